What follows belongs to an exercise in optimizing a design on an open flow for small area and a short achievable clock period; a production flow would make more cautious choices. At most, simulation tests tie the RTL to the original design; equivalence was not proved. Runs are listed by start time; runs that overlapped did not see each other's results, and the first one shown may already differ from the original design. The series may have gaps, and a smaller design here may also do less where the tests do not look. Function not checked in runs 1 to 9, 16 and 17: the RTL went through the layout flow alone. No activity file was given, so power comes from the tool's default toggle rates.

==> design/flow/constraint.sdc <==
create_clock -name core_clock -period 20.0 [get_ports {clk}]
set_input_delay 4.0000 -clock core_clock [delete_from_list [all_inputs] [get_ports {clk}]]
set_output_delay 4.0000 -clock core_clock [all_outputs]
set_load 0.01 [all_outputs]
==> design/flow/design.v <==
module dc_blocker (
    input  wire               clk,
    input  wire               rst,        
    input  wire               in_valid,
    input  wire signed [39:0] x,
    input  wire               track,
    input  wire               load,
    input  wire        [2:0]  corner,
    output reg                out_valid,
    output reg  signed [39:0] y,
    output wire signed [71:0] base
);
    reg [19:0] alpha;
    always @* begin
        case (corner)
            3'd0:    alpha = 20'd5622;      
            3'd1:    alpha = 20'd11244;     
            3'd2:    alpha = 20'd28110;     
            3'd3:    alpha = 20'd56221;     
            3'd4:    alpha = 20'd112441;    
            3'd5:    alpha = 20'd281096;    
            3'd6:    alpha = 20'd562173;    
            default: alpha = 20'd0;         
        endcase
    end
    reg  signed [71:0] b;
    reg  signed [39:0] win [0:6];           
    reg  signed [42:0] wsum;
    integer k;
    always @* begin
        wsum = {{3{x[39]}}, x};
        for (k = 0; k < 7; k = k + 1)
            wsum = wsum + {{3{win[k][39]}}, win[k]};
    end
    wire signed [71:0] b_load = {wsum, 29'd0};
    wire signed [71:0] b_use  = load ? b_load : b;
    wire signed [39:0] bq   = b_use[71:32];
    wire        [31:0] br   = b_use[31:0];
    wire               bup  = (br > 32'h80000000) || (br == 32'h80000000 && bq[0]);
    wire signed [41:0] bred = {{2{bq[39]}}, bq} + (bup ? 42'sd1 : 42'sd0);
    wire signed [41:0] ydif = {{2{x[39]}}, x} - bred;
    localparam signed [41:0] YMAX = 42'sd549755813887;
    localparam signed [41:0] YMIN = -42'sd549755813888;
    wire signed [39:0] ysat = (ydif > YMAX) ? YMAX[39:0] :
                              (ydif < YMIN) ? YMIN[39:0] : ydif[39:0];
    wire signed [72:0] d     = {x[39], x, 32'd0} - {b[71], b};
    wire signed [20:0] a_s   = {1'b0, alpha};
    wire signed [93:0] prod  = d * a_s;
    wire signed [61:0] pq    = prod[93:32];
    wire        [31:0] pr    = prod[31:0];
    wire               pup   = (pr > 32'h80000000) || (pr == 32'h80000000 && pq[0]);
    wire signed [62:0] pred  = {pq[61], pq} + (pup ? 63'sd1 : 63'sd0);
    wire signed [73:0] bnew  = {{2{b[71]}}, b} + {{11{pred[62]}}, pred};
    localparam signed [73:0] BMAX = {3'b000, {71{1'b1}}};
    localparam signed [73:0] BMIN = {3'b111, {71{1'b0}}};
    wire signed [71:0] bsat  = (bnew > BMAX) ? BMAX[71:0] :
                               (bnew < BMIN) ? BMIN[71:0] : bnew[71:0];
    assign base = b;
    always @(posedge clk) begin
        if (rst) begin
            b <= 72'sd0;
            for (k = 0; k < 7; k = k + 1)
                win[k] <= 40'sd0;
            out_valid <= 1'b0;
            y <= 40'sd0;
        end else begin
            out_valid <= in_valid;
            if (in_valid) begin
                win[0] <= x;
                for (k = 1; k < 7; k = k + 1)
                    win[k] <= win[k-1];
                y <= ysat;
                if (load)
                    b <= b_load;
                else if (track)
                    b <= bsat;
            end
        end
    end
endmodule
==> design/flow/config.mk <==
export PLATFORM = sky130hd
export DESIGN_NAME = dc_blocker
export DESIGN_NICKNAME = dc_blocker
export VERILOG_FILES = /design/flow/design.v
export SDC_FILE = /design/flow/constraint.sdc
export NUM_CORES = 4
export LEC_CHECK = 0
export CAP_MARGIN = 20
export CORE_MARGIN = 2
export CORE_UTILIZATION = 40
export SLEW_MARGIN = 20
==> design/flow/run.sh <==
#!/bin/bash
# synth_recipe.tcl (not shown) runs the flow's synth.tcl, then flattens the netlist and writes it again
# the make line also repeats each setting of config.mk as NAME=value (left out here)
make -C /OpenROAD-flow-scripts/flow DESIGN_CONFIG=/design/flow/config.mk WORK_HOME=/design/flow/orfs CLKGATE_MAP_FILE= SYNTH_SCRIPT=/design/flow/synth_recipe.tcl finish
==> results of run 1 <==
## placed cells by master, fill, tap and decap left out, types with 44 or more instances in the layout
cell type        count
a211oi_1            72
a21o_1             168
a21oi_1            390
buf_4              187
clkdlybuf4s50_1    157
dfxtp_1            393
fa_1              1543
ha_1               527
inv_1             1882
mux2i_1            295
nand2_1            870
nand3_1             73
nand4_1             54
nor2_1            1071
nor3_1              53
o21ai_0            265
o21bai_1            44
xnor2_1            212
xor2_1             127
## worst register-to-register path, delay by kind of cell (launching register included)
kind / cells / cell delay, ns
AO/OA/AOI/OAI: 17 / 5.05
AND/OR/NAND/NOR: 9 / 2.82
buffers and inverters: 10 / 1.68
XOR/XNOR: 2 / 1.66
flip-flops: 1 / 0.30
adder cells (fa/ha/maj): 10 / 5.02
## final timing paths
path / depth (start not counted) / start / endpoint / slack [ns]
worst max register to register: 48 / b[0] / b[45] / 3.39
worst max-delay path: 50 / x[1] / b[45] / 1.82
worst min-delay path: 2 / win[6][16] / win[6][16] / 0.49
worst min register to register: 2 / win[6][16] / win[6][16] / 0.49
## flip-flops by register name, indices dropped and copies added (netlist names)
| signal | cells |
|---|---|
| win | 280 |
| b | 72 |
| out_valid | 1 |
| y | 40 |
## routing by layer
| layer | part of all wire, % | vias to the layer above | track usage [%] | routed length (um) |
|---|---|---|---|---|
| met1 | 40 | 32200 | 36.8 | 113000 |
| met4 | 5.4 | 4 | 12.7 | 15200 |
| met5 | 0.0064 | - | 0 | 18 |
| met2 | 47 | 2621 | 47.3 | 132000 |
| met3 | 7.9 | 611 | 5.31 | 22400 |
| li1 | - | 28200 | - | - |
## cell families (layout without fill, tap and decap cells)
logic type / Yosys count / after routing / synth area share [%]
muxes: 298 / 298 / 3.82
buffers and inverters: 2238 / 2315 / 10.8
and+or+nand+nor: 2417 / 2417 / 13.1
adders and majority gates: 2070 / 2070 / 48.0
AOI/OAI and AO/OA: 1269 / 1269 / 10.4
xor gates and xnor gates: 344 / 344 / 3.89
DFF: 393 / 393 / 10.1
other: 0 / 4 / 0
## area by class of cell
| type | count | share of cell area [%] |
|---|---|---|
| timing repair buffer | 354 | 3.71 |
| sequential | 393 | 9.28 |
| clock buffer | 59 | 1.40 |
| tap | 2542 | 3.75 |
| multi-input combinational | 6398 | 73.2 |
| clock inverter | 18 | 0.303 |
| antenna | 4 | 0.0118 |
| inverter | 1884 | 8.34 |
## through the flow
step	cells	hold WS, ns	setup WS, ns
2_1_floorplan	9029	0.460	3.51
3_3_place_gp	11600	0.472	1.20
3_5_place_dp	11600	0.484	1.11
4_1_cts	11600	0.499	1.72
5_1_grt	11600	0.512	0.967
6_report	11700	0.492	1.82
==> impl_metrics.tcl, run 1 <==
set metrics [dict create \
    status "finished clean" \
    synth_top_area_share_pct 39.5 \
    n_fill_cell 19400 \
    yosys-top-cells-count "1882 x inv_1, 1543 x fa_1, 1076 x nor2_1, 875 x nand2_1, 527 x ha_1" \
    wl_per_cell_um 24.3 \
    rsz0062_at_grt "false" \
    antenna_found_initial 5 \
    vias_per_cell 5.46 \
    syn2layout_area_growth_pct 8.50 \
    rows 162 \
    die_x_um 446 \
    setup_tns_ns 0 \
    async_flop_share_pct 0 \
    synthesis.area_sq_um 78100 \
    fmax_mhz 55.0 \
    cts_sinks 393 \
    post_dp_cell_area_sq_um 83300 \
    finalCritPeriodShare_pct 90.9 \
    io_pins 161 \
    post-cts-setup-buffer-count 0 \
    yosys.cell_count.top_type "inv_1" \
    multi_input_area_sq_um 62000 \
    drt-pass1-iter-count 8 \
    dpl.hpwl_mm 241 \
    crit_path_end_kind "flop" \
    ys_seq_area_share_pct 10.1 \
    crit_path_start_kind "input port" \
    cts_root_buf "clkbuf_16" \
    dr.first_iter.drc_count 5000 \
    postLayoutCoreUtil_pct 43.6 \
    grt_pass1_wl_mm 428 \
    wl_mm 283 \
    cts_tree "built" \
    path_clk_slew_ns 0.08 \
    grtUsageTotal_pct 28.7 \
    num_vias 63600 \
    tightest_slew_ns 1.20 \
    grt_max_degree 136 \
    h-tree-depth 2 \
    hp-class "flop to flop" \
    synthesis.nets 11100 \
    start_util_pct 40.1 \
    hold_viol_final 0 \
    final-seq-area_sq_um 7870 \
    drc_errors 0 \
    gr-total-overflow 0 \
    path_class "input port to flop" \
    drive_gt1_share_pct 4.04 \
    grt_pass1_vias 67000 \
    critPathRequiredTime_ns 20.51 \
    synth.distinct_cells 89 \
    die_area_sq_um 199000 \
    ant_nets 0 \
    final_net_count 11200 \
    cts_buffers 42 \
    synth_area_leaders "fa_1 40%, dfxtp_1 10%, inv_1 9.0%" \
    slew_headroom_pct 19.3 \
    setup_viol 0 \
    worstSkewPairLatency_ns 0.62 \
    place.gp.congestion 1.02 \
    synth_warnings 2 \
    ctsResizeCount 0 \
    netlist_instances 9029 \
    holdBufCountCts 0 \
    io_buffer_count 160 \
    skew_ns 0.0312 \
    path_common_cell "fa_1" \
    cp_top_family "compound AO/OA/AOI/OAI gates" \
    drv_slew 0 \
    yosys.area.top_type "fa_1" \
    postSynthAreaPerCell_sq_um 8.65 \
    cp_slowest_cell "a2111oi_1" \
    drv_cap 0 \
    cp_num_buf_inv 7 \
    synth_top_flop_cell "dfxtp_1" \
    synth_edf_count 0 \
    core_sq_um 195000 \
    die_h_um 446 \
    cts.path.max_buffers 3 \
    layout_min_cycle_time_ns 18.18 \
    synth-seq-cells 393 \
    final_area_sq_um 84800 \
    arrival_ns 18.69 \
    crit_fanout 47 \
    critPathMaxStageDelay_ns 0.79 \
]
Power of run 1 is left out: the tool's default activity adds up to more than one toggle a clock period on the data nets, which glitch-free logic cannot reach.
==> inputs of run 2 (changes only) <==
==> design/flow/design.v (replaced) <==
module dc_blocker (
    input  wire               clk,
    input  wire               rst,        
    input  wire               in_valid,
    input  wire signed [39:0] x,
    input  wire               track,
    input  wire               load,
    input  wire        [2:0]  corner,
    output reg                out_valid,
    output reg  signed [39:0] y,
    output wire signed [71:0] base
);
    reg        busy;
    reg  [2:0] cyc;
    reg  [39:0] x_r;
    reg        load_r, track_r;
    reg  [2:0] corner_r;
    reg        b_zero, s_zero;
    reg  [2:0] wcount;
    wire last = busy & (cyc == 3'd7);
    wire acc  = in_valid & ~rst & (~busy | last);
    wire spec = ~busy | last;                  
    reg  [77:0] bph;
    reg  [51:0] sph;
    reg  [39:0] win0, win1, win2, win3, win4, win5, win6;
    assign base = bph[77:6];
    reg  [9:0] r_nz, r_two, r_neg;
    reg  [3:0] n_neg;
    always @* begin
        r_nz = 10'd0; r_two = 10'd0; r_neg = 10'd0; n_neg = 4'd0;
        if (load_r) begin
            r_nz = 10'b0100000000;             
        end else if (track_r) begin
            case (corner_r)
            3'd0: begin r_nz = 10'b0001110011; r_two = 10'b0001110011; r_neg = 10'b0000110011; n_neg = 4'd4; end
            3'd1: begin r_nz = 10'b0011100110; r_two = 10'b0000000000; r_neg = 10'b0001100110; n_neg = 4'd4; end
            3'd2: begin r_nz = 10'b0011011101; r_two = 10'b0010010001; r_neg = 10'b0001011001; n_neg = 4'd4; end
            3'd3: begin r_nz = 10'b0101101111; r_two = 10'b0001001100; r_neg = 10'b0001101010; n_neg = 4'd4; end
            3'd4: begin r_nz = 10'b0110111011; r_two = 10'b0100100010; r_neg = 10'b0010110010; n_neg = 4'd4; end
            3'd5: begin r_nz = 10'b1010110010; r_two = 10'b0000110010; r_neg = 10'b0000000000; n_neg = 4'd0; end
            3'd6: begin r_nz = 10'b1011100011; r_two = 10'b1010000000; r_neg = 10'b0000000010; n_neg = 4'd1; end
            default: ;
            endcase
        end
    end
    wire [1:0] xi = cyc[1:0] - 2'd1 - {1'b0, load_r};
    reg  [12:0] xf7;
    always @* begin
        case (xi)
            2'd0: xf7 = {x_r[6:0], 6'd0};
            2'd1: xf7 = x_r[19:7];
            2'd2: xf7 = x_r[32:20];
            default: xf7 = {{6{x_r[39]}}, x_r[39:33]};
        endcase
    end
    reg  [12:0] w6f;
    always @* begin
        case (xi)
            2'd0: w6f = {win6[6:0], 6'd0};
            2'd1: w6f = win6[19:7];
            2'd2: w6f = win6[32:20];
            default: w6f = {{6{win6[39]}}, win6[39:33]};
        endcase
        if (wcount != 3'd7) w6f = 13'd0;
    end
    wire [12:0] s_rd = s_zero ? 13'd0 : sph[12:0];
    reg  [12:0] b_dr;
    always @* begin
        if (~busy)
            b_dr = bph[18:6];
        else if (cyc == 3'd0 || cyc == 3'd7)
            b_dr = bph[31:19];
        else if (cyc == 3'd1)
            b_dr = bph[44:32];
        else if (cyc == 3'd4)
            b_dr = {{6{bph[51]}}, bph[51:45]};
        else
            b_dr = bph[57:45];
        if (b_zero && !last) b_dr = 13'd0;
    end
    reg  [12:0] h0, h1, h2;           
    reg         dcy;
    reg  [13:0] dsum;
    always @* begin
        dsum = 14'd0;
        if (spec)
            dsum = {1'b0, ~b_dr} + 14'd1;
        else if (~load_r) begin
            if (cyc <= 3'd4)
                dsum = {1'b0, (cyc == 3'd0) ? 13'd0 : xf7} + {1'b0, ~b_dr} + {13'd0, dcy};
            else
                dsum = {1'b0, {13{h0[12]}}};
        end else begin
            if (cyc >= 3'd2 && cyc <= 3'd5)
                dsum = {1'b0, xf7} + {1'b0, s_rd} + {13'd0, dcy};
            else if (cyc >= 3'd6)
                dsum = {1'b0, {13{h0[12]}}};
        end
    end
    always @(posedge clk) begin
        h0  <= dsum[12:0];
        dcy <= (~spec & load_r & (cyc <= 3'd1)) ? 1'b0 : dsum[13];
        h1  <= (spec | (load_r & (cyc == 3'd0))) ? 13'd0 : h0;
        h2  <= spec ? 13'd0 : h1;
    end
    wire [38:0] hist = {h0, h1, h2};
    wire [12:0] rr [0:9];
    genvar gi;
    generate
        for (gi = 0; gi < 10; gi = gi + 1) begin : g_row
            wire [12:0] one = hist[26 - 2*gi + 12 : 26 - 2*gi];
            wire [12:0] two = hist[25 - 2*gi + 12 : 25 - 2*gi];
            assign rr[gi] = {13{r_nz[gi]}} & ((r_two[gi] ? two : one) ^ {13{r_neg[gi]}});
        end
    endgenerate
    wire        b0    = b_zero ? 1'b0 : bph[6];
    wire [31:0] bias32 = 32'h80000000 + {28'd0, n_neg} - {31'd0, b0};
    reg  [12:0] bias_t;
    always @* begin
        case (cyc)
            3'd0: bias_t = bias32[12:0];
            3'd1: bias_t = bias32[25:13];
            3'd2: bias_t = {7'd0, bias32[31:26]};
            default: bias_t = 13'd0;
        endcase
    end
    wire [12:0] b_lo  = b_zero ? 13'd0 : bph[12:0];
    wire [12:0] brow  = (load_r || cyc < 3'd2) ? 13'd0 :
                        (cyc == 3'd2) ? {b_lo[12:6], 6'd0} : b_lo;
    reg  [3:0]  acy;
    wire [3:0]  cin = (cyc == 3'd0) ? 4'd0 : acy;
    wire [16:0] bsum = rr[0] + rr[1] + rr[2] + rr[3] + rr[4] + rr[5] + rr[6] +
                       rr[7] + rr[8] + rr[9] + brow + bias_t + cin;
    wire [12:0] bout = bsum[12:0];
    reg         t_z, t_o;
    wire        tie = b0 ? (t_o & (&bout[5:0])) : (t_z & ~(|bout[5:0]));
    wire [12:0] bnew = (cyc == 3'd2) ? {bout[12:7], tie ? b0 : bout[6], 6'd0} : bout;
    always @(posedge clk) begin
        acy <= bsum[16:13];
        if (cyc == 3'd0) begin
            t_z <= ~(|bout);
            t_o <= &bout;
        end else if (cyc == 3'd1) begin
            t_z <= t_z & ~(|bout);
            t_o <= t_o & (&bout);
        end
    end
    wire [12:0] a_d = load_r ? hist[22:10] : b_lo;
    reg         sticky;
    wire        up = a_d[11] & (sticky | (|a_d[10:0]) | a_d[12]);
    reg  [12:0] xf1;
    always @* begin
        case (cyc[1:0])
            2'd0: xf1 = {x_r[0], 12'd0};
            2'd1: xf1 = x_r[13:1];
            2'd2: xf1 = x_r[26:14];
            default: xf1 = x_r[39:27];
        endcase
    end
    reg         ybor;
    wire [13:0] ysub = {x_r[39] & (cyc == 3'd7), xf1} -
                       {a_d[12] & (cyc == 3'd7), (cyc == 3'd4) ? {a_d[12], 12'd0} : a_d} -
                       ((cyc == 3'd4) ? {1'b0, up, 12'd0} : {13'd0, ybor});
    wire        y40 = ysub[13];
    wire        ovf = y40 ^ ysub[12];
    always @(posedge clk) begin
        if (cyc == 3'd2)
            sticky <= |a_d[12:6];
        else if (cyc == 3'd3)
            sticky <= sticky | (|a_d);
        ybor <= ysub[13];
        if (last & ovf)
            y <= y40 ? 40'h8000000000 : 40'h7fffffffff;
        else
            y <= {ysub[12:0], y[39:13]};
    end
    wire [1:0]  sidx = xi;
    wire        sa_act = busy & (load_r ? (cyc >= 3'd2 && cyc <= 3'd5)
                                        : (cyc >= 3'd1 && cyc <= 3'd4));
    reg  [1:0]  scy;
    wire [14:0] ssum = s_rd + xf7 + {2'b00, ~w6f} + ((sidx == 2'd0) ? 2'd1 : scy);
    always @(posedge clk) begin
        scy <= ssum[14:13];
        if (sa_act)
            sph <= {ssum[12:0], sph[51:13]};
    end
    always @(posedge clk) begin
        if (acc) begin
            x_r      <= x;
            load_r   <= load;
            track_r  <= track;
            corner_r <= corner;
        end
        if (busy && cyc >= 3'd2)
            bph <= {bnew, bph[77:13]};
        if (last) begin
            win0 <= x_r; win1 <= win0; win2 <= win1; win3 <= win2;
            win4 <= win3; win5 <= win4; win6 <= win5;
        end
        if (rst) begin
            busy      <= 1'b0;
            cyc       <= 3'd0;
            out_valid <= 1'b0;
            b_zero    <= 1'b1;
            s_zero    <= 1'b1;
            wcount    <= 3'd0;
        end else begin
            out_valid <= last;
            if (acc) begin
                busy <= 1'b1;
                cyc  <= 3'd0;
            end else if (busy) begin
                cyc  <= cyc + 3'd1;
                if (last) busy <= 1'b0;
            end
            if (last) begin
                b_zero <= 1'b0;
                if (wcount != 3'd7) wcount <= wcount + 3'd1;
            end
            if (sa_act && sidx == 2'd3)
                s_zero <= 1'b0;
        end
    end
endmodule
==> impl_metrics.tcl, run 2 <==
set metrics [dict create \
    tightest_slew_ns 1.03 \
    cts.path.max_buffers 3 \
    regMostFlops "bph" \
    postSynthAreaPerCell_sq_um 11.4 \
    dr.first_iter.drc_count 1753 \
    worstSkewPairLatency_ns 0.63 \
    die_x_um 276 \
    die_area_sq_um 76400 \
    layout_min_cycle_time_ns 8.28 \
    path_class "flop to flop" \
    ys_seq_area_share_pct 52.4 \
    crit_path_end_kind "flop" \
    slew_headroom_pct 31.1 \
    yosys-top-cells-count "459 x edfxtp_1, 270 x inv_1, 227 x nand2_1, 197 x nor2_1, 153 x fa_1" \
    status "finished clean" \
    cts_sinks 548 \
    p_leak_nw 12.9 \
    diodes 0 \
    post-cts-setup-buffer-count 0 \
    drv_cap 0 \
    fmax_mhz 121 \
    place.gp.congestion 0.934 \
    holdBufCountCts 0 \
    synthesis.nets 2907 \
    io_pins 161 \
    final_common_cell "edfxtp_1" \
    ant_nets 0 \
    synth_area_leaders "edfxtp_1 46%, fa_1 10%, dfxtp_1 6.0%" \
    skew_ns 0.0335 \
    rows 99 \
    h-tree-depth 2 \
    hp-class "flop to flop" \
    critPathMaxStageDelay_ns 0.55 \
    synthesis.area_sq_um 29700 \
    grt_pass1_vias 19900 \
    final-seq-area_sq_um 15600 \
    die_h_um 276 \
    netlist_instances 2593 \
    antenna_found_initial 0 \
    path_clk_slew_ns 0.08 \
    multi_input_area_sq_um 12100 \
    drt-pass1-iter-count 8 \
    crit_fanout 40 \
    power.density_nw_per_um2 87.7 \
    synth_top_area_share_pct 46.4 \
    yosys.cell_count.top_type "edfxtp_1" \
    syn2layout_area_growth_pct 13.8 \
    arrival_ns 8.73 \
    rsz0062_at_grt "false" \
    drc_errors 0 \
    synth_edf_count 459 \
    drive_gt1_share_pct 7.07 \
    async_flop_share_pct 0 \
    grtUsageTotal_pct 21.9 \
    io_buffer_count 160 \
    crit_path_start_kind "flop" \
    num_vias 19900 \
    critPathRequiredTime_ns 20.44 \
    power_w 0.00296 \
    setup_tns_ns 0 \
    finalCritPeriodShare_pct 41.4 \
    synth_top_flop_cell "edfxtp_1" \
    grt_pass1_wl_mm 127 \
    ctsResizeCount 0 \
    preCtsSetupSlack_ns 11.81 \
    synth.distinct_cells 81 \
    synth-seq-cells 548 \
    vias_per_cell 5.44 \
    layout_setup_ws_ns 11.72 \
    cts_root_buf "clkbuf_16" \
    n_fill_cell 6680 \
    yosys.area.top_type "edfxtp_1" \
    drv_slew 0 \
    largest_reg_flops 78 \
    cts_buffers 58 \
    layout_common_cells "459 x edfxtp_1, 269 x inv_1, 227 x nand2_1" \
    wl_mm 84.8 \
    gr-total-overflow 0 \
    cts_tree "built" \
    hold_viol_final 0 \
    wl_per_cell_um 23.2 \
    dpl.hpwl_mm 63.4 \
    path_common_cell "fa_1" \
    final_net_count 2969 \
    reg.largest.list "bph x78, sph x52" \
    core_sq_um 73200 \
    setup_viol 0 \
    synth_warnings 1 \
    ir_worst_vdd_mv 0.0701 \
    grt_max_degree 80 \
    start_util_pct 40.5 \
    cp_slowest_cell "fa_1" \
]
==> run 2: cells by family (layout without fill, tap and decap cells) <==
group	after synthesis	after routing	synth area share (%)
XOR/XNOR	63	63	1.86
AO/OA/AOI/OAI	564	564	12.3
buffers and inverters	473	581	6.99
AND/OR/NAND/NOR	650	650	10.0
flip-flops	548	548	52.4
adder cells (fa/ha/maj)	266	266	15.1
multiplexers	29	29	1.35
==> run 2: cell type report <==
type,instances,area share (%)
clock inverter,44,1.50
sequential,548,46.1
timing repair buffer,201,5.66
tap,959,3.55
multi-input combinational,1572,35.8
inverter,274,3.07
clock buffer,62,4.34
==> run 2: worst max-delay path, delay by kind of cell, from the launching register on <==
family          cells  cell delay [ns]
xor+xnor            1             0.18
compound gates      7             1.68
fa+ha+maj           9             3.57
flops               1             0.32
simple gates        5             0.98
buf+inv             8             1.31
==> run 2: path summary, 6_finish.rpt <==
kind / from / endpoint / slack (ns) / cells after the start
worst max-delay path: corner_r[1] / t_z / 11.72 / 30
worst min-delay path: win5[34] / win6[34] / 0.41 / 0
worst max register to register: corner_r[1] / t_z / 11.72 / 30
worst min register to register: win5[34] / win6[34] / 0.41 / 0
==> run 2: power by group <==
group | internal [W] | switching [W]
Sequential | 0.00129 | 0.0000388
Clock | 0.000642 | 0.000472
Combinational | 0.000233 | 0.000288
Total | 0.00216 | 0.000799
==> run 2: routing by layer <==
layer	track usage (%)	part of all wire, %
met4	7.73	3.6
met5	0	0
met3	3.14	5.4
met2	36.2	48
met1	29.5	43
==> run 2: through the flow <==
stage	cell area [sq um]	hold slack, ns	utilization, %	instances
finish	33800	0.405	46.1	3660
global route	33800	0.406	46.1	3660
CTS	33800	0.406	46.1	3660
detailed placement	31800	0.405	43.4	3554
global placement	31800	0.400	43.4	3554
floorplan	29700	0.400	-	2593
==> inputs of run 3 (changes only) <==
--- a/design/flow/design.v
+++ b/design/flow/design.v
@@ -15,4 +15,3 @@
     reg  [39:0] x_r;
-    reg        load_r, track_r;
-    reg  [2:0] corner_r;
+    reg  [8:0] sel;          
     reg        b_zero, s_zero;
@@ -22,2 +21,3 @@
     wire spec = ~busy | last;                  
+    wire load_r = sel[7];
     reg  [77:0] bph;
@@ -26,21 +26,34 @@
     assign base = bph[77:6];
-    reg  [9:0] r_nz, r_two, r_neg;
-    reg  [3:0] n_neg;
-    always @* begin
-        r_nz = 10'd0; r_two = 10'd0; r_neg = 10'd0; n_neg = 4'd0;
-        if (load_r) begin
-            r_nz = 10'b0100000000;             
-        end else if (track_r) begin
-            case (corner_r)
-            3'd0: begin r_nz = 10'b0001110011; r_two = 10'b0001110011; r_neg = 10'b0000110011; n_neg = 4'd4; end
-            3'd1: begin r_nz = 10'b0011100110; r_two = 10'b0000000000; r_neg = 10'b0001100110; n_neg = 4'd4; end
-            3'd2: begin r_nz = 10'b0011011101; r_two = 10'b0010010001; r_neg = 10'b0001011001; n_neg = 4'd4; end
-            3'd3: begin r_nz = 10'b0101101111; r_two = 10'b0001001100; r_neg = 10'b0001101010; n_neg = 4'd4; end
-            3'd4: begin r_nz = 10'b0110111011; r_two = 10'b0100100010; r_neg = 10'b0010110010; n_neg = 4'd4; end
-            3'd5: begin r_nz = 10'b1010110010; r_two = 10'b0000110010; r_neg = 10'b0000000000; n_neg = 4'd0; end
-            3'd6: begin r_nz = 10'b1011100011; r_two = 10'b1010000000; r_neg = 10'b0000000010; n_neg = 4'd1; end
-            default: ;
-            endcase
-        end
-    end
+    wire [9:0] r_nz, r_two, r_neg;
+    assign r_nz[0]  = sel[0] | sel[2] | sel[3] | sel[4] | sel[6];
+    assign r_two[0] = sel[0] | sel[2];
+    assign r_neg[0] = sel[0] | sel[2] | sel[5] | sel[7] | sel[8];
+    assign r_nz[1]  = sel[0] | sel[1] | sel[3] | sel[4] | sel[5] | sel[6];
+    assign r_two[1] = sel[0] | sel[4] | sel[5];
+    assign r_neg[1] = sel[0] | sel[1] | sel[3] | sel[4] | sel[6];
+    assign r_nz[2]  = sel[1] | sel[2] | sel[3];
+    assign r_two[2] = sel[3];
+    assign r_neg[2] = sel[1];
+    assign r_nz[3]  = sel[2] | sel[3] | sel[4];
+    assign r_two[3] = sel[3];
+    assign r_neg[3] = sel[2] | sel[3];
+    assign r_nz[4]  = sel[0] | sel[2] | sel[4] | sel[5];
+    assign r_two[4] = sel[0] | sel[2] | sel[5];
+    assign r_neg[4] = sel[0] | sel[2] | sel[4];
+    assign r_nz[5]  = sel[0] | sel[1] | sel[3] | sel[4] | sel[5] | sel[6];
+    assign r_two[5] = sel[0] | sel[4] | sel[5];
+    assign r_neg[5] = sel[0] | sel[1] | sel[3] | sel[4];
+    assign r_nz[6]  = sel[0] | sel[1] | sel[2] | sel[3] | sel[6];
+    assign r_two[6] = sel[0] | sel[3];
+    assign r_neg[6] = sel[1] | sel[2] | sel[3];
+    assign r_nz[7]  = sel[1] | sel[2] | sel[4] | sel[5] | sel[6];
+    assign r_two[7] = sel[2] | sel[6];
+    assign r_neg[7] = sel[4];
+    assign r_nz[8]  = sel[3] | sel[4] | sel[7];
+    assign r_two[8] = sel[4];
+    assign r_neg[8] = 1'b0;
+    assign r_nz[9]  = sel[5] | sel[6];
+    assign r_two[9] = sel[6];
+    assign r_neg[9] = 1'b0;
+    wire       neg4 = |sel[4:0];               
     wire [1:0] xi = cyc[1:0] - 2'd1 - {1'b0, load_r};
@@ -70,12 +83,14 @@
             b_dr = bph[18:6];
-        else if (cyc == 3'd0 || cyc == 3'd7)
-            b_dr = bph[31:19];
-        else if (cyc == 3'd1)
-            b_dr = bph[44:32];
-        else if (cyc == 3'd4)
-            b_dr = {{6{bph[51]}}, bph[51:45]};
-        else
-            b_dr = bph[57:45];
+        else case (cyc)
+            3'd0, 3'd7: b_dr = bph[31:19];
+            3'd1:       b_dr = bph[44:32];
+            3'd2:       b_dr = bph[57:45];
+            3'd3:       b_dr = bph[70:58];
+            default:    b_dr = {{6{bph[77]}}, bph[77:71]};
+        endcase
         if (b_zero && !last) b_dr = 13'd0;
     end
+    wire [12:0] b_rd = b_zero ? 13'd0 :
+                       (cyc == 3'd7) ? bph[77:65] :
+                       (cyc == 3'd2) ? bph[12:0] : bph[25:13];
     reg  [12:0] h0, h1, h2;           
@@ -112,38 +127,66 @@
             wire [12:0] two = hist[25 - 2*gi + 12 : 25 - 2*gi];
-            assign rr[gi] = {13{r_nz[gi]}} & ((r_two[gi] ? two : one) ^ {13{r_neg[gi]}});
+            assign rr[gi] = ({13{r_nz[gi]}} & (r_two[gi] ? two : one)) ^ {13{r_neg[gi]}};
         end
     endgenerate
-    wire        b0    = b_zero ? 1'b0 : bph[6];
-    wire [31:0] bias32 = 32'h80000000 + {28'd0, n_neg} - {31'd0, b0};
-    reg  [12:0] bias_t;
-    always @* begin
-        case (cyc)
-            3'd0: bias_t = bias32[12:0];
-            3'd1: bias_t = bias32[25:13];
-            3'd2: bias_t = {7'd0, bias32[31:26]};
-            default: bias_t = 13'd0;
-        endcase
-    end
-    wire [12:0] b_lo  = b_zero ? 13'd0 : bph[12:0];
-    wire [12:0] brow  = (load_r || cyc < 3'd2) ? 13'd0 :
-                        (cyc == 3'd2) ? {b_lo[12:6], 6'd0} : b_lo;
-    reg  [3:0]  acy;
-    wire [3:0]  cin = (cyc == 3'd0) ? 4'd0 : acy;
-    wire [16:0] bsum = rr[0] + rr[1] + rr[2] + rr[3] + rr[4] + rr[5] + rr[6] +
-                       rr[7] + rr[8] + rr[9] + brow + bias_t + cin;
-    wire [12:0] bout = bsum[12:0];
+    wire [12:0] brow = (cyc < 3'd2) ? 13'd0 :
+                       (cyc == 3'd2) ? {b_rd[12:6] & {7{~load_r}}, 1'b1, 5'd0} :
+                       load_r ? 13'd0 : b_rd;
+    function [26:0] csa;              
+        input [12:0] a, b, c;
+        reg   [12:0] m;
+        begin
+            m   = (a & b) | (a & c) | (b & c);
+            csa = {m[12], m[11:0], 1'b0, a ^ b ^ c};
+        end
+    endfunction
+    wire [26:0] l1a = csa(rr[0], rr[1], rr[2]);
+    wire [26:0] l1b = csa(rr[3], rr[4], rr[5]);
+    wire [26:0] l1c = csa(rr[6], rr[7], rr[8]);
+    wire [26:0] l2a = csa(l1a[12:0], l1a[25:13], l1b[12:0]);
+    wire [26:0] l2b = csa(l1b[25:13], l1c[12:0], l1c[25:13]);
+    wire [26:0] l3a = csa(l2a[12:0], l2a[25:13], l2b[12:0]);
+    wire [26:0] l3b = csa(l2b[25:13], rr[9], brow);
+    wire [26:0] l4  = csa(l3a[12:0], l3a[25:13], l3b[12:0]);
+    wire [26:0] l5  = csa(l4[12:0], l4[25:13], l3b[25:13]);
+    wire [3:0]  ovc = l1a[26] + l1b[26] + l1c[26] + l2a[26] + l2b[26] +
+                      l3a[26] + l3b[26] + l4[26] + l5[26];
+    reg  [12:0] sv, cv;
+    reg  [3:0]  ov;
+    always @(posedge clk) begin
+        sv <= l5[12:0];
+        cv <= l5[25:13];
+        ov <= ovc;
+    end
+    wire        b0  = b_zero ? 1'b0 : bph[6];
+    reg  [3:0]  cr;
+    wire [3:0]  cin = (cyc == 3'd1) ? ((neg4 ? 4'd4 : 4'd1) - {3'd0, b0}) : cr;
+    wire [14:0] rsum = sv + cv + cin;
+    wire [12:0] dig  = rsum[12:0];
+    wire [3:0]  crn  = rsum[14:13] + ov;
     reg         t_z, t_o;
-    wire        tie = b0 ? (t_o & (&bout[5:0])) : (t_z & ~(|bout[5:0]));
-    wire [12:0] bnew = (cyc == 3'd2) ? {bout[12:7], tie ? b0 : bout[6], 6'd0} : bout;
-    always @(posedge clk) begin
-        acy <= bsum[16:13];
-        if (cyc == 3'd0) begin
-            t_z <= ~(|bout);
-            t_o <= &bout;
-        end else if (cyc == 3'd1) begin
-            t_z <= t_z & ~(|bout);
-            t_o <= t_o & (&bout);
-        end
-    end
-    wire [12:0] a_d = load_r ? hist[22:10] : b_lo;
+    wire        tie = b0 ? (t_o & (&dig[5:0])) : (t_z & ~(|dig[5:0]));
+    wire [12:0] bnew = (cyc == 3'd3) ? {dig[12:7], tie ? b0 : dig[6], dig[5:0]} : dig;
+    wire        dsg = h0[12];
+    reg  [3:0]  k7;
+    always @* begin
+        k7 = 4'd1;
+        if (sel[0] | sel[1]) k7 = dsg ? 4'd1 : 4'd4;
+        if (sel[2])          k7 = dsg ? 4'd2 : 4'd4;
+        if (sel[3] | sel[4]) k7 = dsg ? 4'd3 : 4'd4;
+        if (sel[5])          k7 = dsg ? 4'd6 : 4'd1;
+        if (sel[6])          k7 = dsg ? 4'd5 : 4'd1;
+    end
+    wire [12:0] a7   = load_r ? hist[22:10] : b_rd;
+    wire [12:0] dig7 = a7 + {{9{1'b0}}, crn} - {{9{1'b0}}, k7};
+    always @(posedge clk) begin
+        cr <= crn;
+        if (cyc == 3'd1) begin
+            t_z <= ~(|dig);
+            t_o <= &dig;
+        end else if (cyc == 3'd2) begin
+            t_z <= t_z & ~(|dig);
+            t_o <= t_o & (&dig);
+        end
+    end
+    wire [12:0] a_d = load_r ? hist[22:10] : b_rd;
     reg         sticky;
@@ -188,9 +231,15 @@
         if (acc) begin
-            x_r      <= x;
-            load_r   <= load;
-            track_r  <= track;
-            corner_r <= corner;
-        end
-        if (busy && cyc >= 3'd2)
-            bph <= {bnew, bph[77:13]};
+            x_r <= x;
+            sel <= 9'd0;
+            if (load)
+                sel[7] <= 1'b1;
+            else if (track && corner != 3'd7)
+                sel[corner] <= 1'b1;
+            else
+                sel[8] <= 1'b1;
+        end
+        if (busy && cyc >= 3'd3)
+            bph[64:0] <= {bnew, bph[64:13]};
+        if (last)
+            bph[77:65] <= dig7;
         if (last) begin
==> impl_metrics.tcl, run 3 <==
set metrics [dict create \
    num_vias 19900 \
    path_class "flop to flop" \
    h-tree-depth 3 \
    cts_buffers 66 \
    fmax_mhz 118 \
    yosys-top-cells-count "463 x edfxtp_1, 262 x inv_1, 175 x nand2_1, 145 x a21oi_1, 145 x fa_1" \
    drc_errors 0 \
    p_int_w 0.00259 \
    path_common_cell "ha_1" \
    synth_top_flop_cell "edfxtp_1" \
    drv_slew 0 \
    regMostFlops "bph" \
    rows 102 \
    antenna_found_initial 2 \
    layout_common_cells "463 x edfxtp_1, 261 x inv_1, 175 x nand2_1" \
    synthesis.nets 2921 \
    synthesis.area_sq_um 31100 \
    arrival_ns 8.86 \
    dr.first_iter.drc_count 1804 \
    critPathMaxStageDelay_ns 0.62 \
    syn2layout_area_growth_pct 13.8 \
    drt-pass1-iter-count 7 \
    dpl.cell_count 3625 \
    rsz0062_at_grt "false" \
    drive_gt1_share_pct 7.61 \
    pwr-share-clk_pct 30.9 \
    grt_pass1_vias 19800 \
    met2_length_mm 37.5 \
    ant_nets 0 \
    crit_path_start_kind "flop" \
    post-cts-setup-buffer-count 0 \
    wl_mm 81.2 \
    gr-total-overflow 0 \
    core_sq_um 77200 \
    cp_slowest_cell "nor4_2" \
    io_buffer_count 160 \
    holdBufCountCts 0 \
    final_net_count 2982 \
    synth_edf_count 463 \
    setup_tns_ns 0 \
    netlist_instances 2592 \
    pwr-share-seq_pct 38.8 \
    cts_root_buf "clkbuf_16" \
    ctsResizeCount 0 \
    synth.distinct_cells 82 \
    hp-class "flop to flop" \
    largest_reg_flops 78 \
    grt_pass1_wl_mm 124 \
    status "finished clean" \
    ir_worst_vdd_mv 0.0684 \
    start_util_pct 40.3 \
    die_area_sq_um 80000 \
    synth_warnings 1 \
    p_leak_nw 13.8 \
    wl_met3_mm 5.48 \
    dpl.hpwl_mm 58.3 \
    pwr-share-comb_pct 30.4 \
    top_layer "met4" \
    path_clk_slew_ns 0.06 \
    grt_max_degree 149 \
    place.gp.congestion 0.916 \
    cts_tree "built" \
    drv_cap 0 \
    drt-met1-wl_mm 36.1 \
    yosys.cell_count.top_type "edfxtp_1" \
    async_flop_share_pct 0 \
    die_h_um 283 \
    switchingPower_w 0.00120 \
    power.share.switching_pct 31.8 \
    timing.hold.ws_ns 0.404 \
    synth_area_leaders "edfxtp_1 45%, fa_1 9.3%, dfxtp_1 7.5%" \
    layout_min_cycle_time_ns 8.48 \
    io_pins 161 \
    yosys.area.top_type "edfxtp_1" \
    critPathRequiredTime_ns 20.38 \
    synth-seq-cells 580 \
    setup_viol 0 \
    power.density_nw_per_um2 107 \
    crit_path_end_kind "flop" \
    slew_headroom_pct 24.1 \
    fin_cells 3746 \
    finalCritPeriodShare_pct 42.4 \
    worstSkewPairLatency_ns 0.63 \
    tightest_slew_ns 1.13 \
    diodes 0 \
    grtUsageTotal_pct 20.6 \
    die_x_um 283 \
    synth_top_area_share_pct 44.7 \
    reg.largest.list "bph x78, sph x52" \
    postSynthAreaPerCell_sq_um 12.0 \
    crit_fanout 59 \
    wl_per_cell_um 21.7 \
    cts.path.max_buffers 3 \
    cts_sinks 580 \
    vias_per_cell 5.31 \
    hold_viol_final 0 \
    ys_seq_area_share_pct 52.3 \
    final_common_cell "edfxtp_1" \
    skew_ns 0.0553 \
]
run 3: cell types whose count changed after synthesis, sizes merged, moves of 22 or more:
cell and delta:
ha +23, xor2 +26, mux2i +56, o21ai -47
nand3 -22, nor2 -70, xnor2 +35, dfxtp +28
nor2b +28, o22ai -28, nand2 -52
run 3: final timing paths:
kind / from / to / cells past startpoint / slack (ns)
setup / recovery: sel[3] / bph[77] / 33 / 11.52
hold / removal: win1[26] / win2[26] / 0 / 0.40
setup reg to reg: sel[3] / bph[77] / 33 / 11.52
hold reg to reg: win1[26] / win2[26] / 0 / 0.40
run 3: cell type report:
cell class	count	area, sq um
clock buffers	84	1750
clock inverters	37	363
fillers	6862	41800
inverters	263	995
multi-input cells	1547	12800
flip-flops and latches	580	16200
well taps	1040	1300
repair buffers	195	1870
run 3: logic make-up (layout without fill, tap and decap cells):
family,Yosys count,after routing,synth area share (%)
mux,97,97,3.53
buf+inv,465,579,6.59
compound gates,506,506,10.9
fa+ha+maj,281,281,14.8
xor+xnor,124,124,3.49
flops,580,580,52.3
simple gates,539,539,8.36
run 3: per-layer routing:
metal	track usage (%)	vias to the layer above
met4	5.83	0
met3	3.86	103
met5	0	-
met2	32.4	675
li1	-	9161
met1	29.3	9956
run 3: power groups by stage:
stage / Sequential (W) / Combinational (W) / Clock, W
finish: 0.00147 / 0.00115 / 0.00117
global route: 0.00148 / 0.00129 / 0.00124
CTS: 0.00147 / 0.00116 / 0.00120
detailed placement: 0.00149 / 0.00114 / 0
global placement: 0.00149 / 0.00112 / 0
floorplan: 0.00149 / 0.000761 / 0
run 3: critical path: cells and delay by family (launching register included):
kind | cells | cell delay [ns]
buffers and inverters | 5 | 0.84
adder cells (fa/ha/maj) | 8 | 2.37
AO/OA/AOI/OAI | 11 | 2.79
XOR/XNOR | 3 | 0.45
flip-flops | 1 | 0.37
multiplexers | 1 | 0.27
AND/OR/NAND/NOR | 5 | 1.10
run 3: stage by stage:
stage	setup slack (ns)	area (sq um)	utilization, %	total power [W]
2_1_floorplan	11.63	31100	-	0.00225
3_3_place_gp	11.85	33300	43.1	0.00261
3_5_place_dp	11.61	33300	43.1	0.00264
4_1_cts	11.57	35400	45.8	0.00383
5_1_grt	10.98	35400	45.8	0.00401
6_report	11.52	35400	45.8	0.00379
==> inputs of run 4 (changes only) <==
--- a/design/flow/config.mk
+++ b/design/flow/config.mk
@@ -7,2 +7,3 @@
 export LEC_CHECK = 0
+export ABC_CLOCK_PERIOD_IN_PS = 4500
 export CAP_MARGIN = 20
==> impl_metrics.tcl, run 4 <==
set metrics [dict create \
    status "finished clean" \
    postSynthAreaPerCell_sq_um 12.0 \
    diodes 0 \
    yosys-top-cells-count "463 x edfxtp_1, 262 x inv_1, 175 x nand2_1, 145 x a21oi_1, 145 x fa_1" \
    worstSkewPairLatency_ns 0.63 \
    drc_errors 0 \
    synth.distinct_cells 82 \
    setup_viol 0 \
    slew_headroom_pct 24.1 \
    crit_fanout 59 \
    synth_top_area_share_pct 44.7 \
    power_w 0.00379 \
    cts_sinks 580 \
    die_area_sq_um 80000 \
    crit_path_start_kind "flop" \
    synthesis.area_sq_um 31100 \
    reg.largest.list "bph x78, sph x52" \
    layout_common_cells "463 x edfxtp_1, 261 x inv_1, 175 x nand2_1" \
    p_int_w 0.00259 \
    pwr-share-seq_pct 38.8 \
    final_area_sq_um 35400 \
    dpl.hpwl_mm 58.3 \
    async_flop_share_pct 0 \
    grt_max_degree 149 \
    power.share.switching_pct 31.8 \
    critPathRequiredTime_ns 20.38 \
    path_class "flop to flop" \
    skew_ns 0.0553 \
    largest_reg_flops 78 \
    p_leak_nw 13.8 \
    num_vias 19900 \
    cp_slowest_cell "nor4_2" \
    rows 102 \
    yosys.cell_count.top_type "edfxtp_1" \
    fmax_mhz 118 \
    syn2layout_area_growth_pct 13.8 \
    synth_edf_count 463 \
    path_clk_slew_ns 0.06 \
    pwr-share-comb_pct 30.4 \
    gr-total-overflow 0 \
    die_h_um 283 \
    dr.first_iter.drc_count 1804 \
    vias_per_cell 5.31 \
    grt_pass1_wl_mm 124 \
    ys_seq_area_share_pct 52.3 \
    hold_viol_final 0 \
    synth_area_leaders "edfxtp_1 45%, fa_1 9.3%, dfxtp_1 7.5%" \
    preCtsSetupSlack_ns 11.61 \
    ir_worst_vdd_mv 0.0684 \
    holdBufCountCts 0 \
    grt_pass1_vias 19800 \
    h-tree-depth 3 \
    grtUsageTotal_pct 20.6 \
    power.density_nw_per_um2 107 \
    cts_tree "built" \
    path_common_cell "ha_1" \
    final_net_count 2982 \
    pwr-share-clk_pct 30.9 \
    critPathMaxStageDelay_ns 0.62 \
    wl_per_cell_um 21.7 \
    ant_nets 0 \
    io_buffer_count 160 \
    wl_mm 81.2 \
    post_dp_cell_area_sq_um 33300 \
    drv_slew 0 \
    rsz0062_at_grt "false" \
    synthesis.nets 2921 \
    final_common_cell "edfxtp_1" \
    switchingPower_w 0.00120 \
    place.gp.congestion 0.916 \
    post-cts-setup-buffer-count 0 \
    layout_min_cycle_time_ns 8.48 \
    finalCritPeriodShare_pct 42.4 \
    cts_root_buf "clkbuf_16" \
    core_sq_um 77200 \
    setup_tns_ns 0 \
    netlist_instances 2592 \
    arrival_ns 8.86 \
    hp-class "flop to flop" \
    start_util_pct 40.3 \
    die_x_um 283 \
    drt-pass1-iter-count 7 \
    synth-seq-cells 580 \
    drive_gt1_share_pct 7.61 \
    yosys.area.top_type "edfxtp_1" \
    crit_path_end_kind "flop" \
    cts_buffers 66 \
    drv_cap 0 \
    antenna_found_initial 2 \
    cts.path.max_buffers 3 \
    synth_warnings 1 \
    io_pins 161 \
    layout_setup_ws_ns 11.52 \
    tightest_slew_ns 1.13 \
    synth_top_flop_cell "edfxtp_1" \
    ctsResizeCount 0 \
    regMostFlops "bph" \
]
run 4: per-stage QoR:
step	utilization (%)	hold slack, ns	instances
finish	45.8	0.404	3746
CTS	45.8	0.404	3746
floorplan	-	0.400	2592
detailed placement	43.1	0.405	3625
global route	45.8	0.410	3746
global placement	43.1	0.401	3625
run 4: cell families after synthesis:
kind of cell | after synthesis | synth area share (%)
xor gates and xnor gates | 124 | 3.49
muxes | 97 | 3.53
adders and majority gates | 281 | 14.8
buffers and inverters | 465 | 6.59
and+or+nand+nor | 539 | 8.36
AOI/OAI and AO/OA | 506 | 10.9
DFF | 580 | 52.3
run 4: critical path, delay by kind of cell (launching register included):
family / cells / cell delay (ns)
DFF: 1 / 0.37
buffers and inverters: 5 / 0.84
adders and majority gates: 8 / 2.37
xor gates and xnor gates: 3 / 0.45
and+or+nand+nor: 5 / 1.10
muxes: 1 / 0.27
AOI/OAI and AO/OA: 11 / 2.79
run 4: path summary, 6_finish.rpt:
path                               start  endpoint  slack (ns)  cells after the start
worst max-delay path              sel[3]   bph[77]       11.52                     33
worst min-delay path            win1[26]  win2[26]        0.40                      0
worst max register to register    sel[3]   bph[77]       11.52                     33
worst min register to register  win1[26]  win2[26]        0.40                      0
run 4: metal layers:
layer / up-vias / part of all wire, % / GRT usage [%]
met5: - / 0 / 0
met4: 0 / 2.5 / 5.83
met3: 103 / 6.7 / 3.86
met2: 675 / 46 / 32.4
met1: 9956 / 44 / 29.3
li1: 9161 / - / -
run 4: power by group through the flow:
stage / sequential [W] / combinational, W / clock, W
2_1_floorplan: 0.00149 / 0.000761 / 0
3_3_place_gp: 0.00149 / 0.00112 / 0
3_5_place_dp: 0.00149 / 0.00114 / 0
4_1_cts: 0.00147 / 0.00116 / 0.00120
5_1_grt: 0.00148 / 0.00129 / 0.00124
6_report: 0.00147 / 0.00115 / 0.00117
run 4: final cells by class:
| cell class | instances | area (sq um) |
|---|---|---|
| Tap cell | 1040 | 1300 |
| Multi-Input combinational cell | 1547 | 12800 |
| Timing Repair Buffer | 195 | 1870 |
| Clock buffer | 84 | 1750 |
| Fill cell | 6862 | 41800 |
| Inverter | 263 | 995 |
| Sequential cell | 580 | 16200 |
| Clock inverter | 37 | 363 |
==> inputs of run 5 (changes only) <==
--- a/design/flow/design.v
+++ b/design/flow/design.v
@@ -13,3 +13,3 @@
     reg        busy;
-    reg  [2:0] cyc;
+    reg  [7:0] ph;           
     reg  [39:0] x_r;
@@ -18,3 +18,3 @@
     reg  [2:0] wcount;
-    wire last = busy & (cyc == 3'd7);
+    wire last = ph[7];
     wire acc  = in_valid & ~rst & (~busy | last);
@@ -58,22 +58,12 @@
     wire       neg4 = |sel[4:0];               
-    wire [1:0] xi = cyc[1:0] - 2'd1 - {1'b0, load_r};
-    reg  [12:0] xf7;
-    always @* begin
-        case (xi)
-            2'd0: xf7 = {x_r[6:0], 6'd0};
-            2'd1: xf7 = x_r[19:7];
-            2'd2: xf7 = x_r[32:20];
-            default: xf7 = {{6{x_r[39]}}, x_r[39:33]};
-        endcase
-    end
-    reg  [12:0] w6f;
-    always @* begin
-        case (xi)
-            2'd0: w6f = {win6[6:0], 6'd0};
-            2'd1: w6f = win6[19:7];
-            2'd2: w6f = win6[32:20];
-            default: w6f = {{6{win6[39]}}, win6[39:33]};
-        endcase
-        if (wcount != 3'd7) w6f = 13'd0;
-    end
+    wire [3:0] xs = load_r ? ph[5:2] : ph[4:1];
+    wire [12:0] xf7 = ({13{xs[0]}} & {x_r[6:0], 6'd0}) |
+                      ({13{xs[1]}} & x_r[19:7]) |
+                      ({13{xs[2]}} & x_r[32:20]) |
+                      ({13{xs[3]}} & {{6{x_r[39]}}, x_r[39:33]});
+    wire [3:0] ws = xs & {4{wcount == 3'd7}};
+    wire [12:0] w6f = ({13{ws[0]}} & {win6[6:0], 6'd0}) |
+                      ({13{ws[1]}} & win6[19:7]) |
+                      ({13{ws[2]}} & win6[32:20]) |
+                      ({13{ws[3]}} & {{6{win6[39]}}, win6[39:33]});
     wire [12:0] s_rd = s_zero ? 13'd0 : sph[12:0];
@@ -83,9 +73,12 @@
             b_dr = bph[18:6];
-        else case (cyc)
-            3'd0, 3'd7: b_dr = bph[31:19];
-            3'd1:       b_dr = bph[44:32];
-            3'd2:       b_dr = bph[57:45];
-            3'd3:       b_dr = bph[70:58];
-            default:    b_dr = {{6{bph[77]}}, bph[77:71]};
-        endcase
+        else if (ph[0] | ph[7])
+            b_dr = bph[31:19];
+        else if (ph[1])
+            b_dr = bph[44:32];
+        else if (ph[2])
+            b_dr = bph[57:45];
+        else if (ph[3])
+            b_dr = bph[70:58];
+        else
+            b_dr = {{6{bph[77]}}, bph[77:71]};
         if (b_zero && !last) b_dr = 13'd0;
@@ -93,4 +86,4 @@
     wire [12:0] b_rd = b_zero ? 13'd0 :
-                       (cyc == 3'd7) ? bph[77:65] :
-                       (cyc == 3'd2) ? bph[12:0] : bph[25:13];
+                       ph[7] ? bph[77:65] :
+                       ph[2] ? bph[12:0] : bph[25:13];
     reg  [12:0] h0, h1, h2;           
@@ -103,4 +96,4 @@
         else if (~load_r) begin
-            if (cyc <= 3'd4)
-                dsum = {1'b0, (cyc == 3'd0) ? 13'd0 : xf7} + {1'b0, ~b_dr} + {13'd0, dcy};
+            if (~ph[5] & ~ph[6])
+                dsum = {1'b0, xf7} + {1'b0, ~b_dr} + {13'd0, dcy};
             else
@@ -108,5 +101,5 @@
         end else begin
-            if (cyc >= 3'd2 && cyc <= 3'd5)
+            if (|ph[5:2])
                 dsum = {1'b0, xf7} + {1'b0, s_rd} + {13'd0, dcy};
-            else if (cyc >= 3'd6)
+            else if (ph[6])
                 dsum = {1'b0, {13{h0[12]}}};
@@ -116,4 +109,4 @@
         h0  <= dsum[12:0];
-        dcy <= (~spec & load_r & (cyc <= 3'd1)) ? 1'b0 : dsum[13];
-        h1  <= (spec | (load_r & (cyc == 3'd0))) ? 13'd0 : h0;
+        dcy <= (load_r & (ph[0] | ph[1])) ? 1'b0 : dsum[13];
+        h1  <= (spec | (load_r & ph[0])) ? 13'd0 : h0;
         h2  <= spec ? 13'd0 : h1;
@@ -130,4 +123,4 @@
     endgenerate
-    wire [12:0] brow = (cyc < 3'd2) ? 13'd0 :
-                       (cyc == 3'd2) ? {b_rd[12:6] & {7{~load_r}}, 1'b1, 5'd0} :
+    wire [12:0] brow = (ph[0] | ph[1]) ? 13'd0 :
+                       ph[2] ? {b_rd[12:6] & {7{~load_r}}, 1'b1, 5'd0} :
                        load_r ? 13'd0 : b_rd;
@@ -150,14 +143,15 @@
     wire [26:0] l5  = csa(l4[12:0], l4[25:13], l3b[25:13]);
-    wire [3:0]  ovc = l1a[26] + l1b[26] + l1c[26] + l2a[26] + l2b[26] +
-                      l3a[26] + l3b[26] + l4[26] + l5[26];
     reg  [12:0] sv, cv;
-    reg  [3:0]  ov;
-    always @(posedge clk) begin
-        sv <= l5[12:0];
-        cv <= l5[25:13];
-        ov <= ovc;
-    end
+    reg  [8:0]  ovb;
+    always @(posedge clk) begin
+        sv  <= l5[12:0];
+        cv  <= l5[25:13];
+        ovb <= {l1a[26], l1b[26], l1c[26], l2a[26], l2b[26],
+                l3a[26], l3b[26], l4[26], l5[26]};
+    end
+    wire [3:0]  ov = ovb[0] + ovb[1] + ovb[2] + ovb[3] + ovb[4] +
+                     ovb[5] + ovb[6] + ovb[7] + ovb[8];
     wire        b0  = b_zero ? 1'b0 : bph[6];
     reg  [3:0]  cr;
-    wire [3:0]  cin = (cyc == 3'd1) ? ((neg4 ? 4'd4 : 4'd1) - {3'd0, b0}) : cr;
+    wire [3:0]  cin = ph[1] ? ((neg4 ? 4'd4 : 4'd1) - {3'd0, b0}) : cr;
     wire [14:0] rsum = sv + cv + cin;
@@ -167,3 +161,3 @@
     wire        tie = b0 ? (t_o & (&dig[5:0])) : (t_z & ~(|dig[5:0]));
-    wire [12:0] bnew = (cyc == 3'd3) ? {dig[12:7], tie ? b0 : dig[6], dig[5:0]} : dig;
+    wire [12:0] bnew = ph[3] ? {dig[12:7], tie ? b0 : dig[6], dig[5:0]} : dig;
     wire        dsg = h0[12];
@@ -179,9 +173,12 @@
     wire [12:0] a7   = load_r ? hist[22:10] : b_rd;
-    wire [12:0] dig7 = a7 + {{9{1'b0}}, crn} - {{9{1'b0}}, k7};
+    wire [12:0] e7   = a7 + {{9{1'b0}}, ov} - {{9{1'b0}}, k7};
+    wire [12:0] e7p1 = e7 + 13'd1;
+    wire [12:0] e7p2 = e7 + 13'd2;
+    wire [12:0] dig7 = rsum[14] ? e7p2 : rsum[13] ? e7p1 : e7;
     always @(posedge clk) begin
         cr <= crn;
-        if (cyc == 3'd1) begin
+        if (ph[1]) begin
             t_z <= ~(|dig);
             t_o <= &dig;
-        end else if (cyc == 3'd2) begin
+        end else if (ph[2]) begin
             t_z <= t_z & ~(|dig);
@@ -193,15 +190,10 @@
     wire        up = a_d[11] & (sticky | (|a_d[10:0]) | a_d[12]);
-    reg  [12:0] xf1;
-    always @* begin
-        case (cyc[1:0])
-            2'd0: xf1 = {x_r[0], 12'd0};
-            2'd1: xf1 = x_r[13:1];
-            2'd2: xf1 = x_r[26:14];
-            default: xf1 = x_r[39:27];
-        endcase
-    end
+    wire [12:0] xf1 = ({13{ph[4]}} & {x_r[0], 12'd0}) |
+                      ({13{ph[5]}} & x_r[13:1]) |
+                      ({13{ph[6]}} & x_r[26:14]) |
+                      ({13{ph[7]}} & x_r[39:27]);
     reg         ybor;
-    wire [13:0] ysub = {x_r[39] & (cyc == 3'd7), xf1} -
-                       {a_d[12] & (cyc == 3'd7), (cyc == 3'd4) ? {a_d[12], 12'd0} : a_d} -
-                       ((cyc == 3'd4) ? {1'b0, up, 12'd0} : {13'd0, ybor});
+    wire [13:0] ysub = {x_r[39] & ph[7], xf1} -
+                       {a_d[12] & ph[7], ph[4] ? {a_d[12], 12'd0} : a_d} -
+                       (ph[4] ? {1'b0, up, 12'd0} : {13'd0, ybor});
     wire        y40 = ysub[13];
@@ -209,5 +201,5 @@
     always @(posedge clk) begin
-        if (cyc == 3'd2)
+        if (ph[2])
             sticky <= |a_d[12:6];
-        else if (cyc == 3'd3)
+        else if (ph[3])
             sticky <= sticky | (|a_d);
@@ -219,7 +211,5 @@
     end
-    wire [1:0]  sidx = xi;
-    wire        sa_act = busy & (load_r ? (cyc >= 3'd2 && cyc <= 3'd5)
-                                        : (cyc >= 3'd1 && cyc <= 3'd4));
+    wire        sa_act = |xs;
     reg  [1:0]  scy;
-    wire [14:0] ssum = s_rd + xf7 + {2'b00, ~w6f} + ((sidx == 2'd0) ? 2'd1 : scy);
+    wire [14:0] ssum = s_rd + xf7 + {2'b00, ~w6f} + (xs[0] ? 2'd1 : scy);
     always @(posedge clk) begin
@@ -240,3 +230,3 @@
         end
-        if (busy && cyc >= 3'd3)
+        if (|ph[7:3])
             bph[64:0] <= {bnew, bph[64:13]};
@@ -250,3 +240,3 @@
             busy      <= 1'b0;
-            cyc       <= 3'd0;
+            ph        <= 8'd0;
             out_valid <= 1'b0;
@@ -257,9 +247,7 @@
             out_valid <= last;
-            if (acc) begin
+            ph <= {ph[6:0], acc};
+            if (acc)
                 busy <= 1'b1;
-                cyc  <= 3'd0;
-            end else if (busy) begin
-                cyc  <= cyc + 3'd1;
-                if (last) busy <= 1'b0;
-            end
+            else if (last)
+                busy <= 1'b0;
             if (last) begin
@@ -268,3 +256,3 @@
             end
-            if (sa_act && sidx == 2'd3)
+            if (xs[3])
                 s_zero <= 1'b0;
--- a/design/flow/config.mk
+++ b/design/flow/config.mk
@@ -7,3 +7,2 @@
 export LEC_CHECK = 0
-export ABC_CLOCK_PERIOD_IN_PS = 4500
 export CAP_MARGIN = 20
==> impl_metrics.tcl, run 5 <==
set metrics [dict create \
    synth_top_area_share_pct 44.4 \
    hold_depth 0 \
    tightest_slew_ns 1.13 \
    r2r-start "ph[7]" \
    pwr-share-comb_pct 40.0 \
    wl_mm 83.2 \
    h-tree-depth 2 \
    min_to "sph[9]" \
    postSynthAreaPerCell_sq_um 11.8 \
    yosys.cell_count.top_type "edfxtp_1" \
    die_x_um 284 \
    yosys.area.top_type "edfxtp_1" \
    holdBufCountCts 0 \
    fin_cells 3796 \
    synth-seq-cells 590 \
    setup_viol 0 \
    n_fill_cell 7082 \
    finalCritPeriodShare_pct 30.7 \
    antenna_found_initial 3 \
    synth_edf_count 463 \
    post-cts-setup-buffer-count 0 \
    wl_per_cell_um 21.9 \
    layout_min_cycle_time_ns 6.14 \
    synth_area_leaders "edfxtp_1 44%, fa_1 9.3%, dfxtp_1 8.1%" \
    path_clk_slew_ns 0.07 \
    r2r_end "y[1]" \
    grt_max_degree 156 \
    final-seq-area_sq_um 16400 \
    crit_path_end_kind "flop" \
    cts_tree "built" \
    hp-class "flop to flop" \
    p_leak_nw 13.9 \
    gr-total-overflow 0 \
    grt_pass1_vias 20000 \
    netlist_instances 2642 \
    grt_pass1_wl_mm 126 \
    final_net_count 3025 \
    start_util_pct 40.4 \
    io_buffer_count 160 \
    crit_path_start_kind "flop" \
    hp-start "sph[22]" \
    synthesis.area_sq_um 31300 \
    cts_buffers 60 \
    dpl.cell_count 3680 \
    status "finished clean" \
    layout_common_cells "463 x edfxtp_1, 279 x inv_1, 210 x nand2_1" \
    num_vias 20000 \
    die_h_um 284 \
    synth.distinct_cells 78 \
    hold_viol_final 0 \
    path_class "flop to flop" \
    synthesis.nets 2965 \
    critPathRequiredTime_ns 20.51 \
    switchingPower_w 0.00162 \
    drive_gt1_share_pct 7.26 \
    drt-pass1-iter-count 10 \
    pwr-share-seq_pct 33.5 \
    syn2layout_area_growth_pct 14.1 \
    regMostFlops "bph" \
    power.share.switching_pct 34.9 \
    rsz0062_at_grt "false" \
    slew_headroom_pct 24.6 \
    drv_cap 0 \
    r2r_setup_slack_ns 13.86 \
    rows 102 \
    skew_ns 0.0353 \
    grtUsageTotal_pct 20.5 \
    ir_worst_vdd_mv 0.178 \
    cts.path.max_buffers 3 \
    ctsResizeCount 0 \
    power.density_nw_per_um2 130 \
    cts_root_buf "clkbuf_16" \
    reg2regPathDepth 15 \
    synth_top_flop_cell "edfxtp_1" \
    cts_sinks 590 \
    pwr-share-clk_pct 26.6 \
    drv_slew 0 \
    multi_input_area_sq_um 12800 \
    place.gp.congestion 0.895 \
    ant_nets 0 \
    crit_fanout 155 \
    fmax_mhz 163 \
    arrival_ns 6.65 \
    die_area_sq_um 80500 \
    cp-startpoint "ph[7]" \
    p_int_w 0.00302 \
    setup_tns_ns 0 \
    dpl.hpwl_mm 61.9 \
    reg.largest.list "bph x78, sph x52" \
    core_sq_um 77500 \
    dr.first_iter.drc_count 1634 \
    drc_errors 0 \
    vias_per_cell 5.28 \
    yosys-top-cells-count "463 x edfxtp_1, 279 x inv_1, 210 x nand2_1, 145 x fa_1, 141 x nor2_1" \
    largest_reg_flops 78 \
    synth_warnings 1 \
    timing.hold.ws_ns 0.387 \
    final_common_cell "edfxtp_1" \
    async_flop_share_pct 0 \
    worstSkewPairLatency_ns 0.63 \
    io_pins 161 \
    ys_seq_area_share_pct 52.6 \
]
## run 5: cell count changes after synthesis, moves of 10 or more
cell	delta
nand2_1	+35
mux2i_1	+18
inv_1	+17
a21oi_1	-15
nor2_1	+14
a222oi_1	+12
nand4_1	+11
o21ai_0	-11
dfxtp_1	+10
o22ai_1	+10
## run 5: layer usage
layer	vias up	routed length [um]	GRT usage, %
met1	10000	35600	27.2
met5	-	0	0
met3	126	3650	2.28
met4	0	2650	6.89
li1	9281	-	-
met2	597	41300	34.9
## run 5: kinds of logic after synthesis
group                    Yosys count  synth area share, %
AO/OA/AOI/OAI                    462                 10.1
XOR/XNOR                         124                 3.47
adder cells (fa/ha/maj)          275                 14.5
buffers and inverters            480                 6.72
flip-flops                       590                 52.6
multiplexers                     104                 3.44
AND/OR/NAND/NOR                  607                 9.25
## run 5: power by group through the flow
stage                     clock, W  sequential (W)  combinational, W
after floorplan                  0         0.00156           0.00133
final                      0.00123         0.00155           0.00186
after CTS                  0.00126         0.00155           0.00186
after global routing       0.00131         0.00156           0.00208
after global placement           0         0.00158           0.00182
after detailed placement         0         0.00158           0.00184
## run 5: final cells by class
type,count,area share [%]
flip-flops and latches,590,46.1
multi-input cells,1572,35.8
repair buffers,196,5.28
clock buffers,67,4.48
well taps,1040,3.65
inverters,282,2.97
clock inverters,46,1.74
diodes,3,0.0210
## run 5: critical path: stages, from the launching register on
cell	delay, ns
dfxtp_4	0.60
buf_4	0.67
buf_4	0.88
buf_12	0.60
a222oi_1	0.16
ha_1	0.34
inv_1	0.04
ha_1	0.33
a21o_1	0.18
a31o_2	0.22
a41o_1	0.26
o41ai_2	0.31
o21ai_0	0.18
xor2_1	0.19
or3_4	0.53
a21o_1	0.25
## run 5: worst max path at each step
stage,end,slack (ns),cells after the start
after floorplan,y[30],7.45,17
after global placement,y[1],14.03,15
after detailed placement,y[1],13.86,15
after CTS,y[1],13.86,15
after global routing,y[1],13.34,15
final,y[1],13.86,15
## run 5: through the flow
stage / total power, W / instance area, sq um / utilization [%] / setup WS [ns]
2_1_floorplan: 0.00289 / 31300 / - / 7.45
3_3_place_gp: 0.00340 / 33500 / 43.2 / 14.03
3_5_place_dp: 0.00342 / 33500 / 43.2 / 13.86
4_1_cts: 0.00468 / 35700 / 46.1 / 13.86
5_1_grt: 0.00495 / 35700 / 46.1 / 13.34
6_report: 0.00464 / 35700 / 46.1 / 13.86
==> inputs of run 6 (changes only) <==
--- a/design/flow/config.mk
+++ b/design/flow/config.mk
@@ -7,2 +7,3 @@
 export LEC_CHECK = 0
+export ABC_AREA = 1
 export CAP_MARGIN = 20
==> impl_metrics.tcl, run 6 <==
set metrics [dict create \
    grt.busiest_layer "met2" \
    start_util_pct 40.5 \
    grtUsageTotal_pct 20.8 \
    crit_path_start_kind "flop" \
    arrival_ns 1.74 \
    wl_mm 84.7 \
    hp-start "win3[35]" \
    critPathRequiredTime_ns 16.00 \
    final-seq-area_sq_um 16400 \
    ir_worst_vdd_mv 0.200 \
    path_class "flop to output port" \
    grt_pass1_wl_mm 130 \
    cp_num_buf_inv 1 \
    use_met1_pct 29.6 \
    synth-adder-area-share_pct 14.1 \
    synth_area_leaders "edfxtp_1 43%, nand2_1 9.2%, fa_1 9.1%" \
    layout_common_cells "783 x nand2_1, 481 x inv_1, 463 x edfxtp_1" \
    holdBufCountCts 0 \
    die_h_um 287 \
    setup_tns_ns 0 \
    die_area_sq_um 82400 \
    finalCritPeriodShare_pct 28.7 \
    synth_edf_count 463 \
    cp-startpoint "bph[65]" \
    vias_per_cell 5.04 \
    dr.first_iter.drc_count 2013 \
    cts_buffers 66 \
    crit_path_end_kind "output port" \
    wl_per_cell_um 19.0 \
    rsz0062_at_grt "false" \
    synth-seq-cells 590 \
    yosys-top-cells-count "783 x nand2_1, 481 x inv_1, 463 x edfxtp_1, 220 x nor2_1, 188 x o21ai_0" \
    cts_root_buf "clkbuf_16" \
    reg.largest.list "bph x78, sph x52" \
    skew_ns 0.0563 \
    synth_comb_area_leader "simple AND/OR/NAND/NOR gates" \
    drt-pass1-iter-count 5 \
    synth_top_flop_cell "edfxtp_1" \
    p_leak_nw 15.7 \
    tightest_slew_ns 1.02 \
    worstSkewPairLatency_ns 0.65 \
    synthesis.nets 3590 \
    path_clk_slew_ns 0.06 \
    n_fill_cell 7485 \
    r2r_setup_slack_ns 14.29 \
    largest_reg_flops 78 \
    layout_min_cycle_time_ns 5.74 \
    ys_seq_area_share_pct 51.3 \
    r2r-start "ovb[0]" \
    fmax_mhz 174 \
    final_net_count 3684 \
    gr-total-overflow 0 \
    synth_xor_area_share_pct 2.43 \
    cts_sinks 590 \
    rows 103 \
    postSynthAreaPerCell_sq_um 9.81 \
    power.density_nw_per_um2 138 \
    h-tree-depth 3 \
    slew_headroom_pct 31.5 \
    netlist_instances 3267 \
    post-cts-setup-buffer-count 0 \
    cp_top_family "buffers and inverters" \
    yosys.area.top_type "edfxtp_1" \
    multi_input_area_sq_um 12800 \
    critPathMaxStageDelay_ns 0.60 \
    grt_pass1_vias 21700 \
    synth_warnings 1 \
    diodes 0 \
    io_buffer_count 160 \
    cts_tree "built" \
    dpl.hpwl_mm 63.2 \
    synthesis.area_sq_um 32000 \
    drv_cap 0 \
    synth.distinct_cells 49 \
    crit_fanout 3 \
    die_x_um 287 \
    antenna_found_initial 0 \
    use_met3_pct 3.71 \
    drive_gt1_share_pct 4.31 \
    async_flop_share_pct 0 \
    final_common_cell "nand2_1" \
    hold_viol_final 0 \
    num_vias 22500 \
    place.gp.congestion 0.944 \
    yosys.cell_count.top_type "nand2_1" \
    io_pins 161 \
    crit_path_cell_trace "clkdlybuf4s50_1" \
    cp_slowest_cell "clkdlybuf4s50_1" \
    synth_top_area_share_pct 43.4 \
    status "finished clean" \
    muxShareOfSynthArea_pct 0.437 \
    syn2layout_area_growth_pct 13.6 \
    drv_slew 0 \
    preCtsSetupSlack_ns 14.00 \
    fin_cells 4460 \
    synth-simple-area-share_pct 15.7 \
    ctsResizeCount 0 \
    regMostFlops "bph" \
    hp-class "flop to flop" \
    drc_errors 0 \
    core_sq_um 79100 \
    setup_viol 0 \
    ant_nets 0 \
    cts.path.max_buffers 3 \
    layout_setup_ws_ns 14.26 \
    synth_compound_area_share_pct 7.31 \
    grt_max_degree 197 \
    dpl.cell_count 4343 \
    use_met2_pct 32.3 \
]
run 6: cell count changes in the layout (fill, tap and decap cells not counted), sizes merged, moves of 51 or more:
cell / delta
nand3: +116
xnor2: -68
nor2: +87
o21ai: +123
nor2b: -51
mux2i: -63
inv: +211
nand2: +576
run 6: worst reg2reg max path, stage by stage (launching register included):
cell	delay, ns
dfxtp_1	0.30
inv_1	0.05
fa_1	0.55
fa_1	0.46
fa_1	0.47
fa_1	0.44
fa_1	0.45
xor2_1	0.62
fa_1	0.55
inv_1	0.07
ha_1	0.29
nand2_1	0.09
nand2_1	0.06
inv_1	0.07
nand2_1	0.08
nand2_1	0.09
nand2_1	0.12
nor2_1	0.19
nand4_1	0.18
nor2_1	0.17
nand3b_1	0.10
nand2_1	0.09
inv_1	0.04
run 6: cell families (layout without fill, tap and decap cells):
family                     Yosys count  count (layout)
AOI/OAI and AO/OA                  418             418
and+or+nand+nor                   1229            1229
buffers and inverters              652             795
adders and majority gates          275             275
DFF                                590             590
xor gates and xnor gates            89              89
muxes                               14              14
run 6: report_power, final:
group / internal [W] / switching, W
clock: 0.000684 / 0.000517
sequential: 0.00153 / 0.0000661
combinational: 0.000823 / 0.00141
total: 0.00304 / 0.00199
run 6: metal layers:
metal  part of all wire (%)  vias to the layer above  wire length, um
met3                    7.0                      138             5940
met1                     45                    10800            38200
met4                    2.6                        0             2230
li1                       -                    10800                -
met5                      0                        -                0
met2                     45                      767            38300
run 6: path summary, 6_finish.rpt:
| path | endpoint | cells after the start |
|---|---|---|
| max | base[59] | 1 |
| min | win4[35] | 0 |
| max reg2reg | bph[76] | 22 |
| min reg2reg | win4[35] | 0 |
run 6: cell type report:
type	instances	area share, %
inverter	493	5.08
tap	1050	3.61
timing repair buffer	185	4.95
clock buffer	86	4.81
multi-input combinational	2025	35.2
sequential	590	45.2
clock inverter	31	1.12
run 6: through the flow:
stage / hold slack [ns] / power (W) / area (sq um) / util (%)
global placement: 0.400 / 0.00382 / 34200 / 43.3
CTS: 0.396 / 0.00507 / 36400 / 46.0
global route: 0.410 / 0.00547 / 36400 / 46.0
detailed placement: 0.405 / 0.00383 / 34200 / 43.3
floorplan: 0.400 / 0.00320 / 32000 / -
finish: 0.401 / 0.00503 / 36400 / 46.0
==> inputs of run 7 (changes only) <==
--- a/design/flow/config.mk
+++ b/design/flow/config.mk
@@ -10,3 +10,3 @@
 export CORE_MARGIN = 2
-export CORE_UTILIZATION = 40
+export CORE_UTILIZATION = 65
 export SLEW_MARGIN = 20
==> impl_metrics.tcl, run 7 <==
set metrics [dict create \
    synth_top_flop_cell "edfxtp_1" \
    io_pins 161 \
    synth_edf_count 463 \
    ant_nets 0 \
    vias_per_cell 5.99 \
    dpl.hpwl_mm 67.5 \
    hp-start "win4[7]" \
    regMostFlops "bph" \
    skew_ns 0.0425 \
    worstSkewPairLatency_ns 0.68 \
    grt_max_degree 186 \
    diodes 0 \
    r2r_setup_slack_ns 14.26 \
    final_net_count 3677 \
    slew_headroom_pct 14.3 \
    holdBufCountCts 0 \
    finalCritPeriodShare_pct 29.0 \
    ir_worst_vdd_mv 0.226 \
    met2_length_mm 43.2 \
    die_area_sq_um 51100 \
    reg.largest.list "bph x78, sph x52" \
    yosys.area.top_type "edfxtp_1" \
    wl_met3_mm 11.3 \
    die_x_um 226 \
    drive_gt1_share_pct 4.35 \
    syn2layout_area_growth_pct 11.5 \
    synth_warnings 1 \
    hold_viol_final 0 \
    p_leak_nw 15.6 \
    drv_cap 0 \
    cts_buffers 59 \
    reg2regPathDepth 22 \
    drt-pass1-iter-count 6 \
    drv_slew 0 \
    drc_errors 0 \
    top_layer "met5" \
    synth_area_leaders "edfxtp_1 43%, nand2_1 9.2%, fa_1 9.1%" \
    final_common_cell "nand2_1" \
    path_class "flop to output port" \
    cts_tree "built" \
    synth.distinct_cells 49 \
    postSynthAreaPerCell_sq_um 9.81 \
    critPathMaxStageDelay_ns 0.62 \
    path_clk_slew_ns 0.06 \
    r2r_end "bph[77]" \
    wl_mm 95.4 \
    timing.hold.ws_ns 0.386 \
    ctsResizeCount 0 \
    yosys-top-cells-count "783 x nand2_1, 481 x inv_1, 463 x edfxtp_1, 220 x nor2_1, 188 x o21ai_0" \
    hold_depth 0 \
    setup_viol 0 \
    crit_path_end_kind "output port" \
    die_h_um 226 \
    cp_num_buf_inv 1 \
    start_util_pct 65.7 \
    largest_reg_flops 78 \
    layout_min_cycle_time_ns 5.79 \
    setup_tns_ns 0 \
    synthesis.area_sq_um 32000 \
    grt_pass1_vias 24000 \
    hp-class "flop to flop" \
    critPathRequiredTime_ns 16.00 \
    post-cts-setup-buffer-count 0 \
    yosys.cell_count.top_type "nand2_1" \
    layout_common_cells "783 x nand2_1, 481 x inv_1, 463 x edfxtp_1" \
    cp_slowest_cell "clkdlybuf4s50_1" \
    cts_root_buf "clkbuf_16" \
    io_buffer_count 160 \
    n_fill_cell 3298 \
    rsz0062_at_grt "false" \
    tightest_slew_ns 1.29 \
    fmax_mhz 173 \
    synth_top_area_share_pct 43.4 \
    gr-total-overflow 0 \
    netlist_instances 3267 \
    crit_path_start_kind "flop" \
    synth-seq-cells 590 \
    status "finished clean" \
    crit_fanout 3 \
    antenna_found_initial 1 \
    place.gp.congestion 0.979 \
    r2r-start "ovb[0]" \
    cts_sinks 590 \
    ys_seq_area_share_pct 51.3 \
    dr.first_iter.drc_count 3514 \
    crit_path_cell_trace "clkdlybuf4s50_1" \
    wl_per_cell_um 23.5 \
    core_sq_um 48700 \
    cts.path.max_buffers 3 \
    num_vias 24300 \
    synthesis.nets 3590 \
    arrival_ns 1.79 \
    cp_top_family "buffers and inverters" \
    async_flop_share_pct 0 \
    power.density_nw_per_um2 143 \
    min_to "win5[7]" \
    grt_pass1_wl_mm 144 \
    h-tree-depth 2 \
    grtUsageTotal_pct 38.2 \
    drt-met1-wl_mm 36.2 \
    rows 81 \
]
==> run 7: cell counts after synthesis <==
Identical to the previous run, type by type.
==> run 7: routing by layer <==
metal,global-route usage (%),up-vias
met5,0,-
met1,50.8,11500
met2,59.7,1697
met3,10.0,339
li1,-,10800
met4,16.2,2
==> run 7: worst max-delay path by stage <==
| stage | startpoint | endpoint | slack (ns) | depth (start not counted) |
|---|---|---|---|---|
| 2_1_floorplan | ph[7] | sel[0] | 8.47 | 4 |
| 3_3_place_gp | sel[2] | sv[1] | 14.09 | 14 |
| 3_5_place_dp | sel[2] | sv[1] | 14.03 | 14 |
| 4_1_cts | sel[2] | sv[1] | 13.93 | 14 |
| 5_1_grt | ovb[0] | bph[73] | 14.01 | 22 |
| 6_report | bph[65] | base[59] | 14.21 | 1 |
==> run 7: where the power goes <==
group | internal, W | switching (W) | leakage, nW
sequential | 0.00153 | 0.0000751 | 5.30
clock | 0.000618 | 0.000501 | 0.935
combinational | 0.000843 | 0.00154 | 9.33
total | 0.00300 | 0.00212 | 15.6
==> run 7: cell type report <==
class / count / area [sq um] / area share [%]
flip-flops and latches: 590 / 16400 / 46.0
well taps: 664 / 831 / 2.33
repair buffers: 185 / 1800 / 5.04
clock inverters: 34 / 417 / 1.17
inverters: 493 / 1850 / 5.18
multi-input cells: 2025 / 12800 / 35.9
clock buffers: 75 / 1540 / 4.30
==> run 7: logic make-up after synthesis <==
| logic type | count (synthesis) | share of synthesized area, % |
|---|---|---|
| AND/OR/NAND/NOR | 1229 | 15.7 |
| buffers and inverters | 652 | 8.67 |
| flip-flops | 590 | 51.3 |
| AO/OA/AOI/OAI | 418 | 7.31 |
| adder cells (fa/ha/maj) | 275 | 14.1 |
| XOR/XNOR | 89 | 2.43 |
| multiplexers | 14 | 0.437 |
==> run 7: metrics by stage <==
stage | instance area [sq um] | worst slack [ns] | power (W) | std cells | utilization [%]
floorplan | 32000 | 8.47 | 0.00320 | 3267 | -
global placement | 33700 | 14.09 | 0.00380 | 3955 | 69.2
detailed placement | 33700 | 14.03 | 0.00390 | 3955 | 69.2
CTS | 35700 | 13.93 | 0.00507 | 4064 | 73.2
global route | 35700 | 14.01 | 0.00547 | 4066 | 73.3
finish | 35700 | 14.21 | 0.00512 | 4066 | 73.3
==> inputs of run 8 (changes only) <==
--- a/design/flow/config.mk
+++ b/design/flow/config.mk
@@ -7,3 +7,2 @@
 export LEC_CHECK = 0
-export ABC_AREA = 1
 export CAP_MARGIN = 20
@@ -11,2 +10,3 @@
 export CORE_UTILIZATION = 65
+export CTS_BUF_LIST = sky130_fd_sc_hd__clkbuf_4 sky130_fd_sc_hd__clkbuf_8
 export SLEW_MARGIN = 20
==> impl_metrics.tcl, run 8 <==
set metrics [dict create \
    status "finished clean" \
    final_net_count 3049 \
    cts_sinks 590 \
    drt-pass1-iter-count 7 \
    reg2regPathDepth 17 \
    cts_tree "built" \
    worstSkewPairLatency_ns 0.69 \
    dpl.hpwl_mm 55.1 \
    die_h_um 223 \
    switchingPower_w 0.00157 \
    syn2layout_area_growth_pct 11.6 \
    h-tree-depth 3 \
    synth_edf_count 463 \
    path_clk_slew_ns 0.06 \
    final_common_cell "edfxtp_1" \
    vias_per_cell 5.94 \
    synthesis.nets 2965 \
    setup_tns_ns 0 \
    yosys.cell_count.top_type "edfxtp_1" \
    holdBufCountCts 0 \
    grt_pass1_vias 20300 \
    synth_area_leaders "edfxtp_1 44%, fa_1 9.3%, dfxtp_1 8.1%" \
    drive_gt1_share_pct 8.64 \
    slew_headroom_pct 19.7 \
    synth_top_area_share_pct 44.4 \
    io_buffer_count 160 \
    min_to "win3[32]" \
    drc_errors 0 \
    drv_cap 0 \
    crit_fanout 4 \
    diodes 0 \
    grt_pass1_wl_mm 115 \
    pwr-share-clk_pct 24.4 \
    final_area_sq_um 34900 \
    yosys-top-cells-count "463 x edfxtp_1, 279 x inv_1, 210 x nand2_1, 145 x fa_1, 141 x nor2_1" \
    critPathRequiredTime_ns 20.43 \
    ctsResizeCount 0 \
    wl_mm 75.4 \
    hp-class "flop to flop" \
    post-cts-setup-buffer-count 0 \
    cts_root_buf "clkbuf_8" \
    ys_seq_area_share_pct 52.6 \
    layout_common_cells "463 x edfxtp_1, 279 x inv_1, 210 x nand2_1" \
    power.density_nw_per_um2 128 \
    grtUsageTotal_pct 30.5 \
    die_x_um 223 \
    antenna_found_initial 0 \
    postSynthAreaPerCell_sq_um 11.8 \
    ir_worst_vdd_mv 0.213 \
    hold_viol_final 0 \
    cts.path.max_buffers 3 \
    synth_warnings 1 \
    hp-start "win2[32]" \
    regMostFlops "bph" \
    crit_path_end_kind "flop" \
    core_sq_um 47600 \
    skew_ns 0.0357 \
    io_pins 161 \
    setup_viol 0 \
    start_util_pct 65.7 \
    power.share.switching_pct 35.2 \
    critPathMaxStageDelay_ns 0.58 \
    r2r-start "ovb[0]" \
    drv_slew 0 \
    p_leak_nw 13.9 \
    rsz0062_at_grt "false" \
    arrival_ns 6.46 \
    p_int_w 0.00290 \
    pwr-share-seq_pct 34.6 \
    path_common_cell "fa_1" \
    die_area_sq_um 49900 \
    wl_per_cell_um 22.1 \
    path_class "flop to flop" \
    fmax_mhz 166 \
    rows 80 \
    pwr-share-comb_pct 41.0 \
    reg.largest.list "bph x78, sph x52" \
    largest_reg_flops 78 \
    r2r_end "bph[76]" \
    synth_top_flop_cell "edfxtp_1" \
    ant_nets 0 \
    crit_path_cell_trace "inv_1 > fa_1 > fa_1 > fa_1 > fa_1 > fa_1 > fa_1 > inv_1 > fa_1 > a21o_1 > a221oi_1 > nand3_1 > mux2i_1 > o2111ai_1 > nor3_1 > nand4b_1 > xnor2_1" \
    gr-total-overflow 0 \
    num_vias 20300 \
    dr.first_iter.drc_count 1861 \
    synth.distinct_cells 78 \
    cp_slowest_cell "fa_1" \
    hold_depth 0 \
    async_flop_share_pct 0 \
    netlist_instances 2642 \
    tightest_slew_ns 1.20 \
    finalCritPeriodShare_pct 30.1 \
    yosys.area.top_type "edfxtp_1" \
    post_dp_cell_area_sq_um 32900 \
    layout_min_cycle_time_ns 6.03 \
    cts_buffers 91 \
    place.gp.congestion 0.949 \
    crit_path_start_kind "flop" \
    synth-seq-cells 590 \
    r2r_setup_slack_ns 13.97 \
    grt_max_degree 201 \
    synthesis.area_sq_um 31300 \
]
## run 8: cell type report
cell class,count,area (sq um)
Fill cell,3299,12700
Tap cell,615,769
Inverter,282,1060
Clock buffer,119,1510
Timing Repair Buffer,189,1840
Multi-Input combinational cell,1572,12800
Clock inverter,49,509
Sequential cell,590,16400
## run 8: worst max path at each step
stage / startpoint / endpoint / depth (start not counted) / slack, ns
final: ovb[0] / bph[76] / 17 / 13.97
after global routing: ovb[0] / bph[77] / 17 / 13.66
after global placement: rst / sel[0] / 3 / 13.99
after detailed placement: rst / sel[3] / 3 / 13.92
after CTS: ovb[0] / bph[76] / 17 / 13.99
after floorplan: ph[7] / y[30] / 17 / 7.45
## run 8: stage by stage
step / util, % / std cells / hold slack [ns] / total power (W) / setup slack [ns]
after CTS: 73.2 / 3416 / 0.403 / 0.00450 / 13.99
after global routing: 73.3 / 3416 / 0.415 / 0.00477 / 13.66
after floorplan: - / 2642 / 0.400 / 0.00289 / 7.45
after global placement: 69.0 / 3248 / 0.401 / 0.00333 / 13.99
after detailed placement: 69.0 / 3248 / 0.405 / 0.00339 / 13.92
final: 73.3 / 3416 / 0.404 / 0.00447 / 13.97
## run 8: power by group through the flow
stage / Sequential, W / Clock [W] / Combinational (W)
after floorplan: 0.00156 / 0 / 0.00133
after global placement: 0.00157 / 0 / 0.00176
after detailed placement: 0.00157 / 0 / 0.00182
after CTS: 0.00155 / 0.00111 / 0.00184
after global routing: 0.00155 / 0.00117 / 0.00205
final: 0.00155 / 0.00109 / 0.00183
## run 8: routing by layer
metal / wire length (um) / vias to the layer above / share of wire, % / global-route usage (%)
li1: - / 9352 / - / -
met1: 28700 / 9880 / 38 / 37.0
met2: 38300 / 850 / 51 / 53.0
met3: 4670 / 201 / 6.2 / 5.04
met4: 3730 / 0 / 4.9 / 15.1
met5: 0 / - / 0 / 0
## run 8: logic make-up (layout without fill, tap and decap cells)
group,count (synthesis),count (layout),share of synthesized area (%)
and+or+nand+nor,607,607,9.25
DFF,590,590,52.6
buffers and inverters,480,639,6.72
AOI/OAI and AO/OA,462,462,10.1
adders and majority gates,275,275,14.5
xor gates and xnor gates,124,124,3.47
muxes,104,104,3.44
## run 8: critical path, delay by kind of cell, from the launching register on
kind	cells	cell delay, ns
AOI/OAI and AO/OA	3	0.96
xor gates and xnor gates	1	0.16
adders and majority gates	7	3.39
buffers and inverters	2	0.11
DFF	1	0.30
muxes	1	0.23
and+or+nand+nor	3	0.63
==> inputs of run 9 (changes only) <==
==> design/flow/flow/run.sh (new file) <==
#!/bin/bash
set -e
export BUFFER_PORTS_ARGS="-buffer_cell sky130_fd_sc_hd__buf_2"
bash standard.sh > standard.log 2>&1
==> design/flow/standard.sh (new file) <==
#!/bin/bash
# synth_recipe.tcl (not shown) runs the flow's synth.tcl, then flattens the netlist and writes it again
# the make line also repeats each setting of config.mk as NAME=value (left out here)
make -C /OpenROAD-flow-scripts/flow DESIGN_CONFIG=/design/flow/config.mk WORK_HOME=/design/flow/orfs CLKGATE_MAP_FILE= SYNTH_SCRIPT=/design/flow/synth_recipe.tcl "${@:-finish}"
--- a/design/flow/config.mk
+++ b/design/flow/config.mk
@@ -10,3 +10,2 @@
 export CORE_UTILIZATION = 65
-export CTS_BUF_LIST = sky130_fd_sc_hd__clkbuf_4 sky130_fd_sc_hd__clkbuf_8
 export SLEW_MARGIN = 20
removed: design/flow/run.sh
==> impl_metrics.tcl, run 9 <==
set metrics [dict create \
    grt_max_degree 178 \
    drv_cap 0 \
    drt-pass1-iter-count 6 \
    dpl.cell_count 3246 \
    grt_pass1_wl_mm 116 \
    synth.distinct_cells 78 \
    synth-seq-cells 590 \
    pwr-share-seq_pct 34.7 \
    ant_nets 0 \
    switchingPower_w 0.00160 \
    synth_top_flop_cell "edfxtp_1" \
    h-tree-depth 2 \
    power.density_nw_per_um2 131 \
    timing.hold.ws_ns 0.412 \
    setup_tns_ns 0 \
    drc_errors 0 \
    endpoint "bph[76]" \
    crit_fanout 4 \
    fmax_mhz 165 \
    core_sq_um 47600 \
    io_pins 161 \
    slew_headroom_pct 25.6 \
    cts_buffers 57 \
    arrival_ns 6.47 \
    io_buffer_count 160 \
    grtUsageTotal_pct 30.6 \
    p_int_w 0.00286 \
    setup_viol 0 \
    status "finished clean" \
    regMostFlops "bph" \
    gr-total-overflow 0 \
    tightest_slew_ns 1.11 \
    die_area_sq_um 49900 \
    layout_min_cycle_time_ns 6.08 \
    holdBufCountCts 0 \
    grt_pass1_vias 19900 \
    ir_worst_vdd_mv 0.218 \
    antenna_found_initial 1 \
    synth_area_leaders "edfxtp_1 44%, fa_1 9.3%, dfxtp_1 8.1%" \
    cts_root_buf "clkbuf_16" \
    layout_common_cells "463 x edfxtp_1, 279 x inv_1, 210 x nand2_1" \
    power_w 0.00446 \
    ys_seq_area_share_pct 52.6 \
    p_leak_nw 13.7 \
    wl_mm 75.8 \
    pwr-share-clk_pct 24.3 \
    post-cts-setup-buffer-count 0 \
    netlist_instances 2642 \
    syn2layout_area_growth_pct 8.60 \
    synthesis.nets 2965 \
    async_flop_share_pct 0 \
    fin_cells 3354 \
    largest_reg_flops 78 \
    reg.largest.list "bph x78, sph x52" \
    hp-class "flop to flop" \
    yosys.cell_count.top_type "edfxtp_1" \
    synthesis.area_sq_um 31300 \
    drive_gt1_share_pct 12.4 \
    cts_tree "built" \
    yosys-top-cells-count "463 x edfxtp_1, 279 x inv_1, 210 x nand2_1, 145 x fa_1, 141 x nor2_1" \
    wl_per_cell_um 22.6 \
    vias_per_cell 5.97 \
    worstSkewPairLatency_ns 0.64 \
    critPathRequiredTime_ns 20.39 \
    power.share.switching_pct 35.9 \
    r2r-start "ovb[0]" \
    final_net_count 3013 \
    skew_ns 0.0544 \
    postSynthAreaPerCell_sq_um 11.8 \
    num_vias 20000 \
    cts.path.max_buffers 3 \
    start_util_pct 65.7 \
    postLayoutCoreUtil_pct 71.3 \
    synth_edf_count 463 \
    path_class "flop to flop" \
    die_x_um 223 \
    final_common_cell "edfxtp_1" \
    dr.first_iter.drc_count 1730 \
    cp-startpoint "ovb[0]" \
    r2r_setup_slack_ns 13.92 \
    crit_path_start_kind "flop" \
    cts_sinks 590 \
    rsz0062_at_grt "false" \
    crit_path_end_kind "flop" \
    hold_viol_final 0 \
    synth_top_area_share_pct 44.4 \
    dpl.hpwl_mm 55.1 \
    drv_slew 0 \
    place.gp.congestion 0.942 \
    synth_warnings 1 \
    pwr-share-comb_pct 41.0 \
    die_h_um 223 \
    yosys.area.top_type "edfxtp_1" \
    r2r_end "bph[76]" \
    rows 80 \
    finalCritPeriodShare_pct 30.4 \
    path_clk_slew_ns 0.07 \
    reg2regPathDepth 17 \
    ctsResizeCount 0 \
]
[run 9: layout make-up]
class,instances,area (sq um)
Antenna cell,1,2.50
Clock buffer,68,1490
Clock inverter,39,424
Fill cell,3352,13700
Inverter,282,1060
Multi-Input combinational cell,1572,12800
Sequential cell,590,16400
Tap cell,615,769
Timing Repair Buffer,187,1020
[run 9: metrics by stage]
step / instance area [sq um] / setup slack [ns]
floorplan: 31300 / 7.45
global placement: 32100 / 14.17
detailed placement: 32100 / 13.95
CTS: 34000 / 13.94
global route: 34000 / 13.67
finish: 34000 / 13.92
[run 9: metal layers]
layer  wire, um  vias up  track usage (%)
li1           -     9249                -
met1      29500     9928             38.5
met2      39100      684             54.0
met3       4280      160             4.61
met4       2900        0             11.5
met5          0        -                0
[run 9: power groups by stage]
stage	Clock [W]	Sequential [W]	Combinational [W]
2_1_floorplan	0	0.00156	0.00133
3_3_place_gp	0	0.00157	0.00173
3_5_place_dp	0	0.00157	0.00181
4_1_cts	0.00111	0.00155	0.00182
5_1_grt	0.00115	0.00155	0.00203
6_report	0.00109	0.00155	0.00183
[run 9: logic make-up after synthesis]
kind of cell / after synthesis / share of synthesized area (%)
buffers and inverters: 480 / 6.72
AO/OA/AOI/OAI: 462 / 10.1
adder cells (fa/ha/maj): 275 / 14.5
AND/OR/NAND/NOR: 607 / 9.25
XOR/XNOR: 124 / 3.47
flip-flops: 590 / 52.6
multiplexers: 104 / 3.44
[run 9: how the worst min path moves through the flow]
stage / from / endpoint / slack [ns] / cells after the start
floorplan: sph[13] / sph[0] / 0.40 / 0
global placement: win4[10] / win5[10] / 0.40 / 0
detailed placement: sph[35] / sph[22] / 0.40 / 0
CTS: win4[5] / win5[5] / 0.41 / 0
global route: sph[35] / sph[22] / 0.41 / 0
finish: win4[5] / win5[5] / 0.41 / 0
[run 9: worst max-delay path, stage by stage, from the launching register on]
cell,delay [ns]
dfxtp_1,0.31
inv_1,0.06
fa_1,0.56
fa_1,0.44
fa_1,0.48
fa_1,0.43
fa_1,0.57
fa_1,0.54
inv_1,0.07
fa_1,0.41
a21o_1,0.24
a221oi_1,0.49
nand3_1,0.13
mux2i_1,0.20
o2111ai_1,0.19
nor3_1,0.37
nand4b_1,0.18
xnor2_1,0.16
==> inputs of run 10 (changes only) <==
--- a/design/flow/design.v
+++ b/design/flow/design.v
@@ -15,4 +15,6 @@
     reg  [39:0] x_r;
-    reg  [8:0] sel;          
+    reg        load_r;       
+    reg        neg4;         
     reg        b_zero, s_zero;
+    reg        wsh;          
     reg  [2:0] wcount;
@@ -21,3 +23,2 @@
     wire spec = ~busy | last;                  
-    wire load_r = sel[7];
     reg  [77:0] bph;
@@ -26,34 +27,43 @@
     assign base = bph[77:6];
-    wire [9:0] r_nz, r_two, r_neg;
-    assign r_nz[0]  = sel[0] | sel[2] | sel[3] | sel[4] | sel[6];
-    assign r_two[0] = sel[0] | sel[2];
-    assign r_neg[0] = sel[0] | sel[2] | sel[5] | sel[7] | sel[8];
-    assign r_nz[1]  = sel[0] | sel[1] | sel[3] | sel[4] | sel[5] | sel[6];
-    assign r_two[1] = sel[0] | sel[4] | sel[5];
-    assign r_neg[1] = sel[0] | sel[1] | sel[3] | sel[4] | sel[6];
-    assign r_nz[2]  = sel[1] | sel[2] | sel[3];
-    assign r_two[2] = sel[3];
-    assign r_neg[2] = sel[1];
-    assign r_nz[3]  = sel[2] | sel[3] | sel[4];
-    assign r_two[3] = sel[3];
-    assign r_neg[3] = sel[2] | sel[3];
-    assign r_nz[4]  = sel[0] | sel[2] | sel[4] | sel[5];
-    assign r_two[4] = sel[0] | sel[2] | sel[5];
-    assign r_neg[4] = sel[0] | sel[2] | sel[4];
-    assign r_nz[5]  = sel[0] | sel[1] | sel[3] | sel[4] | sel[5] | sel[6];
-    assign r_two[5] = sel[0] | sel[4] | sel[5];
-    assign r_neg[5] = sel[0] | sel[1] | sel[3] | sel[4];
-    assign r_nz[6]  = sel[0] | sel[1] | sel[2] | sel[3] | sel[6];
-    assign r_two[6] = sel[0] | sel[3];
-    assign r_neg[6] = sel[1] | sel[2] | sel[3];
-    assign r_nz[7]  = sel[1] | sel[2] | sel[4] | sel[5] | sel[6];
-    assign r_two[7] = sel[2] | sel[6];
-    assign r_neg[7] = sel[4];
-    assign r_nz[8]  = sel[3] | sel[4] | sel[7];
-    assign r_two[8] = sel[4];
-    assign r_neg[8] = 1'b0;
-    assign r_nz[9]  = sel[5] | sel[6];
-    assign r_two[9] = sel[6];
-    assign r_neg[9] = 1'b0;
-    wire       neg4 = |sel[4:0];               
+    reg  [9:0] r_nz, r_two, r_neg;
+    wire [8:0] sel_in;       
+    assign sel_in[7] = load;
+    assign sel_in[8] = ~load & (~track | (corner == 3'd7));
+    genvar gc;
+    generate
+        for (gc = 0; gc < 7; gc = gc + 1) begin : g_sel
+            assign sel_in[gc] = ~load & track & (corner == gc);
+        end
+    endgenerate
+    wire [9:0] c_nz, c_two, c_neg;
+    assign c_nz[0]  = sel_in[0] | sel_in[2] | sel_in[3] | sel_in[4] | sel_in[6];
+    assign c_two[0] = sel_in[0] | sel_in[2];
+    assign c_neg[0] = sel_in[0] | sel_in[2] | sel_in[5] | sel_in[7] | sel_in[8];
+    assign c_nz[1]  = sel_in[0] | sel_in[1] | sel_in[3] | sel_in[4] | sel_in[5] | sel_in[6];
+    assign c_two[1] = sel_in[0] | sel_in[4] | sel_in[5];
+    assign c_neg[1] = sel_in[0] | sel_in[1] | sel_in[3] | sel_in[4] | sel_in[6];
+    assign c_nz[2]  = sel_in[1] | sel_in[2] | sel_in[3];
+    assign c_two[2] = sel_in[3];
+    assign c_neg[2] = sel_in[1];
+    assign c_nz[3]  = sel_in[2] | sel_in[3] | sel_in[4];
+    assign c_two[3] = sel_in[3];
+    assign c_neg[3] = sel_in[2] | sel_in[3];
+    assign c_nz[4]  = sel_in[0] | sel_in[2] | sel_in[4] | sel_in[5];
+    assign c_two[4] = sel_in[0] | sel_in[2] | sel_in[5];
+    assign c_neg[4] = sel_in[0] | sel_in[2] | sel_in[4];
+    assign c_nz[5]  = sel_in[0] | sel_in[1] | sel_in[3] | sel_in[4] | sel_in[5] | sel_in[6];
+    assign c_two[5] = sel_in[0] | sel_in[4] | sel_in[5];
+    assign c_neg[5] = sel_in[0] | sel_in[1] | sel_in[3] | sel_in[4];
+    assign c_nz[6]  = sel_in[0] | sel_in[1] | sel_in[2] | sel_in[3] | sel_in[6];
+    assign c_two[6] = sel_in[0] | sel_in[3];
+    assign c_neg[6] = sel_in[1] | sel_in[2] | sel_in[3];
+    assign c_nz[7]  = sel_in[1] | sel_in[2] | sel_in[4] | sel_in[5] | sel_in[6];
+    assign c_two[7] = sel_in[2] | sel_in[6];
+    assign c_neg[7] = sel_in[4];
+    assign c_nz[8]  = sel_in[3] | sel_in[4] | sel_in[7];
+    assign c_two[8] = sel_in[4];
+    assign c_neg[8] = 1'b0;
+    assign c_nz[9]  = sel_in[5] | sel_in[6];
+    assign c_two[9] = sel_in[6];
+    assign c_neg[9] = 1'b0;
     wire [3:0] xs = load_r ? ph[5:2] : ph[4:1];
@@ -126,29 +136,28 @@
                        load_r ? 13'd0 : b_rd;
-    function [26:0] csa;              
-        input [12:0] a, b, c;
-        reg   [12:0] m;
+    function [33:0] csa;              
+        input [16:0] a, b, c;
+        reg   [16:0] m;
         begin
             m   = (a & b) | (a & c) | (b & c);
-            csa = {m[12], m[11:0], 1'b0, a ^ b ^ c};
+            csa = {m[15:0], 1'b0, a ^ b ^ c};
         end
     endfunction
-    wire [26:0] l1a = csa(rr[0], rr[1], rr[2]);
-    wire [26:0] l1b = csa(rr[3], rr[4], rr[5]);
-    wire [26:0] l1c = csa(rr[6], rr[7], rr[8]);
-    wire [26:0] l2a = csa(l1a[12:0], l1a[25:13], l1b[12:0]);
-    wire [26:0] l2b = csa(l1b[25:13], l1c[12:0], l1c[25:13]);
-    wire [26:0] l3a = csa(l2a[12:0], l2a[25:13], l2b[12:0]);
-    wire [26:0] l3b = csa(l2b[25:13], rr[9], brow);
-    wire [26:0] l4  = csa(l3a[12:0], l3a[25:13], l3b[12:0]);
-    wire [26:0] l5  = csa(l4[12:0], l4[25:13], l3b[25:13]);
-    reg  [12:0] sv, cv;
-    reg  [8:0]  ovb;
-    always @(posedge clk) begin
-        sv  <= l5[12:0];
-        cv  <= l5[25:13];
-        ovb <= {l1a[26], l1b[26], l1c[26], l2a[26], l2b[26],
-                l3a[26], l3b[26], l4[26], l5[26]};
-    end
-    wire [3:0]  ov = ovb[0] + ovb[1] + ovb[2] + ovb[3] + ovb[4] +
-                     ovb[5] + ovb[6] + ovb[7] + ovb[8];
+    wire [16:0] e0 = {4'd0, rr[0]}, e1 = {4'd0, rr[1]}, e2 = {4'd0, rr[2]},
+                e3 = {4'd0, rr[3]}, e4 = {4'd0, rr[4]}, e5 = {4'd0, rr[5]},
+                e6 = {4'd0, rr[6]}, e7 = {4'd0, rr[7]}, e8 = {4'd0, rr[8]},
+                e9 = {4'd0, rr[9]}, eb = {4'd0, brow};
+    wire [33:0] l1a = csa(e0, e1, e2);
+    wire [33:0] l1b = csa(e3, e4, e5);
+    wire [33:0] l1c = csa(e6, e7, e8);
+    wire [33:0] l2a = csa(l1a[16:0], l1a[33:17], l1b[16:0]);
+    wire [33:0] l2b = csa(l1b[33:17], l1c[16:0], l1c[33:17]);
+    wire [33:0] l3a = csa(l2a[16:0], l2a[33:17], l2b[16:0]);
+    wire [33:0] l3b = csa(l2b[33:17], e9, eb);
+    wire [33:0] l4  = csa(l3a[16:0], l3a[33:17], l3b[16:0]);
+    wire [33:0] l5  = csa(l4[16:0], l4[33:17], l3b[33:17]);
+    reg  [16:0] sv, cv;
+    always @(posedge clk) begin
+        sv  <= l5[16:0];
+        cv  <= l5[33:17];
+    end
     wire        b0  = b_zero ? 1'b0 : bph[6];
@@ -156,5 +165,7 @@
     wire [3:0]  cin = ph[1] ? ((neg4 ? 4'd4 : 4'd1) - {3'd0, b0}) : cr;
-    wire [14:0] rsum = sv + cv + cin;
+    wire [12:0] a7m  = (load_r ? hist[22:10] : b_rd) - {9'd0, k7};
+    wire [25:0] rsum = {ph[7] ? a7m : 13'd0, 13'd0} + {9'd0, sv} + {9'd0, cv} + {22'd0, cin};
     wire [12:0] dig  = rsum[12:0];
-    wire [3:0]  crn  = rsum[14:13] + ov;
+    wire [3:0]  crn  = rsum[16:13];
+    wire [12:0] dig7 = rsum[25:13];
     reg         t_z, t_o;
@@ -162,17 +173,9 @@
     wire [12:0] bnew = ph[3] ? {dig[12:7], tie ? b0 : dig[6], dig[5:0]} : dig;
-    wire        dsg = h0[12];
+    wire [9:0]  r7 = (r_nz & {10{h0[12]}}) ^ r_neg;
+    wire [3:0]  k7n = load_r ? 4'd1 :
+                      r7[0] + r7[1] + r7[2] + r7[3] + r7[4] + r7[5] + r7[6] +
+                      r7[7] + r7[8] + r7[9];
     reg  [3:0]  k7;
-    always @* begin
-        k7 = 4'd1;
-        if (sel[0] | sel[1]) k7 = dsg ? 4'd1 : 4'd4;
-        if (sel[2])          k7 = dsg ? 4'd2 : 4'd4;
-        if (sel[3] | sel[4]) k7 = dsg ? 4'd3 : 4'd4;
-        if (sel[5])          k7 = dsg ? 4'd6 : 4'd1;
-        if (sel[6])          k7 = dsg ? 4'd5 : 4'd1;
-    end
-    wire [12:0] a7   = load_r ? hist[22:10] : b_rd;
-    wire [12:0] e7   = a7 + {{9{1'b0}}, ov} - {{9{1'b0}}, k7};
-    wire [12:0] e7p1 = e7 + 13'd1;
-    wire [12:0] e7p2 = e7 + 13'd2;
-    wire [12:0] dig7 = rsum[14] ? e7p2 : rsum[13] ? e7p1 : e7;
+    always @(posedge clk)
+        k7 <= k7n;
     always @(posedge clk) begin
@@ -220,17 +223,16 @@
     always @(posedge clk) begin
-        if (acc) begin
-            x_r <= x;
-            sel <= 9'd0;
-            if (load)
-                sel[7] <= 1'b1;
-            else if (track && corner != 3'd7)
-                sel[corner] <= 1'b1;
-            else
-                sel[8] <= 1'b1;
-        end
+        if (spec) begin
+            x_r    <= x;
+            load_r <= load;
+            neg4   <= |sel_in[4:0];
+            r_nz   <= c_nz;
+            r_two  <= c_two;
+            r_neg  <= c_neg;
+        end
+        wsh <= ph[6];
         if (|ph[7:3])
             bph[64:0] <= {bnew, bph[64:13]};
-        if (last)
+        if (wsh)
             bph[77:65] <= dig7;
-        if (last) begin
+        if (wsh) begin
             win0 <= x_r; win1 <= win0; win2 <= win1; win3 <= win2;
==> impl_metrics.tcl, run 10 <==
set metrics [dict create \
    status "finished clean" \
    final_area_sq_um 34700 \
    die_x_um 226 \
    grtUsageTotal_pct 30.4 \
    post_dp_cell_area_sq_um 32600 \
    ant_nets 0 \
    ys_seq_area_share_pct 53.2 \
    yosys-top-cells-count "479 x edfxtp_1, 273 x nand2_1, 253 x inv_1, 149 x fa_1, 136 x xnor2_1" \
    synth_area_leaders "edfxtp_1 45%, fa_1 9.4%, dfxtp_1 8.1%" \
    final-seq-area_sq_um 17000 \
    antenna_found_initial 1 \
    post-cts-setup-buffer-count 0 \
    yosys.area.top_type "edfxtp_1" \
    dpl.hpwl_mm 54.4 \
    preCtsSetupSlack_ns 14.68 \
    syn2layout_area_growth_pct 8.87 \
    multi_input_area_sq_um 13000 \
    hp-class "flop to flop" \
    n_fill_cell 3390 \
    cts_buffers 60 \
    ctsResizeCount 0 \
    finalCritPeriodShare_pct 27.3 \
    synth-seq-cells 608 \
    cts.path.max_buffers 3 \
    crit_path_end_kind "flop" \
    layout_common_cells "479 x edfxtp_1, 273 x nand2_1, 253 x inv_1" \
    grt_pass1_vias 19800 \
    grt_pass1_wl_mm 115 \
    io_pins 161 \
    largest_reg_flops 78 \
    synth.distinct_cells 76 \
    drc_errors 0 \
    gr-total-overflow 0 \
    layout_min_cycle_time_ns 5.45 \
    fin_cells 3334 \
    holdBufCountCts 0 \
    p_leak_nw 13.8 \
    start_util_pct 65.6 \
    reg.largest.list "bph x78, sph x52" \
    dr.first_iter.drc_count 1963 \
    final_net_count 2972 \
    synthesis.area_sq_um 31900 \
    num_vias 19900 \
    synth_top_flop_cell "edfxtp_1" \
    synth_top_area_share_pct 45.1 \
    dpl.cell_count 3218 \
    netlist_instances 2597 \
    path_clk_slew_ns 0.07 \
    grt_max_degree 99 \
    rsz0062_at_grt "false" \
    h-tree-depth 2 \
    drive_gt1_share_pct 15.8 \
    fmax_mhz 183 \
    io_buffer_count 160 \
    wl_per_cell_um 22.9 \
    regMostFlops "bph" \
    setup_viol 0 \
    timing.hold.ws_ns 0.412 \
    skew_ns 0.0208 \
    ir_worst_vdd_mv 0.112 \
    die_h_um 226 \
    place.gp.congestion 0.896 \
    cts_root_buf "clkbuf_16" \
    cp_slowest_cell "buf_4" \
    layout_setup_ws_ns 14.55 \
    crit_fanout 55 \
    synthesis.nets 2910 \
    crit_path_cell_trace "buf_4 > inv_1 > o211ai_1 > nand2_1 > inv_1 > ha_1 > fa_1 > nor2_1 > fa_1 > ha_1 > and4_1 > a221oi_1 > o21ai_0 > o21ai_0 > a22oi_1 > and3_1 > o21a_1" \
    setup_tns_ns 0 \
    synth_edf_count 479 \
    crit_path_start_kind "flop" \
    critPathRequiredTime_ns 20.39 \
    core_sq_um 48600 \
    vias_per_cell 5.96 \
    drt-pass1-iter-count 7 \
    async_flop_share_pct 0 \
    synth_warnings 1 \
    slew_headroom_pct 23.4 \
    arrival_ns 5.84 \
    rows 81 \
    cts_sinks 608 \
    critPathMaxStageDelay_ns 0.52 \
    drv_slew 0 \
    yosys.cell_count.top_type "edfxtp_1" \
    final_common_cell "edfxtp_1" \
    die_area_sq_um 50900 \
    cts_tree "built" \
    hold_viol_final 0 \
    power.density_nw_per_um2 111 \
    postSynthAreaPerCell_sq_um 12.3 \
    path_class "flop to flop" \
    drv_cap 0 \
    wl_mm 76.4 \
    worstSkewPairLatency_ns 0.63 \
    tightest_slew_ns 1.14 \
]
run 10: where the power goes:
part	leakage, nW	total [W]	internal, W	switching [W]
Sequential	5.49	0.00158	0.00149	0.0000837
Combinational	7.35	0.00112	0.000482	0.000641
Clock	0.986	0.00115	0.000668	0.000486
Total	13.8	0.00385	0.00264	0.00121
run 10: final cells by class:
type                            instances  area share (%)
Sequential cell                       608            48.9
Multi-Input combinational cell       1554            37.4
Clock buffer                           76            4.55
Timing Repair Buffer                  181            2.83
Inverter                              254            2.75
Tap cell                              622            2.24
Clock inverter                         38            1.33
Antenna cell                            1         0.00721
run 10: stage by stage:
stage,util (%),power [W]
finish,71.4,0.00385
global route,71.4,0.00407
CTS,71.3,0.00389
detailed placement,67.1,0.00272
global placement,67.1,0.00271
floorplan,-,0.00232
run 10: final timing paths:
path | start | endpoint | slack (ns) | cells after the start
worst max register to register | ph[7] | bph[75] | 14.55 | 17
worst min-delay path | win0[32] | win1[32] | 0.41 | 0
worst min register to register | win0[32] | win1[32] | 0.41 | 0
worst max-delay path | ph[7] | bph[75] | 14.55 | 17
run 10: cells by family (layout without fill, tap and decap cells):
group	Yosys count	in the layout	synth area share, %
compound gates	344	344	7.47
xor+xnor	190	190	5.22
fa+ha+maj	265	265	13.9
buf+inv	435	549	6.08
flops	608	608	53.2
mux	148	148	5.13
other cells	0	1	0
simple gates	607	607	9.01
run 10: critical path: cells and delay by family (launching register included):
kind | cells | cell delay [ns]
AO/OA/AOI/OAI | 6 | 1.74
adder cells (fa/ha/maj) | 4 | 1.44
buffers and inverters | 3 | 0.90
AND/OR/NAND/NOR | 4 | 0.75
flip-flops | 1 | 0.36
run 10: per-layer routing:
layer	share of wire (%)	global-route usage [%]	up-vias	routed length [um]
met5	0	0	-	0
met4	4.7	13.9	0	3560
met3	5.8	4.33	197	4420
met2	52	53.2	742	39400
met1	38	37.6	9853	29000
li1	-	-	9083	-
==> inputs of run 11 (changes only) <==
==> design/flow/flow/run.sh (replaced) <==
#!/bin/bash
set -e
export BUFFER_PORTS_ARGS="-buffer_cell sky130_fd_sc_hd__buf_2"
export SETUP_SLACK_MARGIN=14.8
bash standard.sh > standard.log 2>&1
==> impl_metrics.tcl, run 11 <==
set metrics [dict create \
    crit_path_start_kind "flop" \
    async_flop_share_pct 0 \
    worstSkewPairLatency_ns 0.65 \
    drv_cap 0 \
    ir_worst_vdd_mv 0.146 \
    synth_compound_area_share_pct 7.47 \
    cp_top_family "flip-flops" \
    drc_errors 0 \
    timing.hold.ws_ns 0.413 \
    antenna_found_initial 1 \
    arrival_ns 1.34 \
    grt_pass1_wl_mm 117 \
    synth-simple-area-share_pct 9.01 \
    rsz0062_at_grt "true" \
    wl_mm 79.2 \
    postSynthAreaPerCell_sq_um 12.3 \
    core_sq_um 48600 \
    cp_num_buf_inv 1 \
    io_pins 161 \
    yosys.area.top_type "edfxtp_1" \
    h-tree-depth 2 \
    synthesis.area_sq_um 31900 \
    die_area_sq_um 50900 \
    synth_area_leaders "edfxtp_1 45%, fa_1 9.4%, dfxtp_1 8.1%" \
    drive_gt1_share_pct 19.4 \
    status "finished clean" \
    crit_path_end_kind "output port" \
    crit_path_cell_trace "buf_2" \
    muxShareOfSynthArea_pct 5.13 \
    yosys.cell_count.top_type "edfxtp_1" \
    wl_per_cell_um 23.0 \
    gr-total-overflow 0 \
    r2r_setup_slack_ns 14.94 \
    io_buffer_count 160 \
    diodes 0 \
    synth_top_area_share_pct 45.1 \
    fmax_mhz 187 \
    slew_headroom_pct 28.3 \
    setup_tns_ns 0 \
    final_net_count 3080 \
    setup_viol 0 \
    grt_max_degree 87 \
    p_leak_nw 14.4 \
    place.gp.congestion 0.953 \
    largest_reg_flops 78 \
    cts.path.max_buffers 3 \
    critPathRequiredTime_ns 16.00 \
    drt-pass1-iter-count 6 \
    grtUsageTotal_pct 30.8 \
    ant_nets 0 \
    synth-seq-cells 608 \
    yosys-top-cells-count "479 x edfxtp_1, 273 x nand2_1, 253 x inv_1, 149 x fa_1, 136 x xnor2_1" \
    dr.first_iter.drc_count 2329 \
    ys_seq_area_share_pct 53.2 \
    die_h_um 226 \
    netlist_instances 2597 \
    layout_common_cells "479 x edfxtp_1, 273 x nand2_1, 253 x inv_1" \
    cts_buffers 59 \
    synth_top_flop_cell "edfxtp_1" \
    die_x_um 226 \
    power.density_nw_per_um2 108 \
    postLayoutCoreUtil_pct 73.2 \
    cts_sinks 608 \
    finalCritPeriodShare_pct 26.7 \
    syn2layout_area_growth_pct 11.6 \
    crit_fanout 2 \
    synth_warnings 1 \
    rows 81 \
    grt_pass1_vias 20200 \
    critPathMaxStageDelay_ns 0.49 \
    synth_xor_area_share_pct 5.22 \
    holdBufCountCts 0 \
    hold_viol_final 0 \
    synth-adder-area-share_pct 13.9 \
    path_class "flop to output port" \
    hp-class "flop to flop" \
    vias_per_cell 6.01 \
    cts_tree "built" \
    synthesis.nets 2910 \
    skew_ns 0.0498 \
    layout_min_cycle_time_ns 5.34 \
    start_util_pct 65.6 \
    regMostFlops "bph" \
    num_vias 20700 \
    dpl.hpwl_mm 54.8 \
    reg.largest.list "bph x78, sph x52" \
    path_clk_slew_ns 0.07 \
    final_common_cell "edfxtp_1" \
    synth.distinct_cells 76 \
    cp_slowest_cell "edfxtp_1" \
    cts_root_buf "clkbuf_16" \
    drv_slew 0 \
    tightest_slew_ns 1.08 \
    synth_comb_area_leader "adder cells" \
    synth_edf_count 479 \
]
[run 11: cell count changes in the layout (fill, tap and decap cells not counted), moves of 2 or more]
cell / previous run / this run
clkbuf_16: 60 / 62
o21ai_0: 53 / 50
dfxtp_1: 127 / 124
inv_6: 2 / 4
buf_2: 160 / 157
buf_4: 19 / 123
buf_6: 1 / 5
o21ai_1: 0 / 3
and2_1: 30 / 28
clkinvlp_4: 3 / 5
dfxtp_2: 1 / 4
and2_2: 0 / 2
clkbuf_1: 14 / 10
bufinv_16: 8 / 6
[run 11: worst paths after layout]
check / start / endpoint / depth (start not counted)
hold reg to reg: win0[15] / win1[15] / 0
hold / removal: win0[15] / win1[15] / 0
setup reg to reg: load_r / sph[50] / 19
setup / recovery: bph[73] / base[67] / 1
[run 11: per-layer routing]
metal / routed length [um] / vias up / global-route usage [%] / share of wire [%]
li1: - / 9294 / - / -
met1: 29400 / 10200 / 37.3 / 37
met2: 40600 / 857 / 54.2 / 51
met3: 4780 / 277 / 4.26 / 6.0
met4: 4420 / 0 / 15.3 / 5.6
met5: 0 / - / 0 / 0
[run 11: cell families after synthesis]
logic type | Yosys count
DFF | 608
xor gates and xnor gates | 190
and+or+nand+nor | 607
AOI/OAI and AO/OA | 344
buffers and inverters | 435
muxes | 148
adders and majority gates | 265
[run 11: stage by stage]
| step | std cells | worst slack [ns] | instance area [sq um] | power [W] |
|---|---|---|---|---|
| 3_5_place_dp | 3215 | 14.60 | 32600 | 0.00272 |
| 6_report | 3440 | 14.66 | 35600 | 0.00385 |
| 5_1_grt | 3440 | 14.66 | 35600 | 0.00405 |
| 2_1_floorplan | 2597 | 14.86 | 31900 | 0.00232 |
| 4_1_cts | 3400 | 14.64 | 35200 | 0.00387 |
| 3_3_place_gp | 3215 | 14.81 | 32600 | 0.00271 |
[run 11: final cells by class]
cell class                 count  area, sq um
clock buffer                  72         1560
clock inverter                40          450
fill                        3295        13100
inverter                     254          953
multi-input combinational   1554        13000
sequential                   608        17000
tap                          622          778
timing repair buffer         290         1860
[run 11: power breakdown]
group	total [W]	internal (W)	leakage (nW)	switching [W]
sequential	0.00158	0.00149	5.49	0.0000857
clock	0.00113	0.000641	0.965	0.000492
combinational	0.00114	0.000489	7.90	0.000649
[run 11: what timing repair did]
action / 4_1_cts / 5_1_grt
cloned: 0 / 2
endpoints found under the setup margin: 85 / 125
resized for setup: 4 / 19
setup buffers: 73 / 36
endpoints found under the hold margin: 0 / 0
==> inputs of run 12 (changes only) <==
--- a/design/flow/design.v
+++ b/design/flow/design.v
@@ -27,3 +27,4 @@
     assign base = bph[77:6];
-    reg  [9:0] r_nz, r_two, r_neg;
+    reg  [7:0] r_sa, r_sb, r_neg;
+    reg  [3:0] r_p8;
     wire [8:0] sel_in;       
@@ -68,2 +69,3 @@
     assign c_neg[9] = 1'b0;
+    wire [3:0] c_p8 = {sel_in[6], sel_in[5], sel_in[4], sel_in[3] | sel_in[7]};
     wire [3:0] xs = load_r ? ph[5:2] : ph[4:1];
@@ -124,11 +126,13 @@
     wire [38:0] hist = {h0, h1, h2};
-    wire [12:0] rr [0:9];
+    wire [12:0] rr [0:8];
     genvar gi;
     generate
-        for (gi = 0; gi < 10; gi = gi + 1) begin : g_row
+        for (gi = 0; gi < 8; gi = gi + 1) begin : g_row
             wire [12:0] one = hist[26 - 2*gi + 12 : 26 - 2*gi];
             wire [12:0] two = hist[25 - 2*gi + 12 : 25 - 2*gi];
-            assign rr[gi] = ({13{r_nz[gi]}} & (r_two[gi] ? two : one)) ^ {13{r_neg[gi]}};
+            assign rr[gi] = (({13{r_sa[gi]}} & one) | ({13{r_sb[gi]}} & two)) ^ {13{r_neg[gi]}};
         end
     endgenerate
+    assign rr[8] = ({13{r_p8[0]}} & hist[22:10]) | ({13{r_p8[1]}} & hist[21:9]) |
+                   ({13{r_p8[2]}} & hist[20:8])  | ({13{r_p8[3]}} & hist[19:7]);
     wire [12:0] brow = (ph[0] | ph[1]) ? 13'd0 :
@@ -147,3 +151,3 @@
                 e6 = {4'd0, rr[6]}, e7 = {4'd0, rr[7]}, e8 = {4'd0, rr[8]},
-                e9 = {4'd0, rr[9]}, eb = {4'd0, brow};
+                eb = {4'd0, brow};
     wire [33:0] l1a = csa(e0, e1, e2);
@@ -153,6 +157,5 @@
     wire [33:0] l2b = csa(l1b[33:17], l1c[16:0], l1c[33:17]);
-    wire [33:0] l3a = csa(l2a[16:0], l2a[33:17], l2b[16:0]);
-    wire [33:0] l3b = csa(l2b[33:17], e9, eb);
-    wire [33:0] l4  = csa(l3a[16:0], l3a[33:17], l3b[16:0]);
-    wire [33:0] l5  = csa(l4[16:0], l4[33:17], l3b[33:17]);
+    wire [33:0] l3  = csa(l2a[16:0], l2a[33:17], l2b[16:0]);
+    wire [33:0] l4  = csa(l3[16:0], l3[33:17], l2b[33:17]);
+    wire [33:0] l5  = csa(l4[16:0], l4[33:17], eb);
     reg  [16:0] sv, cv;
@@ -173,6 +176,6 @@
     wire [12:0] bnew = ph[3] ? {dig[12:7], tie ? b0 : dig[6], dig[5:0]} : dig;
-    wire [9:0]  r7 = (r_nz & {10{h0[12]}}) ^ r_neg;
+    wire [8:0]  r7 = {(|r_p8) & h0[12], ((r_sa | r_sb) & {8{h0[12]}}) ^ r_neg};
     wire [3:0]  k7n = load_r ? 4'd1 :
                       r7[0] + r7[1] + r7[2] + r7[3] + r7[4] + r7[5] + r7[6] +
-                      r7[7] + r7[8] + r7[9];
+                      r7[7] + r7[8];
     reg  [3:0]  k7;
@@ -227,5 +230,6 @@
             neg4   <= |sel_in[4:0];
-            r_nz   <= c_nz;
-            r_two  <= c_two;
-            r_neg  <= c_neg;
+            r_sa   <= c_nz[7:0] & ~c_two[7:0];
+            r_sb   <= c_nz[7:0] & c_two[7:0];
+            r_neg  <= c_neg[7:0];
+            r_p8   <= c_p8;
         end
--- a/design/flow/config.mk
+++ b/design/flow/config.mk
@@ -10,2 +10,3 @@
 export CORE_UTILIZATION = 65
+export CTS_BUF_LIST = sky130_fd_sc_hd__clkbuf_8
 export SLEW_MARGIN = 20
==> impl_metrics.tcl, run 12 <==
set metrics [dict create \
    cp_num_cells 1 \
    rows 79 \
    muxShareOfSynthArea_pct 1.32 \
    ir_worst_vdd_mv 0.141 \
    synth.distinct_cells 87 \
    arrival_ns 1.37 \
    layout_common_cells "481 x edfxtp_1, 259 x inv_1, 144 x nand2_1" \
    yosys.cell_count.top_type "edfxtp_1" \
    n_fill_cell 2989 \
    synth_comb_area_leader "adder cells" \
    critPathRequiredTime_ns 16.00 \
    holdBufCountCts 0 \
    largest_reg_flops 78 \
    synth-seq-cells 611 \
    use_met3_pct 5.33 \
    final_net_count 2933 \
    critPathMaxStageDelay_ns 0.48 \
    final-seq-area_sq_um 17100 \
    cts_tree "built" \
    synth_top_area_share_pct 46.7 \
    vias_per_cell 6.06 \
    cts_sinks 611 \
    pwr-share-seq_pct 41.5 \
    pwr-share-clk_pct 26.2 \
    ant_nets 0 \
    drt-pass1-iter-count 7 \
    synthesis.area_sq_um 30900 \
    power.density_nw_per_um2 112 \
    synth_area_leaders "edfxtp_1 47%, fa_1 8.7%, dfxtp_1 8.4%" \
    crit_path_end_kind "output port" \
    dpl.hpwl_mm 54.7 \
    core_sq_um 46800 \
    ys_seq_area_share_pct 55.1 \
    path_clk_slew_ns 0.06 \
    cp-startpoint "bph[77]" \
    cp_slowest_cell "edfxtp_1" \
    setup_tns_ns 0 \
    synth_top_flop_cell "edfxtp_1" \
    post_dp_cell_area_sq_um 31600 \
    drv_cap 0 \
    slew_headroom_pct 26.2 \
    synth-adder-area-share_pct 13.4 \
    die_h_um 222 \
    crit_fanout 2 \
    yosys.area.top_type "edfxtp_1" \
    final_common_cell "edfxtp_1" \
    drive_gt1_share_pct 17.9 \
    grt_pass1_vias 20700 \
    place.gp.congestion 0.915 \
    status "finished clean" \
    io_buffer_count 160 \
    final_area_sq_um 34500 \
    p_int_w 0.00257 \
    cts_buffers 94 \
    use_met1_pct 40.2 \
    die_x_um 222 \
    hp-class "flop to flop" \
    synth_warnings 1 \
    multi_input_area_sq_um 12000 \
    num_vias 20100 \
    p_leak_nw 13.8 \
    finalCritPeriodShare_pct 26.9 \
    r2r_end "sph[50]" \
    postSynthAreaPerCell_sq_um 12.6 \
    switchingPower_w 0.00129 \
    grtUsageTotal_pct 32.2 \
    grt_pass1_wl_mm 120 \
    fmax_mhz 186 \
    drv_slew 0 \
    h-tree-depth 3 \
    cts_root_buf "clkbuf_8" \
    reg2regPathDepth 20 \
    skew_ns 0.0391 \
    grt_max_degree 203 \
    r2r-start "load_r" \
    cp_top_family "flip-flops" \
    tightest_slew_ns 1.11 \
    regMostFlops "bph" \
    dr.first_iter.drc_count 2098 \
    use_met2_pct 55.8 \
    endpoint "base[71]" \
    crit_path_cell_trace "buf_2" \
    drc_errors 0 \
    synth_xor_area_share_pct 5.24 \
    worstSkewPairLatency_ns 0.72 \
    netlist_instances 2456 \
    synth_edf_count 481 \
    cp_num_buf_inv 1 \
    reg.largest.list "bph x78, sph x52" \
    cts.path.max_buffers 3 \
    r2r_setup_slack_ns 14.87 \
    rsz0062_at_grt "true" \
    syn2layout_area_growth_pct 11.6 \
    gr-total-overflow 0 \
    layout_min_cycle_time_ns 5.37 \
    yosys-top-cells-count "481 x edfxtp_1, 224 x inv_1, 144 x nand2_1, 135 x fa_1, 130 x dfxtp_1" \
    antenna_found_initial 0 \
    crit_path_start_kind "flop" \
    wl_per_cell_um 23.6 \
    setup_viol 0 \
    pwr-share-comb_pct 32.3 \
    wl_mm 78.5 \
    grt.busiest_layer "met2" \
    io_pins 161 \
    power.share.switching_pct 33.4 \
    synthesis.nets 2755 \
    path_class "flop to output port" \
    async_flop_share_pct 0 \
    start_util_pct 66.2 \
    die_area_sq_um 49400 \
    synth_compound_area_share_pct 11.1 \
    hold_viol_final 0 \
    synth-simple-area-share_pct 7.70 \
]
==> run 12: changes by cell type after synthesis, moves of 10 or more <==
cell / delta
a22o_1: +11
a22oi_1: +96
xor2_1: +13
fa_1: -14
mux2_2: -111
nand2_1: -129
xnor2_1: -18
inv_1: -29
clkbuf_1: +14
o211ai_1: +10
==> run 12: power by group through the flow <==
stage	sequential, W	combinational (W)	clock [W]
5_1_grt	0.00161	0.00139	0.00109
3_5_place_dp	0.00161	0.00118	0
3_3_place_gp	0.00161	0.00116	0
6_report	0.00160	0.00124	0.00101
4_1_cts	0.00159	0.00123	0.00103
2_1_floorplan	0.00159	0.000801	0
==> run 12: metrics by stage <==
stage | utilization (%) | total power (W) | setup WS, ns | std cells | hold WS (ns)
floorplan | - | 0.00239 | 14.86 | 2456 | 0.326
global placement | 67.6 | 0.00277 | 14.67 | 3048 | 0.400
detailed placement | 67.6 | 0.00280 | 14.64 | 3049 | 0.405
CTS | 73.1 | 0.00385 | 14.57 | 3292 | 0.400
global route | 73.8 | 0.00408 | 14.58 | 3321 | 0.409
finish | 73.8 | 0.00386 | 14.63 | 3322 | 0.399
==> run 12: cell type report <==
class                           count  share of cell area (%)
Sequential cell                   611                    49.5
Tap cell                          607                    2.20
Antenna cell                        1                 0.00725
Clock buffer                      101                    4.03
Timing Repair Buffer              277                    5.61
Multi-Input combinational cell   1424                    34.9
Inverter                          226                    2.47
Clock inverter                     75                    1.33
==> run 12: cell families (layout without fill, tap and decap cells) <==
family / count (synthesis) / in the layout
DFF: 611 / 611
AOI/OAI and AO/OA: 477 / 477
and+or+nand+nor: 472 / 472
buffers and inverters: 421 / 679
adders and majority gates: 251 / 251
xor gates and xnor gates: 185 / 185
muxes: 39 / 39
other: 0 / 1
==> run 12: timing repair <==
| action | in CTS | in global routing |
|---|---|---|
| endpoints found under the setup margin | 142 | 135 |
| pin swaps | 0 | 2 |
| gates resized for setup | 52 | 29 |
| setup buffers | 67 | 28 |
==> run 12: routing by layer <==
metal / part of all wire [%] / vias up / wire length [um]
met3: 6.6 / 203 / 5210
met4: 4.4 / 0 / 3420
met1: 38 / 9932 / 29800
met5: 0 / - / 0
li1: - / 9071 / -
met2: 51 / 911 / 40100
==> run 12: how the worst min path moves through the flow <==
stage	from	slack, ns	end	cells after the start
2_1_floorplan	ph[6]	0.33	wsh	0
3_3_place_gp	win0[15]	0.40	win1[15]	0
3_5_place_dp	sph[34]	0.40	sph[21]	0
4_1_cts	win1[35]	0.40	win2[35]	0
5_1_grt	win0[0]	0.41	win1[0]	0
6_report	win1[35]	0.40	win2[35]	0
==> inputs of run 13 (changes only) <==
--- a/design/flow/config.mk
+++ b/design/flow/config.mk
@@ -10,3 +10,2 @@
 export CORE_UTILIZATION = 65
-export CTS_BUF_LIST = sky130_fd_sc_hd__clkbuf_8
 export SLEW_MARGIN = 20
==> impl_metrics.tcl, run 13 <==
set metrics [dict create \
    ant_nets 0 \
    largest_reg_flops 78 \
    cts_sinks 611 \
    cp_num_buf_inv 1 \
    postSynthAreaPerCell_sq_um 12.6 \
    muxShareOfSynthArea_pct 1.32 \
    synthesis.nets 2755 \
    ys_seq_area_share_pct 55.1 \
    drive_gt1_share_pct 16.6 \
    path_clk_slew_ns 0.07 \
    path_class "flop to output port" \
    crit_fanout 2 \
    setup_viol 0 \
    die_h_um 222 \
    ir_worst_vdd_mv 0.138 \
    finalCritPeriodShare_pct 26.5 \
    synth_warnings 1 \
    final_common_cell "edfxtp_1" \
    synth-simple-area-share_pct 7.70 \
    netlist_instances 2456 \
    worstSkewPairLatency_ns 0.65 \
    place.gp.congestion 0.915 \
    grt_pass1_vias 20600 \
    hp-class "flop to flop" \
    cp_slowest_cell "edfxtp_1" \
    drc_errors 0 \
    fmax_mhz 188 \
    async_flop_share_pct 0 \
    synthesis.area_sq_um 30900 \
    dpl.cell_count 3049 \
    synth_comb_area_leader "adder cells" \
    status "finished clean" \
    reg.largest.list "bph x78, sph x52" \
    setup_tns_ns 0 \
    die_x_um 222 \
    critPathRequiredTime_ns 16.00 \
    antenna_found_initial 1 \
    die_area_sq_um 49400 \
    io_pins 161 \
    synth_top_flop_cell "edfxtp_1" \
    slew_headroom_pct 27.9 \
    arrival_ns 1.31 \
    dpl.hpwl_mm 54.7 \
    cp_top_family "flip-flops" \
    tightest_slew_ns 1.05 \
    core_sq_um 46800 \
    grt_pass1_wl_mm 122 \
    hold_viol_final 0 \
    h-tree-depth 2 \
    cts_buffers 60 \
    synth.distinct_cells 87 \
    wl_per_cell_um 24.4 \
    power.density_nw_per_um2 115 \
    io_buffer_count 160 \
    syn2layout_area_growth_pct 11.7 \
    wl_mm 79.5 \
    yosys-top-cells-count "481 x edfxtp_1, 224 x inv_1, 144 x nand2_1, 135 x fa_1, 130 x dfxtp_1" \
    rows 79 \
    dr.first_iter.drc_count 2528 \
    crit_path_end_kind "output port" \
    vias_per_cell 6.16 \
    cts_root_buf "clkbuf_16" \
    synth_top_area_share_pct 46.7 \
    crit_path_cell_trace "buf_2" \
    synth_area_leaders "edfxtp_1 47%, fa_1 8.7%, dfxtp_1 8.4%" \
    yosys.area.top_type "edfxtp_1" \
    drt-pass1-iter-count 8 \
    final_net_count 2897 \
    crit_path_start_kind "flop" \
    synth_compound_area_share_pct 11.1 \
    num_vias 20100 \
    gr-total-overflow 0 \
    power_w 0.00397 \
    synth-seq-cells 611 \
    grtUsageTotal_pct 32.7 \
    fin_cells 3257 \
    cts_tree "built" \
    grt_max_degree 203 \
    yosys.cell_count.top_type "edfxtp_1" \
    layout_min_cycle_time_ns 5.31 \
    timing.hold.ws_ns 0.376 \
    regMostFlops "bph" \
    p_leak_nw 13.7 \
    layout_common_cells "481 x edfxtp_1, 223 x inv_1, 152 x buf_2" \
    synth-adder-area-share_pct 13.4 \
    skew_ns 0.0487 \
    cts.path.max_buffers 3 \
    synth_xor_area_share_pct 5.24 \
    synth_edf_count 481 \
    drv_slew 0 \
    rsz0062_at_grt "true" \
    diodes 0 \
    critPathMaxStageDelay_ns 0.48 \
    drv_cap 0 \
    start_util_pct 66.2 \
]
[run 13: path summary, 6_finish.rpt]
kind	slack [ns]	startpoint	end	cells past startpoint
worst max-delay path	14.69	bph[77]	base[71]	1
worst min-delay path	0.38	win2[6]	win3[6]	0
worst max register to register	14.80	load_r	sph[50]	20
worst min register to register	0.38	win2[6]	win3[6]	0
[run 13: metrics by stage]
| step | cell area (sq um) | utilization (%) | worst slack (ns) |
|---|---|---|---|
| finish | 34600 | 73.9 | 14.69 |
| detailed placement | 31600 | 67.6 | 14.64 |
| floorplan | 30900 | - | 14.86 |
| global route | 34600 | 73.9 | 14.63 |
| CTS | 34300 | 73.3 | 14.67 |
| global placement | 31600 | 67.6 | 14.67 |
[run 13: cells by family (layout without fill, tap and decap cells)]
group	after synthesis	after routing
muxes	39	39
buffers and inverters	421	615
adders and majority gates	251	251
and+or+nand+nor	472	472
AOI/OAI and AO/OA	477	477
DFF	611	611
xor gates and xnor gates	185	185
[run 13: metal layers]
metal  part of all wire, %  vias to the layer above  routed length [um]  GRT usage (%)
li1                      -                     8973                   -              -
met1                    38                     9881               29800           41.2
met2                    51                      980               40700           57.2
met3                   6.9                      219                5500           4.10
met4                   4.4                        2                3470           13.9
met5                 0.016                        -                  13              0
[run 13: what timing repair did]
item,CTS,global route
setup buffers,69,24
gates resized for setup,8,30
hold buffers,0,0
pin swaps,1,5
cloned,0,0
endpoints found under the setup margin,115,118
[run 13: cell type report]
cell class | instances | area [sq um]
clock buffer | 73 | 1630
tap | 607 | 759
sequential | 611 | 17100
multi-input combinational | 1424 | 12000
fill | 3007 | 12200
clock inverter | 41 | 458
inverter | 226 | 856
timing repair buffer | 275 | 1770
[run 13: report_power, final]
group	leakage, nW	switching, W	internal [W]	total, W
logic	7.15	0.000697	0.000517	0.00121
registers	5.52	0.0000854	0.00150	0.00159
clock network	1.00	0.000504	0.000664	0.00117
total	13.7	0.00129	0.00268	0.00397
==> inputs of run 14 (changes only) <==
==> design/flow/flow/run.sh (replaced) <==
#!/bin/bash
set -e
export BUFFER_PORTS_ARGS="-buffer_cell sky130_fd_sc_hd__buf_2"
export SETUP_SLACK_MARGIN=14.7
bash standard.sh > standard.log 2>&1
==> impl_metrics.tcl, run 14 <==
set metrics [dict create \
    status "finished clean" \
    synth_top_area_share_pct 46.7 \
    cp_slowest_cell "edfxtp_1" \
    ant_nets 0 \
    ir_worst_vdd_mv 0.135 \
    start_util_pct 66.2 \
    wl_mm 78.5 \
    path_clk_slew_ns 0.07 \
    drv_cap 0 \
    synth-seq-cells 611 \
    final_area_sq_um 33900 \
    power.density_nw_per_um2 116 \
    cts_tree "built" \
    rows 79 \
    layout_common_cells "481 x edfxtp_1, 223 x inv_1, 159 x buf_2" \
    core_sq_um 46800 \
    p_leak_nw 13.3 \
    num_vias 19800 \
    async_flop_share_pct 0 \
    crit_path_end_kind "output port" \
    power.share.switching_pct 32.2 \
    syn2layout_area_growth_pct 9.64 \
    antenna_found_initial 0 \
    die_h_um 222 \
    tightest_slew_ns 1.11 \
    netlist_instances 2456 \
    grt_pass1_wl_mm 119 \
    holdBufCountCts 0 \
    arrival_ns 1.30 \
    io_buffer_count 160 \
    cts_buffers 59 \
    drc_errors 0 \
    largest_reg_flops 78 \
    setup_viol 0 \
    pwr-share-comb_pct 30.5 \
    power_w 0.00393 \
    yosys-top-cells-count "481 x edfxtp_1, 224 x inv_1, 144 x nand2_1, 135 x fa_1, 130 x dfxtp_1" \
    hold_viol_final 0 \
    n_fill_cell 3108 \
    h-tree-depth 2 \
    grtUsageTotal_pct 32.3 \
    reg.largest.list "bph x78, sph x52" \
    yosys.area.top_type "edfxtp_1" \
    p_int_w 0.00267 \
    synth_top_flop_cell "edfxtp_1" \
    dpl.cell_count 3046 \
    vias_per_cell 6.22 \
    yosys.cell_count.top_type "edfxtp_1" \
    finalCritPeriodShare_pct 26.5 \
    slew_headroom_pct 24.4 \
    switchingPower_w 0.00127 \
    critPathMaxStageDelay_ns 0.47 \
    worstSkewPairLatency_ns 0.64 \
    synthesis.nets 2755 \
    synth_area_leaders "edfxtp_1 47%, fa_1 8.7%, dfxtp_1 8.4%" \
    fin_cells 3188 \
    gr-total-overflow 0 \
    place.gp.congestion 0.958 \
    cp_top_family "flip-flops" \
    die_x_um 222 \
    grt_max_degree 87 \
    path_class "flop to output port" \
    pwr-share-clk_pct 29.2 \
    skew_ns 0.0336 \
    crit_path_cell_trace "buf_2" \
    regMostFlops "bph" \
    dr.first_iter.drc_count 2287 \
    drt-pass1-iter-count 7 \
    cts.path.max_buffers 3 \
    synth.distinct_cells 87 \
    drive_gt1_share_pct 14.2 \
    hp-class "flop to flop" \
    fmax_mhz 189 \
    rsz0062_at_grt "true" \
    wl_per_cell_um 24.6 \
    cts_root_buf "clkbuf_16" \
    crit_path_start_kind "flop" \
    io_pins 161 \
    cts_sinks 611 \
    ys_seq_area_share_pct 55.1 \
    cp-startpoint "bph[74]" \
    synth_edf_count 481 \
    layout_min_cycle_time_ns 5.30 \
    cp_num_buf_inv 1 \
    drv_slew 0 \
    hp-start "win1[4]" \
    synth_warnings 1 \
    die_area_sq_um 49400 \
    post_dp_cell_area_sq_um 31600 \
    final_net_count 2831 \
    postLayoutCoreUtil_pct 72.6 \
    postSynthAreaPerCell_sq_um 12.6 \
    pwr-share-seq_pct 40.3 \
    diodes 0 \
    setup_tns_ns 0 \
    critPathRequiredTime_ns 16.00 \
    crit_fanout 3 \
    final_common_cell "edfxtp_1" \
    synthesis.area_sq_um 30900 \
    grt_pass1_vias 19900 \
    r2r-start "load_r" \
    dpl.hpwl_mm 55.1 \
]
==> run 14: cell counts after synthesis <==
No cell type changed its count.
==> run 14: routing by layer <==
layer | part of all wire, % | wire length (um) | global-route usage (%)
met1 | 38 | 29500 | 41.1
met2 | 51 | 39900 | 55.6
met3 | 7.0 | 5500 | 4.19
met4 | 4.6 | 3620 | 14.5
met5 | 0 | 0 | 0
==> run 14: path summary, 6_finish.rpt <==
kind	end	depth (start not counted)	slack [ns]
setup / recovery	base[68]	1	14.70
hold reg to reg	win2[4]	0	0.40
setup reg to reg	sph[50]	19	14.92
hold / removal	win2[4]	0	0.40
==> run 14: what timing repair did <==
item	CTS	global route
resized for setup	4	14
setup endpoints to repair	65	59
setup buffers	24	8
pin swaps	0	2
==> run 14: layout make-up <==
type / instances / area [sq um] / share of cell area (%)
Clock buffer: 71 / 1650 / 4.85
Clock inverter: 39 / 400 / 1.18
Inverter: 226 / 857 / 2.53
Multi-Input combinational cell: 1424 / 12000 / 35.4
Sequential cell: 611 / 17100 / 50.3
Tap cell: 607 / 759 / 2.24
Timing Repair Buffer: 210 / 1200 / 3.53
==> run 14: power by group through the flow <==
stage | clock network [W] | logic, W | registers [W]
final | 0.00115 | 0.00120 | 0.00159
after global routing | 0.00121 | 0.00135 | 0.00159
after CTS | 0.00116 | 0.00121 | 0.00159
after detailed placement | 0 | 0.00118 | 0.00161
after global placement | 0 | 0.00116 | 0.00161
after floorplan | 0 | 0.000801 | 0.00159
==> run 14: cell families (layout without fill, tap and decap cells) <==
group / after synthesis / in the layout / synth area share, %
xor gates and xnor gates: 185 / 185 / 5.24
and+or+nand+nor: 472 / 472 / 7.70
AOI/OAI and AO/OA: 477 / 477 / 11.1
DFF: 611 / 611 / 55.1
adders and majority gates: 251 / 251 / 13.4
buffers and inverters: 421 / 546 / 6.18
muxes: 39 / 39 / 1.32
==> run 14: per-stage QoR <==
step	hold slack, ns	setup WS (ns)
after global routing	0.406	14.56
after CTS	0.395	14.68
after detailed placement	0.405	14.61
final	0.404	14.70
after floorplan	0.326	14.77
after global placement	0.400	14.74
==> inputs of run 15 (changes only) <==
==> design/flow/flow/run.sh (replaced) <==
#!/bin/bash
set -e
export BUFFER_PORTS_ARGS="-buffer_cell sky130_fd_sc_hd__buf_1"
export SETUP_SLACK_MARGIN=14.7
bash standard.sh > standard.log 2>&1
==> impl_metrics.tcl, run 15 <==
set metrics [dict create \
    h-tree-depth 2 \
    cts_sinks 611 \
    yosys-top-cells-count "481 x edfxtp_1, 224 x inv_1, 144 x nand2_1, 135 x fa_1, 130 x dfxtp_1" \
    crit_path_start_kind "flop" \
    netlist_instances 2456 \
    synthesis.nets 2755 \
    final_common_cell "edfxtp_1" \
    place.gp.congestion 0.957 \
    core_sq_um 46800 \
    synth_xor_area_share_pct 5.24 \
    path_clk_slew_ns 0.06 \
    antenna_found_initial 1 \
    drv_cap 0 \
    cts_root_buf "clkbuf_16" \
    layout_setup_ws_ns 14.65 \
    synth_edf_count 481 \
    status "finished clean" \
    yosys.area.top_type "edfxtp_1" \
    hp-class "flop to flop" \
    synth_comb_area_leader "adder cells" \
    layout_common_cells "481 x edfxtp_1, 223 x inv_1, 159 x buf_1" \
    preCtsSetupSlack_ns 14.33 \
    io_buffer_count 160 \
    arrival_ns 1.35 \
    synthesis.area_sq_um 30900 \
    start_util_pct 66.2 \
    rows 79 \
    final_net_count 2832 \
    dpl.hpwl_mm 55.0 \
    regMostFlops "bph" \
    ys_seq_area_share_pct 55.1 \
    skew_ns 0.0406 \
    dr.first_iter.drc_count 2339 \
    setup_viol 0 \
    final_area_sq_um 33800 \
    synth_compound_area_share_pct 11.1 \
    ant_nets 0 \
    largest_reg_flops 78 \
    critPathRequiredTime_ns 16.00 \
    cts_tree "built" \
    postLayoutCoreUtil_pct 72.3 \
    cts.path.max_buffers 3 \
    holdBufCountCts 0 \
    drc_errors 0 \
    worstSkewPairLatency_ns 0.65 \
    p_leak_nw 12.9 \
    finalCritPeriodShare_pct 26.7 \
    crit_path_cell_trace "buf_1" \
    ir_worst_vdd_mv 0.129 \
    num_vias 19900 \
    crit_path_end_kind "output port" \
    die_x_um 222 \
    synth_top_area_share_pct 46.7 \
    critPathMaxStageDelay_ns 0.52 \
    io_pins 161 \
    synth_top_flop_cell "edfxtp_1" \
    crit_fanout 4 \
    die_h_um 222 \
    drive_gt1_share_pct 8.01 \
    synth-seq-cells 611 \
    grtUsageTotal_pct 32.2 \
    setup_tns_ns 0 \
    cp_num_buf_inv 1 \
    yosys.cell_count.top_type "edfxtp_1" \
    drv_slew 0 \
    cts_buffers 60 \
    grt_pass1_vias 20100 \
    synth.distinct_cells 87 \
    post_dp_cell_area_sq_um 31400 \
    grt_max_degree 88 \
    wl_mm 78.6 \
    power.density_nw_per_um2 117 \
    fmax_mhz 187 \
    reg.largest.list "bph x78, sph x52" \
    synth_area_leaders "edfxtp_1 47%, fa_1 8.7%, dfxtp_1 8.4%" \
    tightest_slew_ns 1.06 \
    die_area_sq_um 49400 \
    vias_per_cell 6.22 \
    postSynthAreaPerCell_sq_um 12.6 \
    grt_pass1_wl_mm 120 \
    path_class "flop to output port" \
    wl_per_cell_um 24.6 \
    cp_slowest_cell "edfxtp_1" \
    muxShareOfSynthArea_pct 1.32 \
    synth-adder-area-share_pct 13.4 \
    layout_min_cycle_time_ns 5.35 \
    gr-total-overflow 0 \
    synth_warnings 1 \
    cp_top_family "flip-flops" \
    synth-simple-area-share_pct 7.70 \
    async_flop_share_pct 0 \
    rsz0062_at_grt "true" \
    hold_viol_final 0 \
    drt-pass1-iter-count 8 \
    syn2layout_area_growth_pct 9.24 \
    slew_headroom_pct 29.1 \
]
-- run 15: cell counts after synthesis --
Identical to the previous run, type by type.
-- run 15: worst paths after layout --
check	cells after the start	slack (ns)	to	start
setup / recovery	1	14.65	base[71]	bph[77]
hold reg to reg	0	0.39	win2[17]	win1[17]
hold / removal	0	0.39	win2[17]	win1[17]
setup reg to reg	19	14.92	sph[50]	load_r
-- run 15: cells by family (layout without fill, tap and decap cells) --
logic type / after synthesis / after routing
mux: 39 / 39
simple gates: 472 / 472
other cells: 0 / 1
xor+xnor: 185 / 185
buf+inv: 421 / 550
fa+ha+maj: 251 / 251
compound gates: 477 / 477
flops: 611 / 611
-- run 15: final cells by class --
cell class | instances | area [sq um]
Antenna cell | 1 | 2.50
Clock buffer | 75 | 1670
Clock inverter | 39 | 439
Fill cell | 3088 | 12900
Inverter | 226 | 851
Multi-Input combinational cell | 1424 | 12000
Sequential cell | 611 | 17100
Tap cell | 607 | 759
Timing Repair Buffer | 210 | 1010
-- run 15: stage by stage --
step	total power, W	std cells	hold slack, ns
detailed placement	0.00280	3046	0.405
global route	0.00419	3192	0.382
CTS	0.00400	3181	0.381
floorplan	0.00239	2456	0.326
finish	0.00397	3193	0.387
global placement	0.00276	3046	0.400
-- run 15: per-layer routing --
metal  vias to the layer above  GRT usage (%)  routed length [um]
met2                       975           55.8               39900
met3                       205           4.58                5740
met5                         -              0                   0
met4                         0           13.9                3610
met1                      9852           40.7               29400
li1                       8839              -                   -
-- run 15: timing repair --
item / 4_1_cts / 5_1_grt
setup buffers: 21 / 11
endpoints found under the hold margin: 0 / 0
gates resized for setup: 8 / 11
endpoints found under the setup margin: 67 / 51
pin swaps: 0 / 2
-- run 15: power breakdown --
part	total, W	switching (W)	leakage [nW]	internal, W
sequential	0.00159	0.0000894	5.52	0.00150
clock	0.00118	0.000502	1.02	0.000677
combinational	0.00120	0.000695	6.37	0.000504
total	0.00397	0.00129	12.9	0.00268
==> inputs of run 16 (changes only) <==
--- a/design/flow/design.v
+++ b/design/flow/design.v
@@ -27,4 +27,5 @@
     assign base = bph[77:6];
-    reg  [7:0] r_sa, r_sb, r_neg;
-    reg  [3:0] r_p8;
+    wire [7:0] r_sa, r_sb, r_neg;
+    wire [3:0] r_p8;
+    reg  [8:0] sel;          
     wire [8:0] sel_in;       
@@ -39,33 +40,37 @@
     wire [9:0] c_nz, c_two, c_neg;
-    assign c_nz[0]  = sel_in[0] | sel_in[2] | sel_in[3] | sel_in[4] | sel_in[6];
-    assign c_two[0] = sel_in[0] | sel_in[2];
-    assign c_neg[0] = sel_in[0] | sel_in[2] | sel_in[5] | sel_in[7] | sel_in[8];
-    assign c_nz[1]  = sel_in[0] | sel_in[1] | sel_in[3] | sel_in[4] | sel_in[5] | sel_in[6];
-    assign c_two[1] = sel_in[0] | sel_in[4] | sel_in[5];
-    assign c_neg[1] = sel_in[0] | sel_in[1] | sel_in[3] | sel_in[4] | sel_in[6];
-    assign c_nz[2]  = sel_in[1] | sel_in[2] | sel_in[3];
-    assign c_two[2] = sel_in[3];
-    assign c_neg[2] = sel_in[1];
-    assign c_nz[3]  = sel_in[2] | sel_in[3] | sel_in[4];
-    assign c_two[3] = sel_in[3];
-    assign c_neg[3] = sel_in[2] | sel_in[3];
-    assign c_nz[4]  = sel_in[0] | sel_in[2] | sel_in[4] | sel_in[5];
-    assign c_two[4] = sel_in[0] | sel_in[2] | sel_in[5];
-    assign c_neg[4] = sel_in[0] | sel_in[2] | sel_in[4];
-    assign c_nz[5]  = sel_in[0] | sel_in[1] | sel_in[3] | sel_in[4] | sel_in[5] | sel_in[6];
-    assign c_two[5] = sel_in[0] | sel_in[4] | sel_in[5];
-    assign c_neg[5] = sel_in[0] | sel_in[1] | sel_in[3] | sel_in[4];
-    assign c_nz[6]  = sel_in[0] | sel_in[1] | sel_in[2] | sel_in[3] | sel_in[6];
-    assign c_two[6] = sel_in[0] | sel_in[3];
-    assign c_neg[6] = sel_in[1] | sel_in[2] | sel_in[3];
-    assign c_nz[7]  = sel_in[1] | sel_in[2] | sel_in[4] | sel_in[5] | sel_in[6];
-    assign c_two[7] = sel_in[2] | sel_in[6];
-    assign c_neg[7] = sel_in[4];
-    assign c_nz[8]  = sel_in[3] | sel_in[4] | sel_in[7];
-    assign c_two[8] = sel_in[4];
+    assign c_nz[0]  = sel[0] | sel[2] | sel[3] | sel[4] | sel[6];
+    assign c_two[0] = sel[0] | sel[2];
+    assign c_neg[0] = sel[0] | sel[2] | sel[5] | sel[7] | sel[8];
+    assign c_nz[1]  = sel[0] | sel[1] | sel[3] | sel[4] | sel[5] | sel[6];
+    assign c_two[1] = sel[0] | sel[4] | sel[5];
+    assign c_neg[1] = sel[0] | sel[1] | sel[3] | sel[4] | sel[6];
+    assign c_nz[2]  = sel[1] | sel[2] | sel[3];
+    assign c_two[2] = sel[3];
+    assign c_neg[2] = sel[1];
+    assign c_nz[3]  = sel[2] | sel[3] | sel[4];
+    assign c_two[3] = sel[3];
+    assign c_neg[3] = sel[2] | sel[3];
+    assign c_nz[4]  = sel[0] | sel[2] | sel[4] | sel[5];
+    assign c_two[4] = sel[0] | sel[2] | sel[5];
+    assign c_neg[4] = sel[0] | sel[2] | sel[4];
+    assign c_nz[5]  = sel[0] | sel[1] | sel[3] | sel[4] | sel[5] | sel[6];
+    assign c_two[5] = sel[0] | sel[4] | sel[5];
+    assign c_neg[5] = sel[0] | sel[1] | sel[3] | sel[4];
+    assign c_nz[6]  = sel[0] | sel[1] | sel[2] | sel[3] | sel[6];
+    assign c_two[6] = sel[0] | sel[3];
+    assign c_neg[6] = sel[1] | sel[2] | sel[3];
+    assign c_nz[7]  = sel[1] | sel[2] | sel[4] | sel[5] | sel[6];
+    assign c_two[7] = sel[2] | sel[6];
+    assign c_neg[7] = sel[4];
+    assign c_nz[8]  = sel[3] | sel[4] | sel[7];
+    assign c_two[8] = sel[4];
     assign c_neg[8] = 1'b0;
-    assign c_nz[9]  = sel_in[5] | sel_in[6];
-    assign c_two[9] = sel_in[6];
+    assign c_nz[9]  = sel[5] | sel[6];
+    assign c_two[9] = sel[6];
     assign c_neg[9] = 1'b0;
-    wire [3:0] c_p8 = {sel_in[6], sel_in[5], sel_in[4], sel_in[3] | sel_in[7]};
+    wire [3:0] c_p8 = {sel[6], sel[5], sel[4], sel[3] | sel[7]};
+    assign r_sa  = c_nz[7:0] & ~c_two[7:0];
+    assign r_sb  = c_nz[7:0] & c_two[7:0];
+    assign r_neg = c_neg[7:0];
+    assign r_p8  = c_p8;
     wire [3:0] xs = load_r ? ph[5:2] : ph[4:1];
@@ -230,6 +235,3 @@
             neg4   <= |sel_in[4:0];
-            r_sa   <= c_nz[7:0] & ~c_two[7:0];
-            r_sb   <= c_nz[7:0] & c_two[7:0];
-            r_neg  <= c_neg[7:0];
-            r_p8   <= c_p8;
+            sel    <= sel_in;
         end
==> design/flow/flow/run.sh (replaced) <==
#!/bin/bash
set -e
export BUFFER_PORTS_ARGS="-buffer_cell sky130_fd_sc_hd__buf_2"
export SETUP_SLACK_MARGIN=14.7
bash standard.sh > standard.log 2>&1
==> impl_metrics.tcl, run 16 <==
set metrics [dict create \
    n_fill_cell 3104 \
    io_buffer_count 160 \
    slew_headroom_pct 29.2 \
    antenna_found_initial 3 \
    yosys.cell_count.top_type "edfxtp_1" \
    cp_slowest_cell "edfxtp_1" \
    arrival_ns 1.30 \
    dpl.hpwl_mm 55.8 \
    drc_errors 0 \
    ant_nets 0 \
    p_leak_nw 13.5 \
    path_clk_slew_ns 0.07 \
    synth-adder-area-share_pct 13.4 \
    synth_top_area_share_pct 45.0 \
    cp_top_family "flip-flops" \
    path_class "flop to output port" \
    preCtsSetupSlack_ns 13.91 \
    synth_compound_area_share_pct 12.0 \
    postSynthAreaPerCell_sq_um 11.8 \
    num_vias 21100 \
    finalCritPeriodShare_pct 26.5 \
    cp_num_buf_inv 1 \
    drv_cap 0 \
    fmax_mhz 189 \
    reg.largest.list "bph x78, sph x52" \
    drive_gt1_share_pct 15.0 \
    dr.first_iter.drc_count 2405 \
    synthesis.area_sq_um 30900 \
    fin_cells 3337 \
    hold_depth 0 \
    crit_path_end_kind "output port" \
    power.density_nw_per_um2 119 \
    h-tree-depth 2 \
    crit_path_cell_trace "buf_2" \
    status "finished clean" \
    layout_setup_ws_ns 14.70 \
    final_area_sq_um 34200 \
    grt_max_degree 210 \
    rsz0062_at_grt "true" \
    dpl.cell_count 3185 \
    critPathRequiredTime_ns 16.00 \
    cts_sinks 594 \
    cts_root_buf "clkbuf_16" \
    grt_pass1_vias 20800 \
    wl_per_cell_um 24.7 \
    worstSkewPairLatency_ns 0.64 \
    async_flop_share_pct 0 \
    synth_comb_area_leader "adder cells" \
    min_to "sph[32]" \
    synth_xor_area_share_pct 3.68 \
    reg2regPathDepth 15 \
    layout_common_cells "464 x edfxtp_1, 247 x inv_1, 177 x nand2_1" \
    drv_slew 0 \
    yosys.area.top_type "edfxtp_1" \
    synth.distinct_cells 77 \
    start_util_pct 66.2 \
    synth_top_flop_cell "edfxtp_1" \
    synth_warnings 1 \
    critPathMaxStageDelay_ns 0.47 \
    hp-start "sph[45]" \
    grt_pass1_wl_mm 124 \
    rows 79 \
    die_area_sq_um 49400 \
    place.gp.congestion 0.960 \
    ys_seq_area_share_pct 53.4 \
    netlist_instances 2613 \
    grtUsageTotal_pct 33.1 \
    power_w 0.00405 \
    die_x_um 222 \
    syn2layout_area_growth_pct 10.4 \
    r2r-start "sel[7]" \
    skew_ns 0.0331 \
    synth-simple-area-share_pct 9.26 \
    holdBufCountCts 0 \
    yosys-top-cells-count "464 x edfxtp_1, 248 x inv_1, 177 x nand2_1, 135 x fa_1, 130 x dfxtp_1" \
    synth_edf_count 464 \
    synth_area_leaders "edfxtp_1 45%, fa_1 8.7%, dfxtp_1 8.4%" \
    drt-pass1-iter-count 9 \
    ir_worst_vdd_mv 0.173 \
    muxShareOfSynthArea_pct 1.59 \
    setup_viol 0 \
    cts_tree "built" \
    cts.path.max_buffers 3 \
    wl_mm 82.3 \
    setup_tns_ns 0 \
    largest_reg_flops 78 \
    cts_buffers 58 \
    r2r_setup_slack_ns 14.80 \
    core_sq_um 46800 \
    die_h_um 222 \
    hold_viol_final 0 \
    r2r_end "sph[50]" \
    crit_fanout 3 \
    regMostFlops "bph" \
    layout_min_cycle_time_ns 5.30 \
    final_net_count 2979 \
    tightest_slew_ns 1.06 \
    post_dp_cell_area_sq_um 31600 \
    synth-seq-cells 594 \
    gr-total-overflow 0 \
    final_common_cell "edfxtp_1" \
    io_pins 161 \
    synthesis.nets 2912 \
    hp-class "flop to flop" \
    crit_path_start_kind "flop" \
    vias_per_cell 6.33 \
]
==> run 16: changes by cell type after synthesis, moves of 16 or more <==
cell      previous run  this run
a21o_1              57        19
and3_1               6        22
a21oi_1             63       112
o21ai_0             59       123
nor2b_1             32        60
a211oi_1            11        42
nand2_1            144       177
edfxtp_1           481       464
xnor2_1            118        82
clkbuf_1            92       128
a21boi_0             3        21
xor2_1              67        48
a22oi_1            122        49
inv_1              224       248
==> run 16: power breakdown <==
part           internal, W  switching [W]  total [W]  leakage [nW]
clock             0.000647       0.000498    0.00114         0.971
combinational     0.000576       0.000785    0.00136          7.18
sequential         0.00147      0.0000744    0.00155          5.35
==> run 16: worst max-delay path by stage <==
stage                     to    start  cells after the start
global placement       sv[2]   sel[3]                     13
detailed placement     sv[2]   sel[3]                     13
floorplan            sph[50]   sel[7]                     22
global route         bph[77]    ph[7]                     19
CTS                 base[54]  bph[60]                      1
finish              base[21]  bph[27]                      1
==> run 16: cells by family (layout without fill, tap and decap cells) <==
logic type	Yosys count	in the layout
muxes	46	46
other	0	2
AOI/OAI and AO/OA	549	551
xor gates and xnor gates	130	130
adders and majority gates	251	251
and+or+nand+nor	574	575
DFF	594	594
buffers and inverters	469	581
==> run 16: what timing repair did <==
action	4_1_cts	5_1_grt
cloned	3	1
endpoints found under the setup margin	90	77
setup buffers	17	20
pin swaps	5	5
resized for setup	24	19
==> run 16: cell type report <==
type / count / area, sq um / area share, %
inverters: 248 / 931 / 2.72
flip-flops and latches: 594 / 16500 / 48.4
clock inverters: 46 / 529 / 1.55
repair buffers: 225 / 1380 / 4.04
clock buffers: 62 / 1480 / 4.32
diodes: 2 / 5.00 / 0.0147
multi-input cells: 1553 / 12500 / 36.7
well taps: 607 / 759 / 2.22
==> run 16: routing by layer <==
layer / up-vias / global-route usage, % / routed length (um)
li1: 9370 / - / -
met1: 10400 / 40.7 / 29700
met2: 1097 / 57.7 / 41800
met3: 263 / 4.63 / 6310
met4: 0 / 16.3 / 4520
met5: - / 0 / 0
==> run 16: stage by stage <==
| stage | utilization (%) | hold WS (ns) |
|---|---|---|
| after detailed placement | 67.7 | 0.405 |
| final | 73.1 | 0.413 |
| after global placement | 67.6 | 0.400 |
| after CTS | 72.5 | 0.414 |
| after global routing | 73.1 | 0.417 |
| after floorplan | - | 0.329 |
==> inputs of run 17 (changes only) <==
--- a/design/flow/config.mk
+++ b/design/flow/config.mk
@@ -10,2 +10,4 @@
 export CORE_UTILIZATION = 65
+export CTS_CLUSTER_DIAMETER = 75
+export CTS_CLUSTER_SIZE = 28
 export SLEW_MARGIN = 20
==> impl_metrics.tcl, run 17 <==
set metrics [dict create \
    status "finished clean" \
    cp_num_cells 1 \
    synth-seq-cells 594 \
    cp-startpoint "bph[27]" \
    postSynthAreaPerCell_sq_um 11.8 \
    cp_slowest_cell "edfxtp_1" \
    h-tree-depth 1 \
    reg.largest.list "bph x78, sph x52" \
    vias_per_cell 6.20 \
    worstSkewPairLatency_ns 0.63 \
    drt-pass1-iter-count 8 \
    path_class "flop to output port" \
    grt_max_degree 210 \
    crit_path_end_kind "output port" \
    setup_tns_ns 0 \
    met2_length_mm 38.5 \
    layout_common_cells "464 x edfxtp_1, 247 x inv_1, 177 x nand2_1" \
    preCtsSetupSlack_ns 13.91 \
    die_x_um 222 \
    fmax_mhz 188 \
    die_area_sq_um 49400 \
    crit_path_start_kind "flop" \
    cp_num_buf_inv 1 \
    p_leak_nw 13.1 \
    critPathMaxStageDelay_ns 0.49 \
    dr.first_iter.drc_count 2045 \
    place.gp.congestion 0.960 \
    wl_mm 76.9 \
    synthesis.nets 2912 \
    setup_viol 0 \
    n_fill_cell 3299 \
    largest_reg_flops 78 \
    antenna_found_initial 0 \
    cts_buffers 31 \
    yosys.area.top_type "edfxtp_1" \
    drive_gt1_share_pct 13.4 \
    syn2layout_area_growth_pct 7.39 \
    core_sq_um 46800 \
    final_common_cell "edfxtp_1" \
    arrival_ns 1.31 \
    yosys.cell_count.top_type "edfxtp_1" \
    drt-met1-wl_mm 28.9 \
    wl_met3_mm 5.10 \
    synth.distinct_cells 77 \
    regMostFlops "bph" \
    ir_worst_vdd_mv 0.185 \
    wl_per_cell_um 23.4 \
    grt_pass1_wl_mm 116 \
    critPathRequiredTime_ns 16.00 \
    cts.path.max_buffers 3 \
    synth_top_area_share_pct 45.0 \
    rsz0062_at_grt "true" \
    crit_fanout 3 \
    reg2regPathDepth 16 \
    cts_tree "built" \
    crit_path_cell_trace "buf_2" \
    io_buffer_count 160 \
    path_clk_slew_ns 0.11 \
    power.density_nw_per_um2 109 \
    skew_ns 0.0315 \
    hold_viol_final 0 \
    synth_top_flop_cell "edfxtp_1" \
    gr-total-overflow 0 \
    cts_root_buf "clkbuf_16" \
    ant_nets 0 \
    r2r-start "sel[3]" \
    start_util_pct 66.2 \
    grtUsageTotal_pct 30.8 \
    synth_area_leaders "edfxtp_1 45%, fa_1 8.7%, dfxtp_1 8.4%" \
    cts_sinks 594 \
    finalCritPeriodShare_pct 26.5 \
    tightest_slew_ns 1.05 \
    timing.hold.ws_ns 0.413 \
    drc_errors 0 \
    drv_slew 0 \
    layout_setup_ws_ns 14.69 \
    die_h_um 222 \
    cp_top_family "flip-flops" \
    synth_edf_count 464 \
    layout_min_cycle_time_ns 5.31 \
    num_vias 20400 \
    holdBufCountCts 0 \
    synth_warnings 1 \
    dpl.hpwl_mm 55.8 \
    slew_headroom_pct 29.7 \
    ys_seq_area_share_pct 53.4 \
    synthesis.area_sq_um 30900 \
    diodes 0 \
    drv_cap 0 \
    hold_depth 0 \
    io_pins 161 \
    hp-start "sph[40]" \
    grt_pass1_vias 19900 \
    hp-class "flop to flop" \
    async_flop_share_pct 0 \
    rows 79 \
    yosys-top-cells-count "464 x edfxtp_1, 248 x inv_1, 177 x nand2_1, 135 x fa_1, 130 x dfxtp_1" \
    top_layer "met4" \
    final_net_count 2955 \
    netlist_instances 2613 \
]
## run 17: cell counts after synthesis
Identical to the previous run, type by type.
## run 17: through the flow
| step | total power [W] | instances | util [%] | instance area [sq um] |
|---|---|---|---|---|
| 2_1_floorplan | 0.00250 | 2613 | - | 30900 |
| 3_3_place_gp | 0.00284 | 3184 | 67.6 | 31600 |
| 3_5_place_dp | 0.00290 | 3185 | 67.7 | 31600 |
| 4_1_cts | 0.00366 | 3268 | 70.6 | 33000 |
| 5_1_grt | 0.00389 | 3288 | 71.1 | 33200 |
| 6_report | 0.00363 | 3288 | 71.1 | 33200 |
## run 17: per-layer routing
| metal | GRT usage, % | vias up |
|---|---|---|
| li1 | - | 9290 |
| met1 | 38.3 | 10000 |
| met2 | 53.3 | 847 |
| met3 | 4.14 | 193 |
| met4 | 15.2 | 0 |
| met5 | 0 | - |
## run 17: worst paths after layout
kind	to	slack (ns)
min reg2reg	sph[27]	0.41
min	sph[27]	0.41
max	base[21]	14.69
max reg2reg	k7[2]	14.88
## run 17: cell type report
class	count	area [sq um]	area share [%]
flip-flops and latches	594	16500	49.8
inverters	248	931	2.80
clock buffers	43	841	2.53
well taps	607	759	2.29
repair buffers	228	1410	4.23
multi-input cells	1553	12500	37.7
clock inverters	15	229	0.689
## run 17: kinds of logic after synthesis
| kind of cell | after synthesis | synth area share [%] |
|---|---|---|
| multiplexers | 46 | 1.59 |
| AND/OR/NAND/NOR | 574 | 9.26 |
| AO/OA/AOI/OAI | 549 | 12.0 |
| buffers and inverters | 469 | 6.58 |
| adder cells (fa/ha/maj) | 251 | 13.4 |
| flip-flops | 594 | 53.4 |
| XOR/XNOR | 130 | 3.68 |
## run 17: what timing repair did
| action | 4_1_cts | 5_1_grt |
|---|---|---|
| gates cloned | 3 | 1 |
| endpoints found under the setup margin | 97 | 71 |
| hold endpoints to repair | 0 | 0 |
| gates resized for setup | 21 | 17 |
| pin swaps | 4 | 6 |
| setup buffers | 22 | 18 |
## run 17: power by group
group          switching (W)  internal [W]  leakage (nW)  total (W)
sequential         0.0000722       0.00147          5.35    0.00154
clock               0.000417      0.000321         0.516   0.000739
combinational       0.000778      0.000576          7.20    0.00135
==> inputs of run 18 (changes only) <==
==> design/flow/design.v: back to that of run 12 <==
--- a/design/flow/config.mk
+++ b/design/flow/config.mk
@@ -10,4 +10,4 @@
 export CORE_UTILIZATION = 65
-export CTS_CLUSTER_DIAMETER = 75
-export CTS_CLUSTER_SIZE = 28
+export CTS_CLUSTER_DIAMETER = 60
+export CTS_CLUSTER_SIZE = 20
 export SLEW_MARGIN = 20
==> impl_metrics.tcl, run 18 <==
set metrics [dict create \
    arrival_ns 1.29 \
    rows 79 \
    synth-seq-cells 611 \
    syn2layout_area_growth_pct 7.54 \
    dpl.hpwl_mm 55.1 \
    yosys-top-cells-count "481 x edfxtp_1, 224 x inv_1, 144 x nand2_1, 135 x fa_1, 130 x dfxtp_1" \
    synth_top_area_share_pct 46.7 \
    wl_mm 76.2 \
    drv_cap 0 \
    endpoint "base[62]" \
    critPathMaxStageDelay_ns 0.49 \
    drc_errors 0 \
    cp-startpoint "bph[68]" \
    path_clk_slew_ns 0.08 \
    diodes 0 \
    ir_worst_vdd_mv 0.147 \
    final_area_sq_um 33300 \
    final_net_count 2815 \
    grt_pass1_vias 19500 \
    slew_headroom_pct 25.1 \
    layout_setup_ws_ns 14.71 \
    drv_slew 0 \
    synth_area_leaders "edfxtp_1 47%, fa_1 8.7%, dfxtp_1 8.4%" \
    grt_max_degree 87 \
    post_dp_cell_area_sq_um 31600 \
    pwr-share-comb_pct 32.5 \
    synth.distinct_cells 87 \
    finalCritPeriodShare_pct 26.4 \
    drt-pass1-iter-count 6 \
    reg2regPathDepth 19 \
    holdBufCountCts 0 \
    cp_num_buf_inv 1 \
    fmax_mhz 189 \
    synthesis.nets 2755 \
    cp_top_family "flip-flops" \
    antenna_found_initial 0 \
    r2r_setup_slack_ns 14.93 \
    grtUsageTotal_pct 31.4 \
    yosys.area.top_type "edfxtp_1" \
    synthesis.area_sq_um 30900 \
    pwr-share-seq_pct 43.1 \
    tightest_slew_ns 1.09 \
    cts_sinks 611 \
    netlist_instances 2456 \
    pwr-share-clk_pct 24.4 \
    power.share.switching_pct 33.3 \
    place.gp.congestion 0.958 \
    reg.largest.list "bph x78, sph x52" \
    ys_seq_area_share_pct 55.1 \
    cts_root_buf "clkbuf_16" \
    timing.hold.ws_ns 0.415 \
    cts_buffers 43 \
    hp-class "flop to flop" \
    io_pins 161 \
    synth_edf_count 481 \
    vias_per_cell 6.22 \
    r2r-start "load_r" \
    start_util_pct 66.2 \
    yosys.cell_count.top_type "edfxtp_1" \
    io_buffer_count 160 \
    layout_min_cycle_time_ns 5.29 \
    layout_common_cells "481 x edfxtp_1, 223 x inv_1, 160 x buf_2" \
    rsz0062_at_grt "true" \
    die_area_sq_um 49400 \
    synth_warnings 1 \
    crit_fanout 3 \
    h-tree-depth 2 \
    worstSkewPairLatency_ns 0.60 \
    switchingPower_w 0.00122 \
    num_vias 19600 \
    wl_per_cell_um 24.2 \
    path_class "flop to output port" \
    r2r_end "sph[50]" \
    drive_gt1_share_pct 13.1 \
    setup_tns_ns 0 \
    die_h_um 222 \
    regMostFlops "bph" \
    critPathRequiredTime_ns 16.00 \
    final_common_cell "edfxtp_1" \
    synth_top_flop_cell "edfxtp_1" \
    p_int_w 0.00245 \
    cp_num_cells 1 \
    postSynthAreaPerCell_sq_um 12.6 \
    status "finished clean" \
    largest_reg_flops 78 \
    dr.first_iter.drc_count 2085 \
    final-seq-area_sq_um 17100 \
    core_sq_um 46800 \
    skew_ns 0.0204 \
    crit_path_end_kind "output port" \
    grt_pass1_wl_mm 116 \
    cp_slowest_cell "edfxtp_1" \
    n_fill_cell 3212 \
    power.density_nw_per_um2 110 \
    crit_path_cell_trace "buf_2" \
    gr-total-overflow 0 \
    crit_path_start_kind "flop" \
    die_x_um 222 \
    cts_tree "built" \
    preCtsSetupSlack_ns 14.61 \
    ant_nets 0 \
    setup_viol 0 \
    cts.path.max_buffers 3 \
    p_leak_nw 13.0 \
    async_flop_share_pct 0 \
    hold_viol_final 0 \
    multi_input_area_sq_um 12000 \
]
## run 18: cells by family after synthesis
group	count (synthesis)	synth area share, %
mux	39	1.32
compound gates	477	11.1
fa+ha+maj	251	13.4
xor+xnor	185	5.24
buf+inv	421	6.18
flops	611	55.1
simple gates	472	7.70
## run 18: what timing repair did
action	4_1_cts	5_1_grt
setup buffers	12	20
gates resized for setup	2	17
pin swaps	0	2
endpoints found under the setup margin	52	58
## run 18: per-layer routing
| layer | GRT usage, % | vias to the layer above | part of all wire (%) |
|---|---|---|---|
| met2 | 54.1 | 903 | 51 |
| met4 | 13.0 | 0 | 4.4 |
| met5 | 0 | - | 0 |
| met1 | 40.3 | 9705 | 38 |
| li1 | - | 8789 | - |
| met3 | 4.39 | 207 | 6.8 |
## run 18: worst min path at each step
stage                   from  depth (start not counted)        to  slack, ns
detailed placement   sph[24]                          0   sph[11]       0.40
CTS                  win0[5]                          0   win1[5]       0.41
global route         win0[5]                          0   win1[5]       0.41
global placement    win0[20]                          0  win1[20]       0.40
floorplan              ph[6]                          0       wsh       0.33
finish               win0[5]                          0   win1[5]       0.42
## run 18: metrics by stage
step                      instances  util [%]  total power (W)
after floorplan                2456         -          0.00239
after global placement         3046      67.6          0.00277
after detailed placement       3046      67.6          0.00279
after CTS                      3131      70.8          0.00370
after global routing           3151      71.2          0.00389
final                          3151      71.2          0.00367
## run 18: power by group through the flow
stage          Combinational (W)  Clock (W)  Sequential, W
6_report                 0.00119   0.000896        0.00159
5_1_grt                  0.00135   0.000954        0.00159
4_1_cts                  0.00120   0.000910        0.00158
3_5_place_dp             0.00118          0        0.00161
3_3_place_gp             0.00116          0        0.00161
2_1_floorplan           0.000801          0        0.00159
## run 18: final cells by class
type | count | share of cell area (%)
multi-input combinational | 1424 | 36.1
timing repair buffer | 210 | 3.58
inverter | 226 | 2.58
tap | 607 | 2.28
sequential | 611 | 51.2
clock buffer | 51 | 3.32
clock inverter | 22 | 0.876
==> inputs of run 19 (changes only) <==
--- a/design/flow/config.mk
+++ b/design/flow/config.mk
@@ -10,4 +10,4 @@
 export CORE_UTILIZATION = 65
-export CTS_CLUSTER_DIAMETER = 60
-export CTS_CLUSTER_SIZE = 20
+export CTS_CLUSTER_DIAMETER = 75
+export CTS_CLUSTER_SIZE = 28
 export SLEW_MARGIN = 20
==> impl_metrics.tcl, run 19 <==
set metrics [dict create \
    status "finished clean" \
    cp_num_buf_inv 1 \
    dr.first_iter.drc_count 2148 \
    antenna_found_initial 0 \
    hp-start "win5[30]" \
    tightest_slew_ns 1.11 \
    reg2regPathDepth 19 \
    netlist_instances 2456 \
    timing.hold.ws_ns 0.415 \
    syn2layout_area_growth_pct 6.74 \
    drv_cap 0 \
    layout_min_cycle_time_ns 5.33 \
    cts_sinks 611 \
    synth_top_area_share_pct 46.7 \
    synth-seq-cells 611 \
    n_fill_cell 3235 \
    die_x_um 222 \
    cts_root_buf "clkbuf_16" \
    skew_ns 0.0250 \
    synth_warnings 1 \
    synth_area_leaders "edfxtp_1 47%, fa_1 8.7%, dfxtp_1 8.4%" \
    place.gp.congestion 0.958 \
    start_util_pct 66.2 \
    vias_per_cell 6.17 \
    critPathRequiredTime_ns 16.00 \
    reg.largest.list "bph x78, sph x52" \
    layout_common_cells "481 x edfxtp_1, 223 x inv_1, 159 x buf_2" \
    ant_nets 0 \
    h-tree-depth 1 \
    cp_top_family "flip-flops" \
    synthesis.nets 2755 \
    yosys-top-cells-count "481 x edfxtp_1, 224 x inv_1, 144 x nand2_1, 135 x fa_1, 130 x dfxtp_1" \
    cts_buffers 30 \
    final_net_count 2815 \
    finalCritPeriodShare_pct 26.7 \
    wl_per_cell_um 24.1 \
    p_int_w 0.00232 \
    grt_max_degree 87 \
    drt-pass1-iter-count 6 \
    crit_path_start_kind "flop" \
    critPathMaxStageDelay_ns 0.50 \
    synth_edf_count 481 \
    grt_pass1_wl_mm 115 \
    path_clk_slew_ns 0.11 \
    arrival_ns 1.33 \
    ys_seq_area_share_pct 55.1 \
    min_to "win6[30]" \
    worstSkewPairLatency_ns 0.65 \
    crit_path_cell_trace "buf_2" \
    setup_viol 0 \
    pwr-share-seq_pct 45.1 \
    p_leak_nw 12.9 \
    drv_slew 0 \
    setup_tns_ns 0 \
    dpl.hpwl_mm 55.1 \
    synthesis.area_sq_um 30900 \
    cts.path.max_buffers 3 \
    drive_gt1_share_pct 12.8 \
    die_h_um 222 \
    hold_viol_final 0 \
    hold_depth 0 \
    postSynthAreaPerCell_sq_um 12.6 \
    yosys.cell_count.top_type "edfxtp_1" \
    drc_errors 0 \
    wl_mm 75.8 \
    largest_reg_flops 78 \
    crit_fanout 2 \
    io_buffer_count 160 \
    ir_worst_vdd_mv 0.136 \
    holdBufCountCts 0 \
    async_flop_share_pct 0 \
    synth.distinct_cells 87 \
    r2r_setup_slack_ns 14.95 \
    rows 79 \
    cp_num_cells 1 \
    core_sq_um 46800 \
    slew_headroom_pct 25.6 \
    num_vias 19400 \
    regMostFlops "bph" \
    grt_pass1_vias 19200 \
    final_common_cell "edfxtp_1" \
    pwr-share-comb_pct 34.0 \
    diodes 0 \
    r2r-start "load_r" \
    hp-class "flop to flop" \
    fmax_mhz 187 \
    crit_path_end_kind "output port" \
    cp_slowest_cell "edfxtp_1" \
    rsz0062_at_grt "true" \
    path_class "flop to output port" \
    switchingPower_w 0.00118 \
    cts_tree "built" \
    gr-total-overflow 0 \
    yosys.area.top_type "edfxtp_1" \
    r2r_end "sph[50]" \
    pwr-share-clk_pct 20.9 \
    power.density_nw_per_um2 106 \
    grtUsageTotal_pct 30.9 \
    die_area_sq_um 49400 \
    power.share.switching_pct 33.8 \
    io_pins 161 \
    synth_top_flop_cell "edfxtp_1" \
]
run 19: worst max path at each step:
stage	start	end	slack [ns]
after CTS	bph[66]	base[60]	14.65
final	bph[50]	base[44]	14.67
after global placement	load_r	sph[50]	14.74
after global routing	load_r	sph[50]	14.58
after detailed placement	ph[7]	y[36]	14.61
after floorplan	load	r_neg[1]	14.77
run 19: cell type report:
cell class	instances	area, sq um	area share (%)
clock buffers	42	817	2.47
multi-input cells	1424	12000	36.4
repair buffers	223	1310	3.95
well taps	607	759	2.30
flip-flops and latches	611	17100	51.6
clock inverters	14	211	0.640
inverters	226	857	2.59
run 19: per-stage QoR:
step | cells | setup WS [ns] | instance area [sq um] | power (W) | util (%)
final | 3147 | 14.67 | 33000 | 0.00351 | 70.6
after global routing | 3147 | 14.58 | 33000 | 0.00372 | 70.6
after detailed placement | 3046 | 14.61 | 31600 | 0.00279 | 67.6
after floorplan | 2456 | 14.77 | 30900 | 0.00239 | -
after global placement | 3046 | 14.74 | 31600 | 0.00277 | 67.6
after CTS | 3136 | 14.65 | 32900 | 0.00353 | 70.3
run 19: cells by family (layout without fill, tap and decap cells):
kind of cell	after synthesis	count (layout)	synth area share, %
fa+ha+maj	251	251	13.4
xor+xnor	185	185	5.24
buf+inv	421	505	6.18
simple gates	472	472	7.70
mux	39	39	1.32
compound gates	477	477	11.1
flops	611	611	55.1
run 19: layer usage:
| layer | vias up | track usage [%] | wire length [um] |
|---|---|---|---|
| met4 | 0 | 11.9 | 3130 |
| met1 | 9619 | 40.1 | 28900 |
| li1 | 8779 | - | - |
| met3 | 173 | 3.61 | 4930 |
| met5 | - | 0 | 0 |
| met2 | 831 | 53.7 | 38900 |
run 19: power by group through the flow:
stage	logic, W	registers [W]	clock network (W)
finish	0.00119	0.00158	0.000732
detailed placement	0.00118	0.00161	0
global placement	0.00116	0.00161	0
floorplan	0.000801	0.00159	0
global route	0.00135	0.00159	0.000785
CTS	0.00120	0.00158	0.000747
run 19: what timing repair did:
action                                 4_1_cts  5_1_grt
endpoints found under the hold margin        0        0
resized for setup                            2       20
cloned                                       0        0
setup buffers                               34       11
setup endpoints to repair                   76       65
pin swaps                                    0        2
==> inputs of run 20 (changes only) <==
--- a/design/flow/config.mk
+++ b/design/flow/config.mk
@@ -10,4 +10,5 @@
 export CORE_UTILIZATION = 65
-export CTS_CLUSTER_DIAMETER = 75
-export CTS_CLUSTER_SIZE = 28
+export CTS_BUF_LIST = sky130_fd_sc_hd__clkbuf_8 sky130_fd_sc_hd__clkbuf_16
+export CTS_CLUSTER_DIAMETER = 60
+export CTS_CLUSTER_SIZE = 20
 export SLEW_MARGIN = 20
==> impl_metrics.tcl, run 20 <==
set metrics [dict create \
    status "finished clean" \
    skew_ns 0.0222 \
    ir_worst_vdd_mv 0.147 \
    r2r_setup_slack_ns 14.94 \
    crit_fanout 3 \
    hold_viol_final 0 \
    arrival_ns 1.28 \
    die_x_um 222 \
    setup_tns_ns 0 \
    cts_root_buf "clkbuf_16" \
    cp-startpoint "bph[68]" \
    endpoint "base[62]" \
    dpl.hpwl_mm 55.1 \
    synthesis.nets 2755 \
    async_flop_share_pct 0 \
    postSynthAreaPerCell_sq_um 12.6 \
    setup_viol 0 \
    final_common_cell "edfxtp_1" \
    cts_sinks 611 \
    dpl.cell_count 3046 \
    regMostFlops "bph" \
    fin_cells 3151 \
    die_h_um 222 \
    h-tree-depth 2 \
    critPathRequiredTime_ns 16.00 \
    hp-class "flop to flop" \
    r2r_end "sph[50]" \
    cts.path.max_buffers 3 \
    reg2regPathDepth 19 \
    yosys.cell_count.top_type "edfxtp_1" \
    cp_num_buf_inv 1 \
    wl_per_cell_um 24.2 \
    num_vias 19600 \
    wl_mm 76.3 \
    use_met1_pct 40.3 \
    antenna_found_initial 0 \
    p_leak_nw 13.0 \
    synth_top_area_share_pct 46.7 \
    io_buffer_count 160 \
    cts_tree "built" \
    worstSkewPairLatency_ns 0.61 \
    place.gp.congestion 0.958 \
    rsz0062_at_grt "true" \
    crit_path_cell_trace "buf_2" \
    final-seq-area_sq_um 17100 \
    ys_seq_area_share_pct 55.1 \
    path_clk_slew_ns 0.08 \
    largest_reg_flops 78 \
    critPathMaxStageDelay_ns 0.49 \
    drc_errors 0 \
    use_met3_pct 4.39 \
    r2r-start "load_r" \
    dr.first_iter.drc_count 2094 \
    gr-total-overflow 0 \
    drv_cap 0 \
    yosys-top-cells-count "481 x edfxtp_1, 224 x inv_1, 144 x nand2_1, 135 x fa_1, 130 x dfxtp_1" \
    synth_top_flop_cell "edfxtp_1" \
    slew_headroom_pct 25.1 \
    io_pins 161 \
    crit_path_end_kind "output port" \
    grt.busiest_layer "met2" \
    synth-seq-cells 611 \
    crit_path_start_kind "flop" \
    drv_slew 0 \
    synthesis.area_sq_um 30900 \
    grt_pass1_wl_mm 116 \
    use_met2_pct 54.1 \
    netlist_instances 2456 \
    n_fill_cell 3212 \
    drive_gt1_share_pct 13.1 \
    multi_input_area_sq_um 12000 \
    drt-pass1-iter-count 7 \
    finalCritPeriodShare_pct 26.4 \
    diodes 0 \
    synth.distinct_cells 87 \
    synth_warnings 1 \
    cp_num_cells 1 \
    synth_edf_count 481 \
    path_class "flop to output port" \
    holdBufCountCts 0 \
    yosys.area.top_type "edfxtp_1" \
    fmax_mhz 189 \
    layout_common_cells "481 x edfxtp_1, 231 x inv_1, 160 x buf_2" \
    vias_per_cell 6.22 \
    core_sq_um 46800 \
    grt_max_degree 87 \
    power.density_nw_per_um2 110 \
    rows 79 \
    die_area_sq_um 49400 \
    reg.largest.list "bph x78, sph x52" \
    layout_min_cycle_time_ns 5.28 \
    synth_area_leaders "edfxtp_1 47%, fa_1 8.7%, dfxtp_1 8.4%" \
    tightest_slew_ns 1.10 \
    syn2layout_area_growth_pct 7.54 \
    cts_buffers 43 \
    grtUsageTotal_pct 31.4 \
    cp_slowest_cell "edfxtp_1" \
    cp_top_family "flip-flops" \
    ant_nets 0 \
    final_net_count 2815 \
    start_util_pct 66.2 \
    grt_pass1_vias 19500 \
]
[run 20: cell counts after synthesis]
No cell type changed its count.
[run 20: power by group]
group	leakage, nW	switching (W)	internal [W]
Combinational	6.79	0.000684	0.000510
Sequential	5.49	0.0000859	0.00150
Clock	0.707	0.000455	0.000438
[run 20: area by class of cell]
cell class / instances / share of cell area [%]
Sequential cell: 611 / 51.2
Inverter: 226 / 2.58
Clock inverter: 30 / 0.966
Timing Repair Buffer: 210 / 3.58
Clock buffer: 43 / 3.23
Tap cell: 607 / 2.28
Multi-Input combinational cell: 1424 / 36.1
[run 20: routing by layer]
layer / vias to the layer above / share of wire [%]
met5: - / 0
met1: 9701 / 38
li1: 8789 / -
met2: 894 / 50
met3: 224 / 7.0
met4: 0 / 4.7
[run 20: timing repair]
item                                    CTS  global route
resized for setup                         2            17
endpoints found under the hold margin     0             0
setup buffers                            12            20
pin swaps                                 0             2
endpoints found under the setup margin   52            58
[run 20: cell families after synthesis]
group	after synthesis	synth area share, %
XOR/XNOR	185	5.24
AO/OA/AOI/OAI	477	11.1
adder cells (fa/ha/maj)	251	13.4
buffers and inverters	421	6.18
flip-flops	611	55.1
AND/OR/NAND/NOR	472	7.70
multiplexers	39	1.32
[run 20: worst min-delay path by stage]
| stage | depth (start not counted) | endpoint | slack, ns | startpoint |
|---|---|---|---|---|
| 6_report | 0 | win1[5] | 0.41 | win0[5] |
| 5_1_grt | 0 | win1[5] | 0.41 | win0[5] |
| 4_1_cts | 0 | win1[5] | 0.41 | win0[5] |
| 3_5_place_dp | 0 | sph[11] | 0.40 | sph[24] |
| 3_3_place_gp | 0 | win1[20] | 0.40 | win0[20] |
| 2_1_floorplan | 0 | wsh | 0.33 | ph[6] |
[run 20: per-stage QoR]
stage          setup slack [ns]  utilization (%)  area [sq um]  hold slack [ns]  power [W]
6_report                  14.72             71.2         33300            0.414    0.00367
5_1_grt                   14.59             71.2         33300            0.414    0.00389
4_1_cts                   14.70             70.8         33100            0.413    0.00369
3_5_place_dp              14.61             67.6         31600            0.405    0.00279
3_3_place_gp              14.74             67.6         31600            0.400    0.00277
2_1_floorplan             14.77                -         30900            0.326    0.00239
[run 20: worst register-to-register path, cell delays in order, from the launching register on]
cell	delay (ns)
edfxtp_1	0.37
clkbuf_8	0.25
mux2_4	0.49
and2_2	0.37
a22oi_1	0.23
nand2_1	0.12
fa_1	0.54
inv_1	0.05
fa_1	0.48
ha_1	0.16
inv_1	0.06
fa_1	0.45
nor2b_1	0.12
o21ai_0	0.10
a21boi_0	0.23
o21ai_0	0.12
a21oi_1	0.19
a41oi_1	0.18
nor2b_1	0.18
xnor2_1	0.12
==> inputs of run 21 (changes only) <==
--- a/design/flow/config.mk
+++ b/design/flow/config.mk
@@ -9,4 +9,3 @@
 export CORE_MARGIN = 2
-export CORE_UTILIZATION = 65
-export CTS_BUF_LIST = sky130_fd_sc_hd__clkbuf_8 sky130_fd_sc_hd__clkbuf_16
+export CORE_UTILIZATION = 70
 export CTS_CLUSTER_DIAMETER = 60
==> impl_metrics.tcl, run 21 <==
set metrics [dict create \
    status "finished clean" \
    synth_top_flop_cell "edfxtp_1" \
    synth.distinct_cells 87 \
    die_h_um 214 \
    grt_pass1_vias 19900 \
    wl_per_cell_um 24.9 \
    final_net_count 2798 \
    die_x_um 214 \
    grt_pass1_wl_mm 118 \
    drv_slew 0 \
    multi_input_area_sq_um 12000 \
    reg.largest.list "bph x78, sph x52" \
    hold_viol_final 0 \
    yosys.area.top_type "edfxtp_1" \
    hp-start "win3[19]" \
    grtUsageTotal_pct 34.1 \
    async_flop_share_pct 0 \
    postLayoutCoreUtil_pct 75.4 \
    synth_top_area_share_pct 46.7 \
    setup_tns_ns 0 \
    p_leak_nw 12.9 \
    regMostFlops "bph" \
    start_util_pct 70.4 \
    dpl.hpwl_mm 54.9 \
    syn2layout_area_growth_pct 7.04 \
    netlist_instances 2456 \
    cts_buffers 42 \
    place.gp.congestion 0.965 \
    ant_nets 0 \
    hold_depth 0 \
    rsz0062_at_grt "false" \
    path_clk_slew_ns 0.08 \
    fin_cells 3126 \
    synth_warnings 1 \
    worstSkewPairLatency_ns 0.59 \
    antenna_found_initial 1 \
    min_to "win4[19]" \
    dpl.cell_count 3029 \
    power_w 0.00366 \
    drt-pass1-iter-count 9 \
    io_pins 161 \
    arrival_ns 1.29 \
    cts_root_buf "clkbuf_16" \
    yosys.cell_count.top_type "edfxtp_1" \
    fmax_mhz 189 \
    timing.hold.ws_ns 0.413 \
    ys_seq_area_share_pct 55.1 \
    tightest_slew_ns 1.12 \
    dr.first_iter.drc_count 2581 \
    h-tree-depth 2 \
    n_fill_cell 2839 \
    drc_errors 0 \
    crit_path_end_kind "output port" \
    r2r-start "load_r" \
    layout_min_cycle_time_ns 5.29 \
    grt_max_degree 207 \
    postSynthAreaPerCell_sq_um 12.6 \
    skew_ns 0.0247 \
    largest_reg_flops 78 \
    slew_headroom_pct 25.1 \
    hp-class "flop to flop" \
    rows 77 \
    yosys-top-cells-count "481 x edfxtp_1, 224 x inv_1, 144 x nand2_1, 135 x fa_1, 130 x dfxtp_1" \
    power.density_nw_per_um2 110 \
    die_area_sq_um 45900 \
    ir_worst_vdd_mv 0.145 \
    cp_top_family "flip-flops" \
    cts_sinks 611 \
    gr-total-overflow 0 \
    drv_cap 0 \
    cp_num_buf_inv 1 \
    final-seq-area_sq_um 17100 \
    cts_tree "built" \
    wl_mm 77.7 \
    setup_viol 0 \
    r2r_setup_slack_ns 14.81 \
    crit_path_cell_trace "buf_2" \
    crit_fanout 3 \
    critPathMaxStageDelay_ns 0.51 \
    synthesis.nets 2755 \
    core_sq_um 43900 \
    io_buffer_count 160 \
    synth-seq-cells 611 \
    cts.path.max_buffers 3 \
    num_vias 20000 \
    critPathRequiredTime_ns 16.00 \
    reg2regPathDepth 19 \
    synthesis.area_sq_um 30900 \
    layout_common_cells "481 x edfxtp_1, 223 x inv_1, 160 x buf_2" \
    drive_gt1_share_pct 12.4 \
    synth_edf_count 481 \
    cp_slowest_cell "edfxtp_1" \
    crit_path_start_kind "flop" \
    finalCritPeriodShare_pct 26.4 \
    r2r_end "sph[50]" \
    path_class "flop to output port" \
    final_common_cell "edfxtp_1" \
    vias_per_cell 6.38 \
    synth_area_leaders "edfxtp_1 47%, fa_1 8.7%, dfxtp_1 8.4%" \
]
==> run 21: worst max path at each step <==
| stage | start | end | slack [ns] | cells after the start |
|---|---|---|---|---|
| final | bph[69] | base[63] | 14.71 | 1 |
| after global routing | load_r | bph[74] | 14.67 | 18 |
| after CTS | bph[70] | base[64] | 14.70 | 1 |
| after detailed placement | ph[2] | y[36] | 14.60 | 16 |
| after global placement | ph[2] | y[36] | 14.46 | 16 |
| after floorplan | load | r_neg[1] | 14.77 | 6 |
==> run 21: layer usage <==
metal | track usage, % | wire length, um
met1 | 42.9 | 28000
met2 | 57.4 | 38300
met3 | 5.33 | 6470
met4 | 18.8 | 4950
met5 | 0 | 0
==> run 21: kinds of logic (layout without fill, tap and decap cells) <==
group / Yosys count / after routing / synth area share, %
other: 0 / 1 / 0
XOR/XNOR: 185 / 185 / 5.24
buffers and inverters: 421 / 498 / 6.18
multiplexers: 39 / 39 / 1.32
adder cells (fa/ha/maj): 251 / 251 / 13.4
AO/OA/AOI/OAI: 477 / 477 / 11.1
AND/OR/NAND/NOR: 472 / 472 / 7.70
flip-flops: 611 / 611 / 55.1
==> run 21: where the power goes <==
part | total [W] | switching, W | internal [W]
Sequential | 0.00159 | 0.0000886 | 0.00150
Combinational | 0.00121 | 0.000702 | 0.000510
Clock | 0.000860 | 0.000443 | 0.000417
Total | 0.00366 | 0.00123 | 0.00243
==> run 21: final cells by class <==
| cell class | instances | share of cell area (%) |
|---|---|---|
| Sequential cell | 611 | 51.5 |
| Multi-Input combinational cell | 1424 | 36.4 |
| Clock buffer | 61 | 3.45 |
| Timing Repair Buffer | 194 | 3.34 |
| Inverter | 226 | 2.58 |
| Tap cell | 592 | 2.24 |
| Clock inverter | 17 | 0.555 |
| Antenna cell | 1 | 0.00755 |
==> run 21: per-stage QoR <==
step / instance area (sq um) / setup WS (ns)
floorplan: 30900 / 14.77
global placement: 31600 / 14.46
detailed placement: 31600 / 14.60
CTS: 33000 / 14.70
global route: 33100 / 14.67
finish: 33100 / 14.71
==> run 21: timing repair <==
action                                  4_1_cts  5_1_grt
setup buffers                                 5       12
gates resized for setup                       9       14
pin swaps                                     0        3
hold buffers                                  0        0
endpoints found under the setup margin       48       55
hold endpoints to repair                      0        0

-- static timing again, ports no longer ideal --
No port has a modelled driver above. Below, the same layouts with a new extraction and two added sets of constraints. Step 1 sets driving cells, clkbuf_16 on the clock port and buf_2 on the other inputs (assumed; they add their load-dependent delay and slew). Step 2 moves the port delays by t, midway between the first and last clock arrival at a register: inputs arrive t later, outputs are due t later. That takes back most of the time a late clock gives input paths. Slacks: ideal ports / drivers / drivers and shift; pairs: ideal ports / drivers.
run | shift t [ns] | slack for setup (ns) | hold slack, ns | clock arrival spread, ns | slew at the worst register clock pin (ns)
run 1 | 0.677 | 1.820 / 1.872 / 1.194 | 0.492 / 0.492 / 0.492 | 0.038 / 0.037 | 0.08 / 0.08
run 2 | 0.674 | 11.715 / 11.715 / 11.715 | 0.405 / 0.405 / 0.405 | 0.038 / 0.038 | 0.08 / 0.08
run 3 | 0.668 | 11.517 / 11.517 / 11.517 | 0.404 / 0.404 / 0.404 | 0.056 / 0.056 | 0.07 / 0.07
run 4 | 0.668 | 11.517 / 11.517 / 11.517 | 0.404 / 0.404 / 0.404 | 0.056 / 0.056 | 0.07 / 0.07
run 5 | 0.672 | 13.865 / 13.865 / 13.865 | 0.387 / 0.387 / 0.387 | 0.035 / 0.035 | 0.07 / 0.07
run 6 | 0.688 | 14.259 / 14.198 / 13.961 | 0.401 / 0.401 / 0.401 | 0.056 / 0.057 | 0.07 / 0.07
run 7 | 0.720 | 14.205 / 14.141 / 14.006 | 0.386 / 0.386 / 0.386 | 0.044 / 0.044 | 0.07 / 0.07
run 8 | 0.726 | 13.972 / 13.972 / 13.904 | 0.404 / 0.404 / 0.404 | 0.035 / 0.035 | 0.07 / 0.07
run 9 | 0.674 | 13.922 / 13.922 / 13.922 | 0.412 / 0.412 / 0.412 | 0.055 / 0.054 | 0.07 / 0.07
run 10 | 0.685 | 14.548 / 14.548 / 14.548 | 0.412 / 0.412 / 0.412 | 0.022 / 0.022 | 0.07 / 0.07
run 11 | 0.691 | 14.655 / 14.593 / 14.763 | 0.413 / 0.413 / 0.413 | 0.049 / 0.050 | 0.07 / 0.07
run 12 | 0.755 | 14.629 / 14.573 / 14.706 | 0.399 / 0.399 / 0.399 | 0.042 / 0.042 | 0.07 / 0.07
run 13 | 0.691 | 14.690 / 14.627 / 14.676 | 0.376 / 0.376 / 0.376 | 0.050 / 0.051 | 0.07 / 0.07
run 14 | 0.692 | 14.702 / 14.639 / 14.659 | 0.404 / 0.404 / 0.404 | 0.034 / 0.034 | 0.07 / 0.07
run 15 | 0.690 | 14.651 / 14.589 / 14.529 | 0.387 / 0.387 / 0.387 | 0.041 / 0.041 | 0.07 / 0.07
run 16 | 0.686 | 14.702 / 14.644 / 14.801 | 0.413 / 0.413 / 0.413 | 0.034 / 0.034 | 0.07 / 0.07
run 17 | 0.678 | 14.694 / 14.631 / 14.836 | 0.413 / 0.413 / 0.413 | 0.032 / 0.032 | 0.11 / 0.11
run 18 | 0.660 | 14.712 / 14.646 / 14.676 | 0.415 / 0.415 / 0.415 | 0.021 / 0.020 | 0.08 / 0.08
run 19 | 0.702 | 14.665 / 14.600 / 14.697 | 0.415 / 0.415 / 0.415 | 0.029 / 0.029 | 0.11 / 0.11
run 20 | 0.661 | 14.717 / 14.651 / 14.675 | 0.414 / 0.414 / 0.414 | 0.022 / 0.022 | 0.08 / 0.08
run 21 | 0.645 | 14.711 / 14.649 / 14.692 | 0.413 / 0.413 / 0.413 | 0.027 / 0.027 | 0.09 / 0.09
After both steps setup and hold are still met in every run listed. For run 1, which loses most, drivers alone change the setup slack by +0.052 ns; drivers and shift together by -0.626 ns.
